Source: an optimization exercise on an open RTL-to-GDS flow (aim: small area, a short achievable clock period and few clock cycles). Production flows keep margins and buffers that such runs may drop. Where RTL was checked, it was by simulation tests only, not by an equivalence proof against the original. Order is by start time. A run may have started before the one above it ended, and the first run may already hold edits. Not every run is shown, and edits may drop behaviour that the tests do not exercise. Function not checked in runs 5, 6, 13 and 14: the RTL went through the layout flow alone. Power figures rest on the tool's default switching activity, not on a simulated workload.

File: flow/run.sh
#!/bin/bash
# synth_recipe.tcl (not shown) runs the flow's synth.tcl, then flattens the netlist and writes it again
# the make line also repeats each setting of config.mk as NAME=value (left out here)
make -C /OpenROAD-flow-scripts/flow DESIGN_CONFIG=/design/flow/config.mk WORK_HOME=/design/flow/orfs CLKGATE_MAP_FILE= SYNTH_SCRIPT=/design/flow/synth_recipe.tcl finish
File: flow/config.mk
export PLATFORM = sky130hd
export DESIGN_NAME = flush_dot4
export DESIGN_NICKNAME = flush_dot4
export VERILOG_FILES = /design/flow/design.v
export SDC_FILE = /design/flow/constraint.sdc
export NUM_CORES = 4
export LEC_CHECK = 0
export ABC_CLOCK_PERIOD_IN_PS = 25000
export CAP_MARGIN = 20
export CELL_PAD_IN_SITES_DETAIL_PLACEMENT = 2
export CELL_PAD_IN_SITES_GLOBAL_PLACEMENT = 4
export CORE_MARGIN = 2
export CORE_UTILIZATION = 30
export PLACE_DENSITY = 0.45
export SLEW_MARGIN = 20
File: flow/constraint.sdc
create_clock -name core_clock -period 30.0 [get_ports {clk}]
set_input_delay 6.0000 -clock core_clock [delete_from_list [all_inputs] [get_ports {clk}]]
set_output_delay 6.0000 -clock core_clock [all_outputs]
set_load 0.01 [all_outputs]
File: flow/design.v
module flush_elem (
    input  wire [3:0]        fmt,
    input  wire [7:0]        x,
    output reg               sign,
    output reg  [7:0]        mag,
    output reg  signed [5:0] exp,
    output wire              is_zero,
    output reg               is_inf,
    output reg               is_nan
);
    always @* begin
        sign   = 1'b0;
        mag    = 8'd0;
        exp    = 6'sd0;
        is_inf = 1'b0;
        is_nan = 1'b0;
        case (fmt)
            4'h0: begin  
                sign = x[3];
                mag  = x[3] ? {4'd0, 4'd0 - x[3:0]} : {4'd0, x[3:0]};
            end
            4'h1: begin  
                sign = x[7];
                mag  = x[7] ? (8'd0 - x) : x;
            end
            4'h3: begin  
                sign = x[7];
                if (x[6:3] == 4'd0) begin
                    mag = {5'd0, x[2:0]};
                    exp = -6'sd9;
                end else begin
                    mag = {4'd0, 1'b1, x[2:0]};
                    exp = $signed({2'b00, x[6:3]}) - 6'sd10;
                end
                is_nan = (x[6:0] == 7'h7F);
            end
            4'h4: begin  
                sign = x[7];
                if (x[6:2] == 5'd0) begin
                    mag = {6'd0, x[1:0]};
                    exp = -6'sd16;
                end else begin
                    mag = {5'd0, 1'b1, x[1:0]};
                    exp = $signed({1'b0, x[6:2]}) - 6'sd17;
                end
                is_inf = (x[6:2] == 5'h1F) && (x[1:0] == 2'd0);
                is_nan = (x[6:2] == 5'h1F) && (x[1:0] != 2'd0);
            end
            4'h5: begin  
                sign = x[5];
                if (x[4:3] == 2'd0) begin
                    mag = {5'd0, x[2:0]};
                    exp = -6'sd3;
                end else begin
                    mag = {4'd0, 1'b1, x[2:0]};
                    exp = $signed({4'b0000, x[4:3]}) - 6'sd4;
                end
            end
            4'h6: begin  
                sign = x[5];
                if (x[4:2] == 3'd0) begin
                    mag = {6'd0, x[1:0]};
                    exp = -6'sd4;
                end else begin
                    mag = {5'd0, 1'b1, x[1:0]};
                    exp = $signed({3'b000, x[4:2]}) - 6'sd5;
                end
            end
            default: ;
        endcase
    end
    assign is_zero = (mag == 8'd0);
endmodule
module flush_term (
    input  wire [3:0]        fmt_a,
    input  wire [3:0]        fmt_b,
    input  wire [7:0]        a,
    input  wire [7:0]        b,
    input  wire signed [7:0] level,
    output reg  [1:0]        tag,       
    output reg  [95:0]       t,         
    output reg               inexact    
);
    localparam [1:0] NUM = 2'd0, PINF = 2'd1, NINF = 2'd2, NAN = 2'd3;
    wire              sa, sb, za, zb, ia, ib, na, nb;
    wire [7:0]        ma, mb;
    wire signed [5:0] ea, eb;
    flush_elem dec_a (.fmt(fmt_a), .x(a), .sign(sa), .mag(ma), .exp(ea),
                      .is_zero(za), .is_inf(ia), .is_nan(na));
    flush_elem dec_b (.fmt(fmt_b), .x(b), .sign(sb), .mag(mb), .exp(eb),
                      .is_zero(zb), .is_inf(ib), .is_nan(nb));
    wire        sign = sa ^ sb;
    wire [15:0] mag  = ma * mb;
    wire signed [9:0] s = {{4{ea[5]}}, ea} + {{4{eb[5]}}, eb} + 10'sd48 - {{2{level[7]}}, level};
    reg  [110:0] up;       
    reg  [34:0]  down;     
    reg  [15:0]  rmag;     
    reg  [95:0]  tmag;
    reg          round_up;
    always @* begin
        if (na || nb || (ia && zb) || (ib && za))
            tag = NAN;
        else if (ia || ib)
            tag = sign ? NINF : PINF;
        else
            tag = NUM;
        up       = 111'd0;
        down     = 35'd0;
        rmag     = 16'd0;
        round_up = 1'b0;
        tmag     = 96'd0;
        inexact  = 1'b0;
        if (tag == NUM && mag != 16'd0) begin
            if (s >= 10'sd96) begin
                tmag    = 96'd0;
                inexact = 1'b1;
            end else if (s >= 10'sd0) begin
                up      = {95'd0, mag} << s[6:0];
                tmag    = up[95:0];
                inexact = (up[110:96] != 15'd0) || (up[95] && up[94:0] != 95'd0);
            end else if (s >= -10'sd20) begin
                down     = {mag[14:0], 20'd0} >> (-s);
                round_up = down[19] && ((down[18:0] != 19'd0) || down[20]);
                rmag     = {1'b0, down[34:20]} + {15'd0, round_up};
                tmag     = {80'd0, rmag};
                inexact  = (down[19:0] != 20'd0);
            end else begin
                tmag    = 96'd0;
                inexact = 1'b1;
            end
        end
        t = sign ? (96'd0 - tmag) : tmag;
    end
endmodule
module flush_dot4 (
    input  wire        clk,
    input  wire        rst,
    input  wire        in_valid,
    output wire        in_ready,
    input  wire        in_clear,
    input  wire        in_read,
    input  wire [7:0]  in_level,
    input  wire [3:0]  in_fmt_a,
    input  wire [3:0]  in_fmt_b,
    input  wire [3:0]  in_en,
    input  wire [31:0] in_a,
    input  wire [31:0] in_b,
    output reg         out_valid,
    output reg  [95:0] out_acc,
    output reg  [1:0]  out_tag,
    output reg         out_inexact
);
    localparam [1:0] NUM = 2'd0, PINF = 2'd1, NINF = 2'd2, NAN = 2'd3;
    reg [95:0] acc;
    reg [1:0]  acc_tag;
    reg        acc_inexact;
    wire [1:0]  term_tag [0:3];
    wire [95:0] term     [0:3];
    wire        term_inx [0:3];
    genvar i;
    generate
        for (i = 0; i < 4; i = i + 1) begin : lane
            flush_term u_term (
                .fmt_a   (in_fmt_a),
                .fmt_b   (in_fmt_b),
                .a       (in_a[8*i +: 8]),
                .b       (in_b[8*i +: 8]),
                .level   (in_level),
                .tag     (term_tag[i]),
                .t       (term[i]),
                .inexact (term_inx[i])
            );
        end
    endgenerate
    reg [95:0] base, sum;
    reg [1:0]  base_tag, new_tag;
    reg        base_inx, new_inx;
    reg        any_nan, any_pinf, any_ninf;
    integer    k;
    always @* begin
        base     = in_clear ? 96'd0 : acc;
        base_tag = in_clear ? NUM   : acc_tag;
        base_inx = in_clear ? 1'b0  : acc_inexact;
        sum      = base;
        new_inx  = base_inx;
        any_nan  = (base_tag == NAN);
        any_pinf = (base_tag == PINF);
        any_ninf = (base_tag == NINF);
        for (k = 0; k < 4; k = k + 1) begin
            if (in_en[k]) begin
                sum      = sum + term[k];
                new_inx  = new_inx | term_inx[k];
                any_nan  = any_nan  | (term_tag[k] == NAN);
                any_pinf = any_pinf | (term_tag[k] == PINF);
                any_ninf = any_ninf | (term_tag[k] == NINF);
            end
        end
        if (any_nan || (any_pinf && any_ninf))
            new_tag = NAN;
        else if (any_pinf)
            new_tag = PINF;
        else if (any_ninf)
            new_tag = NINF;
        else
            new_tag = NUM;
    end
    assign in_ready = 1'b1;
    always @(posedge clk) begin
        if (rst) begin
            acc         <= 96'd0;
            acc_tag     <= NUM;
            acc_inexact <= 1'b0;
            out_valid   <= 1'b0;
            out_acc     <= 96'd0;
            out_tag     <= NUM;
            out_inexact <= 1'b0;
        end else begin
            out_valid <= 1'b0;
            if (in_valid) begin
                acc         <= sum;
                acc_tag     <= new_tag;
                acc_inexact <= new_inx;
                if (in_read) begin
                    out_valid   <= 1'b1;
                    out_acc     <= sum;
                    out_tag     <= new_tag;
                    out_inexact <= new_inx;
                end
            end
        end
    end
endmodule
==> out/metrics.csv, run 1 <==
metric;value;unit
min Tclk post-route;29.11;ns
GRT Total Usage;36.91;%
crit end category;flip-flop;
IO buf count;188;
peak supply drop;0.05329;mV
Area growth syn-to-layout;10.20;%
dominant synthesized flop cell;dfxtp_1;
Worst slew margin;8.211;%
worst hold slack;0.4725;ns
Residual DRC;0;
Cell variety after synth;134;
Mapped Nets;13040;
ys async rst share;0;%
synthesized area;0.08059;mm^2
Gate Count Post-Synth;12096;
most used cell, CP;a21o_1;
Comb pwr share;91.1;%
Final Instance Area;0.08881;mm^2
Worst-Skew Late Latency;0.52;ns
Max Fclk;0.03435;GHz
EDFF count, synth;0;
detailed-route vias per instance;6.408;
Clk network pwr share;4.0;%
CTS tree;built;
Sink Count;199;
result of the run;finished clean;
largest net degree at the start of global routing;123;
DRT Pass-1 Iters;6;
crit path max fanout;21;
Reg-to-Reg Start;acc[1];
Internal Pwr Total;0.002232;W
chip height;522.3;um
H-tree lvl count;4;
first-pass GRT wire length;750500;um
Core Box Area;0.2677;mm^2
1st-iter DRT viols;9155;
Clock transition at path regs;0.09;ns
Sw Ratio;67.67;%
kind of critical path;in2reg;
NetSw;0.004673;W
Routed Wire Length;523700;um
Slowest cell on crit path;mux4_2;
Max Cap Violations;0;
GP Congestion;1.003;
Initial Util;30.11;%
Leakage Power;38.22;nW
CP Launch Point;in_fmt_b[3];
WP buf/inv;9;
Max stage delay on crit path;0.60;ns
Pwr per Cell Area;77.76;mW/mm^2
Startpoint Class;primary input;
worst min-delay path class;reg2reg;
clock root cell;clkbuf_16;
register area share after synthesis;4.943;%
num ports;190;
Core Rows;190;
cts hold-fix bufs;0;
DP Wirelength;439700;um
CP required;30.36;ns
Max Buffers Root-to-Sink;2;
WL/cell;33.65;um
Layout Nets;12931;
cell family with most CP delay;compound AO/OA/AOI/OAI gates;
CP arrival;29.48;ns
Final Skew;0.03106;ns
initial antenna violation count;28;
#FFs+latches synth;199;
Avg Inst Size Synth;6.662;um^2
worst hold start;acc[66];
# setup viols final;0;
Post-DP Area;0.08745;mm^2
fraction of layout cells with a size suffix above 1;8.592;%
CTS buffer count;17;
antenna viol nets, final;0;
synth warn;3;
Final period util;97.04;%
Least-Margin Pin Slew;1.370;ns
Die W;522.3;um
Fin. Hold Viols;0;
Slew Limit Fails;0;
Reg power frac;4.9;%
die footprint;0.2728;mm^2
via count;99732;
total gr overflow;0;
number of global-route vias before repair;101834;
-- layout by cell type (no fill, tap or decap), types with 47 or more instances in the layout --
cell type        instances
a21oi_1               1054
o32ai_1                 58
fa_1                   156
a31oi_1                208
o21ai_0                806
o21ai_1                 49
or3_1                   80
nand2b_1               141
o211ai_1               119
and3_1                 151
a22oi_1                 68
a211oi_1               237
nor2b_1                204
xor2_1                 273
nand4_1                144
o21bai_1                90
o22ai_1                 98
dfxtp_1                199
buf_4                  397
nand2_1               1273
nor2_1                1293
o31ai_1                135
and2_1                 157
nor4_1                  79
a21o_1                 382
or2_2                   84
mux2_2                 184
inv_1                  538
a211o_1                 54
mux2i_1                110
ha_1                   691
a21boi_0                47
nor3_1                 252
nand3_1                347
xnor2_1                435
o21a_1                  99
clkdlybuf4s50_1        177
-- registers in the layout, summed over array words and instances (netlist names) --
register,flops
out_acc,96
out_inexact,1
acc,96
out_tag,2
out_valid,1
acc_inexact,1
acc_tag,2
-- power groups by stage --
stage	combinational (W)	sequential, W	clock, W
after floorplan	0.00355	0.000323	0
after global placement	0.00593	0.000339	0
after detailed placement	0.00605	0.000340	0
after CTS	0.00608	0.000335	0.000277
after global routing	0.00659	0.000339	0.000285
final	0.00629	0.000338	0.000274
-- metrics by stage --
| step | instances | power (W) | TNS [ns] | setup WS [ns] | utilization (%) |
|---|---|---|---|---|---|
| 6_report | 15564 | 0.006905 | 0 | 0.8867 | 33.18 |
| 2_1_floorplan | 12096 | 0.003876 | 0 | 4.358 | - |
| 5_1_grt | 15553 | 0.007217 | -0.007756 | -0.007756 | 33.17 |
| 4_1_cts | 15536 | 0.006688 | 0 | 0.03637 | 32.94 |
| 3_3_place_gp | 15503 | 0.006268 | -35.05 | -1.414 | 32.66 |
| 3_5_place_dp | 15503 | 0.006386 | -53.28 | -1.750 | 32.67 |
-- kinds of logic after synthesis --
group,after synthesis,synth area share [%]
buffers and inverters,1263,5.996
XOR/XNOR,738,8.056
AND/OR/NAND/NOR,4486,26.79
flip-flops,199,4.943
other,1,0.004653
adder cells (fa/ha/maj),855,14.73
multiplexers,326,4.762
AO/OA/AOI/OAI,4228,34.72
-- layout make-up --
cell class | instances | area, um^2
antenna | 12 | 30.03
clock buffer | 17 | 425.4
clock inverter | 15 | 236.5
fill | 32165 | 178900
inverter | 550 | 2064
multi-input combinational | 10634 | 72750
sequential | 199 | 3984
tap | 3552 | 4444
timing repair buffer | 585 | 4871
-- synth_stat cells (all sizes together) (44+ instances only) --
cell	instances	area [um^2]
a21o	382	2868
o221ai	44	385.4
fa	156	3123
nor4	102	739.5
buf	91	431.7
o32ai	63	566.8
a31oi	216	1381
mux2	186	2098
nand2b	141	882.1
o21bai	90	675.7
o211ai	122	930.9
a22oi	69	523.0
a221oi	46	402.9
o21a	99	743.2
nand2	1277	4793
a21boi	53	401.6
ha	699	8746
nand3	351	1792
inv	545	2046
xor2	284	2487
o22ai	100	625.6
o21ai	863	4330
a211o	54	473.0
a2111oi	51	494.2
o31ai	141	1077
nor3	273	1441
and2	168	1054
a21oi	1070	5370
nor2b	204	1276
xnor2	453	3983
a211oi	257	1994
mux2i	113	1131
clkbuf	622	2336
nand4	146	934.6
or2	88	550.5
dfxtp	199	3984
and3	154	973.4
or3	80	500.5
nor2	1299	4911
-- worst reg2reg max path, delay by kind of cell (launching register included) --
| family | cells | cell delay, ns |
|---|---|---|
| and+or+nand+nor | 7 | 2.13 |
| DFF | 1 | 0.35 |
| buffers and inverters | 5 | 0.52 |
| xor gates and xnor gates | 4 | 0.78 |
| muxes | 1 | 0.40 |
| adders and majority gates | 4 | 1.51 |
| AOI/OAI and AO/OA | 38 | 9.68 |
-- routing by layer --
layer	vias to the layer above	wire, um	track usage (%)	share of wire [%]
met5	-	44	0	0.0084
met4	6	22410	13.18	4.3
met3	599	28640	3.585	5.5
met2	3037	232500	58.93	44
met1	51719	240200	51.24	46
li1	44371	-	-	-
-- repair_timing --
item | in CTS | in global routing
hold endpoints to repair | 0 | 0
pin swaps | 1 | 11
setup buffers | 1 | 12
setup endpoints to repair | 52 | 69
gates resized for setup | 10 | 106
-- worst paths after layout --
check            end  slack (ns)  depth (start not counted)
max          acc[95]        0.89                         92
min          acc[66]        0.47                          2
max reg2reg  acc[95]       14.53                         59
min reg2reg  acc[66]        0.47                          2
Testbench counts, summed over its fixed seeds: cycles 12,008.
==> inputs of run 2 (changes only) <==
==> flow/design.v (replaced) <==
module flush_elem (
    input  wire [3:0] fmt,
    input  wire [7:0] x,
    output reg        sign,
    output reg  [7:0] mag,
    output reg  [4:0] ex,
    output reg        is_inf,
    output reg        is_nan
);
    always @* begin
        sign   = 1'b0;
        mag    = 8'd0;
        ex     = 5'd0;
        is_inf = 1'b0;
        is_nan = 1'b0;
        case (fmt)
            4'h0: begin  
                sign = x[3];
                mag  = {4'd0, x[3] ? (4'd0 - x[3:0]) : x[3:0]};
            end
            4'h1: begin  
                sign = x[7];
                mag  = x[7] ? (8'd0 - x) : x;
            end
            4'h3: begin  
                sign   = x[7];
                mag    = {4'd0, |x[6:3], x[2:0]};
                ex     = {1'b0, x[6:4], x[3] | ~|x[6:3]};
                is_nan = &x[6:0];
            end
            4'h4: begin  
                sign   = x[7];
                mag    = {5'd0, |x[6:2], x[1:0]};
                ex     = {x[6:3], x[2] | ~|x[6:2]};
                is_inf = &x[6:2] & ~|x[1:0];
                is_nan = &x[6:2] &  |x[1:0];
            end
            4'h5: begin  
                sign = x[5];
                mag  = {4'd0, |x[4:3], x[2:0]};
                ex   = {3'd0, x[4], x[3] | ~|x[4:3]};
            end
            4'h6: begin  
                sign = x[5];
                mag  = {5'd0, |x[4:2], x[1:0]};
                ex   = {2'd0, x[4:3], x[2] | ~|x[4:2]};
            end
            default: ;
        endcase
    end
endmodule
module flush_term (
    input  wire [3:0]       fmt_a,
    input  wire [3:0]       fmt_b,
    input  wire [7:0]       a,
    input  wire [7:0]       b,
    input  wire             en,
    input  wire signed [9:0] bsh,      
    output wire [14:0]      p,         
    output wire             sign,
    output wire [6:0]       ctl,
    output wire             sticky,    
    output wire             inx_rnd,   
    output wire             nz,        
    output wire             pw2,       
    output wire             is_nan,
    output wire             is_pinf,
    output wire             is_ninf
);
    wire       sa, sb, ia, ib, na, nb;
    wire [7:0] ma, mb;
    wire [4:0] ea, eb;
    flush_elem dec_a (.fmt(fmt_a), .x(a), .sign(sa), .mag(ma), .ex(ea),
                      .is_inf(ia), .is_nan(na));
    flush_elem dec_b (.fmt(fmt_b), .x(b), .sign(sb), .mag(mb), .ex(eb),
                      .is_inf(ib), .is_nan(nb));
    wire za = (ma == 8'd0);
    wire zb = (mb == 8'd0);
    wire nan = na | nb | (ia & zb) | (ib & za);
    wire inf = ia | ib;
    wire num = en & ~nan & ~inf;
    assign sign    = sa ^ sb;
    assign is_nan  = en & nan;
    assign is_pinf = en & ~nan & inf & ~sign;
    assign is_ninf = en & ~nan & inf &  sign;
    wire [7:0] ma_g = num ? ma : 8'd0;
    wire [15:0] prod = ma_g * mb;
    assign p = prod[14:0];
    assign nz  = num & ~za & ~zb;
    assign pw2 = ((ma & (ma - 8'd1)) == 8'd0) & ((mb & (mb - 8'd1)) == 8'd0);
    function [2:0] tz8(input [7:0] m);
        begin
            casez (m)
                8'b???????1: tz8 = 3'd0;
                8'b??????10: tz8 = 3'd1;
                8'b?????100: tz8 = 3'd2;
                8'b????1000: tz8 = 3'd3;
                8'b???10000: tz8 = 3'd4;
                8'b??100000: tz8 = 3'd5;
                8'b?1000000: tz8 = 3'd6;
                default:     tz8 = 3'd7;
            endcase
        end
    endfunction
    wire [3:0] tz = {1'b0, tz8(ma)} + {1'b0, tz8(mb)};
    wire [5:0]        v  = {1'b0, ea} + {1'b0, eb};
    wire signed [9:0] sh = $signed({4'd0, v}) + bsh;
    wire              neg = sh[9];                  
    wire [9:0]        nsh = 10'd0 - sh;             
    wire [4:0]        r  = (nsh[9:4] != 6'd0) ? 5'd16 : {1'b0, nsh[3:0]};
    wire [5:0]        w  = bsh[9] ? sh[5:0] : v;    
    assign ctl     = neg ? {2'b10, r} : {1'b0, w};
    assign sticky  = ({1'b0, tz} < {1'b0, r} - 5'd1);
    assign inx_rnd = nz & neg & ({1'b0, tz} < r);
endmodule
module flush_lane (
    input  wire [14:0] p,
    input  wire        sign,
    input  wire [6:0]  ctl,
    input  wire        sticky,
    output wire [66:0] z,
    output wire        c
);
    wire       neg = ctl[6];
    wire [4:0] r   = neg ? ctl[4:0] : 5'd0;
    wire [5:0] w   = neg ? 6'd0 : ctl[5:0];
    wire [15:0] y  = {p, 1'b0} >> r;
    wire        ru = y[0] & (y[1] | sticky);
    wire [14:0] q  = y[15:1];
    wire        s  = sign;
    wire [15:0] x0 = {s, q ^ {15{s}}};
    wire [16:0] x1 = w[0] ? {x0, s}        : {x0[15], x0};
    wire [18:0] x2 = w[1] ? {x1, {2{s}}}   : {{2{x1[16]}}, x1};
    wire [22:0] x3 = w[2] ? {x2, {4{s}}}   : {{4{x2[18]}}, x2};
    wire [30:0] x4 = w[3] ? {x3, {8{s}}}   : {{8{x3[22]}}, x3};
    wire [41:0] x5 = w[4] ? {x4[25:0], {16{s}}} : {{11{x4[30]}}, x4};
    assign      z  = w[5] ? {x5[34:0], {32{s}}} : {{25{x5[41]}}, x5};
    assign      c  = ru ^ s;
endmodule
module flush_dot4 (
    input  wire        clk,
    input  wire        rst,
    input  wire        in_valid,
    output wire        in_ready,
    input  wire        in_clear,
    input  wire        in_read,
    input  wire [7:0]  in_level,
    input  wire [3:0]  in_fmt_a,
    input  wire [3:0]  in_fmt_b,
    input  wire [3:0]  in_en,
    input  wire [31:0] in_a,
    input  wire [31:0] in_b,
    output reg         out_valid,
    output wire [95:0] out_acc,
    output wire [1:0]  out_tag,
    output wire        out_inexact
);
    localparam [1:0] NUM = 2'd0, PINF = 2'd1, NINF = 2'd2, NAN = 2'd3;
    assign in_ready = 1'b1;
    reg        r0_clear, r0_read;
    reg [3:0]  r0_en;
    reg [7:0]  r0_level;
    reg [3:0]  r0_fa, r0_fb;
    reg [31:0] r0_a, r0_b;
    wire       take = in_valid & ~rst;
    always @(posedge clk) begin
        r0_clear <= take & in_clear;
        r0_read  <= take & in_read;
        r0_en    <= {4{take}} & in_en;
        r0_level <= in_level;
        r0_fa    <= in_fmt_a;
        r0_fb    <= in_fmt_b;
        r0_a     <= in_a;
        r0_b     <= in_b;
    end
    function signed [9:0] fconst(input [3:0] f);
        case (f)
            4'h3: fconst = -10'sd10;
            4'h4: fconst = -10'sd17;
            4'h5: fconst = -10'sd4;
            4'h6: fconst = -10'sd5;
            default: fconst = 10'sd0;
        endcase
    endfunction
    wire signed [9:0] bsh = fconst(r0_fa) + fconst(r0_fb) + 10'sd48
                          - {{2{r0_level[7]}}, r0_level};
    wire [14:0] t_p   [0:3];
    wire        t_s   [0:3];
    wire [6:0]  t_ctl [0:3];
    wire        t_sticky [0:3];
    wire        t_inx [0:3];
    wire        t_nz  [0:3];
    wire        t_pw2 [0:3];
    wire [3:0]  t_nan, t_pinf, t_ninf;
    genvar i;
    generate
        for (i = 0; i < 4; i = i + 1) begin : lane
            flush_term u_term (
                .fmt_a(r0_fa), .fmt_b(r0_fb),
                .a(r0_a[8*i +: 8]), .b(r0_b[8*i +: 8]),
                .en(r0_en[i]), .bsh(bsh),
                .p(t_p[i]), .sign(t_s[i]), .ctl(t_ctl[i]), .sticky(t_sticky[i]),
                .inx_rnd(t_inx[i]), .nz(t_nz[i]), .pw2(t_pw2[i]),
                .is_nan(t_nan[i]), .is_pinf(t_pinf[i]), .is_ninf(t_ninf[i])
            );
        end
    endgenerate
    reg [14:0] r1_p   [0:3];
    reg        r1_s   [0:3];
    reg [6:0]  r1_ctl [0:3];
    reg        r1_sticky [0:3];
    reg        r1_nz  [0:3];
    reg        r1_pw2 [0:3];
    reg [7:0]  r1_g;             
    reg        r1_clear, r1_read, r1_inx, r1_nan, r1_pinf, r1_ninf;
    integer k;
    always @(posedge clk) begin
        for (k = 0; k < 4; k = k + 1) begin
            r1_p[k]      <= t_p[k];
            r1_s[k]      <= t_s[k];
            r1_ctl[k]    <= t_ctl[k];
            r1_sticky[k] <= t_sticky[k];
            r1_nz[k]     <= t_nz[k];
            r1_pw2[k]    <= t_pw2[k];
        end
        r1_g     <= bsh[9] ? 8'd0 : (bsh[8] | bsh[7]) ? 8'd128 : {1'b0, bsh[6:0]};
        r1_clear <= r0_clear;
        r1_read  <= r0_read;
        r1_inx   <= t_inx[0] | t_inx[1] | t_inx[2] | t_inx[3];
        r1_nan   <= |t_nan;
        r1_pinf  <= |t_pinf;
        r1_ninf  <= |t_ninf;
    end
    wire [66:0] z [0:3];
    wire        c [0:3];
    wire        ovf [0:3];
    function [3:0] lead15(input [14:0] x);
        integer j;
        begin
            lead15 = 4'd0;
            for (j = 0; j < 15; j = j + 1)
                if (x[j]) lead15 = j[3:0];
        end
    endfunction
    generate
        for (i = 0; i < 4; i = i + 1) begin : lane2
            flush_lane u_lane (
                .p(r1_p[i]), .sign(r1_s[i]), .ctl(r1_ctl[i]), .sticky(r1_sticky[i]),
                .z(z[i]), .c(c[i])
            );
            wire [3:0] cl  = lead15(r1_p[i]) + {3'd0, ~r1_pw2[i]};
            wire [8:0] tot = {5'd0, cl} + {3'd0, r1_ctl[i][5:0]} + {1'b0, r1_g};
            assign ovf[i] = r1_nz[i] & ~r1_ctl[i][6] & (tot >= 9'd96);
        end
    endgenerate
    wire [68:0] z0 = {{2{z[0][66]}}, z[0]};
    wire [68:0] z1 = {{2{z[1][66]}}, z[1]};
    wire [68:0] z2 = {{2{z[2][66]}}, z[2]};
    wire [68:0] z3 = {{2{z[3][66]}}, z[3]};
    wire [68:0] sa = z0 ^ z1 ^ z2;
    wire [68:0] ca = {((z0 & z1) | (z0 & z2) | (z1 & z2)), c[0]};
    wire [68:0] sb = sa ^ ca ^ z3;
    wire [68:0] cb = {((sa & ca) | (sa & z3) | (ca & z3)), c[1]};
    wire [68:0] sum2 = sb + cb + {68'd0, c[2]};
    wire [68:0] ssum = sum2 + {68'd0, c[3]};
    reg [68:0] r2_s;
    reg [7:0]  r2_g;
    reg        r2_clear, r2_read, r2_inx, r2_nan, r2_pinf, r2_ninf;
    always @(posedge clk) begin
        r2_s     <= ssum;
        r2_g     <= r1_g;
        r2_clear <= r1_clear;
        r2_read  <= r1_read;
        r2_inx   <= r1_inx | ovf[0] | ovf[1] | ovf[2] | ovf[3];
        r2_nan   <= r1_nan;
        r2_pinf  <= r1_pinf;
        r2_ninf  <= r1_ninf;
    end
    reg [95:0] acc;
    reg [1:0]  acc_tag;
    reg        acc_inx;
    reg        rst_d1, rst_d2;
    wire       kill = rst | rst_d1 | rst_d2;
    wire [95:0] sx   = {{27{r2_s[68]}}, r2_s};
    wire [95:0] term = r2_g[7] ? 96'd0 : (sx << r2_g[6:0]);
    wire [95:0] base = r2_clear ? 96'd0 : acc;
    wire [95:0] nacc = base + term;
    wire [1:0] btag = r2_clear ? NUM : acc_tag;
    wire any_nan  = (btag == NAN)  | r2_nan;
    wire any_pinf = (btag == PINF) | r2_pinf;
    wire any_ninf = (btag == NINF) | r2_ninf;
    wire [1:0] ntag = (any_nan | (any_pinf & any_ninf)) ? NAN :
                      any_pinf ? PINF : any_ninf ? NINF : NUM;
    wire ninx = (~r2_clear & acc_inx) | r2_inx;
    always @(posedge clk) begin
        rst_d1    <= rst;
        rst_d2    <= rst_d1;
        acc       <= kill ? 96'd0 : nacc;
        acc_tag   <= kill ? NUM : ntag;
        acc_inx   <= ~kill & ninx;
        out_valid <= ~kill & r2_read;
    end
    assign out_acc     = acc;
    assign out_tag     = acc_tag;
    assign out_inexact = acc_inx;
endmodule
==> run 2 against run 1 <==
Against the previous run:
- clock skew increased by 0.047 ns
- setup slack better by 19 ns
- design area is 24% lower
- first-iteration DRC count shrank 57%
- die area shrank 24%
- utilization rose by 0.098 points
- cell count down 31%
- critical endpoint is now r2_s[61]
- largest cell class unchanged
==> out/metrics.csv, run 2 <==
metric;value;unit;change
result of the run;finished clean;;
CTS tree;built;;
ys async rst share;0;%;unchanged
DP Wirelength;254400;um;-42%
Max Cap Violations;0;;unchanged
Post-CTS Setup Bufs;0;;-1
CP arrival;10.17;ns;-19.31 ns
# setup viols final;0;;unchanged
Avg Inst Size Synth;7.485;um^2;+12%
GP Congestion;0.9699;;-3.3%
Layout Nets;8969;;-31%
DRT Pass-1 Iters;5;;-1
Hold Path Sink;r2_clear;;
EDFF count, synth;0;;unchanged
FF-to-FF path depth;26;;-56%
most common cell after layout, fill and taps aside;nor2_1;;
number of global-route vias before repair;65405;;-36%
first-pass GRT wire length;453600;um;-40%
hold path depth;0;;-2
worst hold start;r1_clear;;
Initial Util;30.22;%;+0.11 points
Area growth syn-to-layout;10.11;%;about the same
Synth top cells by count;nor2_1, nand2_1, a21oi_1;;
Max Buffers Root-to-Sink;3;;+1
dominant synthesized flop cell;dfxtp_1;;
Global Route met3 Usage;1.940;%;-1.6 points
Least-Margin Pin Slew;1.205;ns;-0.1654 ns
biggest regs;acc (96), r2_s (69), r1_p (60);;
chip height;455.4;um;-13%
Most flops, register;acc;;
reg-to-reg critical path endpoint;r2_s[61];;
CTS buffer count;55;;+38
Largest register FFs;96;;
most frequent cells in the layout;nor2_1, nand2_1, a21oi_1, inv_1, ha_1;;
num ports;190;;unchanged
# resized after CTS;0;;-10
met1 Usage GRT;37.25;%;-14 points
1st-iter DRT viols;3939;;-57%
Mapped Nets;9111;;-30%
Slew Limit Fails;0;;unchanged
min Tclk post-route;9.654;ns;-19.46 ns
synthesized area;0.06114;mm^2;-24%
H-tree lvl count;2;;-2
Startpoint Class;flip-flop;;
total gr overflow;0;;unchanged
Fill cells;23388;;-27%
IO buf count;188;;unchanged
die footprint;0.2074;mm^2;-24%
via count;61757;;-38%
cts hold-fix bufs;0;;unchanged
Final Skew;0.07849;ns;+0.04742 ns
Core Box Area;0.2023;mm^2;-24%
R2R setup slack;20.35;ns;+5.82 ns
clock root cell;clkbuf_16;;
Yosys top cell by area;dfxtp_1;;
Die W;455.4;um;-13%
Reg-to-Reg Start;r1_ctl[2][0];;
largest cells by area after synthesis;dfxtp_1, ha_1, fa_1, nor2_1, a21oi_1;;
worst hold slack;0.3248;ns;-0.1476 ns
Clock transition at path regs;0.06;ns;-0.03 ns
Fin. Hold Viols;0;;unchanged
met2 GRT Util;49.81;%;-9.1 points
Sink Count;389;;+95%
GR peak layer;met2;;
area fraction of the dominant cell type after synthesis;12.74;%;+1.9 points
crit path max fanout;22;;+4.8%
initial antenna violation count;11;;-61%
WL/cell;28.59;um;-15%
kind of critical path;reg2reg;;
GRT Total Usage;28.67;%;-8.2 points
antenna viol nets, final;0;;unchanged
most numerous cell in the Yosys netlist;nor2_1;;
Cell variety after synth;118;;-12%
#FFs+latches synth;389;;+95%
synth warn;15;;+12
CP required;30.52;ns;+0.16 ns
detailed-route vias per instance;5.747;;-10%
setup TNS;0;ns;unchanged
Worst-Skew Late Latency;0.71;ns;+0.19 ns
RSZ-0062 raised after global routing;false;;
largest net degree at the start of global routing;82;;-33%
Residual DRC;0;;unchanged
register area share after synthesis;12.74;%;+7.8 points
worst min-delay path class;reg2reg;;
Max Fclk;0.1036;GHz;+200%
Core Rows;165;;-13%
crit end category;flip-flop;;
Gate Count Post-Synth;8168;;-32%
Final period util;32.18;%;-65 points
Worst slew margin;19.09;%;+11 points
fraction of layout cells with a size suffix above 1;6.915;%;-1.7 points
Routed Wire Length;307200;um;-41%
run 2: critical path, cell delays in order, from the launching register on:
cell	delay, ns
dfxtp_1	0.90
nand2_2	0.43
mux4_2	0.63
o221a_2	0.29
o31a_1	0.32
nand2_1	0.08
o21ai_1	0.09
xnor2_1	0.64
o21ai_0	0.52
o21ai_0	0.49
mux2i_1	0.24
fa_1	0.60
fa_1	0.52
inv_1	0.05
ha_1	0.28
ha_1	0.35
a21oi_1	0.19
o21ai_0	0.15
a221oi_1	0.27
nand3_1	0.23
o21a_1	0.30
a32o_1	0.35
a211oi_1	0.68
a21o_1	0.28
a2bb2oi_1	0.24
o21ai_0	0.16
xor2_1	0.17
run 2: cells by family (layout without fill, tap and decap cells):
group                    after synthesis  after routing  share of synthesized area, %
AND/OR/NAND/NOR                     2857           2857                         21.67
AO/OA/AOI/OAI                       2234           2234                         23.63
buffers and inverters               1086            987                         6.827
adder cells (fa/ha/maj)              860            860                         21.48
XOR/XNOR                             417            417                         5.999
flip-flops                           389            389                         12.74
multiplexers                         324            324                         7.652
other                                  1              6                      0.006134
run 2: area by class of cell:
type	instances	area [um^2]	share of cell area, %
antenna	5	12.51	0.01859
clock buffer	78	1647	2.446
clock inverter	22	206.4	0.3067
inverter	573	2151	3.195
multi-input combinational	6693	49300	73.23
sequential	389	7815	11.61
tap	2672	3343	4.966
timing repair buffer	314	2848	4.230
run 2: metal layers:
metal	routed length [um]	vias to the layer above
met5	12	-
met4	12410	2
met3	9121	388
met2	148300	1241
met1	137400	31604
li1	-	28522
run 2: worst max path at each step:
stage | to | cells past startpoint | slack [ns] | startpoint
after floorplan | acc[64] | 5 | 22.90 | rst
after detailed placement | r2_s[61] | 26 | 20.44 | r1_ctl[2][0]
after global placement | r2_s[61] | 26 | 20.69 | r1_ctl[2][0]
after global routing | r2_s[61] | 26 | 19.84 | r1_ctl[2][0]
after CTS | r2_s[61] | 26 | 20.35 | r1_ctl[2][0]
final | r2_s[61] | 26 | 20.35 | r1_ctl[2][0]
run 2: through the flow:
stage / instances / setup slack, ns / util, % / cell area (um^2)
4_1_cts: 10740 / 20.35 / 33.25 / 67270
2_1_floorplan: 8168 / 22.90 / - / 61140
6_report: 10746 / 20.35 / 33.27 / 67320
3_3_place_gp: 10640 / 20.69 / 32.33 / 65410
5_1_grt: 10743 / 19.84 / 33.27 / 67310
3_5_place_dp: 10640 / 20.44 / 32.34 / 65420
Testbench counts for the RTL of run 2, summed over its fixed seeds: cycles 12,032.
Power of run 2 is not shown: the default activity estimate is doubtful for this run.
==> inputs of run 3 (changes only) <==
--- a/flow/config.mk
+++ b/flow/config.mk
@@ -5,7 +5,7 @@
 export SDC_FILE = /design/flow/constraint.sdc
 export NUM_CORES = 4
 export LEC_CHECK = 0
-export ABC_CLOCK_PERIOD_IN_PS = 25000
+export ABC_CLOCK_PERIOD_IN_PS = 7000
 export CAP_MARGIN = 20
 export CELL_PAD_IN_SITES_DETAIL_PLACEMENT = 2
 export CELL_PAD_IN_SITES_GLOBAL_PLACEMENT = 4
==> run 3 against run 2 <==
Against the previous run:
- clock-buffer cell count is the same
- non-clock buffer count unchanged
- sequential cell count is the same
- first-iteration DRC count stayed put
- critical endpoint unchanged
- via count unchanged
- global-route usage unchanged
==> out/metrics.csv, run 3 <==
metric;value;unit;change
result of the run;finished clean;;
GRT Total Usage;28.67;%;unchanged
area fraction of the dominant cell type after synthesis;12.74;%;unchanged
dominant synthesized flop cell;dfxtp_1;;
detailed-route vias per instance;5.747;;unchanged
H-tree lvl count;2;;unchanged
synth warn;15;;unchanged
total gr overflow;0;;unchanged
cts hold-fix bufs;0;;unchanged
clock root cell;clkbuf_16;;
Worst-Skew Late Latency;0.71;ns;about the same
Fin. Hold Viols;0;;unchanged
Most flops, register;acc;;
CP arrival;10.17;ns;about the same
Yosys top cell by area;dfxtp_1;;
Final Skew;0.07849;ns;unchanged
initial antenna violation count;11;;unchanged
fraction of layout cells with a size suffix above 1;6.915;%;unchanged
antenna viol nets, final;0;;unchanged
Core Box Area;0.2023;mm^2;unchanged
Worst slew margin;19.09;%;unchanged
num ports;190;;unchanged
Cell variety after synth;118;;unchanged
CTS buffer count;55;;unchanged
Least-Margin Pin Slew;1.205;ns;unchanged
Max Cap Violations;0;;unchanged
most numerous cell in the Yosys netlist;nor2_1;;
setup TNS;0;ns;unchanged
Startpoint Class;flip-flop;;
largest cells by area after synthesis;dfxtp_1, ha_1, fa_1, nor2_1, a21oi_1;;
crit end category;flip-flop;;
#FFs+latches synth;389;;unchanged
Die W;455.4;um;unchanged
min Tclk post-route;9.654;ns;unchanged
Area growth syn-to-layout;10.11;%;unchanged
Max Fclk;0.1036;GHz;unchanged
most frequent cells in the layout;nor2_1, nand2_1, a21oi_1, inv_1, ha_1;;
Setup WS post-layout;20.35;ns;unchanged
synthesized area;0.06114;mm^2;unchanged
Avg Inst Size Synth;7.485;um^2;unchanged
crit path max fanout;22;;unchanged
Core Rows;165;;unchanged
Post-CTS Setup Bufs;0;;unchanged
DP Wirelength;254400;um;unchanged
RSZ-0062 raised after global routing;false;;
CP required;30.52;ns;about the same
Layout Nets;8969;;unchanged
DRT Pass-1 Iters;5;;unchanged
Max Buffers Root-to-Sink;3;;unchanged
Slew Limit Fails;0;;unchanged
Largest register FFs;96;;unchanged
largest net degree at the start of global routing;82;;unchanged
Routed Wire Length;307200;um;unchanged
# setup viols final;0;;unchanged
Mapped Nets;9111;;unchanged
via count;61757;;unchanged
CTS tree;built;;
kind of critical path;reg2reg;;
GP Congestion;0.9699;;unchanged
Sink Count;389;;unchanged
worst min-delay path class;reg2reg;;
biggest regs;acc (96), r2_s (69), r1_p (60);;
die footprint;0.2074;mm^2;unchanged
Gate Count Post-Synth;8168;;unchanged
first-pass GRT wire length;453600;um;unchanged
ys async rst share;0;%;unchanged
IO buf count;188;;unchanged
Initial Util;30.22;%;unchanged
most common cell after layout, fill and taps aside;nor2_1;;
register area share after synthesis;12.74;%;unchanged
Clock transition at path regs;0.06;ns;about the same
number of global-route vias before repair;65405;;unchanged
Final period util;32.18;%;unchanged
chip height;455.4;um;unchanged
1st-iter DRT viols;3939;;unchanged
EDFF count, synth;0;;unchanged
# resized after CTS;0;;unchanged
WL/cell;28.59;um;unchanged
Residual DRC;0;;unchanged
Synth top cells by count;nor2_1, nand2_1, a21oi_1;;
dpl ws;20.44;ns;unchanged
[run 3: final timing paths]
| kind | from | end | slack (ns) | cells past startpoint |
|---|---|---|---|---|
| setup / recovery | r1_ctl[2][0] | r2_s[61] | 20.35 | 26 |
| hold / removal | r1_clear | r2_clear | 0.32 | 0 |
| setup reg to reg | r1_ctl[2][0] | r2_s[61] | 20.35 | 26 |
| hold reg to reg | r1_clear | r2_clear | 0.32 | 0 |
[run 3: critical path, cell delays in order, from the launching register on]
cell and delay, ns:
dfxtp_1 0.90, nand2_2 0.43, mux4_2 0.63, o221a_2 0.29
o31a_1 0.32, nand2_1 0.08, o21ai_1 0.09, xnor2_1 0.64
o21ai_0 0.52, o21ai_0 0.49, mux2i_1 0.24, fa_1 0.60
fa_1 0.52, inv_1 0.05, ha_1 0.28, ha_1 0.35
a21oi_1 0.19, o21ai_0 0.15, a221oi_1 0.27, nand3_1 0.23
o21a_1 0.30, a32o_1 0.35, a211oi_1 0.68, a21o_1 0.28
a2bb2oi_1 0.24, o21ai_0 0.16, xor2_1 0.17
[run 3: area by class of cell]
class                   count  area, um^2
fillers                 23388      135000
clock buffers              78        1647
inverters                 573        2151
repair buffers            314        2848
diodes                      5       12.51
flip-flops and latches    389        7815
clock inverters            22       206.4
well taps                2672        3343
multi-input cells        6693       49300
[run 3: routing by layer]
layer	vias up	wire [um]	track usage, %
li1	28522	-	-
met1	31604	137400	37.25
met2	1241	148300	49.81
met3	388	9121	1.940
met4	2	12410	10.34
met5	-	12	0
[run 3: kinds of logic after synthesis]
family	count (synthesis)	synth area share [%]
buf+inv	1086	6.827
other cells	1	0.006134
compound gates	2234	23.63
fa+ha+maj	860	21.48
mux	324	7.652
simple gates	2857	21.67
flops	389	12.74
xor+xnor	417	5.999
[run 3: metrics by stage]
stage | std cells | hold slack (ns) | area [um^2] | util (%)
floorplan | 8168 | 0.3096 | 61140 | -
global placement | 10640 | 0.3104 | 65410 | 32.33
detailed placement | 10640 | 0.3126 | 65420 | 32.34
CTS | 10740 | 0.3250 | 67270 | 33.25
global route | 10743 | 0.3387 | 67310 | 33.27
finish | 10746 | 0.3248 | 67320 | 33.27
Power of run 3 is not shown: the default activity estimate is doubtful for this run.
==> inputs of run 4 (changes only) <==
--- a/flow/config.mk
+++ b/flow/config.mk
@@ -6,10 +6,10 @@
 export NUM_CORES = 4
 export LEC_CHECK = 0
 export ABC_CLOCK_PERIOD_IN_PS = 7000
-export CAP_MARGIN = 20
+export CAP_MARGIN = 70
 export CELL_PAD_IN_SITES_DETAIL_PLACEMENT = 2
 export CELL_PAD_IN_SITES_GLOBAL_PLACEMENT = 4
 export CORE_MARGIN = 2
 export CORE_UTILIZATION = 30
 export PLACE_DENSITY = 0.45
-export SLEW_MARGIN = 20
+export SLEW_MARGIN = 70
==> run 4 against run 3 <==
Against the previous run:
- global-route usage grew 0.15 points
- setup slack better by 1.2 ns
- design area grew 6.5%
- critical path type unchanged
- non-clock buffer count increased by 88
- sequential share of layout area shrank 0.57 points
- utilization grew 2.2 points
- maximum frequency grew 15%
- still clean
==> out/metrics.csv, run 4 <==
metric;value;unit;change
#FFs+latches synth;389;;unchanged
synth warn;15;;unchanged
Yosys top cell by area;dfxtp_1;;
# setup viols final;0;;unchanged
Final Instance Area;0.07173;mm^2;+6.5%
DRT Pass-1 Iters;6;;+1
initial antenna violation count;11;;unchanged
Routed Wire Length;308300;um;+0.35%
Residual DRC;0;;unchanged
Core Box Area;0.2023;mm^2;unchanged
Die W;455.4;um;unchanged
Largest register FFs;96;;unchanged
CP arrival;9.00;ns;-1.17 ns
min Tclk post-route;8.424;ns;-1.230 ns
RSZ-0062 raised after global routing;false;;
Reg-to-Reg Start;r1_ctl[1][6];;
Max stage delay on crit path;0.57;ns;-0.33 ns
Max Buffers Root-to-Sink;3;;unchanged
total gr overflow;0;;unchanged
IO buf count;188;;unchanged
Mapped Nets;9111;;unchanged
clock root cell;clkbuf_16;;
Max Fclk;0.1187;GHz;+15%
Clock transition at path regs;0.06;ns;about the same
Fin. Hold Viols;0;;unchanged
Final period util;28.08;%;-4.1 points
Gate Count Post-Synth;8168;;unchanged
register area share after synthesis;12.74;%;unchanged
Area growth syn-to-layout;17.32;%;
number of global-route vias before repair;66404;;+1.5%
via count;62005;;+0.40%
Initial Util;30.22;%;unchanged
Least-Margin Pin Slew;0.4995;ns;-0.7055 ns
Worst-Skew Late Latency;0.73;ns;+0.02 ns
ys async rst share;0;%;unchanged
kind of critical path;reg2reg;;
worst hold start;r1_clear;;
Slew Limit Fails;0;;unchanged
Slowest cell on crit path;clkdlybuf4s50_1;;
H-tree lvl count;2;;unchanged
Max Cap Violations;0;;unchanged
num ports;190;;unchanged
setup TNS;0;ns;unchanged
antenna viol nets, final;0;;unchanged
EDFF count, synth;0;;unchanged
Cell variety after synth;118;;unchanged
CP Launch Point;r1_ctl[1][6];;
Core Rows;165;;unchanged
Synth top cells by count;nor2_1, nand2_1, a21oi_1;;
most numerous cell in the Yosys netlist;nor2_1;;
area fraction of the dominant cell type after synthesis;12.74;%;unchanged
chip height;455.4;um;unchanged
Most flops, register;acc;;
crit path max fanout;23;;+4.5%
1st-iter DRT viols;3832;;-2.7%
most used cell, CP;o21ai_0;;
cts hold-fix bufs;0;;unchanged
Avg Inst Size Synth;7.485;um^2;unchanged
largest net degree at the start of global routing;58;;-29%
most frequent cells in the layout;nor2_1, nand2_1, inv_1, a21oi_1, ha_1;;
die footprint;0.2074;mm^2;unchanged
GP Congestion;0.9699;;unchanged
first-pass GRT wire length;456000;um;+0.52%
biggest regs;acc (96), r2_s (69), r1_p (60);;
crit end category;flip-flop;;
largest cells by area after synthesis;dfxtp_1, ha_1, fa_1, nor2_1, a21oi_1;;
detailed-route vias per instance;5.723;;-0.41%
worst min-delay path class;reg2reg;;
dominant synthesized flop cell;dfxtp_1;;
Layout Nets;9056;;+0.97%
result of the run;finished clean;;
most common cell after layout, fill and taps aside;nor2_1;;
CP required;30.58;ns;+0.06 ns
Post-CTS Setup Bufs;0;;unchanged
CTS tree;built;;
Worst slew margin;66.48;%;+47 points
GRT Total Usage;28.82;%;+0.15 points
DP Wirelength;256900;um;+0.98%
WL/cell;28.45;um;-0.47%
Sink Count;389;;unchanged
# resized after CTS;0;;unchanged
Post-DP Area;0.06897;mm^2;+5.4%
Fill cells;23074;;-1.3%
Final Skew;0.04173;ns;-0.03676 ns
CTS buffer count;54;;-1.8%
fraction of layout cells with a size suffix above 1;14.93;%;+8.0 points
synthesized area;0.06114;mm^2;unchanged
Startpoint Class;flip-flop;;
[run 4: area by class of cell]
cell class / instances / area, um^2 / area share (%)
Inverter: 573 / 2156 / 3.006
Sequential cell: 389 / 7920 / 11.04
Clock buffer: 70 / 1598 / 2.228
Tap cell: 2672 / 3343 / 4.661
Multi-Input combinational cell: 6693 / 52430 / 73.10
Clock inverter: 30 / 359.1 / 0.5006
Timing Repair Buffer: 402 / 3908 / 5.448
Antenna cell: 5 / 12.51 / 0.01744
[run 4: per-stage QoR]
stage                     instances  hold slack [ns]  util (%)  worst slack, ns
after floorplan                8168           0.3096         -            22.90
after global placement        10640           0.3104     32.33            20.69
after detailed placement      10717           0.3126     34.09            21.27
after CTS                     10817           0.3245     35.06            21.24
after global routing          10830           0.3378     35.45            21.08
final                         10834           0.3243     35.45            21.58
[run 4: cell families after synthesis]
family | after synthesis | synth area share [%]
and+or+nand+nor | 2857 | 21.67
xor gates and xnor gates | 417 | 5.999
other | 1 | 0.006134
muxes | 324 | 7.652
adders and majority gates | 860 | 21.48
buffers and inverters | 1086 | 6.827
DFF | 389 | 12.74
AOI/OAI and AO/OA | 2234 | 23.63
[run 4: path summary, 6_finish.rpt]
path / to / slack (ns) / cells after the start
worst min-delay path: r2_clear / 0.32 / 0
worst max register to register: r2_s[67] / 21.58 / 28
worst max-delay path: r2_s[67] / 21.58 / 28
worst min register to register: r2_clear / 0.32 / 0
[run 4: worst max-delay path: cells and delay by family (launching register included)]
family                   cells  cell delay (ns)
AO/OA/AOI/OAI               11             2.42
AND/OR/NAND/NOR              7             1.93
adder cells (fa/ha/maj)      4             1.65
buffers and inverters        3             0.87
flip-flops                   1             0.56
XOR/XNOR                     2             0.49
multiplexers                 1             0.37
[run 4: per-layer routing]
layer	global-route usage, %	share of wire, %	wire length [um]
met5	0	0.0068	21
met4	10.01	4.0	12390
met3	2.124	3.0	9206
met2	50.36	49	150300
met1	37.24	44	136400
Power of run 4 is not shown: the default activity estimate is doubtful for this run.
==> inputs of run 5 (changes only) <==
==> flow/design.v (replaced) <==
module flush_elem (
    input  wire [3:0] fmt,
    input  wire [7:0] x,
    output reg  [7:0] sv,       
    output reg  [4:0] ex,
    output reg        is_inf,
    output reg        is_nan
);
    reg       s;
    reg [3:0] m;
    always @* begin
        s      = 1'b0;
        m      = 4'd0;
        ex     = 5'd0;
        is_inf = 1'b0;
        is_nan = 1'b0;
        sv     = 8'd0;
        case (fmt)
            4'h0: sv = {{4{x[3]}}, x[3:0]};                        
            4'h1: sv = x;                                          
            4'h3: begin                                            
                s      = x[7];
                m      = {|x[6:3], x[2:0]};
                ex     = {1'b0, x[6:4], x[3] | ~|x[6:3]};
                is_nan = &x[6:0];
            end
            4'h4: begin                                            
                s      = x[7];
                m      = {1'b0, |x[6:2], x[1:0]};
                ex     = {x[6:3], x[2] | ~|x[6:2]};
                is_inf = &x[6:2] & ~|x[1:0];
                is_nan = &x[6:2] &  |x[1:0];
            end
            4'h5: begin                                            
                s  = x[5];
                m  = {|x[4:3], x[2:0]};
                ex = {3'd0, x[4], x[3] | ~|x[4:3]};
            end
            4'h6: begin                                            
                s  = x[5];
                m  = {1'b0, |x[4:2], x[1:0]};
                ex = {2'd0, x[4:3], x[2] | ~|x[4:2]};
            end
            default: ;
        endcase
        if (fmt[1] | fmt[2])
            sv = s ? (8'd0 - {4'd0, m}) : {4'd0, m};
    end
endmodule
module flush_term (
    input  wire [3:0]        fmt_a,
    input  wire [3:0]        fmt_b,
    input  wire [7:0]        a,
    input  wire [7:0]        b,
    input  wire              en,
    input  wire signed [9:0] bl,       
    input  wire [7:0]        hth,      
    output wire [15:0]       q,        
    output wire              ru,       
    output wire [5:0]        w,        
    output wire              inexact,  
    output wire              is_nan,
    output wire              is_pinf,
    output wire              is_ninf
);
    wire       ia, ib, na, nb;
    wire [7:0] sva, svb;
    wire [4:0] ea, eb;
    flush_elem dec_a (.fmt(fmt_a), .x(a), .sv(sva), .ex(ea), .is_inf(ia), .is_nan(na));
    flush_elem dec_b (.fmt(fmt_b), .x(b), .sv(svb), .ex(eb), .is_inf(ib), .is_nan(nb));
    wire za  = (sva == 8'd0);
    wire zb  = (svb == 8'd0);
    wire nan = na | nb | (ia & zb) | (ib & za);
    wire inf = ia | ib;
    wire num = en & ~nan & ~inf;
    wire sgn = sva[7] ^ svb[7];
    assign is_nan  = en & nan;
    assign is_pinf = en & ~nan & inf & ~sgn;
    assign is_ninf = en & ~nan & inf &  sgn;
    wire [7:0]  sa_g = num ? sva : 8'd0;
    wire [15:0] p;
    flush_mul8 u_mul (.a(sa_g), .b(svb), .p(p));
    wire nz = num & ~za & ~zb;
    function [2:0] tz8(input [7:0] m);
        begin
            casez (m)
                8'b???????1: tz8 = 3'd0;
                8'b??????10: tz8 = 3'd1;
                8'b?????100: tz8 = 3'd2;
                8'b????1000: tz8 = 3'd3;
                8'b???10000: tz8 = 3'd4;
                8'b??100000: tz8 = 3'd5;
                8'b?1000000: tz8 = 3'd6;
                default:     tz8 = 3'd7;
            endcase
        end
    endfunction
    wire [3:0] tz = {1'b0, tz8(sva)} + {1'b0, tz8(svb)};
    wire [5:0]        v   = {1'b0, ea} + {1'b0, eb};
    wire signed [9:0] t   = $signed({4'd0, v}) + bl;
    wire              neg = t[9];
    wire [9:0]        nt1 = ~t;                          
    wire [3:0]        rm1 = (nt1[9:4] != 6'd0) ? 4'd15 : nt1[3:0];
    wire signed [16:0] y = $signed({p[15], p}) >>> rm1;
    wire sticky = ({1'b0, tz} < {1'b0, rm1});            
    assign q  = neg ? y[16:1] : p;
    assign ru = neg & y[0] & (y[1] | sticky);
    assign w  = neg ? 6'd0 : t[5:0];
    wire [8:0] kd = {1'b0, hth} - {3'd0, t[5:0]};
    wire [3:0] k  = (hth == 8'hFF) ? 4'd15 : kd[8] ? 4'd0 : (kd[7:4] != 4'd0) ? 4'd15 : kd[3:0];
    wire [14:0] xm = p[14:0] ^ {15{p[15]}};
    reg  [3:0]  bln;
    integer j;
    always @* begin
        bln = 4'd0;
        for (j = 0; j < 15; j = j + 1)
            if (xm[j]) bln = j + 1;
    end
    wire pw = ~p[15] & (bln == tz + 4'd1);
    wire ovf = nz & ({1'b0, bln} >= {1'b0, k} + {4'd0, pw});
    assign inexact = (nz & neg & (tz <= nt1)) | ovf;
endmodule
module flush_lane (
    input  wire [15:0] q,
    input  wire [5:0]  w,
    output wire [69:0] z
);
    wire [16:0] x1 = w[0] ? {q, 1'b0}   : {q[15], q};
    wire [18:0] x2 = w[1] ? {x1, 2'b0}  : {{2{x1[16]}}, x1};
    wire [22:0] x3 = w[2] ? {x2, 4'b0}  : {{4{x2[18]}}, x2};
    wire [30:0] x4 = w[3] ? {x3, 8'b0}  : {{8{x3[22]}}, x3};
    wire [42:0] x5 = w[4] ? {x4[26:0], 16'b0} : {{12{x4[30]}}, x4};
    assign      z  = w[5] ? {x5[37:0], 32'b0} : {{27{x5[42]}}, x5};
endmodule
module flush_mul8 (
    input  wire [7:0]  a,
    input  wire [7:0]  b,
    output wire [15:0] p
);
    reg [15:0] row [0:8];
    integer i, j;
    always @* begin
        for (i = 0; i < 8; i = i + 1) begin
            row[i] = 16'd0;
            for (j = 0; j < 8; j = j + 1)
                row[i][i + j] = ((i == 7) ^ (j == 7)) ? ~(a[i] & b[j]) : (a[i] & b[j]);
        end
        row[8] = 16'h8100;
    end
    wire [15:0] s0, c0, s1, c1, s2, c2, s3, c3, s4, c4, s5, c5, s6, c6;
    flush_csa #(16) k0 (row[0], row[1], row[2], s0, c0);
    flush_csa #(16) k1 (row[3], row[4], row[5], s1, c1);
    flush_csa #(16) k2 (row[6], row[7], row[8], s2, c2);
    flush_csa #(16) k3 (s0, c0, s1, s3, c3);
    flush_csa #(16) k4 (c1, s2, c2, s4, c4);
    flush_csa #(16) k5 (s3, c3, s4, s5, c5);
    flush_csa #(16) k6 (s5, c5, c4, s6, c6);
    flush_add #(16) fin (.a(s6), .b(c6), .cin(1'b0), .s(p));
endmodule
module flush_csa #(parameter W = 16) (
    input  wire [W-1:0] x,
    input  wire [W-1:0] y,
    input  wire [W-1:0] z,
    output wire [W-1:0] s,
    output wire [W-1:0] c
);
    assign s = x ^ y ^ z;
    wire [W-1:0] m = (x & y) | (x & z) | (y & z);
    assign c = {m[W-2:0], 1'b0};
endmodule
module flush_add #(parameter W = 16) (
    input  wire [W-1:0] a,
    input  wire [W-1:0] b,
    input  wire         cin,
    output wire [W-1:0] s
);
    localparam L = $clog2(W);
    reg [W-1:0] pp, gg, pg;
    integer l, i;
    always @* begin
        pp    = a ^ b;
        gg    = a & b;
        gg[0] = gg[0] | (pp[0] & cin);
        pg    = pp;
        for (l = 0; l < L; l = l + 1)
            for (i = (2 << l) - 1; i < W; i = i + (2 << l)) begin
                gg[i] = gg[i] | (pg[i] & gg[i - (1 << l)]);
                pg[i] = pg[i] & pg[i - (1 << l)];
            end
        for (l = L - 2; l >= 0; l = l - 1)
            for (i = 3 * (1 << l) - 1; i < W; i = i + (2 << l)) begin
                gg[i] = gg[i] | (pg[i] & gg[i - (1 << l)]);
                pg[i] = pg[i] & pg[i - (1 << l)];
            end
    end
    assign s = pp ^ {gg[W-2:0], cin};
endmodule
module flush_dot4 (
    input  wire        clk,
    input  wire        rst,
    input  wire        in_valid,
    output wire        in_ready,
    input  wire        in_clear,
    input  wire        in_read,
    input  wire [7:0]  in_level,
    input  wire [3:0]  in_fmt_a,
    input  wire [3:0]  in_fmt_b,
    input  wire [3:0]  in_en,
    input  wire [31:0] in_a,
    input  wire [31:0] in_b,
    output reg         out_valid,
    output wire [95:0] out_acc,
    output wire [1:0]  out_tag,
    output wire        out_inexact
);
    localparam [1:0] NUM = 2'd0, PINF = 2'd1, NINF = 2'd2, NAN = 2'd3;
    assign in_ready = 1'b1;
    reg        r0_clear, r0_read;
    reg [3:0]  r0_en;
    reg [7:0]  r0_level;
    reg [3:0]  r0_fa, r0_fb;
    reg [31:0] r0_a, r0_b;
    wire       take = in_valid & ~rst;
    always @(posedge clk) begin
        r0_clear <= take & in_clear;
        r0_read  <= take & in_read;
        r0_en    <= {4{take}} & in_en;
        r0_level <= in_level;
        r0_fa    <= in_fmt_a;
        r0_fb    <= in_fmt_b;
        r0_a     <= in_a;
        r0_b     <= in_b;
    end
    function signed [9:0] fconst(input [3:0] f);
        case (f)
            4'h3: fconst = -10'sd10;
            4'h4: fconst = -10'sd17;
            4'h5: fconst = -10'sd4;
            4'h6: fconst = -10'sd5;
            default: fconst = 10'sd0;
        endcase
    endfunction
    wire signed [9:0] bsh = fconst(r0_fa) + fconst(r0_fb) + 10'sd48
                          - {{2{r0_level[7]}}, r0_level};
    wire        bneg = bsh[9];
    wire        bbig = ~bneg & (bsh[8:0] >= 9'd96);
    wire signed [9:0] bl = bneg ? bsh : {8'd0, bsh[1:0]};
    wire [7:0]  hth = bneg ? 8'hFF : bbig ? 8'd0 : (8'd96 - {1'b0, bsh[6:2], 2'b00});
    wire [15:0] t_q  [0:3];
    wire [5:0]  t_w  [0:3];
    wire [3:0]  t_ru, t_inx, t_nan, t_pinf, t_ninf;
    genvar i;
    generate
        for (i = 0; i < 4; i = i + 1) begin : lane
            flush_term u_term (
                .fmt_a(r0_fa), .fmt_b(r0_fb),
                .a(r0_a[8*i +: 8]), .b(r0_b[8*i +: 8]),
                .en(r0_en[i]), .bl(bl), .hth(hth),
                .q(t_q[i]), .ru(t_ru[i]), .w(t_w[i]), .inexact(t_inx[i]),
                .is_nan(t_nan[i]), .is_pinf(t_pinf[i]), .is_ninf(t_ninf[i])
            );
        end
    endgenerate
    reg [15:0] r1_q [0:3];
    reg [5:0]  r1_w [0:3];
    reg [3:0]  r1_ru;
    reg [4:0]  r1_g;             
    reg        r1_gz;            
    reg        r1_clear, r1_read, r1_inx, r1_nan, r1_pinf, r1_ninf;
    integer k;
    always @(posedge clk) begin
        for (k = 0; k < 4; k = k + 1) begin
            r1_q[k] <= t_q[k];
            r1_w[k] <= t_w[k];
        end
        r1_ru    <= t_ru;
        r1_g     <= bneg ? 5'd0 : bsh[6:2];
        r1_gz    <= bbig;
        r1_clear <= r0_clear;
        r1_read  <= r0_read;
        r1_inx   <= |t_inx;
        r1_nan   <= |t_nan;
        r1_pinf  <= |t_pinf;
        r1_ninf  <= |t_ninf;
    end
    wire [69:0] z [0:3];
    generate
        for (i = 0; i < 4; i = i + 1) begin : lane2
            flush_lane u_lane (.q(r1_q[i]), .w(r1_w[i]), .z(z[i]));
        end
    endgenerate
    wire [71:0] z0 = {{2{z[0][69]}}, z[0]};
    wire [71:0] z1 = {{2{z[1][69]}}, z[1]};
    wire [71:0] z2 = {{2{z[2][69]}}, z[2]};
    wire [71:0] z3 = {{2{z[3][69]}}, z[3]};
    wire [71:0] sa, ca, sb, cb, ssum;
    flush_csa #(72) u_csa0 (z0, z1, z2, sa, ca);
    flush_csa #(72) u_csa1 (sa, {ca[71:1], r1_ru[0]}, z3, sb, cb);
    flush_add #(72) u_add0 (.a(sb), .b({cb[71:1], r1_ru[1]}), .cin(r1_ru[2]), .s(ssum));
    reg [71:0] r2_s;
    reg [4:0]  r2_g;
    reg        r2_gz, r2_c3;
    reg        r2_clear, r2_read, r2_inx, r2_nan, r2_pinf, r2_ninf;
    always @(posedge clk) begin
        r2_s     <= ssum;
        r2_g     <= r1_g;
        r2_gz    <= r1_gz;
        r2_c3    <= r1_ru[3];
        r2_clear <= r1_clear;
        r2_read  <= r1_read;
        r2_inx   <= r1_inx;
        r2_nan   <= r1_nan;
        r2_pinf  <= r1_pinf;
        r2_ninf  <= r1_ninf;
    end
    reg [95:0] acc;
    reg [1:0]  acc_tag;
    reg        acc_inx;
    reg        rst_d1, rst_d2;
    wire       kill = rst | rst_d1 | rst_d2;
    wire [95:0] sx   = {{24{r2_s[71]}}, r2_s};
    wire [95:0] term = r2_gz ? 96'd0 : (sx << {r2_g, 2'b00});
    wire [95:0] base = r2_clear ? 96'd0 : acc;
    wire [95:0] nacc;
    flush_add #(96) u_add1 (.a(base), .b(term), .cin(r2_c3), .s(nacc));
    wire [1:0] btag = r2_clear ? NUM : acc_tag;
    wire any_nan  = (btag == NAN)  | r2_nan;
    wire any_pinf = (btag == PINF) | r2_pinf;
    wire any_ninf = (btag == NINF) | r2_ninf;
    wire [1:0] ntag = (any_nan | (any_pinf & any_ninf)) ? NAN :
                      any_pinf ? PINF : any_ninf ? NINF : NUM;
    wire ninx = (~r2_clear & acc_inx) | r2_inx;
    always @(posedge clk) begin
        rst_d1    <= rst;
        rst_d2    <= rst_d1;
        acc       <= kill ? 96'd0 : nacc;
        acc_tag   <= kill ? NUM : ntag;
        acc_inx   <= ~kill & ninx;
        out_valid <= ~kill & r2_read;
    end
    assign out_acc     = acc;
    assign out_tag     = acc_tag;
    assign out_inexact = acc_inx;
endmodule
--- a/flow/config.mk
+++ b/flow/config.mk
@@ -6,10 +6,10 @@
 export NUM_CORES = 4
 export LEC_CHECK = 0
 export ABC_CLOCK_PERIOD_IN_PS = 7000
-export CAP_MARGIN = 70
+export CAP_MARGIN = 20
 export CELL_PAD_IN_SITES_DETAIL_PLACEMENT = 2
 export CELL_PAD_IN_SITES_GLOBAL_PLACEMENT = 4
 export CORE_MARGIN = 2
 export CORE_UTILIZATION = 30
 export PLACE_DENSITY = 0.45
-export SLEW_MARGIN = 70
+export SLEW_MARGIN = 20
==> run 5 against run 4 <==
Against the previous run:
- die area fell by 14%
- via count fell by 21%
- still clean on timing, DRC and antenna
- design area fell by 18%
- synthesized cell count fell by 18%
- utilization fell by 1.7 points
- sequential cell count fell by 12
- critical path depth rose by 24
==> out/metrics.csv, run 5 <==
metric;value;unit;change
largest net degree at the start of global routing;92;;+59%
Max Buffers Root-to-Sink;3;;unchanged
Post-CTS Setup Bufs;0;;unchanged
#FFs+latches synth;377;;-3.1%
number of global-route vias before repair;53295;;-20%
dominant synthesized flop cell;dfxtp_1;;
num ports;190;;unchanged
# setup viols final;0;;unchanged
Worst-Skew Late Latency;0.72;ns;about the same
Core Box Area;0.1738;mm^2;-14%
antenna viol nets, final;0;;unchanged
synth warn;13;;-2
Worst slew margin;23.98;%;-42 points
biggest regs;acc (96), r2_s (72), r1_q (64);;
detailed-route vias per instance;5.403;;-5.6%
Startpoint Class;flip-flop;;
register area share after synthesis;14.37;%;+1.6 points
most numerous cell in the Yosys netlist;inv_1;;
FF-to-FF path depth;52;;+86%
Slew Limit Fails;0;;unchanged
CTS tree;built;;
Core Rows;153;;-7.3%
kind of critical path;reg2reg;;
min Tclk post-route;13.59;ns;+5.168 ns
Initial Util;30.22;%;about the same
Gate Count Post-Synth;6736;;-18%
RSZ-0062 raised after global routing;false;;
Fin. Hold Viols;0;;unchanged
cts hold-fix bufs;0;;unchanged
Clock transition at path regs;0.07;ns;about the same
GP Congestion;0.9079;;-6.4%
Avg Inst Size Synth;7.797;um^2;+4.2%
CP Launch Point;r0_fa[1];;
CP required;30.51;ns;-0.07 ns
1st-iter DRT viols;2562;;-33%
most frequent cells in the layout;inv_1, nand2_1, nor2_1, a21oi_1, ha_1;;
Slowest cell on crit path;dfxtp_1;;
result of the run;finished clean;;
EDFF count, synth;0;;unchanged
Sink Count;377;;-3.1%
dpl cells;9013;;-16%
Fill cells;20099;;-13%
Largest register FFs;96;;unchanged
Final Skew;0.07129;ns;+0.02956 ns
chip height;422.4;um;-7.2%
synthesized area;0.05252;mm^2;-14%
# resized after CTS;0;;unchanged
Mapped Nets;7695;;-16%
most used cell, CP;a21oi_1;;
GRT Total Usage;26.90;%;-1.9 points
total gr overflow;0;;unchanged
R2R setup slack;16.41;ns;-5.17 ns
IO buf count;188;;unchanged
H-tree lvl count;2;;unchanged
largest cells by area after synthesis;fa_1, dfxtp_1, ha_1, inv_1, a21oi_1;;
Routed Wire Length;245300;um;-20%
most common cell after layout, fill and taps aside;inv_1;;
Die W;422.4;um;-7.2%
Max stage delay on crit path;0.90;ns;+0.33 ns
DRT Pass-1 Iters;7;;+1
WL/cell;26.95;um;-5.3%
Most flops, register;acc;;
initial antenna violation count;2;;-9
clock root cell;clkbuf_16;;
Reg-to-Reg Start;r0_fa[1];;
via count;49178;;-21%
ys async rst share;0;%;unchanged
Least-Margin Pin Slew;1.136;ns;+0.6369 ns
crit path max fanout;27;;+17%
die footprint;0.1784;mm^2;-14%
Layout Nets;7699;;-15%
Yosys top cell by area;fa_1;;
CP arrival;14.10;ns;+5.10 ns
fraction of layout cells with a size suffix above 1;6.597;%;-8.3 points
Final period util;45.31;%;+17 points
Synth top cells by count;inv_1, nand2_1, nor2_1;;
first-pass GRT wire length;361000;um;-21%
Area growth syn-to-layout;11.56;%;
Max Cap Violations;0;;unchanged
worst min-delay path class;reg2reg;;
DP Wirelength;206800;um;-19%
Max Fclk;0.07357;GHz;-38%
area fraction of the dominant cell type after synthesis;16.12;%;+3.4 points
reg-to-reg critical path endpoint;r1_inx;;
CTS buffer count;50;;-7.4%
Residual DRC;0;;unchanged
crit end category;flip-flop;;
Cell Count, Final, Fillers Out;9102;;-16%
setup TNS;0;ns;unchanged
Cell variety after synth;123;;+4.2%
Critical Path End;r1_inx;;
==> run 5: cell types whose count changed in the layout (fill, tap and decap cells not counted), moves of 63 or more <==
cell	delta
a21oi_2	-64
dfxtp_1	+63
dfxtp_2	-67
fa_1	+106
ha_1	-87
inv_1	+158
mux2i_1	+106
mux4_2	-90
nand3_1	-91
nor2_1	-295
o21ai_1	-75
xnor2_1	-151
==> run 5: through the flow <==
step / hold slack (ns) / util (%) / setup slack [ns] / area [um^2]
floorplan: 0.3096 / - / 19.13 / 52520
global placement: 0.3095 / 32.66 / 16.88 / 56780
detailed placement: 0.3132 / 32.66 / 16.35 / 56780
CTS: 0.3144 / 33.69 / 16.28 / 58570
global route: 0.3270 / 33.71 / 15.29 / 58590
finish: 0.3144 / 33.71 / 16.41 / 58590
==> run 5: metal layers <==
metal,global-route usage (%),vias to the layer above,part of all wire [%]
li1,-,23018,-
met1,34.32,25103,44
met2,47.44,761,49
met3,1.616,296,2.4
met4,10.15,0,4.2
met5,0,-,0
==> run 5: cells by family (layout without fill, tap and decap cells) <==
logic type	after synthesis	after routing	share of synthesized area (%)
other	1	2	0.007140
flip-flops	377	377	14.37
XOR/XNOR	199	199	3.333
buffers and inverters	1071	1111	7.852
adder cells (fa/ha/maj)	870	870	26.77
multiplexers	345	345	7.321
AND/OR/NAND/NOR	2179	2179	19.48
AO/OA/AOI/OAI	1694	1694	20.86
==> run 5: worst min-delay path by stage <==
stage / startpoint / end / slack, ns / depth (start not counted)
3_5_place_dp: r1_read / r2_read / 0.31 / 0
2_1_floorplan: r0_clear / r1_clear / 0.31 / 0
5_1_grt: r1_clear / r2_clear / 0.33 / 0
6_report: r1_clear / r2_clear / 0.31 / 0
4_1_cts: r1_clear / r2_clear / 0.31 / 0
3_3_place_gp: r1_g[0] / r2_g[0] / 0.31 / 0
==> run 5: cell type report <==
class	instances	area, um^2	area share (%)
inverter	734	2756	4.704
antenna	1	2.502	0.004271
timing repair buffer	289	2640	4.506
clock buffer	59	1368	2.334
multi-input combinational	5288	40930	69.85
sequential	377	7566	12.91
tap	2325	2909	4.965
clock inverter	29	424.2	0.7239
==> run 5: worst max-delay path: cells and delay by family, from the launching register on <==
| kind | cells | cell delay [ns] |
|---|---|---|
| adders and majority gates | 10 | 3.55 |
| AOI/OAI and AO/OA | 19 | 4.47 |
| DFF | 1 | 0.90 |
| and+or+nand+nor | 15 | 3.18 |
| buffers and inverters | 6 | 1.02 |
| xor gates and xnor gates | 2 | 0.33 |
Power of run 5 is left out: the tool's default activity adds up to more than one toggle a clock period on the data nets, which glitch-free logic cannot reach.
==> inputs of run 6 (changes only) <==
==> flow/design.v (replaced) <==
module flush_elem (
    input  wire [5:0] fh,       
    input  wire [7:0] x,
    output wire [7:0] sv,
    output wire [4:0] ex,
    output wire [2:0] tz,
    output wire       is_inf,
    output wire       is_nan
);
    wire i4 = fh[0], i8 = fh[1], e43 = fh[2], e52 = fh[3], e23 = fh[4], e32 = fh[5];
    wire h43 = |x[6:3], h52 = |x[6:2], h23 = |x[4:3], h32 = |x[4:2];
    wire [3:0] m = ({4{e43}} & {h43, x[2:0]})        | ({4{e52}} & {1'b0, h52, x[1:0]}) |
                   ({4{e23}} & {h23, x[2:0]})        | ({4{e32}} & {1'b0, h32, x[1:0]});
    wire       s = ((e43 | e52) & x[7]) | ((e23 | e32) & x[5]);
    wire [4:0] fpv = s ? (5'd0 - {1'b0, m}) : {1'b0, m};
    assign sv = ({8{i8}} & x) | ({8{i4}} & {{4{x[3]}}, x[3:0]}) | {{3{fpv[4]}}, fpv};
    assign ex = ({5{e43}} & {1'b0, x[6:4], x[3] | ~h43}) | ({5{e52}} & {x[6:3], x[2] | ~h52}) |
                ({5{e23}} & {3'd0, x[4], x[3] | ~h23})   | ({5{e32}} & {2'd0, x[4:3], x[2] | ~h32});
    assign is_nan = (e43 & (&x[6:0])) | (e52 & (&x[6:2]) & (|x[1:0]));
    assign is_inf = e52 & (&x[6:2]) & ~|x[1:0];
    wire [7:0] tv = (i8 | i4) ? x : {4'd0, m};
    assign tz = tv[0] ? 3'd0 : tv[1] ? 3'd1 : tv[2] ? 3'd2 : tv[3] ? 3'd3 :
                tv[4] ? 3'd4 : tv[5] ? 3'd5 : tv[6] ? 3'd6 : 3'd7;
endmodule
module flush_term (
    input  wire [5:0]        fh_a,     
    input  wire [5:0]        fh_b,
    input  wire [7:0]        a,
    input  wire [7:0]        b,
    input  wire              en,
    input  wire [9:0]        bs,       
    input  wire [9:0]        bc,
    input  wire [9:0]        ks,       
    input  wire [9:0]        kc,
    input  wire [1:0]        b_lo,     
    input  wire              b_neg,    
    output wire [7:0]        sa,       
    output wire [7:0]        sb,
    output wire              neg,      
    output wire [5:0]        amt,      
    output wire [3:0]        tz,       
    output wire [3:0]        kov,      
    output wire              is_nan,
    output wire              is_pinf,
    output wire              is_ninf
);
    wire       ia, ib, na, nb;
    wire [7:0] sva, svb;
    wire [4:0] ea, eb;
    wire [2:0] tza, tzb;
    flush_elem dec_a (.fh(fh_a), .x(a), .sv(sva), .ex(ea), .tz(tza), .is_inf(ia), .is_nan(na));
    flush_elem dec_b (.fh(fh_b), .x(b), .sv(svb), .ex(eb), .tz(tzb), .is_inf(ib), .is_nan(nb));
    wire za  = (sva == 8'd0);
    wire zb  = (svb == 8'd0);
    wire nan = na | nb | (ia & zb) | (ib & za);
    wire inf = ia | ib;
    wire num = en & ~nan & ~inf;
    wire sgn = sva[7] ^ svb[7];
    wire nz  = num & ~za & ~zb;
    assign is_nan  = en & nan;
    assign is_pinf = en & ~nan & inf & ~sgn;
    assign is_ninf = en & ~nan & inf &  sgn;
    assign sa      = num ? sva : 8'd0;
    assign sb      = svb;
    wire [3:0] tzs = {1'b0, tza} + {1'b0, tzb};
    assign tz = nz ? tzs : 4'd15;
    wire [9:0] sh, kd, s1, c1, s2, c2, k1, d1, k2, d2;
    flush_csa #(10) u_shc (.x(bs), .y(bc), .z({5'd0, ea}), .s(s1), .c(c1));
    flush_csa #(10) u_shd (.x(s1), .y(c1), .z({5'd0, eb}), .s(s2), .c(c2));
    flush_add #(10) u_sha (.a(s2), .b(c2), .cin(1'b0), .s(sh));
    flush_csa #(10) u_kdc (.x(ks), .y(kc), .z(~{5'd0, ea}), .s(k1), .c(d1));
    flush_csa #(10) u_kdd (.x(k1), .y({d1[9:1], 1'b1}), .z(~{5'd0, eb}), .s(k2), .c(d2));
    flush_add #(10) u_kda (.a(k2), .b(d2), .cin(1'b1), .s(kd));
    wire [6:0] tb = {2'b0, ea} + {2'b0, eb} + {5'd0, b_lo};        
    wire [9:0] n1 = ~sh;                                           
    wire [3:0] rm1 = (n1[9:4] != 6'd0) ? 4'd15 : n1[3:0];
    assign neg     = sh[9];
    assign amt     = neg ? {2'b00, rm1} : b_neg ? sh[5:0] : tb[5:0];
    assign kov = ~nz ? 4'd15 : kd[9] ? 4'd0 : (kd[8:4] != 5'd0) ? 4'd15 : kd[3:0];
endmodule
module flush_prod (
    input  wire [7:0]  sa,
    input  wire [7:0]  sb,
    input  wire        neg,
    input  wire [5:0]  amt,
    input  wire [3:0]  tz,
    output wire [15:0] q,        
    output wire        ru,       
    output wire [5:0]  w,
    output wire        inx       
);
    wire [15:0] p;
    flush_mul8 u_mul (.a(sa), .b(sb), .p(p));
    wire signed [16:0] y = $signed({p[15], p}) >>> amt[3:0];
    wire sticky = (tz < amt[3:0]);         
    assign q   = neg ? y[16:1] : p;
    assign ru  = neg & y[0] & (y[1] | sticky);
    assign inx = neg & (y[0] | sticky);
    assign w  = neg ? 6'd0 : amt;
endmodule
module flush_lane (
    input  wire [15:0] q,
    input  wire [5:0]  w,
    input  wire [3:0]  kov,
    output wire [69:0] z,
    output wire        ovf       
);
    wire [14:0] xm = q[14:0] ^ {15{q[15]}};
    reg  [3:0]  bln;
    integer j;
    always @* begin
        bln = 4'd0;
        for (j = 0; j < 15; j = j + 1)
            if (xm[j]) bln = j + 1;
    end
    wire pw = ~q[15] & ((q[14:0] & (q[14:0] - 15'd1)) == 15'd0);
    assign ovf = ({1'b0, bln} >= {1'b0, kov} + {4'd0, pw});
    wire [16:0] x1 = w[0] ? {q, 1'b0}   : {q[15], q};
    wire [18:0] x2 = w[1] ? {x1, 2'b0}  : {{2{x1[16]}}, x1};
    wire [22:0] x3 = w[2] ? {x2, 4'b0}  : {{4{x2[18]}}, x2};
    wire [30:0] x4 = w[3] ? {x3, 8'b0}  : {{8{x3[22]}}, x3};
    wire [42:0] x5 = w[4] ? {x4[26:0], 16'b0} : {{12{x4[30]}}, x4};
    assign      z  = w[5] ? {x5[37:0], 32'b0} : {{27{x5[42]}}, x5};
endmodule
module flush_mul8 (
    input  wire [7:0]  a,
    input  wire [7:0]  b,
    output wire [15:0] p
);
    reg [15:0] row [0:8];
    integer i, j;
    always @* begin
        for (i = 0; i < 8; i = i + 1) begin
            row[i] = 16'd0;
            for (j = 0; j < 8; j = j + 1)
                row[i][i + j] = ((i == 7) ^ (j == 7)) ? ~(a[i] & b[j]) : (a[i] & b[j]);
        end
        row[8] = 16'h8100;
    end
    wire [15:0] s0, c0, s1, c1, s2, c2, s3, c3, s4, c4, s5, c5, s6, c6;
    flush_csa #(16) k0 (row[0], row[1], row[2], s0, c0);
    flush_csa #(16) k1 (row[3], row[4], row[5], s1, c1);
    flush_csa #(16) k2 (row[6], row[7], row[8], s2, c2);
    flush_csa #(16) k3 (s0, c0, s1, s3, c3);
    flush_csa #(16) k4 (c1, s2, c2, s4, c4);
    flush_csa #(16) k5 (s3, c3, s4, s5, c5);
    flush_csa #(16) k6 (s5, c5, c4, s6, c6);
    flush_add #(16) fin (.a(s6), .b(c6), .cin(1'b0), .s(p));
endmodule
module flush_csa #(parameter W = 16) (
    input  wire [W-1:0] x,
    input  wire [W-1:0] y,
    input  wire [W-1:0] z,
    output wire [W-1:0] s,
    output wire [W-1:0] c
);
    assign s = x ^ y ^ z;
    wire [W-1:0] m = (x & y) | (x & z) | (y & z);
    assign c = {m[W-2:0], 1'b0};
endmodule
module flush_add #(parameter W = 16) (
    input  wire [W-1:0] a,
    input  wire [W-1:0] b,
    input  wire         cin,
    output wire [W-1:0] s
);
    localparam L = $clog2(W);
    reg [W-1:0] pp, gg, pg;
    integer l, i;
    always @* begin
        pp    = a ^ b;
        gg    = a & b;
        gg[0] = gg[0] | (pp[0] & cin);
        pg    = pp;
        for (l = 0; l < L; l = l + 1)
            for (i = (2 << l) - 1; i < W; i = i + (2 << l)) begin
                gg[i] = gg[i] | (pg[i] & gg[i - (1 << l)]);
                pg[i] = pg[i] & pg[i - (1 << l)];
            end
        for (l = L - 2; l >= 0; l = l - 1)
            for (i = 3 * (1 << l) - 1; i < W; i = i + (2 << l)) begin
                gg[i] = gg[i] | (pg[i] & gg[i - (1 << l)]);
                pg[i] = pg[i] & pg[i - (1 << l)];
            end
    end
    assign s = pp ^ {gg[W-2:0], cin};
endmodule
module flush_dot4 (
    input  wire        clk,
    input  wire        rst,
    input  wire        in_valid,
    output wire        in_ready,
    input  wire        in_clear,
    input  wire        in_read,
    input  wire [7:0]  in_level,
    input  wire [3:0]  in_fmt_a,
    input  wire [3:0]  in_fmt_b,
    input  wire [3:0]  in_en,
    input  wire [31:0] in_a,
    input  wire [31:0] in_b,
    output reg         out_valid,
    output wire [95:0] out_acc,
    output wire [1:0]  out_tag,
    output wire        out_inexact
);
    localparam [1:0] NUM = 2'd0, PINF = 2'd1, NINF = 2'd2, NAN = 2'd3;
    assign in_ready = 1'b1;
    function [5:0] fhot(input [3:0] f);     
        fhot = {f == 4'h6, f == 4'h5, f == 4'h4, f == 4'h3, f == 4'h1, f == 4'h0};
    endfunction
    reg        r0_clear, r0_read;
    reg [3:0]  r0_en;
    reg [7:0]  r0_level;
    reg [5:0]  r0_fa, r0_fb;      
    reg [31:0] r0_a, r0_b;
    wire       take = in_valid & ~rst;
    always @(posedge clk) begin
        r0_clear <= take & in_clear;
        r0_read  <= take & in_read;
        r0_en    <= {4{take}} & in_en;
        r0_level <= in_level;
        r0_fa    <= fhot(in_fmt_a);
        r0_fb    <= fhot(in_fmt_b);
        r0_a     <= in_a;
        r0_b     <= in_b;
    end
    wire [4:0] na = {r0_fa[3], r0_fa[2], r0_fa[4] | r0_fa[5], r0_fa[2], r0_fa[3] | r0_fa[5]};
    wire [4:0] nb = {r0_fb[3], r0_fb[2], r0_fb[4] | r0_fb[5], r0_fb[2], r0_fb[3] | r0_fb[5]};
    wire [9:0] lx = {{2{r0_level[7]}}, r0_level};
    wire [9:0] bs0, bc0, bs, bc, bsh;
    flush_csa #(10) u_b0 (.x(~{5'd0, na}), .y(~{5'd0, nb}), .z(~lx), .s(bs0), .c(bc0));
    flush_csa #(10) u_b1 (.x(bs0), .y(bc0), .z(10'd51), .s(bs), .c(bc));
    flush_add #(10) u_b2 (.a(bs), .b(bc), .cin(1'b0), .s(bsh));
    wire [9:0] ks0, kc0, ks, kc;
    flush_csa #(10) u_k0 (.x({5'd0, na}), .y({5'd0, nb}), .z(lx), .s(ks0), .c(kc0));
    flush_csa #(10) u_k1 (.x(ks0), .y(kc0), .z(10'd48), .s(ks), .c(kc));
    wire [7:0] t_sa [0:3];
    wire [7:0] t_sb [0:3];
    wire [5:0] t_amt [0:3];
    wire [3:0] t_kov [0:3];
    wire [3:0] t_tz [0:3];
    wire [3:0] t_neg, t_nan, t_pinf, t_ninf;
    genvar i;
    generate
        for (i = 0; i < 4; i = i + 1) begin : lane
            flush_term u_term (
                .fh_a(r0_fa), .fh_b(r0_fb),
                .a(r0_a[8*i +: 8]), .b(r0_b[8*i +: 8]),
                .en(r0_en[i]), .bs(bs), .bc(bc), .ks(ks), .kc(kc),
                .b_lo(bsh[1:0]), .b_neg(bsh[9]),
                .sa(t_sa[i]), .sb(t_sb[i]), .neg(t_neg[i]), .amt(t_amt[i]),
                .tz(t_tz[i]), .kov(t_kov[i]),
                .is_nan(t_nan[i]), .is_pinf(t_pinf[i]), .is_ninf(t_ninf[i])
            );
        end
    endgenerate
    reg [7:0] r1_sa [0:3];
    reg [7:0] r1_sb [0:3];
    reg [5:0] r1_amt [0:3];
    reg [3:0] r1_kov [0:3];
    reg [3:0] r1_tz [0:3];
    reg [3:0] r1_neg;
    reg [4:0] r1_g;              
    reg       r1_gz;             
    reg       r1_clear, r1_read, r1_nan, r1_pinf, r1_ninf;
    integer k;
    always @(posedge clk) begin
        for (k = 0; k < 4; k = k + 1) begin
            r1_sa[k]  <= t_sa[k];
            r1_sb[k]  <= t_sb[k];
            r1_amt[k] <= t_amt[k];
            r1_kov[k] <= t_kov[k];
            r1_tz[k]  <= t_tz[k];
        end
        r1_neg    <= t_neg;
        r1_g      <= bsh[9] ? 5'd0 : bsh[6:2];
        r1_gz     <= ~bsh[9] & (bsh[8:0] >= 9'd96);
        r1_clear  <= r0_clear;
        r1_read   <= r0_read;
        r1_nan    <= |t_nan;
        r1_pinf   <= |t_pinf;
        r1_ninf   <= |t_ninf;
    end
    wire [15:0] t_q [0:3];
    wire [5:0]  t_w [0:3];
    wire [3:0]  t_ru, t_inx;
    generate
        for (i = 0; i < 4; i = i + 1) begin : lane2
            flush_prod u_prod (
                .sa(r1_sa[i]), .sb(r1_sb[i]), .neg(r1_neg[i]), .amt(r1_amt[i]),
                .tz(r1_tz[i]),
                .q(t_q[i]), .ru(t_ru[i]), .w(t_w[i]), .inx(t_inx[i])
            );
        end
    endgenerate
    reg [15:0] r2_q [0:3];
    reg [5:0]  r2_w [0:3];
    reg [3:0]  r2_ru;
    reg [3:0]  r2_kov [0:3];
    reg [4:0]  r2_g;
    reg        r2_gz, r2_clear, r2_read, r2_inx, r2_nan, r2_pinf, r2_ninf;
    always @(posedge clk) begin
        for (k = 0; k < 4; k = k + 1) begin
            r2_q[k] <= t_q[k];
            r2_w[k] <= t_w[k];
            r2_kov[k] <= r1_kov[k];
        end
        r2_ru    <= t_ru;
        r2_g     <= r1_g;
        r2_gz    <= r1_gz;
        r2_clear <= r1_clear;
        r2_read  <= r1_read;
        r2_inx   <= |t_inx;
        r2_nan   <= r1_nan;
        r2_pinf  <= r1_pinf;
        r2_ninf  <= r1_ninf;
    end
    wire [69:0] z [0:3];
    wire [3:0]  ovf;
    generate
        for (i = 0; i < 4; i = i + 1) begin : lane3
            flush_lane u_lane (.q(r2_q[i]), .w(r2_w[i]), .kov(r2_kov[i]), .z(z[i]), .ovf(ovf[i]));
        end
    endgenerate
    wire [71:0] z0 = {{2{z[0][69]}}, z[0]};
    wire [71:0] z1 = {{2{z[1][69]}}, z[1]};
    wire [71:0] z2 = {{2{z[2][69]}}, z[2]};
    wire [71:0] z3 = {{2{z[3][69]}}, z[3]};
    wire [71:0] s0, c0, s1, c1, ssum;
    flush_csa #(72) u_csa0 (z0, z1, z2, s0, c0);
    flush_csa #(72) u_csa1 (s0, {c0[71:1], r2_ru[0]}, z3, s1, c1);
    flush_add #(72) u_add0 (.a(s1), .b({c1[71:1], r2_ru[1]}), .cin(r2_ru[2]), .s(ssum));
    reg [71:0] r3_s;
    reg [4:0]  r3_g;
    reg        r3_gz, r3_c3;
    reg        r3_clear, r3_read, r3_inx, r3_nan, r3_pinf, r3_ninf;
    always @(posedge clk) begin
        r3_s     <= ssum;
        r3_g     <= r2_g;
        r3_gz    <= r2_gz;
        r3_c3    <= r2_ru[3];
        r3_clear <= r2_clear;
        r3_read  <= r2_read;
        r3_inx   <= r2_inx | (|ovf);
        r3_nan   <= r2_nan;
        r3_pinf  <= r2_pinf;
        r3_ninf  <= r2_ninf;
    end
    reg [95:0] acc;
    reg [1:0]  acc_tag;
    reg        acc_inx;
    reg        rst_d1, rst_d2, rst_d3;
    wire       kill = rst | rst_d1 | rst_d2 | rst_d3;
    wire [95:0] sx   = {{24{r3_s[71]}}, r3_s};
    wire [95:0] term = r3_gz ? 96'd0 : (sx << {r3_g, 2'b00});
    wire [95:0] base = r3_clear ? 96'd0 : acc;
    wire [95:0] nacc;
    flush_add #(96) u_add1 (.a(base), .b(term), .cin(r3_c3), .s(nacc));
    wire [1:0] btag = r3_clear ? NUM : acc_tag;
    wire any_nan  = (btag == NAN)  | r3_nan;
    wire any_pinf = (btag == PINF) | r3_pinf;
    wire any_ninf = (btag == NINF) | r3_ninf;
    wire [1:0] ntag = (any_nan | (any_pinf & any_ninf)) ? NAN :
                      any_pinf ? PINF : any_ninf ? NINF : NUM;
    wire ninx = (~r3_clear & acc_inx) | r3_inx;
    always @(posedge clk) begin
        rst_d1    <= rst;
        rst_d2    <= rst_d1;
        rst_d3    <= rst_d2;
        acc       <= kill ? 96'd0 : nacc;
        acc_tag   <= kill ? NUM : ntag;
        acc_inx   <= ~kill & ninx;
        out_valid <= ~kill & r3_read;
    end
    assign out_acc     = acc;
    assign out_tag     = acc_tag;
    assign out_inexact = acc_inx;
endmodule
==> run 6 against run 5 <==
Against the previous run:
- still clean
- synthesized area increased by 8.8%
- synthesized cell count increased by 5.1%
- via count increased by 2.7%
- first-iteration DRC count decreased by 10%
- die area increased by 8.7%
- register-to-register slack improved by 5.9 ns
- critical path depth decreased by 51
- sequential share of layout area increased by 3.8 points
- maximum frequency increased by 74%
==> out/metrics.csv, run 6 <==
metric;value;unit;change
result of the run;finished clean;;
most numerous cell in the Yosys netlist;inv_1;;
cts hold-fix bufs;0;;unchanged
largest cells by area after synthesis;dfxtp_1, fa_1, ha_1, inv_1, nand2_1;;
IO buf count;188;;unchanged
area fraction of the dominant cell type after synthesis;18.67;%;+2.5 points
chip height;440.5;um;+4.3%
CP required;24.00;ns;-6.51 ns
dominant synthesized flop cell;dfxtp_1;;
initial antenna violation count;13;;+11
ys async rst share;0;%;unchanged
first-pass GRT wire length;369800;um;+2.4%
clock root cell;clkbuf_16;;
CTS buffer count;72;;+44%
Fin. Hold Viols;0;;unchanged
Residual DRC;0;;unchanged
number of global-route vias before repair;54511;;+2.3%
Cell variety after synth;91;;-26%
min Tclk post-route;7.814;ns;-5.778 ns
Die W;440.5;um;+4.3%
crit end category;primary output;;
Gate Count Post-Synth;7080;;+5.1%
Max Cap Violations;0;;unchanged
Core Box Area;0.1898;mm^2;+9.2%
most frequent cells in the layout;inv_1, nand2_1, nor2_1, dfxtp_1, fa_1;;
crit path max fanout;2;;-93%
GP Congestion;0.9427;;+3.8%
Yosys top cell by area;dfxtp_1;;
Startpoint Class;flip-flop;;
Clock transition at path regs;0.07;ns;about the same
WL/cell;26.21;um;-2.7%
CTS tree;built;;
# setup viols final;0;;unchanged
worst-path cell chain;clkdlybuf4s50_1;;
Area growth syn-to-layout;11.63;%;about the same
antenna viol nets, final;0;;unchanged
synthesized area;0.05716;mm^2;+8.8%
Routed Wire Length;251600;um;+2.6%
# resized after CTS;0;;unchanged
#FFs+latches synth;533;;+41%
Final Skew;0.08521;ns;+0.01393 ns
Core Rows;160;;+4.6%
1st-iter DRT viols;2297;;-10%
EDFF count, synth;0;;unchanged
Largest register FFs;96;;unchanged
Mapped Nets;8155;;+6.0%
Most flops, register;acc;;
GRT Total Usage;25.63;%;-1.3 points
Max stage delay on crit path;0.60;ns;-0.30 ns
WP buf/inv;1;;-5
Slew Limit Fails;0;;unchanged
Max Fclk;0.1280;GHz;+74%
H-tree lvl count;3;;+1
Worst slew margin;23.99;%;about the same
Initial Util;30.12;%;-0.098 points
Max Buffers Root-to-Sink;3;;unchanged
Fill cells;21604;;+7.5%
biggest regs;acc (96), r3_s (72), r2_q (64);;
Least-Margin Pin Slew;1.132;ns;-0.004361 ns
Avg Inst Size Synth;8.073;um^2;+3.5%
register area share after synthesis;18.67;%;+4.3 points
detailed-route vias per instance;5.261;;-2.6%
num ports;190;;unchanged
via count;50491;;+2.7%
Post-CTS Setup Bufs;0;;unchanged
Synth top cells by count;inv_1, nand2_1, dfxtp_1;;
DRT Pass-1 Iters;5;;-2
Layout Nets;8103;;+5.2%
CP arrival;1.81;ns;-12.29 ns
setup TNS;0;ns;unchanged
die footprint;0.1940;mm^2;+8.7%
Final period util;26.05;%;-19 points
synth warn;25;;+12
cell family with most CP delay;buffers and inverters;;
fraction of layout cells with a size suffix above 1;5.124;%;-1.5 points
total gr overflow;0;;unchanged
RSZ-0062 raised after global routing;false;;
most common cell after layout, fill and taps aside;inv_1;;
worst min-delay path class;reg2reg;;
kind of critical path;reg2out;;
DP Wirelength;209900;um;+1.5%
Worst-Skew Late Latency;0.75;ns;+0.03 ns
largest net degree at the start of global routing;95;;+3.3%
Sink Count;533;;+41%
Slowest cell on crit path;clkdlybuf4s50_1;;
-- run 6: metal layers --
layer  up-vias  global-route usage, %  routed length [um]
met3       294                  1.989                6114
met5         -                      0                  22
li1      23550                      -                   -
met1     25846                  32.15              110200
met2       797                  45.69              125400
met4         4                  9.485                9904
-- run 6: stage by stage --
stage                     hold WS [ns]  cell area, um^2  util [%]  instances  worst slack, ns
after floorplan                 0.3096            57160         -       7080            22.82
after global placement          0.3094            61240     32.27       9465            22.12
after detailed placement        0.3126            61240     32.27       9465            22.05
after CTS                       0.2940            63790     33.61       9595            22.13
after global routing            0.3025            63800     33.62       9595            21.89
final                           0.2987            63800     33.62       9597            22.19
-- run 6: cells by family after synthesis --
group / after synthesis / synth area share, %
multiplexers: 317 / 6.379
flip-flops: 533 / 18.67
adder cells (fa/ha/maj): 994 / 28.50
XOR/XNOR: 168 / 2.574
AO/OA/AOI/OAI: 1612 / 17.69
other: 1 / 0.006561
buffers and inverters: 1321 / 8.763
AND/OR/NAND/NOR: 2134 / 17.42
-- run 6: cell type report --
cell class	instances	area, um^2	share of cell area [%]
Inverter	939	3525	5.524
Multi-Input combinational cell	5226	41500	65.04
Clock inverter	44	628.1	0.9844
Tap cell	2511	3142	4.924
Antenna cell	2	5.005	0.007844
Sequential cell	533	10690	16.75
Clock buffer	86	1924	3.016
Timing Repair Buffer	256	2396	3.755
-- run 6: worst paths after layout --
check,from,end,slack [ns],depth (start not counted)
worst min register to register,r2_gz,r3_gz,0.30,0
worst min-delay path,r2_gz,r3_gz,0.30,0
worst max-delay path,acc[15],out_acc[15],22.19,1
worst max register to register,r2_w[1][1],r3_s[71],22.31,22
Power of run 6 is not shown: the default activity estimate is doubtful for this run.
==> inputs of run 7 (changes only) <==
--- a/flow/design.v
+++ b/flow/design.v
@@ -164,7 +164,7 @@
     input  wire         cin,
     output wire [W-1:0] s
 );
-    localparam L = $clog2(W);
+    localparam L = (W > 64) ? 7 : (W > 32) ? 6 : (W > 16) ? 5 : (W > 8) ? 4 : (W > 4) ? 3 : 2;
     reg [W-1:0] pp, gg, pg;
     integer l, i;
     always @* begin
--- a/flow/config.mk
+++ b/flow/config.mk
@@ -6,10 +6,10 @@
 export NUM_CORES = 4
 export LEC_CHECK = 0
 export ABC_CLOCK_PERIOD_IN_PS = 7000
-export CAP_MARGIN = 20
+export CAP_MARGIN = 70
 export CELL_PAD_IN_SITES_DETAIL_PLACEMENT = 2
 export CELL_PAD_IN_SITES_GLOBAL_PLACEMENT = 4
 export CORE_MARGIN = 2
 export CORE_UTILIZATION = 30
 export PLACE_DENSITY = 0.45
-export SLEW_MARGIN = 20
+export SLEW_MARGIN = 70
==> run 7 against run 6 <==
Against the previous run:
- wire length rose by 0.38%
- clock skew fell by 0.041 ns
- maximum frequency fell by 0.29%
- worst hold slack improved by 0.021 ns
- non-clock buffer count rose by 32
- utilization rose by 1.0 points
- die area did not move
- critical path type unchanged
- largest cell class unchanged
==> out/metrics.csv, run 7 <==
metric;value;unit;change
#FFs+latches synth;533;;unchanged
Hold Path Sink;r2_kov[3][3];;
Layout Nets;8135;;+0.39%
Largest register FFs;96;;unchanged
first-pass GRT wire length;370500;um;+0.19%
total gr overflow;0;;unchanged
most common cell after layout, fill and taps aside;inv_1;;
CP arrival;1.84;ns;+0.03 ns
WP buf/inv;1;;unchanged
Clock transition at path regs;0.07;ns;about the same
min Tclk post-route;7.837;ns;+0.02300 ns
Max Buffers Root-to-Sink;3;;unchanged
Final period util;26.12;%;+0.077 points
most frequent cells in the layout;inv_1, nand2_1, fa_1, nor2_1, ha_1;;
chip height;440.5;um;unchanged
Post-DP Area;0.06293;mm^2;+2.8%
Avg Inst Size Synth;8.073;um^2;unchanged
CP required;24.00;ns;about the same
Final Instance Area;0.06577;mm^2;+3.1%
die footprint;0.1940;mm^2;unchanged
Synth top cells by count;inv_1, nand2_1, dfxtp_1;;
RSZ-0062 raised after global routing;false;;
worst-path cell chain;clkdlybuf4s50_1;;
# setup viols final;0;;unchanged
H-tree lvl count;3;;unchanged
Residual DRC;0;;unchanged
WL/cell;26.23;um;about the same
biggest regs;acc (96), r3_s (72), r2_q (64);;
Slowest cell on crit path;clkdlybuf4s50_1;;
antenna viol nets, final;0;;unchanged
DP Wirelength;211400;um;+0.74%
largest net degree at the start of global routing;60;;-37%
Sink Count;533;;unchanged
crit end category;primary output;;
IO buf count;188;;unchanged
synth warn;25;;unchanged
Core Box Area;0.1898;mm^2;unchanged
dominant synthesized flop cell;dfxtp_1;;
Worst-Skew Late Latency;0.73;ns;-0.02 ns
Routed Wire Length;252600;um;+0.38%
Mapped Nets;8155;;unchanged
Least-Margin Pin Slew;0.4854;ns;-0.6466 ns
setup TNS;0;ns;unchanged
1st-iter DRT viols;2245;;-2.3%
clock root cell;clkbuf_16;;
most numerous cell in the Yosys netlist;inv_1;;
Worst slew margin;67.30;%;+43 points
initial antenna violation count;11;;-2
hold path depth;0;;unchanged
Max Fclk;0.1276;GHz;-0.29%
R2R setup slack;23.20;ns;+0.89 ns
Most flops, register;acc;;
largest cells by area after synthesis;dfxtp_1, fa_1, ha_1, inv_1, nand2_1;;
crit path max fanout;2;;unchanged
# resized after CTS;0;;unchanged
FF-to-FF path depth;25;;+14%
reg-to-reg critical path endpoint;r1_amt[2][1];;
Final Skew;0.04427;ns;-0.04095 ns
num ports;190;;unchanged
Fin. Hold Viols;0;;unchanged
Cell variety after synth;91;;unchanged
EDFF count, synth;0;;unchanged
Post-CTS Setup Bufs;0;;unchanged
Initial Util;30.12;%;unchanged
Crit path depth;1;;unchanged
synthesized area;0.05716;mm^2;unchanged
Reg-to-Reg Start;r0_fa[3];;
fraction of layout cells with a size suffix above 1;10.47;%;+5.3 points
Core Rows;160;;unchanged
Slew Limit Fails;0;;unchanged
Startpoint Class;flip-flop;;
Gate Count Post-Synth;7080;;unchanged
detailed-route vias per instance;5.250;;-0.22%
Yosys top cell by area;dfxtp_1;;
worst hold start;r1_kov[3][3];;
GP Congestion;0.9427;;unchanged
Area growth syn-to-layout;15.07;%;
Max stage delay on crit path;0.60;ns;about the same
CTS tree;built;;
cell family with most CP delay;buffers and inverters;;
GRT Total Usage;25.74;%;+0.11 points
DRT Pass-1 Iters;5;;unchanged
worst min-delay path class;reg2reg;;
area fraction of the dominant cell type after synthesis;18.67;%;unchanged
register area share after synthesis;18.67;%;unchanged
Die W;440.5;um;unchanged
ys async rst share;0;%;unchanged
kind of critical path;reg2out;;
Max Cap Violations;0;;unchanged
number of global-route vias before repair;54748;;+0.43%
CTS buffer count;72;;unchanged
cts hold-fix bufs;0;;unchanged
result of the run;finished clean;;
via count;50553;;+0.12%
-- run 7: through the flow --
step                      utilization [%]  hold WS, ns  setup WS (ns)  cells
after floorplan                         -       0.3096          22.82   7080
after global placement              32.27       0.3094          22.12   9465
after detailed placement            33.16       0.3126          22.02   9493
after CTS                           34.47       0.3222          22.12   9625
after global routing                34.66       0.3276          22.14   9630
final                               34.66       0.3193          22.16   9630
-- run 7: final cells by class --
class / instances / area (um^2)
fillers: 21386 / 124000
multi-input cells: 5226 / 42890
flip-flops and latches: 533 / 10820
inverters: 939 / 3535
well taps: 2511 / 3142
repair buffers: 288 / 2883
clock buffers: 92 / 2028
clock inverters: 40 / 470.5
diodes: 1 / 2.502
-- run 7: kinds of logic after synthesis --
logic type	share of synthesized area [%]
fa+ha+maj	28.50
simple gates	17.42
other cells	0.006561
xor+xnor	2.574
compound gates	17.69
mux	6.379
flops	18.67
buf+inv	8.763
-- run 7: worst max path at each step --
stage | start | end | slack, ns
finish | acc[15] | out_acc[15] | 22.16
global route | acc[15] | out_acc[15] | 22.14
CTS | acc[13] | out_acc[13] | 22.12
detailed placement | rst | acc[23] | 22.02
global placement | rst | acc[39] | 22.12
floorplan | rst | acc[69] | 22.82
-- run 7: per-layer routing --
layer  vias to the layer above  global-route usage [%]  part of all wire [%]
li1                      23634                       -                     -
met1                     25783                   32.09                    43
met2                       804                   45.28                    50
met3                       332                   2.449                   2.6
met4                         0                   10.60                   4.7
met5                         -                       0                     0
Testbench counts for the RTL of run 7, summed over its fixed seeds: cycles 12,040.
Power of run 7 is not shown: the default activity estimate is doubtful for this run.
==> inputs of run 8 (changes only) <==
--- a/flow/design.v
+++ b/flow/design.v
@@ -30,8 +30,6 @@
     input  wire              en,
     input  wire [9:0]        bs,       
     input  wire [9:0]        bc,
-    input  wire [9:0]        ks,       
-    input  wire [9:0]        kc,
     input  wire [1:0]        b_lo,     
     input  wire              b_neg,    
     output wire [7:0]        sa,       
@@ -39,7 +37,6 @@
     output wire              neg,      
     output wire [5:0]        amt,      
     output wire [3:0]        tz,       
-    output wire [3:0]        kov,      
     output wire              is_nan,
     output wire              is_pinf,
     output wire              is_ninf
@@ -64,19 +61,15 @@
     assign sb      = svb;
     wire [3:0] tzs = {1'b0, tza} + {1'b0, tzb};
     assign tz = nz ? tzs : 4'd15;
-    wire [9:0] sh, kd, s1, c1, s2, c2, k1, d1, k2, d2;
+    wire [9:0] sh, s1, c1, s2, c2;
     flush_csa #(10) u_shc (.x(bs), .y(bc), .z({5'd0, ea}), .s(s1), .c(c1));
     flush_csa #(10) u_shd (.x(s1), .y(c1), .z({5'd0, eb}), .s(s2), .c(c2));
     flush_add #(10) u_sha (.a(s2), .b(c2), .cin(1'b0), .s(sh));
-    flush_csa #(10) u_kdc (.x(ks), .y(kc), .z(~{5'd0, ea}), .s(k1), .c(d1));
-    flush_csa #(10) u_kdd (.x(k1), .y({d1[9:1], 1'b1}), .z(~{5'd0, eb}), .s(k2), .c(d2));
-    flush_add #(10) u_kda (.a(k2), .b(d2), .cin(1'b1), .s(kd));
     wire [6:0] tb = {2'b0, ea} + {2'b0, eb} + {5'd0, b_lo};        
     wire [9:0] n1 = ~sh;                                           
     wire [3:0] rm1 = (n1[9:4] != 6'd0) ? 4'd15 : n1[3:0];
     assign neg     = sh[9];
     assign amt     = neg ? {2'b00, rm1} : b_neg ? sh[5:0] : tb[5:0];
-    assign kov = ~nz ? 4'd15 : kd[9] ? 4'd0 : (kd[8:4] != 5'd0) ? 4'd15 : kd[3:0];
 endmodule
 module flush_prod (
     input  wire [7:0]  sa,
@@ -101,7 +94,9 @@
 module flush_lane (
     input  wire [15:0] q,
     input  wire [5:0]  w,
-    input  wire [3:0]  kov,
+    input  wire [3:0]  tz,       
+    input  wire [6:0]  hth,      
+    input  wire        gz,       
     output wire [69:0] z,
     output wire        ovf       
 );
@@ -113,8 +108,10 @@
         for (j = 0; j < 15; j = j + 1)
             if (xm[j]) bln = j + 1;
     end
-    wire pw = ~q[15] & ((q[14:0] & (q[14:0] - 15'd1)) == 15'd0);
-    assign ovf = ({1'b0, bln} >= {1'b0, kov} + {4'd0, pw});
+    wire       nz  = (tz != 4'd15);
+    wire       pw  = ~q[15] & (bln == tz + 4'd1);
+    wire [6:0] tot = {3'd0, bln} + {1'b0, w};
+    assign ovf = nz & (gz | (tot > hth) | ((tot == hth) & ~pw));
     wire [16:0] x1 = w[0] ? {q, 1'b0}   : {q[15], q};
     wire [18:0] x2 = w[1] ? {x1, 2'b0}  : {{2{x1[16]}}, x1};
     wire [22:0] x3 = w[2] ? {x2, 4'b0}  : {{4{x2[18]}}, x2};
@@ -231,13 +228,9 @@
     flush_csa #(10) u_b0 (.x(~{5'd0, na}), .y(~{5'd0, nb}), .z(~lx), .s(bs0), .c(bc0));
     flush_csa #(10) u_b1 (.x(bs0), .y(bc0), .z(10'd51), .s(bs), .c(bc));
     flush_add #(10) u_b2 (.a(bs), .b(bc), .cin(1'b0), .s(bsh));
-    wire [9:0] ks0, kc0, ks, kc;
-    flush_csa #(10) u_k0 (.x({5'd0, na}), .y({5'd0, nb}), .z(lx), .s(ks0), .c(kc0));
-    flush_csa #(10) u_k1 (.x(ks0), .y(kc0), .z(10'd48), .s(ks), .c(kc));
     wire [7:0] t_sa [0:3];
     wire [7:0] t_sb [0:3];
     wire [5:0] t_amt [0:3];
-    wire [3:0] t_kov [0:3];
     wire [3:0] t_tz [0:3];
     wire [3:0] t_neg, t_nan, t_pinf, t_ninf;
     genvar i;
@@ -246,10 +239,10 @@
             flush_term u_term (
                 .fh_a(r0_fa), .fh_b(r0_fb),
                 .a(r0_a[8*i +: 8]), .b(r0_b[8*i +: 8]),
-                .en(r0_en[i]), .bs(bs), .bc(bc), .ks(ks), .kc(kc),
+                .en(r0_en[i]), .bs(bs), .bc(bc),
                 .b_lo(bsh[1:0]), .b_neg(bsh[9]),
                 .sa(t_sa[i]), .sb(t_sb[i]), .neg(t_neg[i]), .amt(t_amt[i]),
-                .tz(t_tz[i]), .kov(t_kov[i]),
+                .tz(t_tz[i]),
                 .is_nan(t_nan[i]), .is_pinf(t_pinf[i]), .is_ninf(t_ninf[i])
             );
         end
@@ -257,10 +250,10 @@
     reg [7:0] r1_sa [0:3];
     reg [7:0] r1_sb [0:3];
     reg [5:0] r1_amt [0:3];
-    reg [3:0] r1_kov [0:3];
     reg [3:0] r1_tz [0:3];
     reg [3:0] r1_neg;
     reg [4:0] r1_g;              
+    reg [6:0] r1_h;
     reg       r1_gz;             
     reg       r1_clear, r1_read, r1_nan, r1_pinf, r1_ninf;
     integer k;
@@ -269,11 +262,11 @@
             r1_sa[k]  <= t_sa[k];
             r1_sb[k]  <= t_sb[k];
             r1_amt[k] <= t_amt[k];
-            r1_kov[k] <= t_kov[k];
             r1_tz[k]  <= t_tz[k];
         end
         r1_neg    <= t_neg;
         r1_g      <= bsh[9] ? 5'd0 : bsh[6:2];
+        r1_h      <= bsh[9] ? 7'd127 : {5'd24 - bsh[6:2], 2'b00};
         r1_gz     <= ~bsh[9] & (bsh[8:0] >= 9'd96);
         r1_clear  <= r0_clear;
         r1_read   <= r0_read;
@@ -296,17 +289,19 @@
     reg [15:0] r2_q [0:3];
     reg [5:0]  r2_w [0:3];
     reg [3:0]  r2_ru;
-    reg [3:0]  r2_kov [0:3];
+    reg [3:0]  r2_tz [0:3];
+    reg [6:0]  r2_h;             
     reg [4:0]  r2_g;
     reg        r2_gz, r2_clear, r2_read, r2_inx, r2_nan, r2_pinf, r2_ninf;
     always @(posedge clk) begin
         for (k = 0; k < 4; k = k + 1) begin
             r2_q[k] <= t_q[k];
             r2_w[k] <= t_w[k];
-            r2_kov[k] <= r1_kov[k];
+            r2_tz[k] <= r1_tz[k];
         end
         r2_ru    <= t_ru;
         r2_g     <= r1_g;
+        r2_h     <= r1_h;
         r2_gz    <= r1_gz;
         r2_clear <= r1_clear;
         r2_read  <= r1_read;
@@ -319,7 +314,8 @@
     wire [3:0]  ovf;
     generate
         for (i = 0; i < 4; i = i + 1) begin : lane3
-            flush_lane u_lane (.q(r2_q[i]), .w(r2_w[i]), .kov(r2_kov[i]), .z(z[i]), .ovf(ovf[i]));
+            flush_lane u_lane (.q(r2_q[i]), .w(r2_w[i]), .tz(r2_tz[i]), .hth(r2_h), .gz(r2_gz),
+                               .z(z[i]), .ovf(ovf[i]));
         end
     endgenerate
     wire [71:0] z0 = {{2{z[0][69]}}, z[0]};
==> run 8 against run 7 <==
Against the previous run:
- still clean on timing, DRC and antenna
- wire length shrank 4.7%
- die area shrank 4.0%
- sequential cell count shrank 4
- cell count shrank 4.1%
- critical path depth is the same
- global-route usage shrank 0.14 points
- first-iteration DRC count shrank 1.6%
- design area shrank 3.2%
- via count shrank 4.5%
- sequential share of layout area grew 0.36 points
==> out/metrics.csv, run 8 <==
metric;value;unit;change
result of the run;finished clean;;
largest net degree at the start of global routing;57;;-5.0%
fraction of layout cells with a size suffix above 1;10.62;%;+0.15 points
# resized after CTS;0;;unchanged
Residual DRC;0;;unchanged
dominant synthesized flop cell;dfxtp_1;;
WP buf/inv;1;;unchanged
Sink Count;529;;-0.75%
area fraction of the dominant cell type after synthesis;19.31;%;+0.64 points
# setup viols final;0;;unchanged
Max Buffers Root-to-Sink;3;;unchanged
number of global-route vias before repair;52773;;-3.6%
#FFs+latches synth;529;;-0.75%
initial antenna violation count;10;;-1
Initial Util;30.28;%;+0.16 points
Avg Inst Size Synth;8.086;um^2;+0.16%
ys async rst share;0;%;unchanged
Final Skew;0.03990;ns;-0.004362 ns
EDFF count, synth;0;;unchanged
CP arrival;1.77;ns;-0.07 ns
first-pass GRT wire length;356300;um;-3.8%
DP Wirelength;200000;um;-5.4%
Largest register FFs;96;;unchanged
clock root cell;clkbuf_16;;
most common cell after layout, fill and taps aside;nand2_1;;
H-tree lvl count;3;;unchanged
Core Box Area;0.1811;mm^2;-4.6%
setup TNS;0;ns;unchanged
CTS tree;built;;
Core Rows;156;;-2.5%
Gate Count Post-Synth;6783;;-4.2%
Finished Core Util;35.13;%;+0.48 points
antenna viol nets, final;0;;unchanged
chip height;431.6;um;-2.0%
synth warn;23;;-8.0%
Clock transition at path regs;0.06;ns;about the same
GRT Total Usage;25.60;%;-0.14 points
Routed Wire Length;240600;um;-4.7%
min Tclk post-route;7.765;ns;-0.07200 ns
kind of critical path;reg2out;;
Most flops, register;acc;;
Final period util;25.88;%;-0.24 points
Post-CTS Setup Bufs;0;;unchanged
most numerous cell in the Yosys netlist;nand2_1;;
Startpoint Class;flip-flop;;
Die W;431.6;um;-2.0%
worst hold slack;0.3070;ns;-0.01227 ns
cts hold-fix bufs;0;;unchanged
worst min-delay path class;reg2reg;;
cell family with most CP delay;buffers and inverters;;
die footprint;0.1863;mm^2;-4.0%
Yosys top cell by area;dfxtp_1;;
Worst-Skew Late Latency;0.72;ns;about the same
crit path max fanout;2;;unchanged
Synth top cells by count;nand2_1, inv_1, nor2_1;;
most frequent cells in the layout;nand2_1, inv_1, nor2_1, fa_1, dfxtp_1;;
1st-iter DRT viols;2208;;-1.6%
largest cells by area after synthesis;dfxtp_1, fa_1, ha_1, nand2_1, inv_1;;
Slowest cell on crit path;clkdlybuf4s50_1;;
Mapped Nets;7792;;-4.5%
Max Fclk;0.1288;GHz;+0.93%
CTS buffer count;73;;+1.4%
total gr overflow;0;;unchanged
biggest regs;acc (96), r3_s (72), r2_q (64);;
Max stage delay on crit path;0.59;ns;about the same
IO buf count;188;;unchanged
Cell variety after synth;101;;+11%
RSZ-0062 raised after global routing;false;;
Slew Limit Fails;0;;unchanged
Fill cells;20479;;-4.2%
CP required;24.00;ns;about the same
GP Congestion;0.8929;;-5.3%
num ports;190;;unchanged
Layout Nets;7819;;-3.9%
Fin. Hold Viols;0;;unchanged
Max Cap Violations;0;;unchanged
Area growth syn-to-layout;16.02;%;
DRT Pass-1 Iters;5;;unchanged
WL/cell;26.04;um;-0.70%
worst-path cell chain;clkdlybuf4s50_1;;
crit end category;primary output;;
detailed-route vias per instance;5.224;;-0.48%
register area share after synthesis;19.31;%;+0.64 points
synthesized area;0.05485;mm^2;-4.0%
via count;48261;;-4.5%
run 8: path summary, 6_finish.rpt:
| check | from | end | slack, ns | cells after the start |
|---|---|---|---|---|
| worst max-delay path | acc[5] | out_acc[5] | 22.23 | 1 |
| worst min-delay path | r2_ru[3] | r3_c3 | 0.31 | 0 |
| worst max register to register | r1_sb[2][2] | r2_inx | 23.03 | 29 |
| worst min register to register | r2_ru[3] | r3_c3 | 0.31 | 0 |
run 8: per-layer routing:
layer | track usage [%] | vias to the layer above | share of wire (%)
met1 | 32.77 | 24621 | 44
met5 | 0 | - | 0
li1 | - | 22726 | -
met3 | 2.082 | 228 | 2.4
met4 | 8.541 | 0 | 3.8
met2 | 45.18 | 686 | 50
run 8: cell families after synthesis:
group                    Yosys count  synth area share, %
XOR/XNOR                         203                3.242
AO/OA/AOI/OAI                   1524                17.60
flip-flops                       529                19.31
AND/OR/NAND/NOR                 2159                18.22
other                              1             0.006837
multiplexers                     283                5.995
buffers and inverters           1164                8.133
adder cells (fa/ha/maj)          920                27.50
run 8: worst reg2reg max path, delay by kind of cell, from the launching register on:
family          cells  cell delay (ns)
fa+ha+maj           6             2.62
compound gates     11             2.23
simple gates        5             0.65
flops               1             0.41
buf+inv             5             0.39
xor+xnor            1             0.29
mux                 1             0.25
run 8: final cells by class:
cell class	count	area (um^2)	area share, %
multi-input cells	5090	41340	64.97
flip-flops and latches	529	10700	16.82
inverters	821	3087	4.851
well taps	2370	2965	4.660
repair buffers	295	2935	4.613
clock buffers	97	2028	3.187
clock inverters	35	573.1	0.9005
diodes	1	2.502	0.003932
run 8: stage by stage:
step,cells,cell area (um^2),setup slack [ns]
3_5_place_dp,9094,60580,22.04
4_1_cts,9226,63190,22.14
5_1_grt,9237,63630,22.17
6_report,9238,63630,22.23
3_3_place_gp,9067,58860,22.12
2_1_floorplan,6783,54850,22.82
Testbench counts for the RTL of run 8, summed over its fixed seeds: cycles 12,040.
Power of run 8 is not shown: the default activity estimate is doubtful for this run.
==> inputs of run 9 (changes only) <==
==> flow/flow/run.sh (new file) <==
#!/bin/bash
# The standard layout (standard.sh: ORFS synthesis through finish), with
# one change: ORFS's buffer_ports gives each input and output port a
# sky130_fd_sc_hd__buf_4 instead of the cell it picks by default.
# The full output of the ORFS run goes to standard.log here; ORFS keeps each
# step's own log under orfs/logs/.
set -euo pipefail
bash standard.sh "BUFFER_PORTS_ARGS=-buffer_cell sky130_fd_sc_hd__buf_4" finish > standard.log 2>&1
==> flow/standard.sh (new file) <==
#!/bin/bash
# synth_recipe.tcl (not shown) runs the flow's synth.tcl, then flattens the netlist and writes it again
# the make line also repeats each setting of config.mk as NAME=value (left out here)
make -C /OpenROAD-flow-scripts/flow DESIGN_CONFIG=/design/flow/config.mk WORK_HOME=/design/flow/orfs CLKGATE_MAP_FILE= SYNTH_SCRIPT=/design/flow/synth_recipe.tcl "${@:-finish}"
--- a/flow/config.mk
+++ b/flow/config.mk
@@ -6,10 +6,10 @@
 export NUM_CORES = 4
 export LEC_CHECK = 0
 export ABC_CLOCK_PERIOD_IN_PS = 7000
-export CAP_MARGIN = 70
+export CAP_MARGIN = 20
 export CELL_PAD_IN_SITES_DETAIL_PLACEMENT = 2
 export CELL_PAD_IN_SITES_GLOBAL_PLACEMENT = 4
 export CORE_MARGIN = 2
 export CORE_UTILIZATION = 30
 export PLACE_DENSITY = 0.45
-export SLEW_MARGIN = 70
+export SLEW_MARGIN = 20
removed: flow/run.sh
==> run 9 against run 8 <==
Against the previous run:
- still clean on timing, DRC and antenna
- sequential share of layout area rose by 0.61 points
- setup slack got worse by 0.15 ns
- clock-buffer cell count shrank 2
- utilization shrank 1.5 points
- wire length is 1.0% lower
- worst hold slack gained 0.018 ns
- synthesized area unchanged
- via count down 0.42%
- first-iteration DRC count rose by 0.27%
- critical endpoint is now r3_s[71]
==> out/metrics.csv, run 9 <==
metric;value;unit;change
result of the run;finished clean;;
worst-path cell chain;mux2_2 -> nor2_1 -> a21oi_1 -> a31oi_1 -> a211o_1 -> o21ai_0 -> fa_1 -> inv_1 -> fa_1 -> inv_1 -> ha_1 -> a21o_1 -> a21o_1 -> a21oi_1 -> o21ai_0 -> a221o_1 -> a221o_1 -> nor4_1 -> o41ai_1 -> nand3_1 -> nand2_1 -> fa_1 -> xnor2_1 -> xnor2_1;;
die footprint;0.1863;mm^2;unchanged
Post-DP Area;0.05837;mm^2;-3.7%
Slew Limit Fails;0;;unchanged
largest cells by area after synthesis;dfxtp_1, fa_1, ha_1, nand2_1, inv_1;;
largest net degree at the start of global routing;81;;+42%
number of global-route vias before repair;51837;;-1.8%
Synth top cells by count;nand2_1, inv_1, nor2_1;;
Hold Path Sink;r2_g[4];;
Die W;431.6;um;unchanged
# resized after CTS;0;;unchanged
Layout Nets;7777;;-0.54%
EDFF count, synth;0;;unchanged
Least-Margin Pin Slew;1.204;ns;
kind of critical path;reg2reg;;
Fill cells;20634;;+0.76%
DP Wirelength;198200;um;-0.88%
WL/cell;25.90;um;-0.54%
R2R setup slack;22.08;ns;-0.95 ns
Final Instance Area;0.06084;mm^2;-4.4%
most used cell, CP;fa_1;;
Gate Count Post-Synth;6783;;unchanged
Reg-to-Reg Start;r2_w[2][1];;
Largest register FFs;96;;unchanged
worst min-delay path class;reg2reg;;
Most flops, register;acc;;
H-tree lvl count;3;;unchanged
via count;48056;;-0.42%
most common cell after layout, fill and taps aside;nand2_1;;
Avg Inst Size Synth;8.086;um^2;unchanged
Clock transition at path regs;0.06;ns;about the same
Sink Count;529;;unchanged
reg-to-reg critical path endpoint;r3_s[71];;
DRT Pass-1 Iters;5;;unchanged
Cell Count, Final, Fillers Out;9191;;-0.51%
Residual DRC;0;;unchanged
ys async rst share;0;%;unchanged
num ports;190;;unchanged
synthesized area;0.05485;mm^2;unchanged
met1 WL;105200;um;-1.2%
synth warn;23;;unchanged
min Tclk post-route;7.916;ns;+0.1503 ns
Routed Wire Length;238100;um;-1.0%
Core Rows;156;;unchanged
initial antenna violation count;9;;-1
antenna viol nets, final;0;;unchanged
GRT Total Usage;25.31;%;-0.29 points
1st-iter DRT viols;2214;;+0.27%
first-pass GRT wire length;352100;um;-1.2%
Worst-Skew Late Latency;0.70;ns;-0.02 ns
most numerous cell in the Yosys netlist;nand2_1;;
setup TNS;0;ns;unchanged
Max stage delay on crit path;0.98;ns;+0.39 ns
CTS buffer count;72;;-1.4%
GP Congestion;0.9095;;+1.9%
most frequent cells in the layout;nand2_1, inv_1, nor2_1, dfxtp_1, fa_1;;
Final period util;26.39;%;+0.50 points
chip height;431.6;um;unchanged
Max Cap Violations;0;;unchanged
Cell variety after synth;101;;unchanged
hold path depth;0;;unchanged
biggest regs;acc (96), r3_s (72), r2_q (64);;
detailed-route vias per instance;5.229;;about the same
Worst slew margin;19.14;%;
Area growth syn-to-layout;10.93;%;
total gr overflow;0;;unchanged
Mapped Nets;7792;;unchanged
worst hold start;r1_g[4];;
#FFs+latches synth;529;;unchanged
Max Fclk;0.1263;GHz;-1.9%
IO buf count;188;;unchanged
Slowest cell on crit path;dfxtp_1;;
Initial Util;30.28;%;unchanged
dpl cells;9064;;-0.33%
top layer in use;met5;;
area fraction of the dominant cell type after synthesis;19.31;%;unchanged
register area share after synthesis;19.31;%;unchanged
Finished Core Util;33.59;%;-1.5 points
Final Skew;0.04051;ns;+0.0006021 ns
CP required;30.60;ns;+6.60 ns
FF-to-FF path depth;24;;-17%
CTS tree;built;;
Startpoint Class;flip-flop;;
dominant synthesized flop cell;dfxtp_1;;
Fin. Hold Viols;0;;unchanged
RSZ-0062 raised after global routing;false;;
# setup viols final;0;;unchanged
clock root cell;clkbuf_16;;
met2 wire length;118900;um;-0.28%
CP arrival;8.52;ns;+6.75 ns
Post-CTS Setup Bufs;0;;unchanged
met3 routed WL;5924;um;+3.3%
Core Box Area;0.1811;mm^2;unchanged
Yosys top cell by area;dfxtp_1;;
Max Buffers Root-to-Sink;3;;unchanged
crit end category;flip-flop;;
fraction of layout cells with a size suffix above 1;8.109;%;-2.5 points
cts hold-fix bufs;0;;unchanged
crit path max fanout;25;;+23
==> run 9: worst max-delay path, delay by kind of cell, from the launching register on <==
| family | cells | cell delay, ns |
|---|---|---|
| muxes | 1 | 0.43 |
| xor gates and xnor gates | 2 | 0.33 |
| AOI/OAI and AO/OA | 11 | 3.33 |
| and+or+nand+nor | 4 | 0.76 |
| DFF | 1 | 0.98 |
| adders and majority gates | 4 | 1.87 |
| buffers and inverters | 2 | 0.11 |
==> run 9: per-stage QoR <==
step	worst slack (ns)	hold WS, ns
2_1_floorplan	22.82	0.3096
3_3_place_gp	22.06	0.3112
3_5_place_dp	22.17	0.3144
4_1_cts	22.11	0.3244
5_1_grt	21.54	0.3278
6_report	22.08	0.3248
==> run 9: layer usage <==
metal  track usage [%]  vias to the layer above
li1                  -                    22647
met1             32.33                    24511
met2             44.85                      669
met3             2.307                      227
met4             7.790                        2
met5                 0                        -
==> run 9: area by class of cell <==
class | instances | area, um^2 | share of cell area [%]
Timing Repair Buffer | 254 | 1904 | 3.130
Sequential cell | 529 | 10600 | 17.43
Inverter | 821 | 3082 | 5.065
Tap cell | 2370 | 2965 | 4.874
Multi-Input combinational cell | 5090 | 39810 | 65.44
Clock buffer | 95 | 2029 | 3.336
Clock inverter | 31 | 439.2 | 0.7219
Antenna cell | 1 | 2.502 | 0.004113
==> run 9: worst max path at each step <==
stage,from,endpoint,cells past startpoint
6_report,r2_w[2][1],r3_s[71],24
5_1_grt,r2_w[2][0],r3_s[71],24
4_1_cts,r2_w[2][1],r3_s[71],24
3_5_place_dp,r2_w[2][1],r3_s[71],24
3_3_place_gp,r1_sa[3][5],r2_inx,29
2_1_floorplan,rst,acc[69],5
==> run 9: kinds of logic (layout without fill, tap and decap cells) <==
kind of cell             count (synthesis)  in the layout  share of synthesized area (%)
AND/OR/NAND/NOR                       2159           2159                          18.22
AO/OA/AOI/OAI                         1524           1524                          17.60
buffers and inverters                 1164           1201                          8.133
adder cells (fa/ha/maj)                920            920                          27.50
flip-flops                             529            529                          19.31
multiplexers                           283            283                          5.995
XOR/XNOR                               203            203                          3.242
other                                    1              2                       0.006837
Power of run 9 is not shown: the default activity estimate is doubtful for this run.
==> inputs of run 10 (changes only) <==
==> flow/flow/run.sh (replaced) <==
#!/bin/bash
# The standard layout (standard.sh: ORFS synthesis through finish), with
# two changes: repair_timing aims for 22.6 ns of setup slack, and buffer_ports gives each input and output port a
# sky130_fd_sc_hd__buf_4 instead of the cell it picks by default.
# The full output of the ORFS run goes to standard.log here; ORFS keeps each
# step's own log under orfs/logs/.
set -euo pipefail
bash standard.sh "BUFFER_PORTS_ARGS=-buffer_cell sky130_fd_sc_hd__buf_4" SETUP_SLACK_MARGIN=22.6 finish > standard.log 2>&1
==> run 10 against run 9 <==
Against the previous run:
- still clean
- worst hold slack barely moved
- setup slack improved by 0.61 ns
- clock-buffer cell count did not move
- global-route usage about the same
- clock skew shrank 0.0023 ns
- first-iteration DRC count fell by 1.9%
- critical path type is now reg2out
- critical endpoint is now out_acc[6]
==> out/metrics.csv, run 10 <==
metric;value;unit;change
Least-Margin Pin Slew;1.155;ns;-0.04868 ns
Most flops, register;acc;;
RSZ-0062 raised after global routing;true;;
first-pass GRT wire length;352200;um;about the same
biggest regs;acc (96), r3_s (72), r2_q (64);;
dpl ws;22.17;ns;unchanged
CP arrival;1.31;ns;-7.21 ns
Area growth syn-to-layout;11.30;%;
Routed Wire Length;238300;um;about the same
total gr overflow;0;;unchanged
DP Wirelength;198200;um;unchanged
multi-input logic area;0.03993;mm^2;+0.29%
worst hold start;r1_h[3];;
Sink Count;529;;unchanged
Fill cells;20626;;-0.039%
Core Rows;156;;unchanged
CTS buffer count;72;;unchanged
Initial Util;30.28;%;unchanged
Max stage delay on crit path;0.44;ns;-0.54 ns
Finished Core Util;33.70;%;+0.11 points
most numerous cell in the Yosys netlist;nand2_1;;
initial antenna violation count;9;;unchanged
Hold Path Sink;r2_h[3];;
synth warn;23;;unchanged
min Tclk post-route;7.310;ns;-0.6056 ns
# setup viols final;0;;unchanged
Max Fclk;0.1368;GHz;+8.3%
Cell variety after synth;101;;unchanged
Max Cap Violations;0;;unchanged
WP buf/inv;1;;-1
EDFF count, synth;0;;unchanged
Max Buffers Root-to-Sink;3;;unchanged
Reg-to-Reg Start;r2_w[0][1];;
largest net degree at the start of global routing;81;;unchanged
Slowest cell on crit path;dfxtp_1;;
Mapped Nets;7792;;unchanged
Gate Count Post-Synth;6783;;unchanged
clock root cell;clkbuf_16;;
Setup WS post-layout;22.69;ns;+0.6056 ns
CTS tree;built;;
worst hold slack;0.3250;ns;+0.0001930 ns
Startpoint Class;flip-flop;;
ys async rst share;0;%;unchanged
Worst-Skew Late Latency;0.70;ns;about the same
register area;0.01062;mm^2;+0.12%
die footprint;0.1863;mm^2;unchanged
WL/cell;25.89;um;about the same
result of the run;finished clean;;
Slew Limit Fails;0;;unchanged
largest cells by area after synthesis;dfxtp_1, fa_1, ha_1, nand2_1, inv_1;;
synthesized area;0.05485;mm^2;unchanged
register area share after synthesis;19.31;%;unchanged
H-tree lvl count;3;;unchanged
Clock transition at path regs;0.06;ns;about the same
crit end category;primary output;;
1st-iter DRT viols;2173;;-1.9%
FF-to-FF path depth;25;;+4.2%
area fraction of the dominant cell type after synthesis;19.31;%;unchanged
Residual DRC;0;;unchanged
crit path max fanout;2;;-92%
GP Congestion;0.9095;;unchanged
detailed-route vias per instance;5.216;;-0.24%
setup TNS;0;ns;unchanged
reg-to-reg critical path endpoint;r3_s[71];;
Worst slew margin;22.41;%;+3.3 points
most frequent cells in the layout;nand2_1, inv_1, nor2_1, dfxtp_1, fa_1;;
fraction of layout cells with a size suffix above 1;8.628;%;+0.52 points
cell family with most CP delay;flip-flops;;
#FFs+latches synth;529;;unchanged
Avg Inst Size Synth;8.086;um^2;unchanged
cts hold-fix bufs;0;;unchanged
antenna viol nets, final;0;;unchanged
Synth top cells by count;nand2_1, inv_1, nor2_1;;
Fin. Hold Viols;0;;unchanged
Core Box Area;0.1811;mm^2;unchanged
hold path depth;0;;unchanged
num ports;190;;unchanged
IO buf count;188;;unchanged
R2R setup slack;22.80;ns;+0.72 ns
worst min-delay path class;reg2reg;;
number of global-route vias before repair;51833;;-0.0077%
chip height;431.6;um;unchanged
dominant synthesized flop cell;dfxtp_1;;
Largest register FFs;96;;unchanged
most common cell after layout, fill and taps aside;nand2_1;;
Yosys top cell by area;dfxtp_1;;
DRT Pass-1 Iters;5;;unchanged
Final period util;24.37;%;-2.0 points
GRT Total Usage;25.32;%;about the same
kind of critical path;reg2out;;
Layout Nets;7784;;+0.090%
Die W;431.6;um;unchanged
Final Skew;0.03824;ns;-0.002262 ns
CP required;24.00;ns;-6.60 ns
worst-path cell chain;buf_4;;
via count;47995;;-0.13%
==> run 10: cell count changes in the layout (fill, tap and decap cells not counted), moves of 4 or more <==
cell	delta
buf_4	+6
dfxtp_1	-8
dfxtp_2	+7
a21oi_2	+6
a21oi_1	-6
nor3_1	-4
nor3_2	+4
==> run 10: worst max path at each step <==
stage,start,end,slack [ns],cells past startpoint
after global routing,r2_w[0][0],r3_s[71],22.43,24
after detailed placement,r2_w[2][1],r3_s[71],22.17,24
after global placement,r1_sa[3][5],r2_inx,22.06,29
after floorplan,rst,acc[69],22.82,5
final,acc[6],out_acc[6],22.69,1
after CTS,r2_w[0][1],r3_s[71],22.45,25
==> run 10: timing repair <==
| item | in CTS | in global routing |
|---|---|---|
| pin swaps | 0 | 1 |
| setup buffers | 0 | 7 |
| setup endpoints to repair | 18 | 48 |
| resized for setup | 5 | 31 |
==> run 10: cell type report <==
cell class                 instances  area share [%]
multi-input combinational       5090           65.41
sequential                       529           17.39
inverter                         821           5.067
tap                             2370           4.858
clock buffer                      95           3.325
timing repair buffer             261           3.212
clock inverter                    31          0.7195
antenna                            4         0.01640
==> run 10: per-stage QoR <==
stage	instances	cell area, um^2
after floorplan	6783	54850
after global placement	9063	58360
after detailed placement	9064	58370
after CTS	9190	60850
after global routing	9197	61030
final	9201	61040
==> run 10: worst reg2reg max path, stage by stage, from the launching register on <==
cell	delay, ns
dfxtp_2	0.68
mux2_2	0.42
o21ai_0	0.31
nor2_1	0.08
a21oi_1	0.18
mux2i_1	0.17
a21oi_1	0.58
o21ai_0	0.26
fa_1	0.54
inv_1	0.06
fa_1	0.49
inv_1	0.05
ha_1	0.33
a21o_1	0.20
a21o_1	0.17
a21oi_1	0.14
o21ai_0	0.13
a221o_1	0.35
a221o_1	0.36
nor4_1	0.43
o41ai_1	0.23
nand3_1	0.14
nand2_1	0.08
fa_1	0.44
xnor2_1	0.20
xnor2_1	0.13
==> run 10: routing by layer <==
metal | vias up | GRT usage (%) | share of wire, % | wire length, um
li1 | 22664 | - | - | -
met1 | 24490 | 32.33 | 45 | 106100
met2 | 610 | 44.88 | 50 | 118800
met3 | 229 | 2.307 | 2.2 | 5310
met4 | 2 | 7.778 | 3.4 | 8008
met5 | - | 0 | 0.0055 | 13
==> run 10: cell families (layout without fill, tap and decap cells) <==
kind of cell,Yosys count,after routing,synth area share [%]
and+or+nand+nor,2159,2159,18.22
AOI/OAI and AO/OA,1524,1524,17.60
buffers and inverters,1164,1208,8.133
adders and majority gates,920,920,27.50
DFF,529,529,19.31
muxes,283,283,5.995
xor gates and xnor gates,203,203,3.242
other,1,5,0.006837
Power of run 10 is not shown: the default activity estimate is doubtful for this run.
==> inputs of run 11 (changes only) <==
--- a/flow/design.v
+++ b/flow/design.v
@@ -28,10 +28,7 @@
     input  wire [7:0]        a,
     input  wire [7:0]        b,
     input  wire              en,
-    input  wire [9:0]        bs,       
-    input  wire [9:0]        bc,
-    input  wire [1:0]        b_lo,     
-    input  wire              b_neg,    
+    input  wire [7:0]        bx,       
     output wire [7:0]        sa,       
     output wire [7:0]        sb,
     output wire              neg,      
@@ -61,15 +58,13 @@
     assign sb      = svb;
     wire [3:0] tzs = {1'b0, tza} + {1'b0, tzb};
     assign tz = nz ? tzs : 4'd15;
-    wire [9:0] sh, s1, c1, s2, c2;
-    flush_csa #(10) u_shc (.x(bs), .y(bc), .z({5'd0, ea}), .s(s1), .c(c1));
-    flush_csa #(10) u_shd (.x(s1), .y(c1), .z({5'd0, eb}), .s(s2), .c(c2));
-    flush_add #(10) u_sha (.a(s2), .b(c2), .cin(1'b0), .s(sh));
-    wire [6:0] tb = {2'b0, ea} + {2'b0, eb} + {5'd0, b_lo};        
-    wire [9:0] n1 = ~sh;                                           
-    wire [3:0] rm1 = (n1[9:4] != 6'd0) ? 4'd15 : n1[3:0];
-    assign neg     = sh[9];
-    assign amt     = neg ? {2'b00, rm1} : b_neg ? sh[5:0] : tb[5:0];
+    wire [7:0] ts, tc, t;
+    flush_csa #(8) u_tc (.x({3'd0, ea}), .y({3'd0, eb}), .z(bx), .s(ts), .c(tc));
+    flush_add #(8) u_ta (.a(ts), .b(tc), .cin(1'b0), .s(t));
+    wire [7:0] n1 = ~t;                                            
+    wire [3:0] rm1 = (n1[7:4] != 4'd0) ? 4'd15 : n1[3:0];
+    assign neg     = t[7];
+    assign amt     = neg ? {2'b00, rm1} : t[5:0];
 endmodule
 module flush_prod (
     input  wire [7:0]  sa,
@@ -225,6 +220,7 @@
     wire [4:0] nb = {r0_fb[3], r0_fb[2], r0_fb[4] | r0_fb[5], r0_fb[2], r0_fb[3] | r0_fb[5]};
     wire [9:0] lx = {{2{r0_level[7]}}, r0_level};
     wire [9:0] bs0, bc0, bs, bc, bsh;
+    wire [7:0] bx = bsh[9] ? bsh[7:0] : {6'd0, bsh[1:0]};
     flush_csa #(10) u_b0 (.x(~{5'd0, na}), .y(~{5'd0, nb}), .z(~lx), .s(bs0), .c(bc0));
     flush_csa #(10) u_b1 (.x(bs0), .y(bc0), .z(10'd51), .s(bs), .c(bc));
     flush_add #(10) u_b2 (.a(bs), .b(bc), .cin(1'b0), .s(bsh));
@@ -239,8 +235,7 @@
             flush_term u_term (
                 .fh_a(r0_fa), .fh_b(r0_fb),
                 .a(r0_a[8*i +: 8]), .b(r0_b[8*i +: 8]),
-                .en(r0_en[i]), .bs(bs), .bc(bc),
-                .b_lo(bsh[1:0]), .b_neg(bsh[9]),
+                .en(r0_en[i]), .bx(bx),
                 .sa(t_sa[i]), .sb(t_sb[i]), .neg(t_neg[i]), .amt(t_amt[i]),
                 .tz(t_tz[i]),
                 .is_nan(t_nan[i]), .is_pinf(t_pinf[i]), .is_ninf(t_ninf[i])
@@ -253,7 +248,6 @@
     reg [3:0] r1_tz [0:3];
     reg [3:0] r1_neg;
     reg [4:0] r1_g;              
-    reg [6:0] r1_h;
     reg       r1_gz;             
     reg       r1_clear, r1_read, r1_nan, r1_pinf, r1_ninf;
     integer k;
@@ -266,7 +260,6 @@
         end
         r1_neg    <= t_neg;
         r1_g      <= bsh[9] ? 5'd0 : bsh[6:2];
-        r1_h      <= bsh[9] ? 7'd127 : {5'd24 - bsh[6:2], 2'b00};
         r1_gz     <= ~bsh[9] & (bsh[8:0] >= 9'd96);
         r1_clear  <= r0_clear;
         r1_read   <= r0_read;
@@ -290,7 +283,6 @@
     reg [5:0]  r2_w [0:3];
     reg [3:0]  r2_ru;
     reg [3:0]  r2_tz [0:3];
-    reg [6:0]  r2_h;             
     reg [4:0]  r2_g;
     reg        r2_gz, r2_clear, r2_read, r2_inx, r2_nan, r2_pinf, r2_ninf;
     always @(posedge clk) begin
@@ -301,7 +293,6 @@
         end
         r2_ru    <= t_ru;
         r2_g     <= r1_g;
-        r2_h     <= r1_h;
         r2_gz    <= r1_gz;
         r2_clear <= r1_clear;
         r2_read  <= r1_read;
@@ -312,9 +303,10 @@
     end
     wire [69:0] z [0:3];
     wire [3:0]  ovf;
+    wire [6:0]  hth = {5'd24 - r2_g, 2'b00};       
     generate
         for (i = 0; i < 4; i = i + 1) begin : lane3
-            flush_lane u_lane (.q(r2_q[i]), .w(r2_w[i]), .tz(r2_tz[i]), .hth(r2_h), .gz(r2_gz),
+            flush_lane u_lane (.q(r2_q[i]), .w(r2_w[i]), .tz(r2_tz[i]), .hth(hth), .gz(r2_gz),
                                .z(z[i]), .ovf(ovf[i]));
         end
     endgenerate
@@ -345,8 +337,8 @@
     reg [95:0] acc;
     reg [1:0]  acc_tag;
     reg        acc_inx;
-    reg        rst_d1, rst_d2, rst_d3;
-    wire       kill = rst | rst_d1 | rst_d2 | rst_d3;
+    reg        rst_d1, rst_d2, rst_d3, rst_d4;
+    wire       kill = rst_d1 | rst_d2 | rst_d3 | rst_d4;
     wire [95:0] sx   = {{24{r3_s[71]}}, r3_s};
     wire [95:0] term = r3_gz ? 96'd0 : (sx << {r3_g, 2'b00});
     wire [95:0] base = r3_clear ? 96'd0 : acc;
@@ -363,10 +355,11 @@
         rst_d1    <= rst;
         rst_d2    <= rst_d1;
         rst_d3    <= rst_d2;
+        rst_d4    <= rst_d3;
         acc       <= kill ? 96'd0 : nacc;
         acc_tag   <= kill ? NUM : ntag;
         acc_inx   <= ~kill & ninx;
-        out_valid <= ~kill & r3_read;
+        out_valid <= ~rst & ~kill & r3_read;
     end
     assign out_acc     = acc;
     assign out_tag     = acc_tag;
==> flow/flow/run.sh (replaced) <==
#!/bin/bash
# The standard layout (standard.sh: ORFS synthesis through finish), with
# one change: ORFS's buffer_ports gives each input and output port a
# sky130_fd_sc_hd__buf_4 instead of the cell it picks by default.
# The full output of the ORFS run goes to standard.log here; ORFS keeps each
# step's own log under orfs/logs/.
set -euo pipefail
bash standard.sh "BUFFER_PORTS_ARGS=-buffer_cell sky130_fd_sc_hd__buf_4" finish > standard.log 2>&1
--- a/flow/config.mk
+++ b/flow/config.mk
@@ -6,10 +6,10 @@
 export NUM_CORES = 4
 export LEC_CHECK = 0
 export ABC_CLOCK_PERIOD_IN_PS = 7000
-export CAP_MARGIN = 20
+export CAP_MARGIN = 70
 export CELL_PAD_IN_SITES_DETAIL_PLACEMENT = 2
 export CELL_PAD_IN_SITES_GLOBAL_PLACEMENT = 4
 export CORE_MARGIN = 2
 export CORE_UTILIZATION = 30
 export PLACE_DENSITY = 0.45
-export SLEW_MARGIN = 20
+export SLEW_MARGIN = 70
==> run 11 against run 10 <==
Against the previous run:
- critical endpoint is now out_acc[0]
- register-to-register slack better by 0.24 ns
- design area down 0.88%
- critical path depth unchanged
- maximum frequency down 0.86%
==> out/metrics.csv, run 11 <==
metric;value;unit;change
GRT Total Usage;25.83;%;+0.51 points
GR peak layer;met2;;
Fill cells;19640;;-4.8%
Residual DRC;0;;unchanged
Cell variety after synth;94;;-6.9%
synthesized area;0.05258;mm^2;-4.1%
Startpoint Class;flip-flop;;
Fin. Hold Viols;0;;unchanged
CP arrival;1.37;ns;+0.06 ns
register area share after synthesis;19.72;%;+0.41 points
total gr overflow;0;;unchanged
Routed Wire Length;233100;um;-2.2%
area fraction of the dominant cell type after synthesis;19.72;%;+0.41 points
ys async rst share;0;%;unchanged
EDFF count, synth;0;;unchanged
CTS tree;built;;
min Tclk post-route;7.374;ns;+0.06380 ns
detailed-route vias per instance;5.229;;+0.24%
initial antenna violation count;5;;-4
CTS buffer count;74;;+2.8%
most common cell after layout, fill and taps aside;nand2_1;;
Max stage delay on crit path;0.48;ns;+0.04 ns
Post-CTS Setup Bufs;0;;unchanged
Slowest cell on crit path;dfxtp_1;;
crit path max fanout;2;;unchanged
Cell Count, Final, Fillers Out;8921;;-3.0%
Global Route met3 Usage;2.070;%;-0.24 points
Die W;422.7;um;-2.1%
dpl cells;8778;;-3.2%
chip height;422.7;um;-2.1%
#FFs+latches synth;518;;-2.1%
clock root cell;clkbuf_16;;
register area;0.01050;mm^2;-1.1%
1st-iter DRT viols;2303;;+6.0%
die footprint;0.1786;mm^2;-4.1%
Most flops, register;acc;;
Layout Nets;7462;;-4.1%
Final period util;24.58;%;+0.21 points
Gate Count Post-Synth;6512;;-4.0%
synth warn;24;;+4.3%
fraction of layout cells with a size suffix above 1;13.90;%;+5.3 points
biggest regs;acc (96), r3_s (72), r2_q (64);;
most frequent cells in the layout;nand2_1, inv_1, nor2_1, dfxtp_1, fa_1;;
cts hold-fix bufs;0;;unchanged
# setup viols final;0;;unchanged
antenna viol nets, final;0;;unchanged
Yosys top cell by area;dfxtp_1;;
worst-path cell chain;buf_4;;
IO buf count;188;;unchanged
Mapped Nets;7438;;-4.5%
Worst-Skew Late Latency;0.72;ns;+0.02 ns
Initial Util;30.22;%;-0.062 points
DRT Pass-1 Iters;5;;unchanged
worst min-delay path class;reg2reg;;
setup TNS;0;ns;unchanged
# resized after CTS;0;;-5
via count;46647;;-2.8%
WL/cell;26.13;um;+0.92%
Max Buffers Root-to-Sink;3;;unchanged
largest net degree at the start of global routing;59;;-27%
dominant synthesized flop cell;dfxtp_1;;
multi-input logic area;0.03934;mm^2;-1.5%
Max Fclk;0.1356;GHz;-0.86%
crit end category;primary output;;
Clock transition at path regs;0.06;ns;about the same
first-pass GRT wire length;346600;um;-1.6%
Core Rows;153;;-1.9%
Avg Inst Size Synth;8.075;um^2;-0.14%
num ports;190;;unchanged
Finished Core Util;34.77;%;+1.1 points
Max Cap Violations;0;;unchanged
worst hold slack;0.3253;ns;+0.0002770 ns
met2 GRT Util;45.40;%;+0.51 points
met1 Usage GRT;33.40;%;+1.1 points
CP required;24.00;ns;about the same
Synth top cells by count;nand2_1, inv_1, nor2_1;;
DP Wirelength;194800;um;-1.7%
result of the run;finished clean;;
Sink Count;518;;-2.1%
Largest register FFs;96;;unchanged
most numerous cell in the Yosys netlist;nand2_1;;
Final Skew;0.05791;ns;+0.01967 ns
number of global-route vias before repair;50445;;-2.7%
kind of critical path;reg2out;;
cell family with most CP delay;flip-flops;;
Slew Limit Fails;0;;unchanged
Area growth syn-to-layout;15.07;%;
H-tree lvl count;3;;unchanged
largest cells by area after synthesis;dfxtp_1, fa_1, ha_1, nand2_1, inv_1;;
RSZ-0062 raised after global routing;false;;
Core Box Area;0.1740;mm^2;-3.9%
GP Congestion;0.9142;;+0.52%
WP buf/inv;1;;unchanged
run 11: changes by cell type in the layout (fill, tap and decap cells not counted), moves of 40 or more:
cell / delta
a21oi_2: +40
a21oi_1: -40
o21ai_1: +50
nand2_1: -62
dfxtp_2: +48
dfxtp_1: -70
ha_1: -50
mux2i_1: -43
inv_1: -67
run 11: final timing paths:
| path | from | to | slack [ns] | cells after the start |
|---|---|---|---|---|
| worst min-delay path | r2_ninf | r3_ninf | 0.33 | 0 |
| worst min register to register | r2_ninf | r3_ninf | 0.33 | 0 |
| worst max register to register | r2_w[2][1] | r3_s[71] | 23.04 | 25 |
| worst max-delay path | acc[0] | out_acc[0] | 22.63 | 1 |
run 11: cell type report:
class,instances,share of cell area (%)
flip-flops and latches,518,17.35
diodes,1,0.004136
repair buffers,292,3.908
clock buffers,94,3.369
well taps,2325,4.808
clock inverters,41,0.8106
multi-input cells,4888,65.01
inverters,762,4.737
run 11: kinds of logic after synthesis:
kind of cell	share of synthesized area [%]
simple gates	18.61
flops	19.72
buf+inv	8.002
fa+ha+maj	26.24
mux	6.741
compound gates	17.57
other cells	0.007132
xor+xnor	3.115
run 11: metrics by stage:
step,area [um^2],setup WS [ns]
after floorplan,52580,23.60
after global placement,56060,22.12
after detailed placement,57650,22.76
after CTS,60180,22.57
after global routing,60500,22.51
final,60510,22.63
run 11: routing by layer:
layer / up-vias / routed length [um]
met4: 0 / 8173
li1: 21891 / -
met5: - / 0
met2: 732 / 115700
met1: 23782 / 103500
met3: 242 / 5786
Testbench counts for the RTL of run 11, summed over its fixed seeds: cycles 12,040.
Power of run 11 is not shown: the default activity estimate is doubtful for this run.
==> inputs of run 12 (changes only) <==
==> flow/flow/run.sh (replaced) <==
#!/bin/bash
# The standard layout (standard.sh: ORFS synthesis through finish), with
# two changes: repair_timing aims for 22.7 ns of setup slack, and buffer_ports gives each input and output port a
# sky130_fd_sc_hd__buf_4 instead of the cell it picks by default.
# The full output of the ORFS run goes to standard.log here; ORFS keeps each
# step's own log under orfs/logs/.
set -euo pipefail
bash standard.sh "BUFFER_PORTS_ARGS=-buffer_cell sky130_fd_sc_hd__buf_4" SETUP_SLACK_MARGIN=22.7 finish > standard.log 2>&1
--- a/flow/config.mk
+++ b/flow/config.mk
@@ -6,10 +6,10 @@
 export NUM_CORES = 4
 export LEC_CHECK = 0
 export ABC_CLOCK_PERIOD_IN_PS = 7000
-export CAP_MARGIN = 70
+export CAP_MARGIN = 20
 export CELL_PAD_IN_SITES_DETAIL_PLACEMENT = 2
 export CELL_PAD_IN_SITES_GLOBAL_PLACEMENT = 4
 export CORE_MARGIN = 2
 export CORE_UTILIZATION = 30
 export PLACE_DENSITY = 0.45
-export SLEW_MARGIN = 70
+export SLEW_MARGIN = 20
==> run 12 against run 11 <==
Against the previous run:
- still clean
- non-clock buffer count shrank 30
- clock-buffer cell count grew 2
- cell count shrank 0.34%
- register-to-register slack lost 0.02 ns
- sequential cell count is the same
- largest cell class unchanged
==> out/metrics.csv, run 12 <==
metric;value;unit;change
R2R setup slack;23.02;ns;-0.02 ns
Max stage delay on crit path;0.39;ns;-0.09 ns
Area growth syn-to-layout;12.42;%;
via count;46384;;-0.56%
Max Cap Violations;0;;unchanged
cell family with most CP delay;flip-flops;;
ys async rst share;0;%;unchanged
CP required;24.00;ns;about the same
Fin. Hold Viols;0;;unchanged
Worst-Skew Late Latency;0.72;ns;about the same
Most flops, register;acc;;
Layout Nets;7433;;-0.39%
Core Rows;153;;unchanged
antenna viol nets, final;0;;unchanged
crit path max fanout;2;;unchanged
worst hold start;r2_clear;;
largest family of logic cells by synthesized area;adder cells;;
setup TNS;0;ns;unchanged
most common cell after layout, fill and taps aside;nand2_1;;
Reg-to-Reg Start;r2_w[0][2];;
fraction of layout cells with a size suffix above 1;9.871;%;-4.0 points
WP buf/inv;1;;unchanged
Routed Wire Length;233100;um;unchanged
synthesized area;0.05258;mm^2;unchanged
number of global-route vias before repair;50048;;-0.79%
Fill cells;19737;;+0.49%
Max Buffers Root-to-Sink;3;;unchanged
crit end category;primary output;;
mux contribution to synthesized area;6.741;%;unchanged
Residual DRC;0;;unchanged
register area;0.01048;mm^2;-0.20%
Worst slew margin;24.29;%;
xor/xnor share of the synthesized area;3.115;%;unchanged
total gr overflow;0;;unchanged
clock root cell;clkbuf_16;;
Simple-Gate Fraction of Synth Area;18.61;%;unchanged
chip height;422.7;um;unchanged
DRT Pass-1 Iters;5;;unchanged
first-pass GRT wire length;345000;um;-0.47%
GP Congestion;0.9142;;unchanged
Avg Inst Size Synth;8.075;um^2;unchanged
Mapped Nets;7438;;unchanged
hold path depth;0;;unchanged
RSZ-0062 raised after global routing;true;;
Max Fclk;0.1382;GHz;+1.9%
biggest regs;acc (96), r3_s (72), r2_q (64);;
dominant synthesized flop cell;dfxtp_1;;
kind of critical path;reg2out;;
CTS buffer count;75;;+1.4%
IO buf count;188;;unchanged
Gate Count Post-Synth;6512;;unchanged
Initial Util;30.22;%;unchanged
die footprint;0.1786;mm^2;unchanged
Core Box Area;0.1740;mm^2;unchanged
Slew Limit Fails;0;;unchanged
synth warn;24;;unchanged
CP arrival;1.24;ns;-0.13 ns
compound-cell area share of the yosys netlist;17.57;%;unchanged
adder-cell share of the synthesized area;26.24;%;unchanged
Synth top cells by count;nand2_1, inv_1, nor2_1;;
#FFs+latches synth;518;;unchanged
CTS tree;built;;
Final Skew;0.04496;ns;-0.01295 ns
Largest register FFs;96;;unchanged
FF-to-FF path depth;24;;-4.0%
largest net degree at the start of global routing;92;;+56%
GRT Total Usage;25.75;%;-0.076 points
most frequent cells in the layout;nand2_1, inv_1, nor2_1, dfxtp_1, a21oi_1;;
Cell variety after synth;94;;unchanged
min Tclk post-route;7.235;ns;-0.1384 ns
WL/cell;26.22;um;+0.34%
detailed-route vias per instance;5.217;;-0.23%
Startpoint Class;flip-flop;;
register area share after synthesis;19.72;%;unchanged
# setup viols final;0;;unchanged
Least-Margin Pin Slew;1.124;ns;
Final period util;24.12;%;-0.46 points
num ports;190;;unchanged
worst min-delay path class;reg2reg;;
worst-path cell chain;buf_4;;
Die W;422.7;um;unchanged
largest cells by area after synthesis;dfxtp_1, fa_1, ha_1, nand2_1, inv_1;;
multi-input logic area;0.03820;mm^2;-2.9%
area fraction of the dominant cell type after synthesis;19.72;%;unchanged
Slowest cell on crit path;dfxtp_2;;
Hold Path Sink;r3_clear;;
reg-to-reg critical path endpoint;r3_s[71];;
Yosys top cell by area;dfxtp_1;;
most numerous cell in the Yosys netlist;nand2_1;;
initial antenna violation count;10;;+5
result of the run;finished clean;;
Sink Count;518;;unchanged
1st-iter DRT viols;2281;;-0.96%
H-tree lvl count;3;;unchanged
cts hold-fix bufs;0;;unchanged
DP Wirelength;193700;um;-0.57%
EDFF count, synth;0;;unchanged
Clock transition at path regs;0.06;ns;about the same
## run 12: cell counts after synthesis
No cell type changed its count.
## run 12: how the worst max path moves through the flow
stage / startpoint / endpoint / slack [ns] / depth (start not counted)
2_1_floorplan: in_valid / r0_clear / 23.60 / 2
3_3_place_gp: r2_w[1][1] / r3_s[71] / 22.12 / 23
3_5_place_dp: r2_w[1][1] / r3_s[71] / 21.93 / 23
4_1_cts: r2_w[2][2] / r3_s[71] / 22.67 / 22
5_1_grt: r2_w[0][0] / r3_s[71] / 22.60 / 26
6_report: acc[4] / out_acc[4] / 22.76 / 1
## run 12: area by class of cell
class,instances,area share [%]
clock buffers,96,3.552
repair buffers,262,3.387
diodes,1,0.004233
flip-flops and latches,518,17.72
multi-input cells,4888,64.62
inverters,762,4.858
clock inverters,39,0.9355
well taps,2325,4.921
## run 12: timing repair
action	4_1_cts	5_1_grt
pin swaps	0	2
gates resized for setup	61	38
setup endpoints to repair	74	55
setup buffers	0	12
## run 12: metal layers
layer	vias to the layer above	global-route usage, %	wire length, um
met5	-	0	0
met4	0	7.488	7386
met3	217	2.293	5601
met2	664	45.54	116200
met1	23669	33.12	103900
li1	21834	-	-
## run 12: cell families (layout without fill, tap and decap cells)
logic type,count (synthesis),count (layout)
mux,276,276
buf+inv,1106,1159
fa+ha+maj,837,837
xor+xnor,187,187
simple gates,2092,2092
compound gates,1495,1495
other cells,1,2
flops,518,518
## run 12: through the flow
stage / instance area (um^2) / cells / utilization, % / setup slack (ns) / hold slack [ns]
after global routing: 59110 / 8890 / 33.97 / 22.60 / 0.3275
after floorplan: 52580 / 6512 / - / 23.60 / 0.3096
final: 59110 / 8891 / 33.97 / 22.76 / 0.3241
after CTS: 58840 / 8878 / 33.81 / 22.67 / 0.3264
after global placement: 56060 / 8743 / 32.22 / 22.12 / 0.3102
after detailed placement: 56060 / 8743 / 32.22 / 21.93 / 0.3138
Power of run 12 is not shown: the default activity estimate is doubtful for this run.
==> inputs of run 13 (changes only) <==
--- a/flow/design.v
+++ b/flow/design.v
@@ -340,10 +340,10 @@
     reg        rst_d1, rst_d2, rst_d3, rst_d4;
     wire       kill = rst_d1 | rst_d2 | rst_d3 | rst_d4;
     wire [95:0] sx   = {{24{r3_s[71]}}, r3_s};
-    wire [95:0] term = r3_gz ? 96'd0 : (sx << {r3_g, 2'b00});
-    wire [95:0] base = r3_clear ? 96'd0 : acc;
+    wire [95:0] term = (r3_gz | kill) ? 96'd0 : (sx << {r3_g, 2'b00});
+    wire [95:0] base = (r3_clear | kill) ? 96'd0 : acc;
     wire [95:0] nacc;
-    flush_add #(96) u_add1 (.a(base), .b(term), .cin(r3_c3), .s(nacc));
+    flush_add #(96) u_add1 (.a(base), .b(term), .cin(r3_c3 & ~kill), .s(nacc));
     wire [1:0] btag = r3_clear ? NUM : acc_tag;
     wire any_nan  = (btag == NAN)  | r3_nan;
     wire any_pinf = (btag == PINF) | r3_pinf;
@@ -356,7 +356,7 @@
         rst_d2    <= rst_d1;
         rst_d3    <= rst_d2;
         rst_d4    <= rst_d3;
-        acc       <= kill ? 96'd0 : nacc;
+        acc       <= nacc;
         acc_tag   <= kill ? NUM : ntag;
         acc_inx   <= ~kill & ninx;
         out_valid <= ~rst & ~kill & r3_read;
==> flow/flow/run.sh (replaced) <==
#!/bin/bash
# The standard layout (standard.sh: ORFS synthesis through finish), with
# two changes: repair_timing aims for 22.8 ns of setup slack, and buffer_ports gives each input and output port a
# sky130_fd_sc_hd__buf_4 instead of the cell it picks by default.
# The full output of the ORFS run goes to standard.log here; ORFS keeps each
# step's own log under orfs/logs/.
set -euo pipefail
bash standard.sh "BUFFER_PORTS_ARGS=-buffer_cell sky130_fd_sc_hd__buf_4" SETUP_SLACK_MARGIN=22.8 finish > standard.log 2>&1
--- a/flow/config.mk
+++ b/flow/config.mk
@@ -11,5 +11,7 @@
 export CELL_PAD_IN_SITES_GLOBAL_PLACEMENT = 4
 export CORE_MARGIN = 2
 export CORE_UTILIZATION = 30
+export CTS_CLUSTER_DIAMETER = 100
+export CTS_CLUSTER_SIZE = 40
 export PLACE_DENSITY = 0.45
 export SLEW_MARGIN = 20
==> run 13 against run 12 <==
Against the previous run:
- first-iteration DRC count fell by 4.3%
- maximum frequency rose by 0.41%
- still clean on timing, DRC and antenna
- non-clock buffer count rose by 5
==> out/metrics.csv, run 13 <==
metric;value;unit;change
result of the run;finished clean;;
first-pass GRT wire length;342600;um;-0.70%
FF-to-FF path depth;29;;+21%
CP arrival;1.21;ns;-0.03 ns
compound-cell area share of the yosys netlist;17.50;%;-0.067 points
Most flops, register;acc;;
ys async rst share;0;%;unchanged
Finished Core Util;33.63;%;-0.34 points
cell family with most CP delay;flip-flops;;
RSZ-0062 raised after global routing;true;;
H-tree lvl count;2;;-1
met2 GRT Util;45.80;%;+0.26 points
met1 Usage GRT;32.69;%;-0.43 points
worst min-delay path class;reg2reg;;
Layout Nets;7371;;-0.83%
area fraction of the dominant cell type after synthesis;19.79;%;+0.070 points
WL/cell;26.27;um;+0.20%
largest cells by area after synthesis;dfxtp_1, fa_1, ha_1, inv_1, nand2_1;;
R2R setup slack;23.20;ns;+0.18 ns
crit end category;primary output;;
dominant synthesized flop cell;dfxtp_1;;
xor/xnor share of the synthesized area;3.183;%;+0.068 points
mux contribution to synthesized area;6.939;%;+0.20 points
Max Fclk;0.1388;GHz;+0.41%
Worst slew margin;29.03;%;+4.7 points
IO buf count;188;;unchanged
CTS tree;built;;
Core Rows;153;;unchanged
largest family of logic cells by synthesized area;adder cells;;
register area share after synthesis;19.79;%;+0.070 points
fraction of layout cells with a size suffix above 1;10.28;%;+0.41 points
antenna viol nets, final;0;;unchanged
Max Buffers Root-to-Sink;3;;unchanged
Slowest cell on crit path;dfxtp_4;;
Residual DRC;0;;unchanged
Yosys top cell by area;dfxtp_1;;
GP Congestion;0.9206;;+0.70%
chip height;421.9;um;-0.18%
most common cell after layout, fill and taps aside;inv_1;;
Cell variety after synth;95;;+1.1%
Largest register FFs;96;;unchanged
biggest regs;acc (96), r3_s (72), r2_q (64);;
Mapped Nets;7403;;-0.47%
min Tclk post-route;7.206;ns;-0.02980 ns
synthesized area;0.05240;mm^2;-0.35%
Die W;421.9;um;-0.18%
DRT Pass-1 Iters;5;;unchanged
Clock transition at path regs;0.11;ns;+0.05 ns
CP required;24.00;ns;about the same
Global Route met3 Usage;1.683;%;-0.61 points
detailed-route vias per instance;5.245;;+0.53%
Area growth syn-to-layout;11.44;%;
Max Cap Violations;0;;unchanged
Initial Util;30.18;%;-0.040 points
Worst-Skew Late Latency;0.68;ns;-0.04 ns
via count;46168;;-0.47%
clock root cell;clkbuf_16;;
worst-path cell chain;buf_6;;
Final period util;24.02;%;-0.099 points
setup TNS;0;ns;unchanged
Fin. Hold Viols;0;;unchanged
reg-to-reg critical path endpoint;r2_inx;;
number of global-route vias before repair;50227;;+0.36%
GR peak layer;met2;;
die footprint;0.1780;mm^2;-0.35%
Critical Path End;out_acc[3];;
total gr overflow;0;;unchanged
Final Skew;0.06223;ns;+0.01727 ns
Reg-to-Reg Start;r1_sa[3][5];;
GRT Total Usage;25.53;%;-0.22 points
Gate Count Post-Synth;6477;;-0.54%
Core Box Area;0.1736;mm^2;-0.22%
WP buf/inv;1;;unchanged
#FFs+latches synth;518;;unchanged
Routed Wire Length;231300;um;-0.79%
Crit path depth;1;;unchanged
Simple-Gate Fraction of Synth Area;17.90;%;-0.70 points
Avg Inst Size Synth;8.090;um^2;+0.19%
Slew Limit Fails;0;;unchanged
num ports;190;;unchanged
synth warn;24;;unchanged
cts hold-fix bufs;0;;unchanged
Startpoint Class;flip-flop;;
initial antenna violation count;4;;-6
1st-iter DRT viols;2184;;-4.3%
CTS buffer count;40;;-47%
crit path max fanout;2;;unchanged
Sink Count;518;;unchanged
Max stage delay on crit path;0.41;ns;+0.02 ns
EDFF count, synth;0;;unchanged
Synth top cells by count;inv_1, nand2_1, dfxtp_1;;
DP Wirelength;194100;um;+0.21%
adder-cell share of the synthesized area;26.33;%;+0.093 points
largest net degree at the start of global routing;88;;-4.3%
kind of critical path;reg2out;;
most numerous cell in the Yosys netlist;inv_1;;
CP Launch Point;acc[3];;
# setup viols final;0;;unchanged
most frequent cells in the layout;inv_1, nand2_1, a21oi_1, fa_1, nor2_1;;
Least-Margin Pin Slew;1.053;ns;-0.07028 ns
## run 13: cell types whose count changed after synthesis, moves of 12 or more
| cell | before | now |
|---|---|---|
| nor2b_1 | 178 | 82 |
| xor2_1 | 108 | 59 |
| nand2_1 | 759 | 784 |
| o22ai_1 | 50 | 63 |
| and3_1 | 29 | 114 |
| a21o_1 | 124 | 107 |
| nand2b_1 | 70 | 58 |
| xnor2_1 | 79 | 124 |
| o211ai_1 | 38 | 26 |
| inv_1 | 750 | 806 |
| nor2_1 | 529 | 442 |
## run 13: layout make-up
cell class | count | area [um^2]
Antenna cell | 2 | 5.005
Clock buffer | 42 | 1040
Clock inverter | 31 | 565.5
Fill cell | 19956 | 115200
Inverter | 815 | 3072
Multi-Input combinational cell | 4802 | 37880
Sequential cell | 518 | 10580
Tap cell | 2325 | 2909
Timing Repair Buffer | 267 | 2341
Timing Repair inverter | 1 | 5.005
## run 13: routing by layer
layer,vias to the layer above,share of wire [%]
met5,-,0
met4,0,3.1
met1,23683,44
li1,21698,-
met3,191,2.2
met2,596,50
## run 13: through the flow
| stage | setup slack [ns] | hold WS (ns) | instance area, um^2 | cells |
|---|---|---|---|---|
| finish | 22.79 | 0.3135 | 58390 | 8803 |
| global route | 22.74 | 0.3395 | 58390 | 8801 |
| CTS | 22.71 | 0.3092 | 58080 | 8786 |
| detailed placement | 21.85 | 0.3144 | 55880 | 8708 |
| global placement | 22.06 | 0.3126 | 55880 | 8708 |
| floorplan | 23.60 | 0.3096 | 52400 | 6477 |
## run 13: worst min path at each step
stage | slack (ns) | cells past startpoint | end | from
6_report | 0.31 | 0 | r1_clear | r0_clear
3_5_place_dp | 0.31 | 0 | r2_clear | r1_clear
3_3_place_gp | 0.31 | 0 | r2_read | r1_read
5_1_grt | 0.34 | 0 | r2_read | r1_read
2_1_floorplan | 0.31 | 0 | r1_clear | r0_clear
4_1_cts | 0.31 | 0 | r1_clear | r0_clear
## run 13: kinds of logic (layout without fill, tap and decap cells)
kind of cell	count (synthesis)	count (layout)
fa+ha+maj	837	837
xor+xnor	187	187
buf+inv	1157	1156
compound gates	1491	1491
mux	283	283
flops	518	518
simple gates	2003	2003
other cells	1	3
## run 13: repair_timing
action,CTS,global route
setup buffers,5,14
pin swaps,0,3
gates resized for setup,214,49
gates cloned,0,1
endpoints found under the setup margin,116,69
Power of run 13 is not shown: the default activity estimate is doubtful for this run.
==> inputs of run 14 (changes only) <==
--- a/flow/design.v
+++ b/flow/design.v
@@ -96,13 +96,14 @@
     output wire        ovf       
 );
     wire [14:0] xm = q[14:0] ^ {15{q[15]}};
-    reg  [3:0]  bln;
-    integer j;
-    always @* begin
-        bln = 4'd0;
-        for (j = 0; j < 15; j = j + 1)
-            if (xm[j]) bln = j + 1;
-    end
+    wire [15:0] xb = {xm, 1'b1};
+    wire        i3 = |xb[15:8];
+    wire [7:0]  y3 = i3 ? xb[15:8] : xb[7:0];
+    wire        i2 = |y3[7:4];
+    wire [3:0]  y2 = i2 ? y3[7:4] : y3[3:0];
+    wire        i1 = |y2[3:2];
+    wire [1:0]  y1 = i1 ? y2[3:2] : y2[1:0];
+    wire [3:0]  bln = {i3, i2, i1, y1[1]};
     wire       nz  = (tz != 4'd15);
     wire       pw  = ~q[15] & (bln == tz + 4'd1);
     wire [6:0] tot = {3'd0, bln} + {1'b0, w};
==> flow/config.mk (replaced) <==
export PLATFORM = sky130hd
export DESIGN_NAME = flush_dot4
export DESIGN_NICKNAME = flush_dot4
export VERILOG_FILES = /design/flow/design.v
export SDC_FILE = /design/flow/constraint.sdc
export NUM_CORES = 4
export LEC_CHECK = 0
export ABC_CLOCK_PERIOD_IN_PS = 7000
export CAP_MARGIN = 20
export CELL_PAD_IN_SITES_DETAIL_PLACEMENT = 1
export CELL_PAD_IN_SITES_GLOBAL_PLACEMENT = 2
export CORE_MARGIN = 2
export CORE_UTILIZATION = 50
export PLACE_DENSITY = 0.62
export SLEW_MARGIN = 20
==> run 14 against run 13 <==
Against the previous run:
- synthesized cell count up 0.34%
- maximum frequency up 0.43%
- wire length down 13%
- first-iteration DRC count up 77%
- die area down 39%
- utilization up 21 points
- sequential share of layout area up 0.19 points
- critical path type unchanged
- largest cell class unchanged
==> out/metrics.csv, run 14 <==
metric;value;unit;change
result of the run;finished clean;;
Synth top cells by count;inv_1, nand2_1, dfxtp_1;;
largest cells by area after synthesis;dfxtp_1, fa_1, ha_1, inv_1, nand2_1;;
Avg Inst Size Synth;8.097;um^2;about the same
Gate Count Post-Synth;6499;;+0.34%
synthesized area;0.05262;mm^2;+0.42%
IO buf count;188;;unchanged
first-pass GRT wire length;305100;um;-11%
Max stage delay on crit path;0.38;ns;-0.03 ns
antenna viol nets, final;0;;unchanged
WL/cell;25.39;um;-3.4%
number of global-route vias before repair;50291;;+0.13%
most frequent cells in the layout;inv_1, nand2_1, a21oi_1, nor2_1, fa_1;;
H-tree lvl count;2;;unchanged
crit path max fanout;2;;unchanged
largest net degree at the start of global routing;90;;+2.3%
Initial Util;50.20;%;+20 points
GRT Total Usage;36.76;%;+11 points
Cell variety after synth;96;;+1.1%
worst min-delay path class;reg2reg;;
Slew Limit Fails;0;;unchanged
die footprint;0.1079;mm^2;-39%
initial antenna violation count;3;;-1
Residual DRC;0;;unchanged
1st-iter DRT viols;3864;;+77%
min Tclk post-route;7.175;ns;-0.03060 ns
Area growth syn-to-layout;9.195;%;
chip height;328.4;um;-22%
synth warn;23;;-4.2%
Die W;328.4;um;-22%
Worst slew margin;24.89;%;-4.1 points
Worst-Skew Late Latency;0.71;ns;+0.03 ns
Max Cap Violations;0;;unchanged
Clock transition at path regs;0.06;ns;-0.05 ns
CTS buffer count;61;;+53%
via count;48056;;+4.1%
met3 routed WL;10510;um;+110%
Yosys top cell by area;dfxtp_1;;
cts hold-fix bufs;0;;unchanged
fraction of layout cells with a size suffix above 1;9.920;%;-0.36 points
CTS tree;built;;
CP arrival;1.17;ns;-0.04 ns
worst-path cell chain;buf_6;;
register area share after synthesis;19.71;%;-0.083 points
Fin. Hold Viols;0;;unchanged
setup TNS;0;ns;unchanged
Sink Count;518;;unchanged
dominant synthesized flop cell;dfxtp_1;;
ys async rst share;0;%;unchanged
top layer in use;met5;;
biggest regs;acc (96), r3_s (72), r2_q (64);;
GP Congestion;1.083;;+18%
cell family with most CP delay;flip-flops;;
Layout Nets;7375;;+0.054%
Max Fclk;0.1394;GHz;+0.43%
area fraction of the dominant cell type after synthesis;19.71;%;-0.083 points
EDFF count, synth;0;;unchanged
#FFs+latches synth;518;;unchanged
num ports;190;;unchanged
Largest register FFs;96;;unchanged
Most flops, register;acc;;
Mapped Nets;7425;;+0.30%
Least-Margin Pin Slew;1.123;ns;+0.06909 ns
Routed Wire Length;200500;um;-13%
most numerous cell in the Yosys netlist;inv_1;;
clock root cell;clkbuf_16;;
Fill cells;12708;;-36%
DP Wirelength;161800;um;-17%
Startpoint Class;flip-flop;;
# setup viols final;0;;unchanged
Final Skew;0.06426;ns;+0.002027 ns
Core Rows;119;;-22%
RSZ-0062 raised after global routing;true;;
Slowest cell on crit path;dfxtp_4;;
WP buf/inv;1;;unchanged
Final period util;23.92;%;-0.10 points
most common cell after layout, fill and taps aside;inv_1;;
Core Box Area;0.1048;mm^2;-40%
met1 WL;80000;um;-22%
detailed-route vias per instance;6.087;;+16%
DRT Pass-1 Iters;6;;+1
crit end category;primary output;;
Max Buffers Root-to-Sink;3;;unchanged
met2 wire length;96380;um;-17%
kind of critical path;reg2out;;
total gr overflow;0;;unchanged
CP required;24.00;ns;about the same
## run 14: cell count changes after synthesis, moves of 9 or more
cell	delta
a21o_1	+31
o211ai_1	+22
mux2_2	+21
o21ai_0	-30
or3_1	-9
nor2_1	+16
nand2_1	-66
mux4_2	-24
inv_1	-14
a21oi_1	-18
clkbuf_1	+17
a31oi_1	+9
mux2i_1	+33
## run 14: logic make-up after synthesis
| kind of cell | count (synthesis) | share of synthesized area (%) |
|---|---|---|
| and+or+nand+nor | 1956 | 17.50 |
| other | 1 | 0.007127 |
| xor gates and xnor gates | 186 | 3.096 |
| DFF | 518 | 19.71 |
| muxes | 313 | 6.960 |
| adders and majority gates | 837 | 26.22 |
| AOI/OAI and AO/OA | 1525 | 18.16 |
| buffers and inverters | 1163 | 8.353 |
## run 14: timing repair
item                                    4_1_cts  5_1_grt
pin swaps                                     0        0
setup buffers                                 2        0
gates resized for setup                     120       37
endpoints found under the setup margin      110       69
## run 14: cell type report
cell class / instances / area (um^2) / share of cell area (%)
sequential: 518 / 10520 / 18.31
antenna: 2 / 5.005 / 0.008710
clock buffer: 78 / 1690 / 2.942
timing repair buffer: 241 / 1922 / 3.345
clock inverter: 38 / 514.2 / 0.8950
multi-input combinational: 4818 / 38030 / 66.18
inverter: 809 / 3039 / 5.289
tap: 1391 / 1740 / 3.029
## run 14: path summary, 6_finish.rpt
kind                            slack [ns]          to  startpoint  depth (start not counted)
worst max-delay path                 22.83  out_acc[0]      acc[0]                          1
worst min-delay path                  0.32     r2_pinf     r1_pinf                          0
worst max register to register       22.85    r3_s[71]  r2_w[2][4]                         20
worst min register to register        0.32     r2_pinf     r1_pinf                          0
## run 14: through the flow
step                      instance area [um^2]  hold WS, ns  utilization (%)  std cells  setup slack, ns
after detailed placement                 54810       0.3132            52.29       7774            22.30
after global placement                   54810       0.3104            52.29       7774            22.46
after floorplan                          52620       0.3096                -       6499            23.60
final                                    57460       0.3223            54.82       7895            22.83
after CTS                                57290       0.3229            54.66       7892            22.72
after global routing                     57450       0.3358            54.81       7893            22.65
## run 14: metal layers
layer	global-route usage (%)	vias to the layer above
li1	-	21869
met1	44.72	24026
met2	62.76	1654
met3	4.444	503
met4	21.19	4
met5	0	-
Power of run 14 is not shown: the default activity estimate is doubtful for this run.
==> inputs of run 15 (changes only) <==
--- a/flow/design.v
+++ b/flow/design.v
@@ -250,7 +250,8 @@
     reg [3:0] r1_neg;
     reg [4:0] r1_g;              
     reg       r1_gz;             
-    reg       r1_clear, r1_read, r1_nan, r1_pinf, r1_ninf;
+    reg       r1_clear, r1_read;
+    reg [1:0] r1_tag;            
     integer k;
     always @(posedge clk) begin
         for (k = 0; k < 4; k = k + 1) begin
@@ -264,9 +265,7 @@
         r1_gz     <= ~bsh[9] & (bsh[8:0] >= 9'd96);
         r1_clear  <= r0_clear;
         r1_read   <= r0_read;
-        r1_nan    <= |t_nan;
-        r1_pinf   <= |t_pinf;
-        r1_ninf   <= |t_ninf;
+        r1_tag    <= {|(t_nan | t_ninf), |(t_nan | t_pinf)};
     end
     wire [15:0] t_q [0:3];
     wire [5:0]  t_w [0:3];
@@ -285,7 +284,8 @@
     reg [3:0]  r2_ru;
     reg [3:0]  r2_tz [0:3];
     reg [4:0]  r2_g;
-    reg        r2_gz, r2_clear, r2_read, r2_inx, r2_nan, r2_pinf, r2_ninf;
+    reg        r2_gz, r2_clear, r2_read, r2_inx;
+    reg [1:0]  r2_tag;
     always @(posedge clk) begin
         for (k = 0; k < 4; k = k + 1) begin
             r2_q[k] <= t_q[k];
@@ -298,9 +298,7 @@
         r2_clear <= r1_clear;
         r2_read  <= r1_read;
         r2_inx   <= |t_inx;
-        r2_nan   <= r1_nan;
-        r2_pinf  <= r1_pinf;
-        r2_ninf  <= r1_ninf;
+        r2_tag   <= r1_tag;
     end
     wire [69:0] z [0:3];
     wire [3:0]  ovf;
@@ -322,7 +320,8 @@
     reg [71:0] r3_s;
     reg [4:0]  r3_g;
     reg        r3_gz, r3_c3;
-    reg        r3_clear, r3_read, r3_inx, r3_nan, r3_pinf, r3_ninf;
+    reg        r3_clear, r3_read, r3_inx;
+    reg [1:0]  r3_tag;
     always @(posedge clk) begin
         r3_s     <= ssum;
         r3_g     <= r2_g;
@@ -331,9 +330,7 @@
         r3_clear <= r2_clear;
         r3_read  <= r2_read;
         r3_inx   <= r2_inx | (|ovf);
-        r3_nan   <= r2_nan;
-        r3_pinf  <= r2_pinf;
-        r3_ninf  <= r2_ninf;
+        r3_tag   <= r2_tag;
     end
     reg [95:0] acc;
     reg [1:0]  acc_tag;
@@ -346,11 +343,7 @@
     wire [95:0] nacc;
     flush_add #(96) u_add1 (.a(base), .b(term), .cin(r3_c3 & ~kill), .s(nacc));
     wire [1:0] btag = r3_clear ? NUM : acc_tag;
-    wire any_nan  = (btag == NAN)  | r3_nan;
-    wire any_pinf = (btag == PINF) | r3_pinf;
-    wire any_ninf = (btag == NINF) | r3_ninf;
-    wire [1:0] ntag = (any_nan | (any_pinf & any_ninf)) ? NAN :
-                      any_pinf ? PINF : any_ninf ? NINF : NUM;
+    wire [1:0] ntag = btag | r3_tag;
     wire ninx = (~r3_clear & acc_inx) | r3_inx;
     always @(posedge clk) begin
         rst_d1    <= rst;
==> flow/flow/run.sh (replaced) <==
#!/bin/bash
# The standard layout (standard.sh: ORFS synthesis through finish), with
# two changes: repair_timing aims for 22.8 ns of setup slack, and buffer_ports gives each input and output port a
# sky130_fd_sc_hd__buf_1 instead of the cell it picks by default.
# The full output of the ORFS run goes to standard.log here; ORFS keeps each
# step's own log under orfs/logs/.
set -euo pipefail
bash standard.sh "BUFFER_PORTS_ARGS=-buffer_cell sky130_fd_sc_hd__buf_1" SETUP_SLACK_MARGIN=22.8 finish > standard.log 2>&1
==> flow/config.mk (replaced) <==
export PLATFORM = sky130hd
export DESIGN_NAME = flush_dot4
export DESIGN_NICKNAME = flush_dot4
export VERILOG_FILES = /design/flow/design.v
export SDC_FILE = /design/flow/constraint.sdc
export NUM_CORES = 4
export LEC_CHECK = 0
export ABC_CLOCK_PERIOD_IN_PS = 7000
export CAP_MARGIN = 20
export CELL_PAD_IN_SITES_DETAIL_PLACEMENT = 2
export CELL_PAD_IN_SITES_GLOBAL_PLACEMENT = 4
export CORE_MARGIN = 2
export CORE_UTILIZATION = 30
export PLACE_DENSITY = 0.45
export SLEW_MARGIN = 20
==> run 15 against run 14 <==
Against the previous run:
- synthesized area grew 0.77%
- sequential cell count shrank 3
- cell count grew 14%
- worst hold slack gained 0.0023 ns
- die area grew 67%
- global-route usage shrank 11 points
- synthesized cell count grew 1.3%
- utilization shrank 21 points
- first-iteration DRC count shrank 38%
- non-clock buffer count grew 22
- setup slack lost 0.022 ns
==> out/metrics.csv, run 15 <==
metric;value;unit;change
IO buf count;188;;unchanged
Slowest cell on crit path;dfxtp_4;;
Sink Count;515;;-0.58%
Cell Count, Final, Fillers Out;8975;;+14%
Synth top cells by count;inv_1, nand2_1, dfxtp_1;;
most common cell after layout, fill and taps aside;inv_1;;
crit end category;primary output;;
CTS buffer count;72;;+18%
#FFs+latches synth;515;;-0.58%
Most flops, register;acc;;
CP arrival;1.20;ns;+0.03 ns
Post-DP Area;0.05592;mm^2;+2.0%
worst-path cell chain;buf_6;;
largest net degree at the start of global routing;97;;+7.8%
result of the run;finished clean;;
chip height;424.4;um;+29%
Core Rows;154;;+29%
Startpoint Class;flip-flop;;
multi-input logic area;0.03863;mm^2;+1.6%
Routed Wire Length;238000;um;+19%
initial antenna violation count;0;;-3
Core Box Area;0.1759;mm^2;+68%
GRT Total Usage;26.12;%;-11 points
Slew Limit Fails;0;;unchanged
H-tree lvl count;3;;+1
1st-iter DRT viols;2415;;-38%
WP buf/inv;1;;unchanged
most frequent cells in the layout;inv_1, nand2_1, nor2_1, a21oi_1, fa_1;;
CP Launch Point;acc[64];;
register area;0.01052;mm^2;about the same
clock root cell;clkbuf_16;;
area fraction of the dominant cell type after synthesis;19.44;%;-0.26 points
Yosys top cell by area;dfxtp_1;;
CTS tree;built;;
Max stage delay on crit path;0.39;ns;about the same
min Tclk post-route;7.197;ns;+0.02220 ns
Max Fclk;0.1389;GHz;-0.31%
detailed-route vias per instance;5.292;;-13%
antenna viol nets, final;0;;unchanged
ys async rst share;0;%;unchanged
Avg Inst Size Synth;8.052;um^2;-0.55%
Layout Nets;7502;;+1.7%
EDFF count, synth;0;;unchanged
DRT Pass-1 Iters;5;;-1
Initial Util;30.14;%;-20 points
# setup viols final;0;;unchanged
number of global-route vias before repair;51026;;+1.5%
Clock transition at path regs;0.06;ns;about the same
Max Buffers Root-to-Sink;3;;unchanged
CP required;24.00;ns;about the same
kind of critical path;reg2out;;
largest cells by area after synthesis;dfxtp_1, fa_1, ha_1, inv_1, nand2_1;;
WL/cell;26.52;um;+4.4%
Worst-Skew Late Latency;0.70;ns;about the same
die footprint;0.1801;mm^2;+67%
fraction of layout cells with a size suffix above 1;9.527;%;-0.39 points
Final Instance Area;0.05960;mm^2;+3.7%
Residual DRC;0;;unchanged
dominant synthesized flop cell;dfxtp_1;;
first-pass GRT wire length;351700;um;+15%
cell family with most CP delay;flip-flops;;
biggest regs;acc (96), r3_s (72), r2_q (64);;
worst min-delay path class;reg2reg;;
most numerous cell in the Yosys netlist;inv_1;;
Max Cap Violations;0;;unchanged
Mapped Nets;7511;;+1.2%
Worst slew margin;23.91;%;-0.98 points
worst hold start;r0_clear;;
Fin. Hold Viols;0;;unchanged
Reg-to-Reg Start;r2_w[0][0];;
DP Wirelength;196800;um;+22%
synthesized area;0.05302;mm^2;+0.77%
Final period util;23.99;%;+0.074 points
Gate Count Post-Synth;6585;;+1.3%
setup TNS;0;ns;unchanged
Die W;424.4;um;+29%
crit path max fanout;2;;unchanged
num ports;190;;unchanged
Area growth syn-to-layout;12.40;%;
Least-Margin Pin Slew;1.138;ns;+0.01530 ns
register area share after synthesis;19.44;%;-0.26 points
GP Congestion;0.9268;;-14%
Cell variety after synth;97;;+1.0%
Final Skew;0.04893;ns;-0.01533 ns
synth warn;23;;unchanged
via count;47496;;-1.2%
Largest register FFs;96;;unchanged
RSZ-0062 raised after global routing;true;;
total gr overflow;0;;unchanged
dpl cells;8839;;+14%
Fill cells;20072;;+58%
==> run 15: cell count changes in the layout (fill, tap and decap cells not counted), moves of 32 or more <==
cell	previous run	this run
and3_1	111	24
buf_6	30	87
buf_1	0	88
and2_1	173	268
dfxtp_1	437	405
buf_4	211	73
nand2_1	718	770
==> run 15: logic make-up (layout without fill, tap and decap cells) <==
| group | after synthesis | after routing | share of synthesized area (%) |
|---|---|---|---|
| buffers and inverters | 1147 | 1196 | 8.162 |
| multiplexers | 319 | 319 | 7.070 |
| AND/OR/NAND/NOR | 2048 | 2048 | 18.21 |
| adder cells (fa/ha/maj) | 837 | 837 | 26.02 |
| flip-flops | 515 | 515 | 19.44 |
| other | 1 | 2 | 0.007072 |
| XOR/XNOR | 177 | 177 | 2.924 |
| AO/OA/AOI/OAI | 1541 | 1541 | 18.16 |
==> run 15: timing repair <==
| item | 4_1_cts | 5_1_grt |
|---|---|---|
| gates resized for setup | 324 | 57 |
| setup buffers | 2 | 1 |
| setup endpoints to repair | 151 | 111 |
| hold buffers | 0 | 0 |
| pin swaps | 0 | 1 |
==> run 15: layout make-up <==
| cell class | instances | share of cell area [%] |
|---|---|---|
| multi-input cells | 4923 | 64.82 |
| flip-flops and latches | 515 | 17.66 |
| inverters | 801 | 5.072 |
| well taps | 2340 | 4.913 |
| repair buffers | 263 | 3.269 |
| clock buffers | 88 | 3.260 |
| clock inverters | 44 | 1.008 |
| diodes | 1 | 0.004199 |
==> run 15: layer usage <==
layer  track usage, %  wire (um)  share of wire (%)
met3            1.956       5466                2.3
met2            46.25     118300                 50
met4            7.574       7237                3.0
met5                0          0                  0
met1            33.86     107000                 45
==> run 15: worst paths after layout <==
check	slack, ns	endpoint	cells after the start
min	0.32	r1_clear	0
max	22.80	out_acc[64]	1
min reg2reg	0.32	r1_clear	0
max reg2reg	23.00	r3_s[71]	24
==> run 15: metrics by stage <==
stage	utilization [%]	worst slack (ns)	hold WS [ns]
after CTS	33.75	22.72	0.3227
after global placement	31.78	22.10	0.3111
after detailed placement	31.79	22.02	0.3150
after global routing	33.88	22.60	0.3381
after floorplan	-	23.57	0.3096
final	33.88	22.80	0.3247
Testbench counts for the RTL of run 15, summed over its fixed seeds: cycles 12,040.
Power of run 15 is not shown: the default activity estimate is doubtful for this run.
==> inputs of run 16 (changes only) <==
==> flow/flow/run.sh (replaced) <==
#!/bin/bash
# The standard layout (standard.sh: ORFS synthesis through finish), with
# two changes: repair_timing aims for 22.8 ns of setup slack, and buffer_ports gives each input and output port a
# sky130_fd_sc_hd__buf_4 instead of the cell it picks by default.
# The full output of the ORFS run goes to standard.log here; ORFS keeps each
# step's own log under orfs/logs/.
set -euo pipefail
bash standard.sh "BUFFER_PORTS_ARGS=-buffer_cell sky130_fd_sc_hd__buf_4" SETUP_SLACK_MARGIN=22.8 finish > standard.log 2>&1
--- a/flow/config.mk
+++ b/flow/config.mk
@@ -5,6 +5,7 @@
 export SDC_FILE = /design/flow/constraint.sdc
 export NUM_CORES = 4
 export LEC_CHECK = 0
+export ABC_AREA = 1
 export ABC_CLOCK_PERIOD_IN_PS = 7000
 export CAP_MARGIN = 20
 export CELL_PAD_IN_SITES_DETAIL_PLACEMENT = 2
==> run 16 against run 15 <==
Against the previous run:
- via count rose by 5.1%
- die area fell by 0.30%
- worst hold slack got worse by 0.0035 ns
- sequential cell count did not move
- critical path depth did not move
==> out/metrics.csv, run 16 <==
metric;value;unit;change
result of the run;finished clean;;
via count;49939;;+5.1%
hold path depth;0;;unchanged
Core Box Area;0.1755;mm^2;-0.22%
met2 wire length;118300;um;about the same
clock root cell;clkbuf_16;;
Final Skew;0.04027;ns;-0.008660 ns
reg-to-reg critical path endpoint;r3_s[71];;
detailed-route vias per instance;4.972;;-6.0%
crit path max fanout;2;;unchanged
chip height;423.8;um;-0.15%
WL/cell;23.67;um;-11%
worst hold start;r2_tag[1];;
Fin. Hold Viols;0;;unchanged
worst min-delay path class;reg2reg;;
GRT Total Usage;26.26;%;+0.14 points
Yosys top cell by area;dfxtp_1;;
Largest register FFs;96;;unchanged
Startpoint Class;flip-flop;;
Core Rows;154;;unchanged
Avg Inst Size Synth;6.904;um^2;-14%
met3 routed WL;5120;um;-6.3%
cell family with most CP delay;flip-flops;;
Final period util;23.96;%;-0.028 points
Hold Path Sink;r3_tag[1];;
fraction of layout cells with a size suffix above 1;8.920;%;-0.61 points
DP Wirelength;199800;um;+1.5%
CP required;24.00;ns;about the same
worst hold slack;0.3212;ns;-0.003471 ns
most numerous cell in the Yosys netlist;nand2_1;;
synthesized area;0.05286;mm^2;-0.30%
most common cell after layout, fill and taps aside;nand2_1;;
#FFs+latches synth;515;;unchanged
Worst slew margin;26.85;%;+2.9 points
Residual DRC;0;;unchanged
FF-to-FF path depth;27;;+13%
# setup viols final;0;;unchanged
Max Buffers Root-to-Sink;3;;unchanged
CP arrival;1.19;ns;about the same
met1 WL;106200;um;-0.80%
DRT Pass-1 Iters;5;;unchanged
number of global-route vias before repair;54487;;+6.8%
Slew Limit Fails;0;;unchanged
Cell variety after synth;68;;-30%
CTS tree;built;;
Fill cells;20947;;+4.4%
Mapped Nets;8583;;+14%
Sink Count;515;;unchanged
kind of critical path;reg2out;;
Initial Util;30.11;%;about the same
1st-iter DRT viols;2094;;-13%
worst-path cell chain;buf_6;;
die footprint;0.1796;mm^2;-0.30%
area fraction of the dominant cell type after synthesis;19.50;%;+0.059 points
Layout Nets;8569;;+14%
register area;0.01051;mm^2;about the same
R2R setup slack;23.15;ns;+0.15 ns
H-tree lvl count;3;;unchanged
Routed Wire Length;237700;um;-0.13%
first-pass GRT wire length;354800;um;+0.88%
Max Fclk;0.1391;GHz;+0.12%
Area growth syn-to-layout;12.58;%;
antenna viol nets, final;0;;unchanged
Clock transition at path regs;0.07;ns;about the same
largest cells by area after synthesis;dfxtp_1, fa_1, nand2_1, inv_1, ha_1;;
Die W;423.8;um;-0.15%
multi-input logic area;0.03602;mm^2;-6.8%
Worst-Skew Late Latency;0.71;ns;about the same
Least-Margin Pin Slew;1.087;ns;-0.05035 ns
Max stage delay on crit path;0.39;ns;about the same
Slowest cell on crit path;dfxtp_4;;
WP buf/inv;1;;unchanged
setup TNS;0;ns;unchanged
crit end category;primary output;;
min Tclk post-route;7.189;ns;-0.008400 ns
Reg-to-Reg Start;r2_w[0][2];;
RSZ-0062 raised after global routing;true;;
ys async rst share;0;%;unchanged
largest net degree at the start of global routing;89;;-8.2%
Most flops, register;acc;;
Max Cap Violations;0;;unchanged
Synth top cells by count;nand2_1, inv_1, o21ai_0;;
IO buf count;188;;unchanged
CTS buffer count;71;;-1.4%
initial antenna violation count;4;;+4
GP Congestion;0.9053;;-2.3%
register area share after synthesis;19.50;%;+0.059 points
biggest regs;acc (96), r3_s (72), r2_q (64);;
Gate Count Post-Synth;7657;;+16%
most frequent cells in the layout;nand2_1, inv_1, o21ai_0, nor2_1, fa_1;;
dominant synthesized flop cell;dfxtp_1;;
num ports;190;;unchanged
top layer in use;met5;;
synth warn;23;;unchanged
EDFF count, synth;0;;unchanged
total gr overflow;0;;unchanged
cts hold-fix bufs;0;;unchanged
-- run 16: cells by family after synthesis --
logic type,count (synthesis),share of synthesized area [%]
xor gates and xnor gates,194,3.321
and+or+nand+nor,2938,22.85
muxes,45,0.8521
AOI/OAI and AO/OA,1400,14.93
buffers and inverters,1727,12.44
DFF,515,19.50
other,1,0.007094
adders and majority gates,837,26.10
-- run 16: timing repair --
action / CTS / global route
cloned: 0 / 3
setup buffers: 17 / 3
pin swaps: 0 / 2
hold endpoints to repair: 0 / 0
setup endpoints to repair: 100 / 72
resized for setup: 221 / 26
-- run 16: cell type report --
type,count,share of cell area (%)
timing repair inverter,2,0.02102
antenna,2,0.008410
multi-input combinational,5416,60.52
tap,2340,4.920
clock inverter,46,0.9335
sequential,515,17.66
clock buffer,86,3.305
inverter,1378,8.725
timing repair buffer,259,3.898
-- run 16: metal layers --
layer,vias to the layer above,GRT usage [%]
li1,23963,-
met1,25139,33.18
met2,597,47.03
met3,236,2.190
met4,4,8.286
met5,-,0
-- run 16: worst max path at each step --
| stage | from | end | slack (ns) | cells past startpoint |
|---|---|---|---|---|
| after detailed placement | r2_w[0][1] | r3_s[71] | 22.88 | 32 |
| after CTS | acc[66] | out_acc[66] | 22.73 | 1 |
| after global routing | r2_w[0][2] | r3_s[71] | 22.65 | 27 |
| after floorplan | in_fmt_a[2] | r0_fa[0] | 23.52 | 2 |
| final | acc[67] | out_acc[67] | 22.81 | 1 |
| after global placement | r1_sb[1][4] | r2_inx | 22.86 | 30 |
-- run 16: through the flow --
| stage | utilization (%) | instance area (um^2) | setup WS [ns] | std cells |
|---|---|---|---|---|
| finish | 33.90 | 59510 | 22.81 | 10044 |
| global route | 33.90 | 59510 | 22.65 | 10042 |
| CTS | 33.84 | 59410 | 22.73 | 10036 |
| detailed placement | 32.02 | 56200 | 22.88 | 9887 |
| global placement | 32.02 | 56200 | 22.86 | 9887 |
| floorplan | - | 52860 | 23.52 | 7657 |
Power of run 16 is not shown: the default activity estimate is doubtful for this run.
==> inputs of run 17 (changes only) <==
--- a/flow/config.mk
+++ b/flow/config.mk
@@ -5,7 +5,6 @@
 export SDC_FILE = /design/flow/constraint.sdc
 export NUM_CORES = 4
 export LEC_CHECK = 0
-export ABC_AREA = 1
 export ABC_CLOCK_PERIOD_IN_PS = 7000
 export CAP_MARGIN = 20
 export CELL_PAD_IN_SITES_DETAIL_PLACEMENT = 2
==> run 17 against run 16 <==
Against the previous run:
- non-clock buffer count is 6 higher
- cell count decreased by 11%
- setup slack improved by 0.0028 ns
- wire length rose by 0.32%
- clock skew decreased by 0.011 ns
- sequential share of layout area fell by 0.13 points
- critical path type unchanged
==> out/metrics.csv, run 17 <==
metric;value;unit;change
result of the run;finished clean;;
cell family with most CP delay;flip-flops;;
# setup viols final;0;;unchanged
H-tree lvl count;3;;unchanged
Final period util;23.95;%;about the same
DP Wirelength;197300;um;-1.2%
Largest register FFs;96;;unchanged
kind of critical path;reg2out;;
dominant synthesized flop cell;dfxtp_1;;
Slew Limit Fails;0;;unchanged
crit path max fanout;2;;unchanged
crit end category;primary output;;
num ports;190;;unchanged
Worst-Skew Late Latency;0.71;ns;about the same
min Tclk post-route;7.186;ns;-0.002800 ns
Core Box Area;0.1759;mm^2;+0.22%
CP required;24.00;ns;about the same
chip height;424.4;um;+0.15%
Synth top cells by count;inv_1, nand2_1, dfxtp_1;;
biggest regs;acc (96), r3_s (72), r2_q (64);;
most frequent cells in the layout;inv_1, nand2_1, nor2_1, a21oi_1, fa_1;;
synth warn;23;;unchanged
most common cell after layout, fill and taps aside;inv_1;;
Residual DRC;0;;unchanged
worst min-delay path class;reg2reg;;
WP buf/inv;1;;unchanged
Max Cap Violations;0;;unchanged
met1 WL;105500;um;-0.68%
ys async rst share;0;%;unchanged
Sink Count;515;;unchanged
fraction of layout cells with a size suffix above 1;11.14;%;+2.2 points
Max Fclk;0.1392;GHz;about the same
Layout Nets;7503;;-12%
DRT Pass-1 Iters;5;;unchanged
#FFs+latches synth;515;;unchanged
GP Congestion;0.9371;;+3.5%
CP arrival;1.19;ns;about the same
Max stage delay on crit path;0.38;ns;about the same
Routed Wire Length;238500;um;+0.32%
GRT Total Usage;26.19;%;-0.072 points
WL/cell;26.57;um;+12%
Fin. Hold Viols;0;;unchanged
number of global-route vias before repair;51525;;-5.4%
largest cells by area after synthesis;dfxtp_1, fa_1, ha_1, inv_1, nand2_1;;
Least-Margin Pin Slew;1.038;ns;-0.04944 ns
largest net degree at the start of global routing;58;;-35%
RSZ-0062 raised after global routing;true;;
worst-path cell chain;buf_6;;
CTS tree;built;;
Core Rows;154;;unchanged
Worst slew margin;30.72;%;+3.9 points
Cell variety after synth;97;;+43%
Max Buffers Root-to-Sink;3;;unchanged
clock root cell;clkbuf_16;;
detailed-route vias per instance;5.297;;+6.5%
register area share after synthesis;19.44;%;-0.059 points
Clock transition at path regs;0.06;ns;about the same
Die W;424.4;um;+0.15%
cts hold-fix bufs;0;;unchanged
Gate Count Post-Synth;6585;;-14%
IO buf count;188;;unchanged
most numerous cell in the Yosys netlist;inv_1;;
first-pass GRT wire length;352200;um;-0.73%
CTS buffer count;70;;-1.4%
Yosys top cell by area;dfxtp_1;;
initial antenna violation count;3;;-1
Mapped Nets;7511;;-12%
Area growth syn-to-layout;13.09;%;
met3 routed WL;6054;um;+18%
Avg Inst Size Synth;8.052;um^2;+17%
met2 wire length;117900;um;-0.39%
antenna viol nets, final;0;;unchanged
setup TNS;0;ns;unchanged
1st-iter DRT viols;2371;;+13%
Final Skew;0.02915;ns;-0.01112 ns
total gr overflow;0;;unchanged
area fraction of the dominant cell type after synthesis;19.44;%;-0.059 points
die footprint;0.1801;mm^2;+0.30%
synthesized area;0.05302;mm^2;+0.31%
Startpoint Class;flip-flop;;
Initial Util;30.14;%;about the same
Slowest cell on crit path;dfxtp_4;;
EDFF count, synth;0;;unchanged
top layer in use;met5;;
Most flops, register;acc;;
via count;47532;;-4.8%
==> run 17: cell types whose count changed in the layout (fill, tap and decap cells not counted), moves of 77 or more <==
cell,delta
a21o_1,+77
nand2_1,-1153
mux2_2,+84
o21ai_0,-356
and2_1,+266
inv_1,-553
nand3_1,-117
nor2b_1,+81
mux2i_1,+151
a211oi_1,+83
a21oi_1,+173
==> run 17: kinds of logic after synthesis <==
group | after synthesis | synth area share, %
other | 1 | 0.007072
xor gates and xnor gates | 177 | 2.924
and+or+nand+nor | 2048 | 18.21
AOI/OAI and AO/OA | 1541 | 18.16
buffers and inverters | 1147 | 8.162
muxes | 319 | 7.070
DFF | 515 | 19.44
adders and majority gates | 837 | 26.02
==> run 17: final timing paths <==
kind / startpoint / endpoint / slack, ns / cells past startpoint
worst max-delay path: acc[67] / out_acc[67] / 22.81 / 1
worst min-delay path: r2_clear / r3_clear / 0.33 / 0
worst max register to register: r2_w[0][4] / r3_s[71] / 23.06 / 22
worst min register to register: r2_clear / r3_clear / 0.33 / 0
==> run 17: per-stage QoR <==
step | cells | utilization (%) | instance area [um^2] | hold WS, ns | setup slack, ns
finish | 8974 | 34.09 | 59960 | 0.3259 | 22.81
global route | 8972 | 34.08 | 59960 | 0.3302 | 22.76
CTS | 8967 | 33.90 | 59640 | 0.3288 | 22.74
detailed placement | 8837 | 32.17 | 56590 | 0.3151 | 21.83
global placement | 8837 | 32.17 | 56590 | 0.3110 | 21.89
floorplan | 6585 | - | 53020 | 0.3096 | 23.57
==> run 17: layer usage <==
metal	up-vias	GRT usage, %
met3	276	2.457
met4	2	8.950
met5	-	0
met2	666	46.22
met1	24380	33.26
li1	22208	-
==> run 17: timing repair <==
action                     in CTS  in global routing
pin swaps                       0                  2
setup endpoints to repair     136                 95
cloned                          0                  1
setup buffers                   3                  4
gates resized for setup       209                 81
==> run 17: area by class of cell <==
class / count / area, um^2
Fill cell: 20056 / 116000
Multi-Input combinational cell: 4923 / 38720
Sequential cell: 515 / 10520
Inverter: 801 / 3024
Tap cell: 2340 / 2928
Timing Repair Buffer: 265 / 2282
Clock buffer: 87 / 1917
Clock inverter: 40 / 563.0
Timing Repair inverter: 1 / 7.507
Antenna cell: 2 / 5.005
Power of run 17 is not shown: the default activity estimate is doubtful for this run.
==> inputs of run 18 (changes only) <==
--- a/flow/design.v
+++ b/flow/design.v
@@ -64,38 +64,28 @@
     wire [7:0] n1 = ~t;                                            
     wire [3:0] rm1 = (n1[7:4] != 4'd0) ? 4'd15 : n1[3:0];
     assign neg     = t[7];
-    assign amt     = neg ? {2'b00, rm1} : t[5:0];
+    assign amt     = neg ? {2'b00, ~rm1} : t[5:0];
 endmodule
 module flush_prod (
     input  wire [7:0]  sa,
     input  wire [7:0]  sb,
-    input  wire        neg,
-    input  wire [5:0]  amt,
-    input  wire [3:0]  tz,
-    output wire [15:0] q,        
-    output wire        ru,       
-    output wire [5:0]  w,
-    output wire        inx       
+    output wire [15:0] p
 );
-    wire [15:0] p;
     flush_mul8 u_mul (.a(sa), .b(sb), .p(p));
-    wire signed [16:0] y = $signed({p[15], p}) >>> amt[3:0];
-    wire sticky = (tz < amt[3:0]);         
-    assign q   = neg ? y[16:1] : p;
-    assign ru  = neg & y[0] & (y[1] | sticky);
-    assign inx = neg & (y[0] | sticky);
-    assign w  = neg ? 6'd0 : amt;
 endmodule
 module flush_lane (
-    input  wire [15:0] q,
+    input  wire [15:0] p,
+    input  wire        neg,
     input  wire [5:0]  w,
     input  wire [3:0]  tz,       
     input  wire [6:0]  hth,      
     input  wire        gz,       
     output wire [69:0] z,
+    output wire        ru,       
+    output wire        inx,      
     output wire        ovf       
 );
-    wire [14:0] xm = q[14:0] ^ {15{q[15]}};
+    wire [14:0] xm = p[14:0] ^ {15{p[15]}};
     wire [15:0] xb = {xm, 1'b1};
     wire        i3 = |xb[15:8];
     wire [7:0]  y3 = i3 ? xb[15:8] : xb[7:0];
@@ -105,14 +95,18 @@
     wire [1:0]  y1 = i1 ? y2[3:2] : y2[1:0];
     wire [3:0]  bln = {i3, i2, i1, y1[1]};
     wire       nz  = (tz != 4'd15);
-    wire       pw  = ~q[15] & (bln == tz + 4'd1);
+    wire       pw  = ~p[15] & (bln == tz + 4'd1);
     wire [6:0] tot = {3'd0, bln} + {1'b0, w};
-    assign ovf = nz & (gz | (tot > hth) | ((tot == hth) & ~pw));
-    wire [16:0] x1 = w[0] ? {q, 1'b0}   : {q[15], q};
+    assign ovf = nz & ~neg & (gz | (tot > hth) | ((tot == hth) & ~pw));
+    wire [16:0] x1 = w[0] ? {p, 1'b0}   : {p[15], p};
     wire [18:0] x2 = w[1] ? {x1, 2'b0}  : {{2{x1[16]}}, x1};
     wire [22:0] x3 = w[2] ? {x2, 4'b0}  : {{4{x2[18]}}, x2};
     wire [30:0] x4 = w[3] ? {x3, 8'b0}  : {{8{x3[22]}}, x3};
-    wire [42:0] x5 = w[4] ? {x4[26:0], 16'b0} : {{12{x4[30]}}, x4};
+    wire        sticky = (tz < ~w[3:0]);
+    assign ru  = neg & x4[15] & (x4[16] | sticky);
+    assign inx = neg & (x4[15] | sticky);
+    wire [30:0] xr = neg ? {{16{x4[30]}}, x4[30:16]} : x4;
+    wire [42:0] x5 = w[4] ? {xr[26:0], 16'b0} : {{12{xr[30]}}, xr};
     assign      z  = w[5] ? {x5[37:0], 32'b0} : {{27{x5[42]}}, x5};
 endmodule
 module flush_mul8 (
@@ -267,46 +261,40 @@
         r1_read   <= r0_read;
         r1_tag    <= {|(t_nan | t_ninf), |(t_nan | t_pinf)};
     end
-    wire [15:0] t_q [0:3];
-    wire [5:0]  t_w [0:3];
-    wire [3:0]  t_ru, t_inx;
+    wire [15:0] t_p [0:3];
     generate
         for (i = 0; i < 4; i = i + 1) begin : lane2
-            flush_prod u_prod (
-                .sa(r1_sa[i]), .sb(r1_sb[i]), .neg(r1_neg[i]), .amt(r1_amt[i]),
-                .tz(r1_tz[i]),
-                .q(t_q[i]), .ru(t_ru[i]), .w(t_w[i]), .inx(t_inx[i])
-            );
+            flush_prod u_prod (.sa(r1_sa[i]), .sb(r1_sb[i]), .p(t_p[i]));
         end
     endgenerate
-    reg [15:0] r2_q [0:3];
+    reg [15:0] r2_p [0:3];
     reg [5:0]  r2_w [0:3];
-    reg [3:0]  r2_ru;
     reg [3:0]  r2_tz [0:3];
+    reg [3:0]  r2_neg;
     reg [4:0]  r2_g;
-    reg        r2_gz, r2_clear, r2_read, r2_inx;
+    reg        r2_gz, r2_clear, r2_read;
     reg [1:0]  r2_tag;
     always @(posedge clk) begin
         for (k = 0; k < 4; k = k + 1) begin
-            r2_q[k] <= t_q[k];
-            r2_w[k] <= t_w[k];
+            r2_p[k]  <= t_p[k];
+            r2_w[k]  <= r1_amt[k];
             r2_tz[k] <= r1_tz[k];
         end
-        r2_ru    <= t_ru;
+        r2_neg   <= r1_neg;
         r2_g     <= r1_g;
         r2_gz    <= r1_gz;
         r2_clear <= r1_clear;
         r2_read  <= r1_read;
-        r2_inx   <= |t_inx;
         r2_tag   <= r1_tag;
     end
     wire [69:0] z [0:3];
-    wire [3:0]  ovf;
+    wire [3:0]  ovf, ru, rinx;
     wire [6:0]  hth = {5'd24 - r2_g, 2'b00};       
     generate
         for (i = 0; i < 4; i = i + 1) begin : lane3
-            flush_lane u_lane (.q(r2_q[i]), .w(r2_w[i]), .tz(r2_tz[i]), .hth(hth), .gz(r2_gz),
-                               .z(z[i]), .ovf(ovf[i]));
+            flush_lane u_lane (.p(r2_p[i]), .neg(r2_neg[i]), .w(r2_w[i]), .tz(r2_tz[i]),
+                               .hth(hth), .gz(r2_gz),
+                               .z(z[i]), .ru(ru[i]), .inx(rinx[i]), .ovf(ovf[i]));
         end
     endgenerate
     wire [71:0] z0 = {{2{z[0][69]}}, z[0]};
@@ -315,8 +303,8 @@
     wire [71:0] z3 = {{2{z[3][69]}}, z[3]};
     wire [71:0] s0, c0, s1, c1, ssum;
     flush_csa #(72) u_csa0 (z0, z1, z2, s0, c0);
-    flush_csa #(72) u_csa1 (s0, {c0[71:1], r2_ru[0]}, z3, s1, c1);
-    flush_add #(72) u_add0 (.a(s1), .b({c1[71:1], r2_ru[1]}), .cin(r2_ru[2]), .s(ssum));
+    flush_csa #(72) u_csa1 (s0, {c0[71:1], ru[0]}, z3, s1, c1);
+    flush_add #(72) u_add0 (.a(s1), .b({c1[71:1], ru[1]}), .cin(ru[2]), .s(ssum));
     reg [71:0] r3_s;
     reg [4:0]  r3_g;
     reg        r3_gz, r3_c3;
@@ -326,10 +314,10 @@
         r3_s     <= ssum;
         r3_g     <= r2_g;
         r3_gz    <= r2_gz;
-        r3_c3    <= r2_ru[3];
+        r3_c3    <= ru[3];
         r3_clear <= r2_clear;
         r3_read  <= r2_read;
-        r3_inx   <= r2_inx | (|ovf);
+        r3_inx   <= |(rinx | ovf);
         r3_tag   <= r2_tag;
     end
     reg [95:0] acc;
==> run 18 against run 17 <==
Against the previous run:
- worst hold slack got worse by 0.0070 ns
- synthesized area fell by 4.4%
- critical path depth did not move
- cell count decreased by 6.2%
- maximum frequency is essentially flat
- via count down 7.2%
- first-iteration DRC count down 13%
- clock skew is 0.010 ns higher
- design area is 4.4% lower
- critical path type unchanged
==> out/metrics.csv, run 18 <==
metric;value;unit;change
result of the run;finished clean;;
Least-Margin Pin Slew;1.090;ns;+0.05178 ns
kind of critical path;reg2out;;
setup TNS;0;ns;unchanged
most common cell after layout, fill and taps aside;inv_1;;
fraction of layout cells with a size suffix above 1;11.33;%;+0.19 points
1st-iter DRT viols;2055;;-13%
number of global-route vias before repair;47979;;-6.9%
Die W;415.0;um;-2.2%
register area share after synthesis;20.31;%;+0.86 points
largest net degree at the start of global routing;86;;+48%
synth warn;23;;unchanged
crit end category;primary output;;
Residual DRC;0;;unchanged
Finished Core Util;34.23;%;+0.15 points
Layout Nets;7089;;-5.5%
most frequent cells in the layout;inv_1, nand2_1, a21oi_1, fa_1, nor2_1;;
Sink Count;514;;-0.19%
Max Cap Violations;0;;unchanged
CP required;24.00;ns;about the same
Cell variety after synth;97;;unchanged
crit path max fanout;2;;unchanged
area fraction of the dominant cell type after synthesis;20.31;%;+0.86 points
Slowest cell on crit path;dfxtp_4;;
Routed Wire Length;225800;um;-5.3%
CTS buffer count;69;;-1.4%
worst hold slack;0.3189;ns;-0.007000 ns
# setup viols final;0;;unchanged
num ports;190;;unchanged
total gr overflow;0;;unchanged
biggest regs;acc (96), r3_s (72), r2_p (64);;
Fin. Hold Viols;0;;unchanged
ys async rst share;0;%;unchanged
#FFs+latches synth;514;;-0.19%
Post-DP Area;0.05415;mm^2;-4.3%
Worst-Skew Late Latency;0.72;ns;about the same
Worst slew margin;27.34;%;-3.4 points
largest cells by area after synthesis;dfxtp_1, fa_1, ha_1, inv_1, nand2_1;;
synthesized area;0.05067;mm^2;-4.4%
detailed-route vias per instance;5.240;;-1.1%
Max Fclk;0.1393;GHz;about the same
DP Wirelength;187200;um;-5.1%
Most flops, register;acc;;
WL/cell;26.82;um;+0.92%
CTS tree;built;;
Max stage delay on crit path;0.36;ns;-0.02 ns
cell family with most CP delay;flip-flops;;
Final Skew;0.03950;ns;+0.01036 ns
first-pass GRT wire length;334500;um;-5.0%
antenna viol nets, final;0;;unchanged
DRT Pass-1 Iters;5;;unchanged
GRT Total Usage;26.01;%;-0.19 points
initial antenna violation count;3;;unchanged
Avg Inst Size Synth;8.266;um^2;+2.7%
RSZ-0062 raised after global routing;true;;
chip height;415.0;um;-2.2%
Final period util;23.94;%;about the same
Max Buffers Root-to-Sink;3;;unchanged
R2R setup slack;23.13;ns;+0.07 ns
Slew Limit Fails;0;;unchanged
Final Instance Area;0.05731;mm^2;-4.4%
most numerous cell in the Yosys netlist;inv_1;;
min Tclk post-route;7.181;ns;-0.005100 ns
Synth top cells by count;inv_1, nand2_1, dfxtp_1;;
dominant synthesized flop cell;dfxtp_1;;
via count;44123;;-7.2%
CP arrival;1.18;ns;about the same
Clock transition at path regs;0.06;ns;about the same
worst min-delay path class;reg2reg;;
WP buf/inv;1;;unchanged
clock root cell;clkbuf_16;;
Gate Count Post-Synth;6130;;-6.9%
Largest register FFs;96;;unchanged
Core Box Area;0.1674;mm^2;-4.8%
H-tree lvl count;3;;unchanged
Startpoint Class;flip-flop;;
Initial Util;30.27;%;+0.13 points
GP Congestion;0.8889;;-5.1%
worst-path cell chain;buf_6;;
EDFF count, synth;0;;unchanged
Yosys top cell by area;dfxtp_1;;
IO buf count;188;;unchanged
Area growth syn-to-layout;13.11;%;about the same
Core Rows;150;;-2.6%
Mapped Nets;7056;;-6.1%
die footprint;0.1722;mm^2;-4.4%
-- run 18: changes by cell type after synthesis, sizes merged, moves of 24 or more --
cell,previous run,this run
clkbuf,298,241
o21ai,373,307
a211oi,107,83
inv,791,750
nand3,109,75
nor2,464,426
nand2,770,681
mux2i,199,147
-- run 18: final timing paths --
| path | cells past startpoint | start | to |
|---|---|---|---|
| worst min register to register | 0 | r1_gz | r2_gz |
| worst max-delay path | 1 | acc[70] | out_acc[70] |
| worst max register to register | 21 | r2_w[0][3] | r3_s[59] |
| worst min-delay path | 0 | r1_gz | r2_gz |
-- run 18: per-stage QoR --
step / std cells / setup slack (ns)
global route: 8418 / 22.71
global placement: 8281 / 21.83
floorplan: 6130 / 23.49
CTS: 8407 / 22.74
finish: 8421 / 22.82
detailed placement: 8281 / 21.71
-- run 18: kinds of logic after synthesis --
family / share of synthesized area [%]
compound gates: 17.69
xor+xnor: 3.025
fa+ha+maj: 27.23
buf+inv: 8.001
flops: 20.31
mux: 6.178
other cells: 0.007401
simple gates: 17.56
-- run 18: routing by layer --
layer	share of wire (%)	routed length (um)	vias to the layer above	track usage, %
li1	-	-	20627	-
met1	45	102200	22637	33.87
met2	50	111800	645	45.72
met3	2.2	5033	214	2.181
met4	3.0	6756	0	7.429
met5	0	0	-	0
-- run 18: worst register-to-register path, cell delays in order, from the launching register on --
cell	delay (ns)
dfxtp_2	0.63
inv_1	0.42
nor2_1	0.45
o2bb2ai_1	0.16
o21ai_0	0.24
a21oi_1	0.64
nand2_1	0.16
fa_1	0.61
inv_1	0.07
fa_1	0.38
ha_1	0.35
a21oi_1	0.22
o21a_1	0.14
o221ai_1	0.14
a221o_1	0.37
nand2_1	0.12
o31ai_2	0.12
a21oi_1	0.37
o21ai_0	0.27
a31o_2	0.33
fa_1	0.43
xor2_1	0.17
-- run 18: timing repair --
action / in CTS / in global routing
pin swaps: 0 / 2
setup endpoints to repair: 139 / 71
resized for setup: 206 / 59
hold buffers: 0 / 0
setup buffers: 4 / 10
-- run 18: area by class of cell --
cell class	instances	area (um^2)
antenna	3	7.507
clock buffer	90	1897
clock inverter	32	429.2
fill	18840	110100
inverter	759	2861
multi-input combinational	4555	36550
sequential	514	10490
tap	2204	2758
timing repair buffer	264	2323
Testbench counts for the RTL of run 18, summed over its fixed seeds: cycles 12,040.
Power of run 18 is not shown: the default activity estimate is doubtful for this run.
==> inputs of run 19 (changes only) <==
--- a/flow/config.mk
+++ b/flow/config.mk
@@ -5,6 +5,7 @@
 export SDC_FILE = /design/flow/constraint.sdc
 export NUM_CORES = 4
 export LEC_CHECK = 0
+export ABC_AREA = 1
 export ABC_CLOCK_PERIOD_IN_PS = 7000
 export CAP_MARGIN = 20
 export CELL_PAD_IN_SITES_DETAIL_PLACEMENT = 2
==> run 19 against run 18 <==
Against the previous run:
- non-clock buffer count down 8
- largest cell class unchanged
- critical endpoint is now out_acc[75]
- global-route usage up 0.22 points
- die area about the same
- utilization about the same
- sequential share of layout area about the same
- clock skew down 0.0013 ns
- setup slack better by 0.014 ns
- highest routed layer is now met5
- first-iteration DRC count up 19%
- still clean
==> out/metrics.csv, run 19 <==
metric;value;unit;change
WL/cell;24.04;um;-10%
Sink Count;514;;unchanged
worst min-delay path class;reg2reg;;
Reg-to-Reg Start;r2_w[2][0];;
Max Fclk;0.1395;GHz;+0.19%
most common cell after layout, fill and taps aside;nand2_1;;
GP Congestion;0.9406;;+5.8%
Core Box Area;0.1674;mm^2;unchanged
antenna viol nets, final;0;;unchanged
worst hold start;r1_tz[1][3];;
GRT Total Usage;26.23;%;+0.22 points
kind of critical path;reg2out;;
Most flops, register;acc;;
hold path depth;0;;unchanged
largest net degree at the start of global routing;88;;+2.3%
Hold Path Sink;r2_tz[1][3];;
clock root cell;clkbuf_16;;
Worst-Skew Late Latency;0.70;ns;-0.02 ns
Slew Limit Fails;0;;unchanged
num ports;190;;unchanged
Slowest cell on crit path;dfxtp_4;;
most frequent cells in the layout;nand2_1, inv_1, o21ai_0, nor2_1, fa_1;;
worst-path cell chain;buf_6;;
crit end category;primary output;;
Initial Util;30.25;%;about the same
Area growth syn-to-layout;13.11;%;about the same
die footprint;0.1721;mm^2;about the same
Max Cap Violations;0;;unchanged
Max stage delay on crit path;0.37;ns;about the same
cts hold-fix bufs;0;;unchanged
chip height;414.8;um;about the same
detailed-route vias per instance;4.979;;-5.0%
1st-iter DRT viols;2437;;+19%
number of global-route vias before repair;51299;;+6.9%
RSZ-0062 raised after global routing;true;;
Largest register FFs;96;;unchanged
FF-to-FF path depth;30;;+43%
min Tclk post-route;7.167;ns;-0.01370 ns
Max Buffers Root-to-Sink;3;;unchanged
Crit path depth;1;;unchanged
synth warn;23;;unchanged
most numerous cell in the Yosys netlist;nand2_1;;
Fin. Hold Viols;0;;unchanged
fraction of layout cells with a size suffix above 1;9.208;%;-2.1 points
Cell variety after synth;70;;-28%
Startpoint Class;flip-flop;;
cell family with most CP delay;flip-flops;;
CTS buffer count;72;;+4.3%
Routed Wire Length;227900;um;+0.93%
register area share after synthesis;20.32;%;about the same
# setup viols final;0;;unchanged
dominant synthesized flop cell;dfxtp_1;;
#FFs+latches synth;514;;unchanged
area fraction of the dominant cell type after synthesis;20.32;%;about the same
Synth top cells by count;nand2_1, inv_1, o21ai_0;;
total gr overflow;0;;unchanged
Residual DRC;0;;unchanged
Die W;414.8;um;about the same
DP Wirelength;191500;um;+2.2%
H-tree lvl count;3;;unchanged
Final period util;23.89;%;-0.046 points
crit path max fanout;2;;unchanged
reg-to-reg critical path endpoint;r3_s[63];;
CP arrival;1.17;ns;about the same
DRT Pass-1 Iters;5;;unchanged
Core Rows;150;;unchanged
R2R setup slack;23.19;ns;+0.06 ns
IO buf count;188;;unchanged
WP buf/inv;1;;unchanged
Final Skew;0.03816;ns;-0.001342 ns
ys async rst share;0;%;unchanged
Mapped Nets;8113;;+15%
biggest regs;acc (96), r3_s (72), r2_p (64);;
Least-Margin Pin Slew;1.236;ns;+0.1466 ns
Yosys top cell by area;dfxtp_1;;
Avg Inst Size Synth;7.045;um^2;-15%
via count;47206;;+7.0%
Clock transition at path regs;0.06;ns;about the same
EDFF count, synth;0;;unchanged
synthesized area;0.05063;mm^2;about the same
CP required;24.00;ns;about the same
Worst slew margin;16.70;%;-11 points
Gate Count Post-Synth;7187;;+17%
first-pass GRT wire length;339300;um;+1.5%
CTS tree;built;;
Layout Nets;8145;;+15%
initial antenna violation count;17;;+14
result of the run;finished clean;;
setup TNS;0;ns;unchanged
largest cells by area after synthesis;dfxtp_1, fa_1, nand2_1, inv_1, ha_1;;
## run 19: changes by cell type after synthesis, moves of 165 or more
| cell | delta |
|---|---|
| a21oi_1 | -192 |
| and2_1 | -286 |
| inv_1 | +631 |
| nand2_1 | +1051 |
| nand3_1 | +165 |
| o21ai_0 | +318 |
## run 19: metrics by stage
stage	cells	area, um^2	utilization, %	hold slack, ns	setup WS [ns]
floorplan	7187	50630	-	0.3096	23.52
global placement	9323	53910	32.20	0.3102	22.65
detailed placement	9323	53910	32.20	0.3132	22.53
CTS	9462	57050	34.08	0.3200	22.76
global route	9480	57270	34.21	0.3276	22.67
finish	9481	57270	34.21	0.3187	22.83
## run 19: metal layers
metal	up-vias	global-route usage [%]	routed length, um
li1	22467	-	-
met1	23714	33.72	102100
met2	766	45.84	110600
met3	249	2.620	6986
met4	10	8.499	8134
met5	-	0	74
## run 19: worst max-delay path by stage
stage	startpoint	end	slack (ns)
after detailed placement	r2_w[2][0]	r3_s[70]	22.53
after CTS	acc[74]	out_acc[74]	22.76
after global placement	r2_w[2][0]	r3_s[70]	22.65
after global routing	r2_p[0][12]	r3_s[63]	22.67
final	acc[75]	out_acc[75]	22.83
after floorplan	in_fmt_a[2]	r0_fa[0]	23.52
## run 19: area by class of cell
| class | count | area, um^2 |
|---|---|---|
| antenna | 1 | 2.502 |
| clock buffer | 92 | 2031 |
| clock inverter | 39 | 539.3 |
| fill | 19730 | 110100 |
| inverter | 1399 | 5281 |
| multi-input combinational | 4969 | 33860 |
| sequential | 514 | 10510 |
| tap | 2204 | 2758 |
| timing repair buffer | 256 | 2252 |
| timing repair inverter | 7 | 37.54 |
## run 19: cell families after synthesis
kind of cell             synth area share [%]
AO/OA/AOI/OAI                           13.70
XOR/XNOR                                3.477
adder cells (fa/ha/maj)                 27.25
buffers and inverters                   12.89
flip-flops                              20.32
multiplexers                           0.3756
other                                0.007406
AND/OR/NAND/NOR                         21.98
## run 19: what timing repair did
action | 4_1_cts | 5_1_grt
pin swaps | 0 | 3
setup buffers | 7 | 12
gates resized for setup | 212 | 42
endpoints found under the setup margin | 111 | 87
cloned | 1 | 6
Power of run 19 is not shown: the default activity estimate is doubtful for this run.
==> inputs of run 20 (changes only) <==
--- a/flow/design.v
+++ b/flow/design.v
@@ -132,7 +132,7 @@
     flush_csa #(16) k4 (c1, s2, c2, s4, c4);
     flush_csa #(16) k5 (s3, c3, s4, s5, c5);
     flush_csa #(16) k6 (s5, c5, c4, s6, c6);
-    flush_add #(16) fin (.a(s6), .b(c6), .cin(1'b0), .s(p));
+    assign p = s6 + c6;     
 endmodule
 module flush_csa #(parameter W = 16) (
     input  wire [W-1:0] x,
@@ -237,30 +237,24 @@
             );
         end
     endgenerate
-    reg [7:0] r1_sa [0:3];
-    reg [7:0] r1_sb [0:3];
-    reg [5:0] r1_amt [0:3];
-    reg [3:0] r1_tz [0:3];
-    reg [3:0] r1_neg;
-    reg [4:0] r1_g;              
-    reg       r1_gz;             
-    reg       r1_clear, r1_read;
-    reg [1:0] r1_tag;            
+    wire [7:0] r1_sa [0:3];
+    wire [7:0] r1_sb [0:3];
+    wire [5:0] r1_amt [0:3];
+    wire [3:0] r1_tz [0:3];
+    wire [3:0] r1_neg = t_neg;
+    wire [4:0] r1_g = bsh[9] ? 5'd0 : bsh[6:2];
+    wire       r1_gz = ~bsh[9] & (bsh[8:0] >= 9'd96);
+    wire       r1_clear = r0_clear, r1_read = r0_read;
+    wire [1:0] r1_tag = {|(t_nan | t_ninf), |(t_nan | t_pinf)};
     integer k;
-    always @(posedge clk) begin
-        for (k = 0; k < 4; k = k + 1) begin
-            r1_sa[k]  <= t_sa[k];
-            r1_sb[k]  <= t_sb[k];
-            r1_amt[k] <= t_amt[k];
-            r1_tz[k]  <= t_tz[k];
+    generate
+        for (i = 0; i < 4; i = i + 1) begin : r1w
+            assign r1_sa[i] = t_sa[i];
+            assign r1_sb[i] = t_sb[i];
+            assign r1_amt[i] = t_amt[i];
+            assign r1_tz[i] = t_tz[i];
         end
-        r1_neg    <= t_neg;
-        r1_g      <= bsh[9] ? 5'd0 : bsh[6:2];
-        r1_gz     <= ~bsh[9] & (bsh[8:0] >= 9'd96);
-        r1_clear  <= r0_clear;
-        r1_read   <= r0_read;
-        r1_tag    <= {|(t_nan | t_ninf), |(t_nan | t_pinf)};
-    end
+    endgenerate
     wire [15:0] t_p [0:3];
     generate
         for (i = 0; i < 4; i = i + 1) begin : lane2
@@ -323,8 +317,8 @@
     reg [95:0] acc;
     reg [1:0]  acc_tag;
     reg        acc_inx;
-    reg        rst_d1, rst_d2, rst_d3, rst_d4;
-    wire       kill = rst_d1 | rst_d2 | rst_d3 | rst_d4;
+    reg        rst_d1, rst_d2, rst_d3;
+    wire       kill = rst_d1 | rst_d2 | rst_d3;
     wire [95:0] sx   = {{24{r3_s[71]}}, r3_s};
     wire [95:0] term = (r3_gz | kill) ? 96'd0 : (sx << {r3_g, 2'b00});
     wire [95:0] base = (r3_clear | kill) ? 96'd0 : acc;
@@ -337,7 +331,6 @@
         rst_d1    <= rst;
         rst_d2    <= rst_d1;
         rst_d3    <= rst_d2;
-        rst_d4    <= rst_d3;
         acc       <= nacc;
         acc_tag   <= kill ? NUM : ntag;
         acc_inx   <= ~kill & ninx;
==> run 20 against run 19 <==
Against the previous run:
- synthesized area decreased by 6.0%
- wire length decreased by 1.8%
- cell count decreased by 3.1%
- via count decreased by 1.8%
- die area decreased by 6.0%
- sequential cell count decreased by 119
- maximum frequency about the same
==> out/metrics.csv, run 20 <==
metric;value;unit;change
result of the run;finished clean;;
cell family with most CP delay;flip-flops;;
kind of critical path;reg2out;;
fraction of layout cells with a size suffix above 1;9.668;%;+0.46 points
Crit path depth;1;;unchanged
Mapped Nets;7873;;-3.0%
largest net degree at the start of global routing;88;;unchanged
via count;46354;;-1.8%
Fin. Hold Viols;0;;unchanged
Layout Nets;7978;;-2.1%
GP Congestion;0.9545;;+1.5%
CTS buffer count;55;;-24%
initial antenna violation count;5;;-12
Startpoint Class;flip-flop;;
FF-to-FF path depth;40;;+33%
1st-iter DRT viols;2305;;-5.4%
Largest register FFs;96;;unchanged
area fraction of the dominant cell type after synthesis;17.97;%;-2.4 points
total gr overflow;0;;unchanged
dominant synthesized flop cell;dfxtp_1;;
Clock transition at path regs;0.06;ns;about the same
ys async rst share;0;%;unchanged
Final Skew;0.05770;ns;+0.01954 ns
Worst-Skew Late Latency;0.68;ns;-0.02 ns
synthesized area;0.04757;mm^2;-6.0%
antenna viol nets, final;0;;unchanged
crit path max fanout;2;;unchanged
Slowest cell on crit path;dfxtp_4;;
Max Fclk;0.1395;GHz;about the same
Initial Util;30.11;%;-0.14 points
most numerous cell in the Yosys netlist;nand2_1;;
clock root cell;clkbuf_16;;
largest cells by area after synthesis;fa_1, dfxtp_1, nand2_1, ha_1, inv_1;;
CP arrival;1.17;ns;about the same
DRT Pass-1 Iters;5;;unchanged
worst-path cell chain;buf_6;;
chip height;402.2;um;-3.0%
detailed-route vias per instance;5.047;;+1.4%
number of global-route vias before repair;50605;;-1.4%
H-tree lvl count;2;;-1
min Tclk post-route;7.168;ns;+0.0005000 ns
IO buf count;188;;unchanged
DP Wirelength;190900;um;-0.30%
Most flops, register;acc;;
Yosys top cell by area;fa_1;;
Core Box Area;0.1580;mm^2;-5.6%
most common cell after layout, fill and taps aside;nand2_1;;
Slew Limit Fails;0;;unchanged
Max Cap Violations;0;;unchanged
biggest regs;acc (96), r3_s (72), r2_p (64);;
Area growth syn-to-layout;13.56;%;
Routed Wire Length;223900;um;-1.8%
WP buf/inv;1;;unchanged
WL/cell;24.38;um;+1.4%
hold path depth;0;;unchanged
GRT Total Usage;27.16;%;+0.93 points
Cell variety after synth;61;;-13%
register area share after synthesis;16.62;%;-3.7 points
Avg Inst Size Synth;6.836;um^2;-3.0%
num ports;190;;unchanged
CP required;24.00;ns;about the same
crit end category;primary output;;
RSZ-0062 raised after global routing;true;;
setup TNS;0;ns;unchanged
Sink Count;395;;-23%
die footprint;0.1618;mm^2;-6.0%
EDFF count, synth;0;;unchanged
first-pass GRT wire length;331600;um;-2.3%
Synth top cells by count;nand2_1, inv_1, o21ai_0;;
cts hold-fix bufs;0;;unchanged
Least-Margin Pin Slew;1.023;ns;-0.2139 ns
Worst slew margin;31.11;%;+14 points
Final period util;23.89;%;about the same
#FFs+latches synth;395;;-23%
Residual DRC;0;;unchanged
Die W;402.2;um;-3.0%
worst min-delay path class;reg2reg;;
Max stage delay on crit path;0.39;ns;+0.02 ns
synth warn;14;;-39%
Gate Count Post-Synth;6959;;-3.2%
most frequent cells in the layout;nand2_1, inv_1, o21ai_0, nor2_1, fa_1;;
CTS tree;built;;
Max Buffers Root-to-Sink;3;;unchanged
# setup viols final;0;;unchanged
Core Rows;146;;-2.7%
==> run 20: changes by cell type in the layout (fill, tap and decap cells not counted), sizes merged, moves of 16 or more <==
| cell | before | now |
|---|---|---|
| xor2 | 80 | 105 |
| nand2 | 1775 | 1612 |
| buf | 256 | 279 |
| or2 | 33 | 55 |
| nor2 | 488 | 601 |
| fa | 443 | 427 |
| o21ai | 638 | 683 |
| xnor2 | 121 | 98 |
| mux2i | 19 | 41 |
| clkbuf | 92 | 76 |
| dfxtp | 514 | 395 |
| inv | 1395 | 1309 |
==> run 20: per-layer routing <==
| layer | up-vias | global-route usage [%] | part of all wire [%] |
|---|---|---|---|
| met3 | 225 | 1.884 | 2.5 |
| met4 | 0 | 8.396 | 3.3 |
| met1 | 23367 | 33.98 | 44 |
| met5 | - | 0 | 0 |
| met2 | 658 | 49.44 | 50 |
| li1 | 22104 | - | - |
==> run 20: worst paths after layout <==
check	startpoint	to	slack, ns
worst max register to register	r0_fa[3]	r2_p[3][15]	23.19
worst min register to register	r2_read	r3_read	0.33
worst max-delay path	acc[64]	out_acc[64]	22.83
worst min-delay path	r2_read	r3_read	0.33
==> run 20: cells by family (layout without fill, tap and decap cells) <==
| family | count (synthesis) | in the layout | synth area share (%) |
|---|---|---|---|
| AO/OA/AOI/OAI | 1258 | 1258 | 14.67 |
| XOR/XNOR | 203 | 203 | 3.737 |
| adder cells (fa/ha/maj) | 825 | 825 | 28.44 |
| buffers and inverters | 1560 | 1706 | 12.39 |
| flip-flops | 395 | 395 | 16.62 |
| multiplexers | 41 | 41 | 0.8627 |
| other | 1 | 8 | 0.007883 |
| AND/OR/NAND/NOR | 2676 | 2677 | 23.27 |
==> run 20: cell type report <==
class,instances,area [um^2]
antenna,7,17.52
clock buffer,76,1575
clock inverter,23,337.8
fill,18805,104000
inverter,1324,5025
multi-input combinational,5005,34040
sequential,395,8098
tap,2072,2592
timing repair buffer,279,2315
timing repair inverter,4,20.02
==> run 20: per-stage QoR <==
| step | hold WS, ns | instance area [um^2] | util [%] | cells | setup WS, ns |
|---|---|---|---|---|---|
| final | 0.3275 | 54020 | 34.19 | 9185 | 22.83 |
| after global routing | 0.3310 | 54020 | 34.18 | 9182 | 22.77 |
| after CTS | 0.3294 | 53420 | 33.81 | 9144 | 22.76 |
| after global placement | 0.3100 | 51110 | 32.35 | 9040 | 22.53 |
| after floorplan | 0.3096 | 47570 | - | 6959 | 23.52 |
| after detailed placement | 0.3182 | 51110 | 32.35 | 9040 | 22.31 |
==> run 20: repair_timing <==
action	CTS	global route
pin swaps	0	15
resized for setup	153	107
gates cloned	1	5
endpoints found under the setup margin	103	66
setup buffers	4	29
Testbench counts for the RTL of run 20, summed over its fixed seeds: cycles 12,032.
Power of run 20 is not shown: the default activity estimate is doubtful for this run.
==> inputs of run 21 (changes only) <==
==> flow/flow/run.sh (replaced) <==
#!/bin/bash
# The standard layout (standard.sh: ORFS synthesis through finish), with
# two changes: repair_timing aims for 22.8 ns of setup slack, and buffer_ports gives each input and output port a
# sky130_fd_sc_hd__buf_2 instead of the cell it picks by default.
# The full output of the ORFS run goes to standard.log here; ORFS keeps each
# step's own log under orfs/logs/.
set -euo pipefail
bash standard.sh "BUFFER_PORTS_ARGS=-buffer_cell sky130_fd_sc_hd__buf_2" SETUP_SLACK_MARGIN=22.8 finish > standard.log 2>&1
==> run 21 against run 20 <==
Against the previous run:
- still clean on timing, DRC and antenna
- global-route usage shrank 0.065 points
- sequential cell count unchanged
- utilization fell by 0.25 points
- clock-buffer cell count up 1
- design area down 0.74%
- critical path depth stayed put
- largest cell class unchanged
==> out/metrics.csv, run 21 <==
metric;value;unit;change
Die W;402.2;um;unchanged
Most flops, register;acc;;
Final Skew;0.07147;ns;+0.01377 ns
hold path depth;0;;unchanged
fraction of layout cells with a size suffix above 1;9.858;%;+0.19 points
Synth top cells by count;nand2_1, inv_1, o21ai_0;;
Fin. Hold Viols;0;;unchanged
crit path max fanout;2;;unchanged
Worst-Skew Late Latency;0.70;ns;+0.02 ns
WP buf/inv;1;;unchanged
result of the run;finished clean;;
min Tclk post-route;7.162;ns;-0.005700 ns
Yosys top cell by area;fa_1;;
detailed-route vias per instance;5.035;;-0.24%
Max Cap Violations;0;;unchanged
GRT Total Usage;27.09;%;-0.065 points
CP required;24.00;ns;about the same
Hold Path Sink;r2_read;;
setup TNS;0;ns;unchanged
Cell Count, Final, Fillers Out;9187;;+0.022%
Avg Inst Size Synth;6.836;um^2;unchanged
biggest regs;acc (96), r3_s (72), r2_p (64);;
#FFs+latches synth;395;;unchanged
Area growth syn-to-layout;12.72;%;
most numerous cell in the Yosys netlist;nand2_1;;
Least-Margin Pin Slew;1.116;ns;+0.09296 ns
most common cell after layout, fill and taps aside;nand2_1;;
register area share after synthesis;16.62;%;unchanged
GP Congestion;0.9420;;-1.3%
Max stage delay on crit path;0.37;ns;-0.02 ns
Initial Util;30.11;%;unchanged
Final Instance Area;0.05362;mm^2;-0.74%
DRT Pass-1 Iters;5;;unchanged
Layout Nets;7982;;+0.050%
Clock transition at path regs;0.06;ns;about the same
R2R setup slack;23.13;ns;-0.06 ns
synthesized area;0.04757;mm^2;unchanged
die footprint;0.1618;mm^2;unchanged
Startpoint Class;flip-flop;;
Routed Wire Length;222900;um;-0.45%
H-tree lvl count;2;;unchanged
Slew Limit Fails;0;;unchanged
DP Wirelength;189600;um;-0.65%
num ports;190;;unchanged
# setup viols final;0;;unchanged
Largest register FFs;96;;unchanged
Gate Count Post-Synth;6959;;unchanged
antenna viol nets, final;0;;unchanged
largest net degree at the start of global routing;88;;unchanged
CTS tree;built;;
WL/cell;24.26;um;-0.47%
total gr overflow;0;;unchanged
CP arrival;1.16;ns;about the same
worst hold start;r0_read;;
crit end category;primary output;;
clock root cell;clkbuf_16;;
Sink Count;395;;unchanged
worst min-delay path class;reg2reg;;
reg-to-reg critical path endpoint;r2_p[2][15];;
FF-to-FF path depth;38;;-5.0%
Max Fclk;0.1396;GHz;about the same
Post-DP Area;0.05062;mm^2;-0.97%
Cell variety after synth;61;;unchanged
number of global-route vias before repair;50025;;-1.1%
kind of critical path;reg2out;;
ys async rst share;0;%;unchanged
Worst slew margin;24.85;%;-6.3 points
Slowest cell on crit path;dfxtp_4;;
Mapped Nets;7873;;unchanged
Core Box Area;0.1580;mm^2;unchanged
Max Buffers Root-to-Sink;3;;unchanged
via count;46252;;-0.22%
first-pass GRT wire length;330300;um;-0.39%
largest cells by area after synthesis;fa_1, dfxtp_1, nand2_1, ha_1, inv_1;;
Final period util;23.87;%;about the same
dominant synthesized flop cell;dfxtp_1;;
EDFF count, synth;0;;unchanged
Core Rows;146;;unchanged
worst-path cell chain;buf_6;;
RSZ-0062 raised after global routing;true;;
1st-iter DRT viols;2131;;-7.5%
Crit path depth;1;;unchanged
dpl cells;9037;;-0.033%
IO buf count;188;;unchanged
Residual DRC;0;;unchanged
area fraction of the dominant cell type after synthesis;17.97;%;unchanged
CTS buffer count;56;;+1.8%
cell family with most CP delay;flip-flops;;
cts hold-fix bufs;0;;unchanged
most frequent cells in the layout;nand2_1, inv_1, o21ai_0, nor2_1, fa_1;;
synth warn;14;;unchanged
initial antenna violation count;7;;+2
Reg-to-Reg Start;r0_fa[3];;
chip height;402.2;um;unchanged
-- run 21: cell counts after synthesis --
No cell type changed its count.
-- run 21: repair_timing --
action	in CTS	in global routing
gates resized for setup	156	121
endpoints found under the setup margin	115	54
pin swaps	0	16
cloned	1	2
setup buffers	5	37
-- run 21: worst max path at each step --
| stage | startpoint | endpoint |
|---|---|---|
| 6_report | acc[75] | out_acc[75] |
| 5_1_grt | r0_fb[2] | r2_p[0][14] |
| 4_1_cts | acc[70] | out_acc[70] |
| 3_5_place_dp | r2_p[2][15] | r3_s[63] |
| 3_3_place_gp | r2_p[2][15] | r3_s[63] |
| 2_1_floorplan | in_fmt_a[2] | r0_fa[0] |
-- run 21: per-layer routing --
metal	share of wire (%)	GRT usage [%]
met5	0	0
met2	50	49.11
met1	44	34.08
met4	3.3	8.099
met3	2.4	2.023
-- run 21: worst register-to-register path, delay by kind of cell (launching register included) --
kind	cells	cell delay, ns
and+or+nand+nor	14	1.72
AOI/OAI and AO/OA	7	1.01
adders and majority gates	7	2.68
buffers and inverters	9	0.83
xor gates and xnor gates	1	0.20
DFF	1	0.32
-- run 21: kinds of logic (layout without fill, tap and decap cells) --
family,count (synthesis),count (layout),synth area share [%]
xor gates and xnor gates,203,203,3.737
buffers and inverters,1560,1712,12.39
adders and majority gates,825,825,28.44
other,1,5,0.007883
muxes,41,41,0.8627
AOI/OAI and AO/OA,1258,1258,14.67
DFF,395,395,16.62
and+or+nand+nor,2676,2676,23.27
-- run 21: stage by stage --
| stage | hold slack (ns) | setup WS [ns] | utilization [%] |
|---|---|---|---|
| finish | 0.3305 | 22.84 | 33.94 |
| global route | 0.3407 | 22.77 | 33.93 |
| CTS | 0.3284 | 22.78 | 33.52 |
| detailed placement | 0.3146 | 22.29 | 32.03 |
| global placement | 0.3105 | 22.54 | 32.03 |
| floorplan | 0.3096 | 23.52 | - |
-- run 21: layout make-up --
| cell class | count | area, um^2 |
|---|---|---|
| fillers | 18943 | 104400 |
| multi-input cells | 5004 | 34050 |
| flip-flops and latches | 395 | 8098 |
| inverters | 1324 | 5029 |
| well taps | 2072 | 2592 |
| repair buffers | 284 | 1981 |
| clock buffers | 77 | 1582 |
| clock inverters | 24 | 262.8 |
| repair inverters | 3 | 15.01 |
| diodes | 4 | 10.01 |
Power of run 21 is not shown: the default activity estimate is doubtful for this run.
==> inputs of run 22 (changes only) <==
==> flow/flow/run.sh (replaced) <==
#!/bin/bash
# The standard layout (standard.sh: ORFS synthesis through finish), with
# two changes: repair_timing aims for 22.8 ns of setup slack, and buffer_ports gives each input and output port a
# sky130_fd_sc_hd__buf_4 instead of the cell it picks by default.
# The full output of the ORFS run goes to standard.log here; ORFS keeps each
# step's own log under orfs/logs/.
set -euo pipefail
bash standard.sh "BUFFER_PORTS_ARGS=-buffer_cell sky130_fd_sc_hd__buf_4" SETUP_SLACK_MARGIN=22.8 finish > standard.log 2>&1
--- a/flow/config.mk
+++ b/flow/config.mk
@@ -12,5 +12,6 @@
 export CELL_PAD_IN_SITES_GLOBAL_PLACEMENT = 4
 export CORE_MARGIN = 2
 export CORE_UTILIZATION = 30
+export CTS_BUF_LIST = sky130_fd_sc_hd__clkbuf_8
 export PLACE_DENSITY = 0.45
 export SLEW_MARGIN = 20
==> run 22 against run 21 <==
Against the previous run:
- synthesized cell count did not move
- cell count rose by 0.58%
- clock skew rose by 0.0084 ns
- critical path depth did not move
- utilization rose by 0.38 points
- global-route usage rose by 0.15 points
- register-to-register slack improved by 0.11 ns
- sequential cell count did not move
- first-iteration DRC count rose by 1.7%
- setup slack got worse by 0.11 ns
- highest routed layer unchanged
==> out/metrics.csv, run 22 <==
metric;value;unit;change
Max Cap Violations;0;;unchanged
chip height;402.2;um;unchanged
synth warn;14;;unchanged
number of global-route vias before repair;50765;;+1.5%
WL/cell;24.20;um;-0.28%
Least-Margin Pin Slew;0.9717;ns;-0.1438 ns
CP required;24.00;ns;about the same
Max Buffers Root-to-Sink;3;;unchanged
IO buf count;188;;unchanged
1st-iter DRT viols;2168;;+1.7%
first-pass GRT wire length;331800;um;+0.48%
Sink Count;395;;unchanged
Cell variety after synth;61;;unchanged
Mapped Nets;7873;;unchanged
Most flops, register;acc;;
cts hold-fix bufs;0;;unchanged
GRT Total Usage;27.25;%;+0.15 points
Slowest cell on crit path;dfxtp_4;;
crit end category;primary output;;
via count;46496;;+0.53%
Synth top cells by count;nand2_1, inv_1, o21ai_0;;
num ports;190;;unchanged
GR peak layer;met2;;
Fin. Hold Viols;0;;unchanged
Die W;402.2;um;unchanged
DP Wirelength;190900;um;+0.65%
met2 GRT Util;49.38;%;+0.28 points
Crit path depth;1;;unchanged
Clock transition at path regs;0.06;ns;about the same
largest cells by area after synthesis;fa_1, dfxtp_1, nand2_1, ha_1, inv_1;;
crit path max fanout;2;;unchanged
reg-to-reg critical path endpoint;r2_p[0][14];;
setup TNS;0;ns;unchanged
CTS buffer count;82;;+46%
H-tree lvl count;3;;+1
CP arrival;1.27;ns;+0.11 ns
Layout Nets;8014;;+0.40%
#FFs+latches synth;395;;unchanged
Final period util;24.25;%;+0.37 points
Startpoint Class;flip-flop;;
clock root cell;clkbuf_8;;
die footprint;0.1618;mm^2;unchanged
Worst slew margin;34.54;%;+9.7 points
FF-to-FF path depth;34;;-11%
CP Launch Point;acc[80];;
biggest regs;acc (96), r3_s (72), r2_p (64);;
CTS tree;built;;
min Tclk post-route;7.274;ns;+0.1123 ns
Avg Inst Size Synth;6.836;um^2;unchanged
Slew Limit Fails;0;;unchanged
# setup viols final;0;;unchanged
WP buf/inv;1;;unchanged
total gr overflow;0;;unchanged
Reg-to-Reg Start;r0_fb[1];;
Residual DRC;0;;unchanged
Worst-Skew Late Latency;0.80;ns;+0.10 ns
GP Congestion;0.9545;;+1.3%
Routed Wire Length;223600;um;+0.30%
RSZ-0062 raised after global routing;true;;
result of the run;finished clean;;
Core Box Area;0.1580;mm^2;unchanged
R2R setup slack;23.24;ns;+0.11 ns
Largest register FFs;96;;unchanged
Max Fclk;0.1375;GHz;-1.5%
dominant synthesized flop cell;dfxtp_1;;
met1 Usage GRT;33.95;%;-0.13 points
initial antenna violation count;8;;+1
Global Route met3 Usage;2.238;%;+0.21 points
Area growth syn-to-layout;13.98;%;
cell family with most CP delay;flip-flops;;
Core Rows;146;;unchanged
antenna viol nets, final;0;;unchanged
Max stage delay on crit path;0.36;ns;about the same
DRT Pass-1 Iters;5;;unchanged
Initial Util;30.11;%;unchanged
worst-path cell chain;buf_6;;
most frequent cells in the layout;nand2_1, inv_1, o21ai_0, nor2_1, fa_1;;
most numerous cell in the Yosys netlist;nand2_1;;
Final Skew;0.07986;ns;+0.008395 ns
area fraction of the dominant cell type after synthesis;17.97;%;unchanged
Critical Path End;out_acc[80];;
ys async rst share;0;%;unchanged
Gate Count Post-Synth;6959;;unchanged
largest net degree at the start of global routing;88;;unchanged
fraction of layout cells with a size suffix above 1;10.85;%;+0.99 points
kind of critical path;reg2out;;
most common cell after layout, fill and taps aside;nand2_1;;
synthesized area;0.04757;mm^2;unchanged
Yosys top cell by area;fa_1;;
register area share after synthesis;16.62;%;unchanged
detailed-route vias per instance;5.032;;about the same
EDFF count, synth;0;;unchanged
worst min-delay path class;reg2reg;;
[run 22: worst min-delay path by stage]
stage | start | endpoint | cells past startpoint
3_5_place_dp | r2_read | r3_read | 0
2_1_floorplan | r0_clear | r2_clear | 0
5_1_grt | r2_read | r3_read | 0
4_1_cts | r2_read | r3_read | 0
6_report | r2_read | r3_read | 0
3_3_place_gp | r2_read | r3_read | 0
[run 22: routing by layer]
metal  wire length [um]  part of all wire, %  vias up
li1                   -                    -    22182
met1              97850                   44    23394
met2             112500                   50      678
met3               5631                  2.5      242
met4               7642                  3.4        0
met5                  0                    0        -
[run 22: cell families (layout without fill, tap and decap cells)]
family                   after synthesis  count (layout)  synth area share [%]
multiplexers                          41              41                0.8627
other                                  1               9              0.007883
flip-flops                           395             395                 16.62
buffers and inverters               1560            1761                 12.39
XOR/XNOR                             203             203                 3.737
AO/OA/AOI/OAI                       1258            1258                 14.67
adder cells (fa/ha/maj)              825             825                 28.44
AND/OR/NAND/NOR                     2676            2676                 23.27
[run 22: what timing repair did]
item,4_1_cts,5_1_grt
pin swaps,1,13
setup endpoints to repair,141,152
gates cloned,0,5
gates resized for setup,245,113
setup buffers,13,30
[run 22: layout make-up]
type,instances,area [um^2]
Antenna cell,8,20.02
Fill cell,18795,103800
Sequential cell,395,8158
Inverter,1324,5022
Clock buffer,103,1418
Tap cell,2072,2592
Multi-Input combinational cell,5004,34030
Timing Repair Buffer,289,2587
Clock inverter,41,377.9
Timing Repair inverter,4,20.02
[run 22: worst register-to-register path: cells and delay by family, from the launching register on]
kind	cells	cell delay [ns]
xor gates and xnor gates	1	0.28
buffers and inverters	9	1.30
adders and majority gates	5	2.42
DFF	1	0.30
AOI/OAI and AO/OA	6	0.90
and+or+nand+nor	13	1.45
[run 22: stage by stage]
step	cell area, um^2	setup slack, ns	cells	hold WS [ns]	utilization [%]
after floorplan	47570	23.52	6959	0.3096	-
after global placement	51110	22.53	9040	0.3100	32.35
after CTS	53620	22.63	9197	0.3294	33.93
after global routing	54220	22.66	9238	0.3317	34.31
after detailed placement	51110	22.31	9040	0.3182	32.35
final	54220	22.73	9240	0.3242	34.32
Power of run 22 is not shown: the default activity estimate is doubtful for this run.
==> inputs of run 23 (changes only) <==
--- a/flow/design.v
+++ b/flow/design.v
@@ -132,7 +132,7 @@
     flush_csa #(16) k4 (c1, s2, c2, s4, c4);
     flush_csa #(16) k5 (s3, c3, s4, s5, c5);
     flush_csa #(16) k6 (s5, c5, c4, s6, c6);
-    assign p = s6 + c6;     
+    flush_add #(16) fin (.a(s6), .b(c6), .cin(1'b0), .s(p));
 endmodule
 module flush_csa #(parameter W = 16) (
     input  wire [W-1:0] x,
==> flow/flow/run.sh (replaced) <==
#!/bin/bash
# The standard layout (standard.sh: ORFS synthesis through finish), with
# two changes: repair_timing aims for 22.8 ns of setup slack, and buffer_ports gives each input and output port a
# sky130_fd_sc_hd__buf_2 instead of the cell it picks by default.
# The full output of the ORFS run goes to standard.log here; ORFS keeps each
# step's own log under orfs/logs/.
set -euo pipefail
bash standard.sh "BUFFER_PORTS_ARGS=-buffer_cell sky130_fd_sc_hd__buf_2" SETUP_SLACK_MARGIN=22.8 finish > standard.log 2>&1
--- a/flow/config.mk
+++ b/flow/config.mk
@@ -12,6 +12,5 @@
 export CELL_PAD_IN_SITES_GLOBAL_PLACEMENT = 4
 export CORE_MARGIN = 2
 export CORE_UTILIZATION = 30
-export CTS_BUF_LIST = sky130_fd_sc_hd__clkbuf_8
 export PLACE_DENSITY = 0.45
 export SLEW_MARGIN = 20
==> run 23 against run 22 <==
Against the previous run:
- cell count decreased by 0.56%
- design area increased by 0.28%
- worst hold slack improved by 0.0062 ns
- global-route usage decreased by 0.25 points
- register-to-register slack got worse by 0.14 ns
- die area increased by 0.11%
- sequential share of layout area decreased by 0.12 points
- via count decreased by 0.48%
- maximum frequency increased by 1.6%
- critical path type unchanged
==> out/metrics.csv, run 23 <==
metric;value;unit;change
Max Buffers Root-to-Sink;3;;unchanged
detailed-route vias per instance;5.036;;about the same
DRT Pass-1 Iters;5;;unchanged
crit path max fanout;2;;unchanged
Core Box Area;0.1580;mm^2;unchanged
Startpoint Class;flip-flop;;
WP buf/inv;1;;unchanged
Residual DRC;0;;unchanged
R2R setup slack;23.10;ns;-0.14 ns
clock root cell;clkbuf_16;;
biggest regs;acc (96), r3_s (72), r2_p (64);;
largest cells by area after synthesis;fa_1, dfxtp_1, nand2_1, ha_1, inv_1;;
worst hold start;r2_tag[1];;
largest net degree at the start of global routing;84;;-4.5%
# setup viols final;0;;unchanged
IO buf count;188;;unchanged
Gate Count Post-Synth;6916;;-0.62%
Die W;402.4;um;about the same
result of the run;finished clean;;
Initial Util;30.14;%;+0.033 points
Max Fclk;0.1396;GHz;+1.6%
most frequent cells in the layout;nand2_1, inv_1, o21ai_0, nor2_1, fa_1;;
1st-iter DRT viols;2142;;-1.2%
Worst-Skew Late Latency;0.69;ns;-0.11 ns
cts hold-fix bufs;0;;unchanged
synth warn;15;;+1
antenna viol nets, final;0;;unchanged
Mapped Nets;7842;;-0.39%
Routed Wire Length;223400;um;about the same
CP required;24.00;ns;about the same
Hold Path Sink;r3_tag[1];;
Sink Count;395;;unchanged
GP Congestion;0.9354;;-2.0%
most common cell after layout, fill and taps aside;nand2_1;;
CTS buffer count;53;;-35%
Area growth syn-to-layout;14.18;%;
Least-Margin Pin Slew;1.151;ns;+0.1790 ns
Cell variety after synth;63;;+3.3%
fraction of layout cells with a size suffix above 1;11.50;%;+0.65 points
synthesized area;0.04763;mm^2;+0.11%
hold path depth;0;;unchanged
register area share after synthesis;16.60;%;-0.018 points
ys async rst share;0;%;unchanged
#FFs+latches synth;395;;unchanged
via count;46274;;-0.48%
Reg-to-Reg Start;r2_w[0][1];;
num ports;190;;unchanged
Avg Inst Size Synth;6.886;um^2;+0.73%
Max Cap Violations;0;;unchanged
Slew Limit Fails;0;;unchanged
Final Skew;0.05394;ns;-0.02593 ns
dominant synthesized flop cell;dfxtp_1;;
total gr overflow;0;;unchanged
worst min-delay path class;reg2reg;;
Yosys top cell by area;fa_1;;
number of global-route vias before repair;49965;;-1.6%
Core Rows;146;;unchanged
worst-path cell chain;buf_6;;
area fraction of the dominant cell type after synthesis;18.62;%;+0.65 points
Clock transition at path regs;0.07;ns;about the same
FF-to-FF path depth;28;;-18%
Largest register FFs;96;;unchanged
Worst slew margin;23.29;%;-11 points
Slowest cell on crit path;dfxtp_4;;
Final Instance Area;0.05438;mm^2;+0.28%
crit end category;primary output;;
Synth top cells by count;nand2_1, inv_1, o21ai_0;;
CP arrival;1.16;ns;-0.11 ns
worst hold slack;0.3304;ns;+0.006203 ns
RSZ-0062 raised after global routing;true;;
Post-DP Area;0.05061;mm^2;-0.98%
H-tree lvl count;2;;-1
WL/cell;24.31;um;+0.48%
initial antenna violation count;9;;+1
kind of critical path;reg2out;;
Max stage delay on crit path;0.36;ns;about the same
DP Wirelength;189000;um;-1.0%
first-pass GRT wire length;328800;um;-0.93%
chip height;402.4;um;about the same
Fin. Hold Viols;0;;unchanged
GRT Total Usage;27.00;%;-0.25 points
most numerous cell in the Yosys netlist;nand2_1;;
Most flops, register;acc;;
EDFF count, synth;0;;unchanged
Final period util;23.87;%;-0.37 points
Layout Nets;7995;;-0.24%
min Tclk post-route;7.162;ns;-0.1124 ns
cell family with most CP delay;flip-flops;;
die footprint;0.1620;mm^2;+0.11%
reg-to-reg critical path endpoint;r3_s[71];;
setup TNS;0;ns;unchanged
CTS tree;built;;
run 23: cell count changes after synthesis, sizes merged, moves of 7 or more:
| cell | before | now |
|---|---|---|
| a211oi | 12 | 22 |
| o21ai | 683 | 661 |
| a22oi | 37 | 29 |
| nor2 | 601 | 623 |
| xor2 | 105 | 89 |
| clkbuf | 182 | 158 |
| fa | 427 | 443 |
| nand4 | 67 | 60 |
| buf | 54 | 82 |
| nand2 | 1611 | 1588 |
run 23: worst max path at each step:
stage	start	end	slack (ns)	cells after the start
after global placement	r0_fb[2]	r2_p[2][15]	21.92	35
after floorplan	r0_fb[2]	r2_p[2][15]	23.39	36
final	acc[77]	out_acc[77]	22.84	1
after CTS	acc[77]	out_acc[77]	22.77	1
after detailed placement	r0_fb[2]	r2_p[2][15]	21.82	35
after global routing	r2_w[2][1]	r3_s[71]	22.64	32
run 23: routing by layer:
| metal | vias up | share of wire, % | GRT usage, % |
|---|---|---|---|
| li1 | 22037 | - | - |
| met1 | 23409 | 43 | 33.51 |
| met2 | 593 | 51 | 49.70 |
| met3 | 233 | 2.3 | 2.062 |
| met4 | 2 | 3.3 | 7.624 |
| met5 | - | 0.0058 | 0 |
run 23: cells by family (layout without fill, tap and decap cells):
kind of cell	Yosys count	count (layout)	share of synthesized area, %
and+or+nand+nor	2657	2657	23.22
other	1	6	0.007874
muxes	42	42	0.8827
xor gates and xnor gates	188	188	3.457
DFF	395	395	16.60
AOI/OAI and AO/OA	1235	1235	14.44
adders and majority gates	837	837	28.97
buffers and inverters	1561	1756	12.41
run 23: what timing repair did:
item,4_1_cts,5_1_grt
gates cloned,4,3
pin swaps,7,40
gates resized for setup,227,147
setup buffers,20,74
endpoints found under the setup margin,123,42
run 23: final cells by class:
| class | count | area (um^2) |
|---|---|---|
| sequential | 395 | 8115 |
| timing repair buffer | 332 | 2459 |
| tap | 2072 | 2592 |
| clock buffer | 74 | 1535 |
| fill | 18895 | 103600 |
| clock inverter | 23 | 237.7 |
| multi-input combinational | 4960 | 34360 |
| inverter | 1321 | 5036 |
| timing repair inverter | 6 | 32.53 |
| antenna | 5 | 12.51 |
run 23: through the flow:
step | utilization (%) | cells | worst slack (ns)
floorplan | - | 6916 | 23.39
global placement | 32.02 | 8985 | 21.92
detailed placement | 32.03 | 8985 | 21.82
CTS | 33.73 | 9106 | 22.77
global route | 34.41 | 9186 | 22.64
finish | 34.41 | 9188 | 22.84
Testbench counts for the RTL of run 23, summed over its fixed seeds: cycles 12,032.
Power of run 23 is not shown: the default activity estimate is doubtful for this run.
==> inputs of run 24 (changes only) <==
--- a/flow/design.v
+++ b/flow/design.v
@@ -132,7 +132,7 @@
     flush_csa #(16) k4 (c1, s2, c2, s4, c4);
     flush_csa #(16) k5 (s3, c3, s4, s5, c5);
     flush_csa #(16) k6 (s5, c5, c4, s6, c6);
-    flush_add #(16) fin (.a(s6), .b(c6), .cin(1'b0), .s(p));
+    assign p = s6 + c6;     
 endmodule
 module flush_csa #(parameter W = 16) (
     input  wire [W-1:0] x,
==> flow/flow/run.sh (replaced) <==
#!/bin/bash
# The standard layout (standard.sh: ORFS synthesis through finish), with
# two changes: repair_timing aims for 22.8 ns of setup slack, and buffer_ports gives each input and output port a
# sky130_fd_sc_hd__buf_1 instead of the cell it picks by default.
# The full output of the ORFS run goes to standard.log here; ORFS keeps each
# step's own log under orfs/logs/.
set -euo pipefail
bash standard.sh "BUFFER_PORTS_ARGS=-buffer_cell sky130_fd_sc_hd__buf_1" SETUP_SLACK_MARGIN=22.8 finish > standard.log 2>&1
==> run 24 against run 23 <==
Against the previous run:
- still clean on timing, DRC and antenna
- clock-buffer cell count is 2 lower
- utilization is 0.69 points lower
- register-to-register slack better by 0.12 ns
- maximum frequency is 0.29% higher
- synthesized area is 0.11% lower
- sequential share of layout area is 0.21 points higher
- wire length is 0.50% lower
- critical path type unchanged
==> out/metrics.csv, run 24 <==
metric;value;unit;change
cts hold-fix bufs;0;;unchanged
Max Cap Violations;0;;unchanged
# setup viols final;0;;unchanged
synthesized area;0.04757;mm^2;-0.11%
dominant synthesized flop cell;dfxtp_1;;
chip height;402.2;um;about the same
Area growth syn-to-layout;12.03;%;
Slew Limit Fails;0;;unchanged
met3 routed WL;5166;um;-1.4%
GP Congestion;0.9397;;+0.46%
DP Wirelength;189300;um;+0.21%
Fin. Hold Viols;0;;unchanged
largest cells by area after synthesis;fa_1, dfxtp_1, nand2_1, ha_1, inv_1;;
largest net degree at the start of global routing;88;;+4.8%
Worst slew margin;26.86;%;+3.6 points
ys async rst share;0;%;unchanged
worst min-delay path class;reg2reg;;
IO buf count;188;;unchanged
Die W;402.2;um;about the same
result of the run;finished clean;;
most numerous cell in the Yosys netlist;nand2_1;;
CP required;24.00;ns;about the same
Sink Count;395;;unchanged
CTS buffer count;54;;+1.9%
WL/cell;24.23;um;-0.34%
Yosys top cell by area;fa_1;;
Worst-Skew Late Latency;0.67;ns;-0.02 ns
WP buf/inv;1;;unchanged
Startpoint Class;flip-flop;;
CP Launch Point;acc[17];;
R2R setup slack;23.22;ns;+0.12 ns
most frequent cells in the layout;nand2_1, inv_1, o21ai_0, nor2_1, fa_1;;
Max Fclk;0.1400;GHz;+0.29%
Critical Path End;out_acc[17];;
FF-to-FF path depth;29;;+3.6%
crit path max fanout;2;;unchanged
first-pass GRT wire length;329400;um;+0.19%
Clock transition at path regs;0.06;ns;about the same
Cell variety after synth;61;;-3.2%
Final period util;23.81;%;-0.068 points
DRT Pass-1 Iters;6;;+1
Mapped Nets;7873;;+0.40%
met1 WL;98180;um;+1.6%
number of global-route vias before repair;49913;;-0.10%
Max Buffers Root-to-Sink;3;;unchanged
clock root cell;clkbuf_16;;
met2 wire length;112800;um;-1.1%
biggest regs;acc (96), r3_s (72), r2_p (64);;
Avg Inst Size Synth;6.836;um^2;-0.73%
Routed Wire Length;222300;um;-0.50%
EDFF count, synth;0;;unchanged
Largest register FFs;96;;unchanged
via count;46017;;-0.56%
multi-input logic area;0.03405;mm^2;-0.89%
total gr overflow;0;;unchanged
kind of critical path;reg2out;;
most common cell after layout, fill and taps aside;nand2_1;;
antenna viol nets, final;0;;unchanged
Finished Core Util;33.73;%;-0.69 points
Crit path depth;1;;unchanged
Initial Util;30.11;%;-0.033 points
Fill cells;18859;;-0.19%
initial antenna violation count;4;;-5
register area share after synthesis;16.62;%;+0.018 points
Least-Margin Pin Slew;1.086;ns;-0.06516 ns
Slowest cell on crit path;dfxtp_1;;
worst-path cell chain;buf_1;;
cell family with most CP delay;flip-flops;;
min Tclk post-route;7.142;ns;-0.02030 ns
CP arrival;1.14;ns;-0.02 ns
detailed-route vias per instance;5.017;;-0.39%
Core Rows;146;;unchanged
num ports;190;;unchanged
top layer in use;met5;;
GRT Total Usage;26.99;%;about the same
Most flops, register;acc;;
reg-to-reg critical path endpoint;r2_p[0][14];;
#FFs+latches synth;395;;unchanged
1st-iter DRT viols;2052;;-4.2%
Layout Nets;7971;;-0.30%
Max stage delay on crit path;0.33;ns;-0.03 ns
H-tree lvl count;2;;unchanged
worst hold slack;0.3272;ns;-0.003135 ns
setup TNS;0;ns;unchanged
RSZ-0062 raised after global routing;true;;
register area;0.008066;mm^2;-0.60%
die footprint;0.1618;mm^2;-0.11%
Reg-to-Reg Start;r0_b[3];;
CTS tree;built;;
Gate Count Post-Synth;6959;;+0.62%
fraction of layout cells with a size suffix above 1;8.001;%;-3.5 points
Final Skew;0.04943;ns;-0.004502 ns
synth warn;14;;-1
Synth top cells by count;nand2_1, inv_1, o21ai_0;;
crit end category;primary output;;
area fraction of the dominant cell type after synthesis;17.97;%;-0.65 points
Core Box Area;0.1580;mm^2;unchanged
Residual DRC;0;;unchanged
==> run 24: changes by cell type after synthesis, moves of 10 or more <==
cell / previous run / this run
xor2_1: 89 / 105
nand4_1: 56 / 66
buf_1: 58 / 34
nor2_1: 594 / 575
clkbuf_1: 158 / 182
nand2_1: 1569 / 1588
fa_1: 443 / 427
inv_2: 56 / 45
o21ai_0: 639 / 669
==> run 24: layout make-up <==
cell class / instances / area share (%)
diodes: 2 / 0.009391
clock buffers: 72 / 2.834
clock inverters: 26 / 0.6456
inverters: 1324 / 9.431
multi-input cells: 5004 / 63.89
flip-flops and latches: 395 / 15.14
well taps: 2072 / 4.864
repair buffers: 274 / 3.153
repair inverters: 4 / 0.03756
==> run 24: cell families (layout without fill, tap and decap cells) <==
| family | Yosys count | after routing | synth area share [%] |
|---|---|---|---|
| AOI/OAI and AO/OA | 1258 | 1258 | 14.67 |
| xor gates and xnor gates | 203 | 203 | 3.737 |
| adders and majority gates | 825 | 825 | 28.44 |
| buffers and inverters | 1560 | 1700 | 12.39 |
| DFF | 395 | 395 | 16.62 |
| muxes | 41 | 41 | 0.8627 |
| other | 1 | 3 | 0.007883 |
| and+or+nand+nor | 2676 | 2676 | 23.27 |
==> run 24: worst min-delay path by stage <==
stage | startpoint | end | slack (ns) | depth (start not counted)
final | r0_clear | r2_clear | 0.33 | 0
after global routing | r0_clear | r2_clear | 0.33 | 0
after CTS | r2_read | r3_read | 0.33 | 0
after detailed placement | r2_read | r3_read | 0.31 | 0
after global placement | r2_clear | r3_clear | 0.31 | 0
after floorplan | r0_clear | r2_clear | 0.31 | 0
==> run 24: repair_timing <==
action	4_1_cts	5_1_grt
setup buffers	2	29
pin swaps	2	9
gates resized for setup	192	125
cloned	0	4
endpoints found under the setup margin	110	63
==> run 24: stage by stage <==
stage | cells | cell area (um^2) | setup slack (ns)
floorplan | 6959 | 47570 | 23.52
global placement | 9038 | 50390 | 22.55
detailed placement | 9038 | 50390 | 22.35
CTS | 9138 | 52690 | 22.79
global route | 9171 | 53290 | 22.78
finish | 9173 | 53290 | 22.86
==> run 24: per-layer routing <==
metal | GRT usage [%] | up-vias
li1 | - | 22095
met1 | 33.98 | 23071
met2 | 49.66 | 643
met3 | 1.836 | 206
met4 | 6.675 | 2
met5 | 0 | -
Testbench counts for the RTL of run 24, summed over its fixed seeds: cycles 12,032.
Power of run 24 is not shown: the default activity estimate is doubtful for this run.
==> inputs of run 25 (changes only) <==
--- a/flow/config.mk
+++ b/flow/config.mk
@@ -12,5 +12,7 @@
 export CELL_PAD_IN_SITES_GLOBAL_PLACEMENT = 4
 export CORE_MARGIN = 2
 export CORE_UTILIZATION = 30
+export CTS_CLUSTER_DIAMETER = 70
+export CTS_CLUSTER_SIZE = 30
 export PLACE_DENSITY = 0.45
 export SLEW_MARGIN = 20
==> run 25 against run 24 <==
Against the previous run:
- still clean on timing, DRC and antenna
- setup slack got worse by 0.029 ns
- maximum frequency is 0.40% lower
- die area did not move
- sequential share of layout area hardly changed
- synthesized area unchanged
- worst hold slack improved by 0.012 ns
- clock-buffer cell count down 20
- first-iteration DRC count increased by 7.4%
==> out/metrics.csv, run 25 <==
metric;value;unit;change
result of the run;finished clean;;
worst-path cell chain;buf_6;;
crit end category;primary output;;
clock root cell;clkbuf_16;;
Crit path depth;1;;unchanged
R2R setup slack;23.23;ns;about the same
DRT Pass-1 Iters;5;;-1
die footprint;0.1618;mm^2;unchanged
CP Launch Point;acc[74];;
antenna viol nets, final;0;;unchanged
Core Box Area;0.1580;mm^2;unchanged
Sink Count;395;;unchanged
RSZ-0062 raised after global routing;true;;
Core Rows;146;;unchanged
min Tclk post-route;7.170;ns;+0.02850 ns
Max Buffers Root-to-Sink;3;;unchanged
EDFF count, synth;0;;unchanged
reg-to-reg critical path endpoint;r2_p[2][15];;
register area share after synthesis;16.62;%;unchanged
Max stage delay on crit path;0.37;ns;+0.04 ns
synthesized area;0.04757;mm^2;unchanged
WL/cell;24.24;um;about the same
Fill cells;18779;;-0.42%
number of global-route vias before repair;50024;;+0.22%
ys async rst share;0;%;unchanged
via count;46237;;+0.48%
crit path max fanout;2;;unchanged
CP arrival;1.17;ns;+0.03 ns
CTS buffer count;50;;-7.4%
Reg-to-Reg Start;r0_fb[0];;
dominant synthesized flop cell;dfxtp_1;;
biggest regs;acc (96), r3_s (72), r2_p (64);;
Avg Inst Size Synth;6.836;um^2;unchanged
Area growth syn-to-layout;13.20;%;
Final period util;23.90;%;+0.095 points
largest cells by area after synthesis;fa_1, dfxtp_1, nand2_1, ha_1, inv_1;;
worst hold start;r2_read;;
setup TNS;0;ns;unchanged
#FFs+latches synth;395;;unchanged
Yosys top cell by area;fa_1;;
largest net degree at the start of global routing;88;;unchanged
Max Fclk;0.1395;GHz;-0.40%
Largest register FFs;96;;unchanged
GRT Total Usage;26.96;%;-0.027 points
most frequent cells in the layout;nand2_1, inv_1, o21ai_0, nor2_1, fa_1;;
hold path depth;0;;unchanged
Residual DRC;0;;unchanged
fraction of layout cells with a size suffix above 1;9.101;%;+1.1 points
Die W;402.2;um;unchanged
Least-Margin Pin Slew;1.223;ns;+0.1376 ns
synth warn;14;;unchanged
Layout Nets;7981;;+0.13%
num ports;190;;unchanged
worst min-delay path class;reg2reg;;
Hold Path Sink;r3_read;;
initial antenna violation count;4;;unchanged
total gr overflow;0;;unchanged
chip height;402.2;um;unchanged
Most flops, register;acc;;
area fraction of the dominant cell type after synthesis;17.97;%;unchanged
kind of critical path;reg2out;;
IO buf count;188;;unchanged
most common cell after layout, fill and taps aside;nand2_1;;
# setup viols final;0;;unchanged
CP required;24.00;ns;about the same
Routed Wire Length;222600;um;+0.16%
Initial Util;30.11;%;unchanged
Slowest cell on crit path;dfxtp_4;;
Worst slew margin;17.60;%;-9.3 points
WP buf/inv;1;;unchanged
Slew Limit Fails;0;;unchanged
cell family with most CP delay;flip-flops;;
Cell variety after synth;61;;unchanged
Gate Count Post-Synth;6959;;unchanged
Final Skew;0.08036;ns;+0.03093 ns
H-tree lvl count;2;;unchanged
most numerous cell in the Yosys netlist;nand2_1;;
first-pass GRT wire length;329600;um;about the same
Clock transition at path regs;0.11;ns;+0.05 ns
1st-iter DRT viols;2203;;+7.4%
Worst-Skew Late Latency;0.70;ns;+0.03 ns
GP Congestion;0.9397;;unchanged
detailed-route vias per instance;5.035;;+0.37%
Synth top cells by count;nand2_1, inv_1, o21ai_0;;
Startpoint Class;flip-flop;;
DP Wirelength;189300;um;unchanged
Fin. Hold Viols;0;;unchanged
Mapped Nets;7873;;unchanged
FF-to-FF path depth;34;;+17%
CTS tree;built;;
Max Cap Violations;0;;unchanged
[run 25: cell counts after synthesis]
Identical to the previous run, type by type.
[run 25: worst max path at each step]
| stage | to |
|---|---|
| after floorplan | r0_fa[0] |
| after global placement | r3_s[71] |
| after detailed placement | r3_s[63] |
| after CTS | r2_p[2][15] |
| after global routing | r3_s[71] |
| final | out_acc[74] |
[run 25: what timing repair did]
item	4_1_cts	5_1_grt
pin swaps	2	14
resized for setup	305	122
setup buffers	5	38
gates cloned	0	6
hold buffers	0	0
setup endpoints to repair	140	85
[run 25: per-layer routing]
metal  share of wire, %  vias up  GRT usage, %
li1                   -    22114             -
met1                 44    23281         34.00
met2                 51      647         49.71
met3                2.3      191         1.753
met4                2.6        4         6.431
met5             0.0090        -             0
[run 25: logic make-up (layout without fill, tap and decap cells)]
| kind of cell | after synthesis | after routing | synth area share [%] |
|---|---|---|---|
| fa+ha+maj | 825 | 825 | 28.44 |
| simple gates | 2676 | 2677 | 23.27 |
| other cells | 1 | 3 | 0.007883 |
| compound gates | 1258 | 1258 | 14.67 |
| mux | 41 | 41 | 0.8627 |
| buf+inv | 1560 | 1709 | 12.39 |
| flops | 395 | 395 | 16.62 |
| xor+xnor | 203 | 203 | 3.737 |
[run 25: cell type report]
type	instances	area [um^2]	area share [%]
multi-input combinational	5005	34090	63.30
sequential	395	8140	15.12
inverter	1324	5024	9.329
tap	2072	2592	4.814
timing repair buffer	287	2046	3.799
clock buffer	52	1269	2.356
clock inverter	42	668.1	1.241
timing repair inverter	4	20.02	0.03718
antenna	2	5.005	0.009294
[run 25: through the flow]
step | hold slack [ns] | cells | setup WS (ns) | area, um^2 | utilization [%]
floorplan | 0.3096 | 6959 | 23.52 | 47570 | -
global placement | 0.3107 | 9038 | 22.55 | 50390 | 31.89
detailed placement | 0.3144 | 9038 | 22.35 | 50390 | 31.89
CTS | 0.3405 | 9137 | 22.70 | 53120 | 33.62
global route | 0.3471 | 9181 | 22.75 | 53850 | 34.08
finish | 0.3394 | 9183 | 22.83 | 53850 | 34.08
Power of run 25 is not shown: the default activity estimate is doubtful for this run.
==> inputs of run 26 (changes only) <==
==> flow/flow/run.sh (replaced) <==
#!/bin/bash
# The standard layout (standard.sh: ORFS synthesis through finish), with
# two changes: repair_timing aims for 22.9 ns of setup slack, and buffer_ports gives each input and output port a
# sky130_fd_sc_hd__buf_1 instead of the cell it picks by default.
# The full output of the ORFS run goes to standard.log here; ORFS keeps each
# step's own log under orfs/logs/.
set -euo pipefail
bash standard.sh "BUFFER_PORTS_ARGS=-buffer_cell sky130_fd_sc_hd__buf_1" SETUP_SLACK_MARGIN=22.9 finish > standard.log 2>&1
--- a/flow/config.mk
+++ b/flow/config.mk
@@ -12,7 +12,5 @@
 export CELL_PAD_IN_SITES_GLOBAL_PLACEMENT = 4
 export CORE_MARGIN = 2
 export CORE_UTILIZATION = 30
-export CTS_CLUSTER_DIAMETER = 70
-export CTS_CLUSTER_SIZE = 30
 export PLACE_DENSITY = 0.45
 export SLEW_MARGIN = 20
==> run 26 against run 25 <==
Against the previous run:
- die area stayed put
- cell count is 0.22% higher
- sequential cell count unchanged
- register-to-register slack better by 0.02 ns
- clock-buffer cell count up 20
- clock skew fell by 0.027 ns
- worst hold slack worse by 0.013 ns
- non-clock buffer count grew 16
==> out/metrics.csv, run 26 <==
metric;value;unit;change
largest net degree at the start of global routing;88;;unchanged
area fraction of the dominant cell type after synthesis;17.97;%;unchanged
Mapped Nets;7873;;unchanged
antenna viol nets, final;0;;unchanged
CTS buffer count;54;;+8.0%
most frequent cells in the layout;nand2_1, inv_1, o21ai_0, nor2_1, fa_1;;
Max stage delay on crit path;0.36;ns;about the same
GRT Total Usage;27.11;%;+0.14 points
#FFs+latches synth;395;;unchanged
Clock transition at path regs;0.06;ns;-0.05 ns
worst hold start;r0_clear;;
Least-Margin Pin Slew;1.089;ns;-0.1337 ns
Final Skew;0.05362;ns;-0.02674 ns
DRT Pass-1 Iters;5;;unchanged
WP buf/inv;1;;unchanged
WL/cell;24.36;um;+0.48%
Core Rows;146;;unchanged
DP Wirelength;189300;um;unchanged
Die W;402.2;um;unchanged
ys async rst share;0;%;unchanged
Avg Inst Size Synth;6.836;um^2;unchanged
Max Buffers Root-to-Sink;3;;unchanged
biggest regs;acc (96), r3_s (72), r2_p (64);;
register area share after synthesis;16.62;%;unchanged
Max Cap Violations;0;;unchanged
num ports;190;;unchanged
chip height;402.2;um;unchanged
worst hold slack;0.3268;ns;-0.01266 ns
# setup viols final;0;;unchanged
setup TNS;0;ns;unchanged
largest cells by area after synthesis;fa_1, dfxtp_1, nand2_1, ha_1, inv_1;;
fraction of layout cells with a size suffix above 1;9.539;%;+0.44 points
Slowest cell on crit path;dfxtp_4;;
detailed-route vias per instance;5.024;;-0.22%
Final Instance Area;0.05421;mm^2;+0.67%
CP Launch Point;acc[68];;
Synth top cells by count;nand2_1, inv_1, o21ai_0;;
Sink Count;395;;unchanged
Fill cells;18773;;-0.032%
1st-iter DRT viols;2033;;-7.7%
cell family with most CP delay;flip-flops;;
Worst slew margin;26.61;%;+9.0 points
Max Fclk;0.1400;GHz;+0.38%
number of global-route vias before repair;50127;;+0.21%
Startpoint Class;flip-flop;;
Cell Count, Final, Fillers Out;9203;;+0.22%
synthesized area;0.04757;mm^2;unchanged
Layout Nets;8001;;+0.25%
result of the run;finished clean;;
worst-path cell chain;buf_6;;
CP required;24.00;ns;about the same
most common cell after layout, fill and taps aside;nand2_1;;
dpl cells;9038;;unchanged
worst min-delay path class;reg2reg;;
GP Congestion;0.9397;;unchanged
Most flops, register;acc;;
total gr overflow;0;;unchanged
most numerous cell in the Yosys netlist;nand2_1;;
Initial Util;30.11;%;unchanged
Slew Limit Fails;0;;unchanged
die footprint;0.1618;mm^2;unchanged
Largest register FFs;96;;unchanged
Residual DRC;0;;unchanged
kind of critical path;reg2out;;
CP arrival;1.14;ns;-0.03 ns
Worst-Skew Late Latency;0.68;ns;-0.02 ns
Routed Wire Length;224200;um;+0.70%
Reg-to-Reg Start;r0_fb[3];;
H-tree lvl count;2;;unchanged
Area growth syn-to-layout;13.96;%;
min Tclk post-route;7.143;ns;-0.02730 ns
initial antenna violation count;4;;unchanged
Yosys top cell by area;fa_1;;
dominant synthesized flop cell;dfxtp_1;;
EDFF count, synth;0;;unchanged
first-pass GRT wire length;330900;um;+0.38%
synth warn;14;;unchanged
RSZ-0062 raised after global routing;true;;
CTS tree;built;;
Core Box Area;0.1580;mm^2;unchanged
Cell variety after synth;61;;unchanged
Post-DP Area;0.05039;mm^2;unchanged
IO buf count;188;;unchanged
crit end category;primary output;;
crit path max fanout;2;;unchanged
Final period util;23.81;%;-0.091 points
Gate Count Post-Synth;6959;;unchanged
via count;46237;;unchanged
Fin. Hold Viols;0;;unchanged
clock root cell;clkbuf_16;;
==> run 26: per-stage QoR <==
step | setup WS, ns | util, %
2_1_floorplan | 23.52 | -
3_3_place_gp | 22.55 | 31.89
3_5_place_dp | 22.35 | 31.89
4_1_cts | 22.79 | 33.80
5_1_grt | 22.81 | 34.31
6_report | 22.86 | 34.31
==> run 26: cell families (layout without fill, tap and decap cells) <==
family / count (synthesis) / after routing / share of synthesized area [%]
AOI/OAI and AO/OA: 1258 / 1258 / 14.67
buffers and inverters: 1560 / 1729 / 12.39
and+or+nand+nor: 2676 / 2677 / 23.27
xor gates and xnor gates: 203 / 203 / 3.737
DFF: 395 / 395 / 16.62
muxes: 41 / 41 / 0.8627
other: 1 / 3 / 0.007883
adders and majority gates: 825 / 825 / 28.44
==> run 26: final cells by class <==
class                   count  area [um^2]  share of cell area, %
well taps                2072         2592                  4.782
multi-input cells        5005        34160                  63.01
repair inverters            4        20.02                0.03693
clock buffers              72         1510                  2.786
clock inverters            26        344.1                 0.6347
flip-flops and latches    395         8154                  15.04
diodes                      2        5.005               0.009232
inverters                1324         5029                  9.276
repair buffers            303         2400                  4.427
==> run 26: path summary, 6_finish.rpt <==
check                              endpoint  slack (ns)  cells after the start
worst max-delay path            out_acc[68]       22.86                      1
worst min-delay path               r2_clear        0.33                      0
worst max register to register  r2_p[0][14]       23.25                     34
worst min register to register     r2_clear        0.33                      0
==> run 26: metal layers <==
layer / share of wire (%) / global-route usage, %
met1: 44 / 34.05
met2: 51 / 49.94
met3: 2.4 / 1.844
met4: 2.8 / 6.747
met5: 0.0031 / 0
==> run 26: repair_timing <==
item | 4_1_cts | 5_1_grt
setup buffers | 15 | 43
setup endpoints to repair | 154 | 153
pin swaps | 5 | 13
gates cloned | 1 | 6
hold buffers | 0 | 0
resized for setup | 363 | 137
Power of run 26 is not shown: the default activity estimate is doubtful for this run.

-- what the ideal ports hide --
The results above use ideal ports. As a check the final layouts listed here were re-extracted and re-timed, cells and wires unchanged.
Step 1 sets driving cells, clkbuf_16 on the clock port and buf_2 on the other inputs (assumed; they add their load-dependent delay and slew).
Step 2 times the ports against the registers' clock, not the clock port: input delays grow and output delays shrink by t, the midpoint of the rising clock arrivals with the driver on.
Slacks: ideal ports / drivers / drivers and shift; pairs: ideal ports / drivers.
run | t (ns) | slack for setup (ns) | worst setup path at the end | worst register clock-pin slew, ns | worst slew at a driven data input, ns
run 1 | 0.574 | 0.887 / 0.916 / 0.342 | input to register | 0.11 / 0.11 | 0.11
run 2 | 0.766 | 20.346 / 20.346 / 20.346 | register to register | 0.07 / 0.07 | 0.07
run 3 | 0.766 | 20.346 / 20.346 / 20.346 | register to register | 0.07 / 0.07 | 0.07
run 4 | 0.801 | 21.576 / 21.576 / 21.576 | register to register | 0.07 / 0.07 | 0.06
run 5 | 0.768 | 16.408 / 16.408 / 16.408 | register to register | 0.08 / 0.08 | 0.06
run 6 | 0.798 | 22.186 / 22.095 / 22.263 | input to register | 0.09 / 0.09 | 0.14
run 7 | 0.798 | 22.163 / 22.074 / 22.008 | input to register | 0.07 / 0.07 | 0.11
run 8 | 0.787 | 22.235 / 22.152 / 22.024 | input to register | 0.06 / 0.06 | 0.07
run 9 | 0.766 | 22.084 / 22.084 / 22.084 | register to register | 0.06 / 0.06 | 0.06
run 10 | 0.766 | 22.690 / 22.605 / 22.334 | input to register | 0.06 / 0.06 | 0.06
run 11 | 0.780 | 22.626 / 22.539 / 23.044 | register to register | 0.07 / 0.07 | 0.07
run 12 | 0.784 | 22.765 / 22.679 / 23.021 | register to register | 0.07 / 0.07 | 0.06
run 13 | 0.746 | 22.795 / 22.702 / 22.910 | input to register | 0.12 / 0.12 | 0.07
run 14 | 0.753 | 22.825 / 22.749 / 22.852 | register to register | 0.07 / 0.07 | 0.09
run 15 | 0.762 | 22.803 / 22.720 / 22.998 | register to register | 0.08 / 0.08 | 0.07
run 16 | 0.769 | 22.811 / 22.729 / 23.149 | register to register | 0.07 / 0.07 | 0.10
run 17 | 0.775 | 22.814 / 22.729 / 23.064 | register to register | 0.08 / 0.08 | 0.07
run 18 | 0.784 | 22.819 / 22.734 / 22.916 | input to register | 0.08 / 0.08 | 0.08
run 19 | 0.764 | 22.833 / 22.753 / 23.004 | input to register | 0.09 / 0.09 | 0.10
run 20 | 0.738 | 22.832 / 22.745 / 23.054 | input to register | 0.07 / 0.07 | 0.11
run 21 | 0.748 | 22.838 / 22.755 / 23.100 | input to register | 0.09 / 0.09 | 0.12
run 22 | 0.842 | 22.726 / 22.646 / 23.025 | input to register | 0.08 / 0.08 | 0.11
run 23 | 0.742 | 22.838 / 22.761 / 22.916 | input to register | 0.08 / 0.08 | 0.08
run 24 | 0.736 | 22.859 / 22.772 / 23.068 | input to register | 0.07 / 0.07 | 0.11
run 25 | 0.746 | 22.830 / 22.749 / 23.045 | input to register | 0.11 / 0.11 | 0.11
run 26 | 0.738 | 22.857 / 22.770 / 23.066 | input to register | 0.07 / 0.07 | 0.11
After both steps setup and hold are still met in every run listed. The setup slack of run 1, which loses most, moves by +0.029 ns with the drivers and by -0.545 ns with both steps.
